What follows belongs to an exercise in optimizing a design on an open flow for small area, a short achievable clock period and few clock cycles per item; a production flow would make more cautious choices.
At most, simulation tests tie the RTL to the original design; equivalence was not proved.
Order is by start time. A run may have started before the one above it ended, and the first run may already hold edits.
Some runs may be left out. An edit can pass the tests and still lose a function that they never use.
No functional check of the RTL was part of runs 3, 4 and 7.
No activity file was given, so power comes from the tool's default toggle rates.

$ cat design/flow/design.v
module photre_enc (
    input  wire        clk,
    input  wire        rst,           
    input  wire        start,
    output wire        ready,         
    input  wire [6:0]  cfg_width,     
    input  wire [4:0]  cfg_rows,      
    input  wire [1:0]  cfg_depth,     
    input  wire [4:0]  cfg_q,         
    input  wire        cfg_mono,      
    input  wire        px_valid,
    output wire        px_ready,
    input  wire [15:0] px_data,
    output reg         out_valid,
    output reg  [31:0] out_data,
    output reg         out_last,
    output reg  [4:0]  out_k0,
    output reg  [15:0] out_nbits
);
    function [4:0] mstep;
        input [4:0] r;
        input       b;
        input [4:0] q;
        reg   [5:0] t;
        begin
            t = {r, b};
            mstep = (t >= {1'b0, q}) ? (t - {1'b0, q}) : t[4:0];
        end
    endfunction
    function [4:0] mod6;
        input [4:0] r;
        input [5:0] x;
        input [4:0] q;
        integer i;
        reg   [4:0] t;
        begin
            t = r;
            for (i = 5; i >= 0; i = i - 1) t = mstep(t, x[i], q);
            mod6 = t;
        end
    endfunction
    function [4:0] mod5;
        input [4:0] r;
        input [4:0] x;
        input [4:0] q;
        integer i;
        reg   [4:0] t;
        begin
            t = r;
            for (i = 4; i >= 0; i = i - 1) t = mstep(t, x[i], q);
            mod5 = t;
        end
    endfunction
    function [4:0] maxm_f;
        input [5:0] idx;
        begin
            case (idx)
            6'd0: maxm_f = 5'd0;
            6'd1: maxm_f = 5'd0;
            6'd2: maxm_f = 5'd3;
            6'd3: maxm_f = 5'd1;
            6'd4: maxm_f = 5'd6;
            6'd5: maxm_f = 5'd0;
            6'd6: maxm_f = 5'd9;
            6'd7: maxm_f = 5'd3;
            6'd8: maxm_f = 5'd3;
            6'd9: maxm_f = 5'd16;
            6'd10: maxm_f = 5'd15;
            6'd11: maxm_f = 5'd11;
            6'd12: maxm_f = 5'd23;
            6'd13: maxm_f = 5'd24;
            6'd14: maxm_f = 5'd8;
            6'd15: maxm_f = 5'd0;
            6'd16: maxm_f = 5'd0;
            6'd17: maxm_f = 5'd0;
            6'd18: maxm_f = 5'd0;
            6'd19: maxm_f = 5'd0;
            6'd20: maxm_f = 5'd0;
            6'd21: maxm_f = 5'd3;
            6'd22: maxm_f = 5'd0;
            6'd23: maxm_f = 5'd0;
            6'd24: maxm_f = 5'd15;
            6'd25: maxm_f = 5'd10;
            6'd26: maxm_f = 5'd0;
            6'd27: maxm_f = 5'd1;
            6'd28: maxm_f = 5'd20;
            6'd29: maxm_f = 5'd18;
            6'd30: maxm_f = 5'd6;
            6'd31: maxm_f = 5'd3;
            6'd32: maxm_f = 5'd0;
            6'd33: maxm_f = 5'd0;
            6'd34: maxm_f = 5'd3;
            6'd35: maxm_f = 5'd3;
            6'd36: maxm_f = 5'd3;
            6'd37: maxm_f = 5'd4;
            6'd38: maxm_f = 5'd3;
            6'd39: maxm_f = 5'd3;
            6'd40: maxm_f = 5'd12;
            6'd41: maxm_f = 5'd5;
            6'd42: maxm_f = 5'd3;
            6'd43: maxm_f = 5'd7;
            6'd44: maxm_f = 5'd8;
            6'd45: maxm_f = 5'd21;
            6'd46: maxm_f = 5'd27;
            6'd47: maxm_f = 5'd15;
            6'd48: maxm_f = 5'd0;
            6'd49: maxm_f = 5'd0;
            6'd50: maxm_f = 5'd0;
            6'd51: maxm_f = 5'd1;
            6'd52: maxm_f = 5'd6;
            6'd53: maxm_f = 5'd8;
            6'd54: maxm_f = 5'd2;
            6'd55: maxm_f = 5'd0;
            6'd56: maxm_f = 5'd0;
            6'd57: maxm_f = 5'd4;
            6'd58: maxm_f = 5'd15;
            6'd59: maxm_f = 5'd8;
            6'd60: maxm_f = 5'd10;
            6'd61: maxm_f = 5'd6;
            6'd62: maxm_f = 5'd24;
            6'd63: maxm_f = 5'd1;
            endcase
        end
    endfunction
    reg rst_r;
    always @(posedge clk) rst_r <= rst;
    wire srst = rst_r;
    reg        ready_r, pxr_r;
    assign ready    = ready_r;
    assign px_ready = pxr_r;
    reg        pnd;
    reg [6:0]  pW;
    reg [4:0]  pR;
    reg [1:0]  pD;
    reg [4:0]  pQ;
    reg        pM;
    reg [6:0]  cW;
    reg [4:0]  cR;
    reg [1:0]  cD;
    reg [4:0]  cQ;
    reg        cM;
    wire acc_start = start & ready_r;
    always @(posedge clk) begin
        if (acc_start) begin
            pW <= cfg_width;
            pR <= cfg_rows;
            pD <= cfg_depth;
            pQ <= cfg_q;
            pM <= cfg_mono;
        end
    end
    wire        p2 = ~cM;
    reg  [15:0] maxv;
    reg  [15:0] first;
    always @* begin
        case (cD)
            2'd0: begin maxv = 16'h03ff; first = 16'h0200; end
            2'd1: begin maxv = 16'h0fff; first = 16'h0800; end
            2'd2: begin maxv = 16'h3fff; first = 16'h2000; end
            default: begin maxv = 16'hffff; first = 16'h8000; end
        endcase
    end
    reg  [4:0]  maxm;                  
    wire [4:0]  pmaxm = maxm_f({pD, pQ[4:1]});
    wire [3:0]  hq   = cQ[4:1];
    wire [6:0]  Wv   = (cW < 7'd5) ? 7'd5 : cW;
    wire [5:0]  N0v  = (Wv > 7'd32) ? 6'd32 : Wv[5:0];
    wire [7:0]  pWv  = p2 ? {Wv, 1'b0} : {1'b0, Wv};
    wire [4:0]  Aln  = N0v[4:0] - 5'd5;            
    wire [6:0]  Bln  = pWv[6:0] - {1'b0, N0v};     
    reg        in_act;
    reg [6:0]  in_x;
    reg [4:0]  in_r;
    wire       in_last = (in_x == pW - 7'd1) && (in_r == pR - 5'd1);
    wire       take    = px_valid & pxr_r;
    always @(posedge clk) begin
        if (srst) begin
            in_act <= 1'b0;
        end else if (acc_start) begin
            in_act <= 1'b1;
            in_x   <= 7'd0;
            in_r   <= 5'd0;
        end else if (take) begin
            if (in_x == pW - 7'd1) begin
                in_x <= 7'd0;
                in_r <= in_r + 5'd1;
                if (in_r == pR - 5'd1) in_act <= 1'b0;
            end else begin
                in_x <= in_x + 7'd1;
            end
        end
    end
    reg        r0v;
    reg [15:0] d0;
    localparam F_REAL = 0, F_CODE = 1, F_GEND = 2, F_SEND = 3,
               F_NOA = 4, F_NOB = 5, F_RP = 6, F_N0 = 7;
    localparam PH_IDLE = 3'd0, PH_P1 = 3'd1, PH_RP = 3'd2, PH_NM = 3'd3, PH_FL = 3'd4;
    reg [2:0]  ph;
    reg [6:0]  x;
    reg [4:0]  r;
    reg [1:0]  fcnt;
    reg        it_val, it_in;
    reg [7:0]  it_fl;
    reg [2:0]  nx_ph;
    reg [6:0]  nx_x;
    reg [4:0]  nx_r;
    reg [1:0]  nx_fcnt;
    reg        it_real;
    always @* begin
        it_val  = 1'b0;
        it_in   = 1'b0;
        it_fl   = 8'd0;
        nx_ph   = ph;
        nx_x    = x;
        nx_r    = r;
        nx_fcnt = fcnt;
        it_real = (x < cW);
        case (ph)
        PH_P1, PH_RP, PH_NM: begin
            it_val = 1'b1;
            it_in  = it_real && (ph != PH_RP);
            it_fl[F_REAL] = it_real;
            it_fl[F_CODE] = it_real && (ph != PH_P1);
            it_fl[F_GEND] = it_real && ((x == cW - 7'd1) || (x[4:0] == 5'd31));
            it_fl[F_SEND] = it_real && (ph != PH_P1) && (x == cW - 7'd1) && (r == cR - 5'd1);
            it_fl[F_NOA]  = p2 ? (x < 7'd2) : (x == 7'd0);
            it_fl[F_NOB]  = p2 ? (r < 5'd2) : (r == 5'd0);
            it_fl[F_RP]   = (ph == PH_RP);
            it_fl[F_N0]   = (ph != PH_NM);
            if (ph == PH_P1) begin
                if (x == {1'b0, N0v} - 7'd1) begin
                    nx_ph = PH_RP;
                    nx_x  = 7'd0;
                end else begin
                    nx_x  = x + 7'd1;
                end
            end else if (ph == PH_RP) begin
                if (x == {1'b0, N0v} - 7'd1) begin
                    if ({1'b0, N0v} == Wv) begin
                        nx_x = 7'd0;
                        if (cR == 5'd1) begin
                            nx_ph   = PH_FL;
                            nx_fcnt = 2'd0;
                        end else begin
                            nx_ph = PH_NM;
                            nx_r  = 5'd1;
                        end
                    end else begin
                        nx_ph = PH_NM;
                        nx_x  = x + 7'd1;
                    end
                end else begin
                    nx_x = x + 7'd1;
                end
            end else begin
                if (x == Wv - 7'd1) begin
                    nx_x = 7'd0;
                    if (r == cR - 5'd1) begin
                        nx_ph   = PH_FL;
                        nx_fcnt = 2'd0;
                    end else begin
                        nx_r = r + 5'd1;
                    end
                end else begin
                    nx_x = x + 7'd1;
                end
            end
        end
        PH_FL: begin
            it_val  = 1'b1;
            nx_fcnt = fcnt + 2'd1;
            if (fcnt == 2'd2) nx_ph = PH_IDLE;
        end
        default: ;
        endcase
    end
    reg [7:0]  f1, f2, f3;
    reg [15:0] v1, v2, v3;
    reg [4:0]  vr1, br1, vr2, br2, vm3, bm3;
    reg [15:0] c2, c3;
    reg        cgeb3, cleb3;
    reg        live;
    reg [6:0]  rot;
    reg        pkst_r;
    wire aligned = ~live | (rot == 7'd0);
    wire fadv    = it_val & aligned & ~pkst_r & (~it_in | r0v) & ~srst;
    wire consume = fadv & it_in;
    wire r0free  = ~r0v | consume;
    wire act     = pnd & ((ph == PH_IDLE) | ((ph == PH_FL) & (fcnt == 2'd2) & fadv)) & ~srst;
    reg  [15:0]      E1, E2, T1, T2, T3;
    reg  [16*1-1:0]  sA1;
    reg  [16*2-1:0]  sA2;
    reg  [16*4-1:0]  sA4;
    reg  [16*8-1:0]  sA8;
    reg  [16*12-1:0] sA12;
    reg  [16*1-1:0]  sB1;
    reg  [16*2-1:0]  sB2;
    reg  [16*4-1:0]  sB4;
    reg  [16*8-1:0]  sB8;
    reg  [16*16-1:0] sB16;
    reg  [16*32-1:0] sB32;
    reg  [16*33-1:0] sB33;
    wire [6:0]  pWv_ = (pW < 7'd5) ? 7'd5 : pW;
    wire [5:0]  pN0v = (pWv_ > 7'd32) ? 6'd32 : pWv_[5:0];
    wire [7:0]  ppWv = pM ? {1'b0, pWv_} : {pWv_, 1'b0};
    wire [4:0]  pAln = pN0v[4:0] - 5'd5;
    wire [6:0]  pBln = ppWv[6:0] - {1'b0, pN0v};
    reg         a12;
    reg  [3:0]  Arst;
    reg         b33n;
    reg  [5:0]  Brn;
    wire        b33  = b33n & ~f1[F_N0];
    wire [5:0]  Brst = Brn & {6{~f1[F_N0]}};
    wire [15:0] ch0 = E2;
    wire [15:0] ch1 = Arst[0] ? sA1[15:0]            : ch0;
    wire [15:0] ch2 = Arst[1] ? sA2[16*2-1 -: 16]    : ch1;
    wire [15:0] ch3 = Arst[2] ? sA4[16*4-1 -: 16]    : ch2;
    wire [15:0] ch4 = Arst[3] ? sA8[16*8-1 -: 16]    : ch3;
    wire [15:0] ch5 = a12     ? sA12[16*12-1 -: 16]  : ch4;
    wire [15:0] ch6 = Brst[0] ? sB1[15:0]            : ch5;
    wire [15:0] ch7 = Brst[1] ? sB2[16*2-1 -: 16]    : ch6;
    wire [15:0] ch8 = Brst[2] ? sB4[16*4-1 -: 16]    : ch7;
    wire [15:0] ch9 = Brst[3] ? sB8[16*8-1 -: 16]    : ch8;
    wire [15:0] chA = Brst[4] ? sB16[16*16-1 -: 16]  : ch9;
    wire [15:0] chB = Brst[5] ? sB32[16*32-1 -: 16]  : chA;
    wire [15:0] chC = b33     ? sB33[16*33-1 -: 16]  : chB;
    wire [15:0] rec;       
    wire [4:0]  recm;
    always @(posedge clk) begin
        E1   <= fadv ? rec : T3;
        E2   <= E1;
        sA1  <= ch0;
        sA2  <= {sA2[15:0], ch1};
        sA4  <= {sA4[16*3-1:0], ch2};
        sA8  <= {sA8[16*7-1:0], ch3};
        sA12 <= {sA12[16*11-1:0], ch4};
        sB1  <= ch5;
        sB2  <= {sB2[15:0], ch6};
        sB4  <= {sB4[16*3-1:0], ch7};
        sB8  <= {sB8[16*7-1:0], ch8};
        sB16 <= {sB16[16*15-1:0], ch9};
        sB32 <= {sB32[16*31-1:0], chA};
        sB33 <= {sB33[16*32-1:0], chB};
        T1   <= chC;
        T2   <= T1;
        T3   <= T2;
    end
    reg [4:0] am1, am2, bm1, bm2;
    wire [15:0] vs0 = it_fl[F_RP] ? chC : (d0 & maxv);
    wire [15:0] bs0 = it_fl[F_NOB] ? first : chC;
    wire [4:0]  vr0 = mod6(5'd0, vs0[15:10], cQ);
    wire [4:0]  br0 = mod6(5'd0, bs0[15:10], cQ);
    wire [15:0] b1s = f1[F_NOB] ? first : T1;
    wire [15:0] c1s = p2 ? T3 : T2;
    wire [4:0]  vr  = mod5(vr1, v1[9:5], cQ);
    wire [4:0]  br  = mod5(br1, b1s[9:5], cQ);
    wire [15:0] b2s  = f2[F_NOB] ? first : T2;
    wire [4:0]  vm   = mod5(vr2, v2[4:0], cQ);
    wire [4:0]  bm   = mod5(br2, b2s[4:0], cQ);
    wire        cgeb = (c2 >= b2s);
    wire        cleb = (c2 <= b2s);
    wire [15:0] b3 = f3[F_NOB] ? first : T3;
    wire [15:0] a3 = p2 ? E2 : E1;
    wire [4:0]  am = p2 ? am2 : am1;
    wire [4:0]  cm = p2 ? bm2 : bm1;
    wire agtb = (a3 > b3);
    wire cgea = (c3 >= a3);
    wire clea = (c3 <= a3);
    wire cmax = cgea & cgeb3;
    wire cmin = clea & cleb3;
    wire selB = f3[F_NOA] | (~f3[F_NOB] & ((cmax & agtb) | (~cmax & cmin & ~agtb)));
    wire selC = ~f3[F_NOA] & ~f3[F_NOB] & ~cmax & ~cmin;
    wire signed [6:0] bc0  = $signed({2'b00, bm3}) - $signed({2'b00, cm});
    wire        [4:0] bcm  = bc0[6] ? (bc0[4:0] + cQ) : bc0[4:0];
    wire        [5:0] abc0 = {1'b0, am} + {1'b0, bcm};
    wire        [4:0] abcm = (abc0 >= {1'b0, cQ}) ? (abc0[4:0] - cQ) : abc0[4:0];
    wire [10:0] vhi   = v3[15:5];
    wire [10:0] vhi_p = vhi + 11'd1;
    wire [10:0] vhi_m = vhi - 11'd1;
    wire        vhi_z = (vhi == 11'd0);
    wire        vhi_f = (vhi == 11'h7ff);
    function [6:0] rlo;
        input [4:0]  pm;
        input [4:0]  vmv;
        input [4:0]  vlo;
        input [4:0]  q;
        input [3:0]  h;
        reg signed [6:0]  dd0;
        reg signed [6:0]  dd;
        reg signed [6:0]  lo;
        begin
            dd0 = $signed({2'b00, pm}) - $signed({2'b00, vmv});
            if (dd0 > $signed({3'b000, h}))
                dd = dd0 - $signed({2'b00, q});
            else if (dd0 < -$signed({3'b000, h}))
                dd = dd0 + $signed({2'b00, q});
            else
                dd = dd0;
            lo  = $signed({2'b00, vlo}) + dd;         
            rlo = {lo[6], ~lo[6] & lo[5], lo[4:0]};
        end
    endfunction
    wire [6:0]  lA = rlo(am,   vm3, v3[4:0], cQ, hq);
    wire [6:0]  lB = rlo(bm3,  vm3, v3[4:0], cQ, hq);
    wire [6:0]  lC = rlo(abcm, vm3, v3[4:0], cQ, hq);
    wire [6:0]  lS = selB ? lB : selC ? lC : lA;
    wire [4:0]  pmS = selB ? bm3 : selC ? abcm : am;
    wire [10:0] hiS  = lS[6] ? vhi_m : lS[5] ? vhi_p : vhi;
    wire        rneg = lS[6] & vhi_z;
    wire [16:0] ru   = {lS[5] & vhi_f, hiS, lS[4:0]};
    reg         rovf;
    always @* begin
        case (cD)
            2'd0: rovf = |ru[15:10];
            2'd1: rovf = |ru[15:12];
            2'd2: rovf = |ru[15:14];
            default: rovf = ru[16];
        endcase
    end
    assign rec  = rneg ? 16'd0 : rovf ? maxv : ru[15:0];
    assign recm = rneg ? 5'd0  : rovf ? maxm : pmS;
    wire [15:0] abc  = a3 + b3 - c3;
    wire [15:0] Psel = selB ? b3 : selC ? abc : a3;
    wire [17:0] rus  = {rneg, rneg | ru[16], ru[15:0]};
    wire [17:0] ee   = rus - {2'b00, Psel};
    wire [17:0] en   = {2'b00, Psel} - rus;
    wire        eneg = ee[17];
    wire [16:0] emag = eneg ? en[16:0] : ee[16:0];
    wire ben = ~pkst_r;
    reg        r4v, r5v, r6v, r7v;
    reg [2:0]  f4, f5, f6;           
    reg [16:0] mag4;
    reg        neg4, neg5, neg6;
    reg [4:0]  q4, q5;
    reg [4:0]  rem5;
    reg [7:0]  qh5, lo5;
    reg [15:0] Q6;
    reg [4:0] dv_r;
    reg [7:0] dv_qh;
    integer   di;
    always @* begin
        dv_r = {4'd0, mag4[16]};
        for (di = 15; di >= 8; di = di - 1) begin
            dv_qh[di-8] = ({dv_r, mag4[di]} >= {1'b0, q4});
            dv_r = mstep(dv_r, mag4[di], q4);
        end
    end
    reg [4:0] dl_r;
    reg [7:0] dl_q;
    integer   dj;
    always @* begin
        dl_r = rem5;
        for (dj = 7; dj >= 0; dj = dj - 1) begin
            dl_q[dj] = ({dl_r, lo5[dj]} >= {1'b0, q5});
            dl_r = mstep(dl_r, lo5[dj], q5);
        end
    end
    wire [16:0] m6 = neg6 ? ({Q6, 1'b0} - 17'd1) : {Q6, 1'b0};
    reg  [22:0] sacc;             
    reg  [5:0]  gcnt;
    reg  [4:0]  kcur, k0r;
    wire [22:0] sm1 = sacc + {6'd0, m6};
    wire [5:0]  gn  = gcnt + 6'd1;
    reg  [4:0]  knew;
    reg  [16:0] kok;
    wire [27:0] smx = {6'd0, sm1[21:0]};
    reg  [16:0] hiz;                  
    integer     kj;
    always @* begin
        hiz[16] = 1'b0;
        for (kj = 15; kj >= 0; kj = kj - 1)
            hiz[kj] = hiz[kj+1] | smx[kj + 6];
    end
    integer     ki;
    always @* begin
        for (ki = 0; ki < 17; ki = ki + 1)
            kok[ki] = sm1[22] | ((~|hiz[ki]) & (smx[ki +: 6] < gn));
        knew = 5'd17;
        for (ki = 16; ki >= 0; ki = ki - 1)
            if (kok[ki]) knew = ki[4:0];
    end
    wire [16:0] u6   = m6 >> kcur;
    wire        esc6 = (|u6[16:5]) | (u6[4] & u6[3]);
    wire [16:0] lowm = m6 & ~(17'h1ffff << kcur);
    wire [17:0] fld6 = esc6 ? {1'b0, m6} : {lowm, 1'b1};
    wire [4:0]  off6 = esc6 ? 5'd24 : u6[4:0];
    wire [5:0]  cln6 = esc6 ? 6'd45 : ({1'b0, u6[4:0]} + {1'b0, kcur} + 6'd1);
    reg  [17:0] fld7;
    reg  [4:0]  off7;
    reg  [5:0]  cln7;
    reg         snd7;
    reg  [95:0] pacc;
    reg  [6:0]  pn;
    reg         pfl;
    reg  [15:0] nbits;
    wire        pk_in  = r7v & ~pkst_r;
    wire [6:0]  psh    = pn + {2'd0, off7};
    wire [95:0] pins   = {78'd0, fld7} << psh;
    wire [95:0] pT     = pk_in ? (pacc | pins) : pacc;
    wire [7:0]  pnt    = pk_in ? ({1'b0, pn} + {2'd0, cln7}) : {1'b0, pn};
    wire        pend_s = pfl | (pk_in & snd7);
    wire        pemit  = pend_s | (pnt >= 8'd32);
    wire        plast  = pend_s & (pnt <= 8'd32);
    wire [6:0]  pn_nx  = pemit ? ((pnt > 8'd32) ? (pnt[6:0] - 7'd32) : 7'd0) : pnt[6:0];
    wire        pfl_nx = pend_s & (pnt > 8'd32);
    wire        r7v_nx  = ben ? (r6v & f6[0]) : r7v;
    wire [5:0]  cln7_nx = ben ? cln6 : cln7;
    wire        pkst_nx = r7v_nx & (pfl_nx | (({1'b0, pn_nx} + {2'd0, cln7_nx}) > 8'd96));
    wire [7:0]  Lcur   = f1[F_N0] ? {2'd0, N0v} : pWv;
    reg         live_nx;
    reg  [6:0]  rot_nx;
    always @* begin
        live_nx = live;
        rot_nx  = rot;
        if (act) begin
            live_nx = 1'b0;
            rot_nx  = 7'd0;
        end else if (fadv) begin
            if (f3[F_N0]) live_nx = 1'b1;
        end else if (live) begin
            rot_nx = ({1'b0, rot} == Lcur - 8'd1) ? 7'd0 : rot + 7'd1;
        end
    end
    wire aligned_nx = ~live_nx | (rot_nx == 7'd0);
    wire [2:0]  ph_nx  = act ? PH_P1 : (fadv ? nx_ph : ph);
    wire [6:0]  x_nx   = act ? 7'd0  : (fadv ? nx_x  : x);
    wire [6:0]  W_nx   = act ? pW : cW;
    wire        in_nx  = ((ph_nx == PH_P1) | (ph_nx == PH_NM)) & (x_nx < W_nx);
    wire        r0v_pr = pxr_r | (r0v & ~consume);
    wire        cons_pr = in_nx & aligned_nx & ~pkst_nx;
    wire        inact_pr = in_act & ~(pxr_r & in_last);
    wire        pxr_nx = ~rst & ~srst & inact_pr & (~r0v_pr | cons_pr);
    wire        rdy_nx = ~rst & ~srst & ~inact_pr & ~pnd & ~acc_start;
    always @(posedge clk) begin
        pxr_r   <= pxr_nx;
        ready_r <= rdy_nx;
    end
    always @(posedge clk) begin
        if (r0free) d0 <= px_data;
    end
    always @(posedge clk) begin
        if (srst) begin
            pnd    <= 1'b0;
            ph     <= PH_IDLE;
            x      <= 7'd0;
            r      <= 5'd0;
            fcnt   <= 2'd0;
            r0v    <= 1'b0;
            f1     <= 8'd0;
            f2     <= 8'd0;
            f3     <= 8'd0;
            live   <= 1'b0;
            rot    <= 7'd0;
        end else begin
            if (acc_start) pnd <= 1'b1;
            r0v  <= take | (r0v & ~consume);
            live <= live_nx;
            rot  <= rot_nx;
            if (act) begin
                pnd <= 1'b0;
                cW  <= pW;
                cR  <= pR;
                cD  <= pD;
                cQ  <= pQ;
                cM  <= pM;
                maxm <= pmaxm;
                a12  <= (pAln >= 5'd12);
                Arst <= (pAln >= 5'd12) ? (pAln[3:0] - 4'd12) : pAln[3:0];
                b33n <= (pBln >= 7'd33);
                Brn  <= (pBln >= 7'd33) ? (pBln[5:0] - 6'd33) : pBln[5:0];
                ph  <= PH_P1;
                x   <= 7'd0;
                r   <= 5'd0;
            end else if (fadv) begin
                ph   <= nx_ph;
                x    <= nx_x;
                r    <= nx_r;
                fcnt <= nx_fcnt;
            end
            if (fadv) begin
                f1 <= it_fl;
                f2 <= f1;
                f3 <= f2;
            end
        end
    end
    always @(posedge clk) begin
        if (fadv) begin
            v1    <= vs0;
            vr1   <= vr0;
            br1   <= br0;
            v2    <= v1;
            vr2   <= vr;
            br2   <= br;
            c2    <= c1s;
            v3    <= v2;
            vm3   <= vm;
            bm3   <= bm;
            c3    <= c2;
            cgeb3 <= cgeb;
            cleb3 <= cleb;
            am1   <= recm;
            am2   <= am1;
            bm1   <= bm3;
            bm2   <= bm1;
        end
    end
    always @(posedge clk) begin
        if (srst) begin
            r4v <= 1'b0;
            r5v <= 1'b0;
            r6v <= 1'b0;
            r7v <= 1'b0;
            sacc <= 23'h7fffff;
            gcnt <= 6'd0;
        end else if (ben) begin
            r4v <= fadv & f3[F_REAL];
            r5v <= r4v;
            r6v <= r5v;
            r7v <= r6v & f6[0];
            if (r6v) begin
                if (f6[1]) begin
                    sacc <= 23'h7fffff;
                    gcnt <= 6'd0;
                end else begin
                    sacc <= sm1;
                    gcnt <= gn;
                end
            end
        end
    end
    always @(posedge clk) begin
        if (ben) begin
            f4   <= {f3[F_SEND], f3[F_GEND], f3[F_CODE]};
            mag4 <= emag;
            neg4 <= eneg;
            q4   <= cQ;
            f5   <= f4;
            neg5 <= neg4;
            q5   <= q4;
            rem5 <= dv_r;
            qh5  <= dv_qh;
            lo5  <= mag4[7:0];
            f6   <= f5;
            neg6 <= neg5;
            Q6   <= {qh5, dl_q};
            fld7 <= fld6;
            off7 <= off6;
            cln7 <= cln6;
            snd7 <= f6[2];
            if (r6v & f6[1]) begin
                kcur <= knew;
                if (!f6[0]) k0r <= knew;
            end
            if (r6v & f6[2]) out_k0 <= k0r;
        end
    end
    always @(posedge clk) begin
        if (srst) begin
            pacc   <= 96'd0;
            pn     <= 7'd0;
            pfl    <= 1'b0;
            pkst_r <= 1'b0;
            nbits  <= 16'd0;
        end else begin
            pacc   <= pemit ? (pT >> 32) : pT;
            pn     <= pn_nx;
            pfl    <= pfl_nx;
            pkst_r <= pkst_nx;
            if (pk_in) begin
                if (snd7) begin
                    nbits     <= 16'd0;
                    out_nbits <= nbits + {10'd0, cln7};
                end else begin
                    nbits <= nbits + {10'd0, cln7};
                end
            end
        end
    end
    always @(posedge clk) begin
        out_valid <= pemit & ~rst & ~srst;
        out_last  <= plast & ~rst & ~srst;
        out_data  <= pT[31:0];
    end
endmodule
$ cat design/flow/run.sh
#!/bin/bash
# synth_recipe.tcl (not shown) runs the flow's synth.tcl, then flattens the netlist and writes it again
# the make line also repeats each setting of config.mk as NAME=value (left out here)
make -C /OpenROAD-flow-scripts/flow DESIGN_CONFIG=/design/flow/config.mk WORK_HOME=/design/flow/orfs CLKGATE_MAP_FILE= SYNTH_SCRIPT=/design/flow/synth_recipe.tcl finish
$ cat design/flow/config.mk
export PLATFORM = sky130hd
export DESIGN_NAME = photre_enc
export DESIGN_NICKNAME = photre_enc
export VERILOG_FILES = /design/flow/design.v
export SDC_FILE = /design/flow/constraint.sdc
export NUM_CORES = 4
export LEC_CHECK = 0
export CAP_MARGIN = 20
export CORE_MARGIN = 2
export CORE_UTILIZATION = 40
export SLEW_MARGIN = 20
$ cat design/flow/constraint.sdc
create_clock -name core_clock -period 70.0 [get_ports {clk}]
set_input_delay 14.0000 -clock core_clock [delete_from_list [all_inputs] [get_ports {clk}]]
set_output_delay 14.0000 -clock core_clock [all_outputs]
set_load 0.01 [all_outputs]
==> results of run 1 <==
==> layout by cell type (no fill, tap or decap), types with 76 or more instances in the layout <==
master and instances:
inv_1 394, clkdlybuf4s50_1 96, ha_1 621, mux2i_1 174, a21o_1 222, nor2b_1 90
clkbuf_16 288, a21oi_1 492, o21ai_0 293, nor2_1 454, xor2_1 128, fa_1 85
edfxtp_1 348, mux2_2 149, dfxtp_1 2293, nand3_1 96, mux2_4 104, a211oi_1 76
buf_4 83, nand2_1 484, xnor2_1 212, nor3_1 94, nand2b_1 125
==> worst max-delay path by stage <==
stage	start	cells past startpoint	to	slack (ns)
final	pxr_r	1	px_ready	54.07
after global routing	cM	53	mag4[11]	53.58
after CTS	pxr_r	1	px_ready	54.02
after detailed placement	start	4	in_r[0]	53.93
after global placement	start	4	in_r[0]	53.98
after floorplan	start	3	in_r[0]	54.85
==> cells by family (layout without fill, tap and decap cells) <==
logic type	count (synthesis)	after routing	synth area share
xor gates and xnor gates	346	346	0.0320
AOI/OAI and AO/OA	1576	1576	0.108
and+or+nand+nor	1641	1641	0.0830
buffers and inverters	623	1044	0.0256
DFF	2642	2642	0.594
muxes	450	450	0.0571
other	0	1	0
adders and majority gates	706	706	0.0999
==> flip-flops by register name (all words and copies together) (netlist names), 18 cells and up <==
name,cells
sB8,128
sB4,64
sacc,23
sA4,64
fld7,18
sB2,32
sB16,256
sB33,528
sA2,32
pacc,96
out_data,32
sA8,128
sB32,512
sA12,192
==> layer usage <==
metal	GRT usage	wire, um
met1	0.228	96700
met2	0.261	89900
met3	0.0242	8130
met4	0.0500	5320
met5	0	0
==> power breakdown <==
part	switching (mW)	total, mW	internal (mW)
registers	0.0361	1.73	1.70
clock network	0.565	1.42	0.856
logic	1.46	2.65	1.19
==> area by class of cell <==
class                      instances  area (um2)
clock inverter                    79         878
multi-input combinational       4719       36100
fill                           21113      127000
sequential                      2642       56400
timing repair buffer             179        1580
clock buffer                     383        8010
inverter                         403        1520
antenna                            1        2.50
tap                             3150        3940
==> metrics by stage <==
step / hold slack, ns / power (mW) / util / area (um2)
after global placement: 0.310 / 4.32 / 0.423 / 99600
after detailed placement: 0.312 / 4.40 / 0.423 / 99600
after global routing: 0.269 / 6.27 / 0.461 / 108000
final: 0.266 / 5.80 / 0.461 / 108000
after floorplan: 0.310 / 3.93 / - / 94800
after CTS: 0.262 / 5.84 / 0.461 / 108000
==> flow_summary_export.csv, run 1 <==
group,metric,value,unit
status,status,"no timing/DRC/antenna violations",
sta,hold_violations,0,
global_route,grt_usage,0.163,
floorplanning,initial_core_util,0.403,
clock_network,cts_buffers,277,
clock_network,cts.sinks,2642,
pwr,pwr_density_cell,53.5,nW/um2
global_route,grt_pass1_wl,318000,um
setup_path,setup.reg_to_reg.worst_slack,54.64,ns
synthesis,yosysWarnings,1,
route,detail_route.wl_per_cell,17.3,um
sta,rsz0062_at_grt,"no",
clock_network,cts_tree,"built",
clock_network,cts_hold_buffers,0,
clock_network,cts-root-buf,"clkbuf_16",
route,final_antenna_net_count,0,
synthesis,synthFlopType,"dfxtp_1",
setup_path,rr_startpoint,"cM",
synthesis,syn_inst,7984,
synthesis,synth_top_area_frac,0.484,
sta,tightestPinTransition,1.05,ns
synthesis,synth_top_area_cell,"dfxtp_1",
clock_network,clk_latency,0.91,ns
global_route,overflow,0,
global_route,grt_pass1_vias,56676,
worst_hold_path,holdCritPathClass,"reg2reg",
run,cap_violations,0,
synthesis,synth.distinct_cells,114,
clock_network,post_cts_buffers,0,
sta,fin_setup_tns,0,ns
synthesis,synth_commonest_cells,"dfxtp_1, ha_1, a21oi_1, nand2_1, nor2_1",
route,drt_iter0_drc,3044,
setup_path,critPathMaxFanout,4,
route,num_vias,57363,
sta,max_freq,0.0628,GHz
setup_path,slowest_delay,0.60,ns
finish,num-nets-final,8968,
worst_hold_path,worstHoldStart,"sB33[314]",
floorplanning,die_w,491,um
pwr,ir_worst_vdd,331,uV
sta,fin_crit,15.93,ns
synthesis,synth_edf_count,348,
placement,dp.cells,11093,
setup_path,cp.arrival,1.93,ns
floorplanning,fp.coreArea,235000,um2
floorplanning,die_area,241000,um2
setup_path,critPathCaptureType,"primary output",
global_route,antenna_found_initial,6,
synthesis,synth.cell_area,94800,um2
route,drc,0,
sta,finalClockSkew,0.0764,ns
synthesis,synth.avg_cell_area,11.9,um2
sta,drv_slew,0,
worst_hold_path,hold_depth,0,
floorplanning,ios,97,
route,vias_per_cell,4.96,
route,routed_wl,200000,um
pwr,total_leakage_power,45.7,nW
setup_path,rr_endpoint,"mag4[11]",
finish,instances_no_fill,11556,
sta,setup_slack,54.07,ns
sta,setup_viol,0,
clock_network,post_cts_resized,0,
setup_path,cp.required,56.00,ns
sta,post-route-period-util,0.228,
placement,port_buffers,96,
clock_network,clkTransAtPathRegs,0.06,ns
setup_path,path_class,"reg2out",
synthesis,ys_seq_area_frac,0.594,
global_route,grt_max_degree,91,
synthesis,yosysMostFrequentCell,"dfxtp_1",
setup_path,critPathTopFamily,"buffers and inverters",
placement,routabilityCongestion,0.892,
placement,dpl_worst_slack,53.93,ns
synthesis,synth.ff_latch_count,2642,
setup_path,crit_path_start_kind,"register",
floorplanning,rows,178,
setup_path,cp_num_buf_inv,1,
clock_network,cts_buffer_depth,4,
finish,drive_gt1_frac,0.104,
synthesis,ys_async_sr_fraction,0,
synthesis,synthTopCellsByArea,"dfxtp_1, edfxtp_1, ha_1",
finish,syn2layout_area_growth,14.4,%
worst_hold_path,hold-path-endpoint,"sB33[330]",
setup_path,reg2reg_depth,53,
setup_path,path_cells,"clkdlybuf4s50_1",
setup_path,slowest_stage,"clkdlybuf4s50_1",
clock_network,htreeDepth,5,
route,first_pass_iters,7,
sta,slew_headroom,0.297,
floorplanning,die_h,491,um
placement,hpwl,139000,um
Testbench counts, summed over its fixed seeds: cycles 102,185, pixels 98,304.
==> run 2: changes to the inputs <==
--- a/design/flow/config.mk
+++ b/design/flow/config.mk
@@ -7,5 +7,6 @@
 export LEC_CHECK = 0
 export CAP_MARGIN = 20
 export CORE_MARGIN = 2
-export CORE_UTILIZATION = 40
+export CORE_UTILIZATION = 55
+export CTS_BUF_LIST = sky130_fd_sc_hd__clkbuf_4 sky130_fd_sc_hd__clkbuf_8
 export SLEW_MARGIN = 20
==> flow_summary_export.csv, run 2 <==
group,metric,value,unit
sta,fin_crit,16.04,ns
global_route,grt_usage,0.227,
synthesis,synth_top_area_cell,"dfxtp_1",
global_route,overflow,0,
placement,routabilityCongestion,0.903,
setup_path,path_class,"reg2out",
finish,instances_no_fill,10951,
finish,num-nets-final,9087,
sta,whs,0.273,ns
run,cap_violations,0,
clock_network,clk_latency,1.07,ns
clock_network,cts_buffers,399,
clock_network,cts_hold_buffers,0,
finish,syn2layout_area_growth,12.8,%
setup_path,slowest_stage,"clkdlybuf4s50_1",
synthesis,synthTopCellsByArea,"dfxtp_1, edfxtp_1, ha_1",
synthesis,ys_seq_area_frac,0.594,
sta,setup_viol,0,
setup_path,cp.arrival,2.04,ns
placement,hpwl,139000,um
pwr,ir_worst_vdd,233,uV
sta,tightestPinTransition,1.08,ns
global_route,grt_pass1_wl,317000,um
synthesis,synth_top_area_frac,0.484,
sta,fin_setup_tns,0,ns
pwr,p_sw,2.05,mW
finish,reg_top3,"sB33 (528), sB32 (512), sB16 (256)",
worst_hold_path,hold-path-endpoint,"sB33[279]",
clock_network,cts.sinks,2642,
floorplanning,initial_core_util,0.553,
route,first_pass_iters,7,
synthesis,synth.distinct_cells,114,
worst_hold_path,worstHoldStart,"sB33[263]",
clock_network,cts_buffer_depth,4,
sta,post-route-period-util,0.229,
clock_network,htreeDepth,5,
synthesis,yosysMostFrequentCell,"dfxtp_1",
synthesis,synth.avg_cell_area,11.9,um2
synthesis,synth_edf_count,348,
route,num_vias,57716,
finish,fill_cells,13788,
synthesis,synthFlopType,"dfxtp_1",
worst_hold_path,holdCritPathClass,"reg2reg",
pwr,clock_power_share,0.229,
setup_path,critPathCaptureType,"primary output",
finish,largest_register_ffs,528,
floorplanning,rows,152,
finish,final_cell_mix,"dfxtp_1, ha_1, clkbuf_8",
finish,drive_gt1_frac,0.134,
placement,dp.cells,10249,
finish,multiInputGateArea,36100,um2
global_route,grt_pass1_vias,57331,
setup_path,critPathTopFamily,"buffers and inverters",
setup_path,cp.required,56.00,ns
clock_network,cts-root-buf,"clkbuf_8",
setup_path,path_cells,"clkdlybuf4s50_1",
floorplanning,die_w,419,um
sta,drv_slew,0,
route,routed_wl,199000,um
pwr,total_leakage_power,45.8,nW
synthesis,synth.ff_latch_count,2642,
synthesis,synth_commonest_cells,"dfxtp_1, ha_1, a21oi_1, nand2_1, nor2_1",
pwr,power_frac_seq,0.305,
route,drt_iter0_drc,3135,
pwr,switching_share,0.361,
worst_hold_path,hold_depth,0,
synthesis,ys_async_sr_fraction,0,
synthesis,synth.cell_area,94800,um2
status,status,"no timing/DRC/antenna violations",
sta,max_freq,0.0624,GHz
route,vias_per_cell,5.27,
finish,regArea,56400,um2
finish,final_core_util,0.624,
route,detail_route.wl_per_cell,18.1,um
finish,final_common_cell,"dfxtp_1",
floorplanning,die_h,419,um
setup_path,slowest_delay,0.59,ns
setup_path,reg2reg_depth,54,
synthesis,yosysWarnings,1,
pwr,pwr_density_cell,53.2,nW/um2
synthesis,syn_inst,7984,
setup_path,critPathMaxFanout,4,
pwr,p_comb_frac,0.466,
floorplanning,ios,97,
setup_path,cp_num_buf_inv,1,
pwr,p_int,3.64,mW
clock_network,post_cts_buffers,0,
sta,rsz0062_at_grt,"no",
placement,port_buffers,96,
clock_network,cts_tree,"built",
global_route,grt_max_degree,91,
sta,finalClockSkew,0.0846,ns
setup_path,rr_startpoint,"cM",
finish,regMostFlops,"sB33",
global_route,antenna_found_initial,4,
clock_network,clkTransAtPathRegs,0.06,ns
route,final_antenna_net_count,0,
setup_path,rr_endpoint,"mag4[11]",
route,drc,0,
sta,slew_headroom,0.272,
setup_path,setup.reg_to_reg.worst_slack,54.69,ns
sta,hold_violations,0,
clock_network,post_cts_resized,0,
floorplanning,die_area,176000,um2
setup_path,crit_path_start_kind,"register",
pwr,finalPower,5.69,mW
floorplanning,fp.coreArea,172000,um2
-- run 2: cell counts after synthesis --
No cell type changed its count.
-- run 2: final cells by class --
type	count	share of cell area
multi-input cells	4719	0.338
clock buffers	618	0.0722
inverters	403	0.0142
clock inverters	74	0.00695
well taps	2310	0.0270
repair buffers	176	0.0148
diodes	9	0.000210
flip-flops and latches	2642	0.527
-- run 2: power groups by stage --
stage | clock, mW | combinational, mW | sequential (mW)
after floorplan | 0 | 2.18 | 1.75
after global placement | 0 | 2.57 | 1.77
after detailed placement | 0 | 2.63 | 1.77
after CTS | 1.34 | 2.65 | 1.74
after global routing | 1.41 | 3.01 | 1.74
final | 1.30 | 2.65 | 1.73
-- run 2: per-stage QoR --
step | worst slack (ns) | cell area (um2)
final | 53.96 | 107000
after global routing | 53.42 | 107000
after CTS | 53.87 | 107000
after detailed placement | 54.11 | 98500
after global placement | 54.19 | 98500
after floorplan | 54.85 | 94800
-- run 2: worst max path at each step --
stage | start | endpoint | slack (ns) | depth (start not counted)
finish | pxr_r | px_ready | 53.96 | 1
global route | cM | mag4[11] | 53.42 | 54
CTS | pxr_r | px_ready | 53.87 | 1
detailed placement | start | ready_r | 54.11 | 6
global placement | start | ready_r | 54.19 | 6
floorplan | start | in_r[0] | 54.85 | 3
-- run 2: kinds of logic (layout without fill, tap and decap cells) --
| family | Yosys count | count (layout) | share of synthesized area |
|---|---|---|---|
| simple gates | 1641 | 1641 | 0.0830 |
| xor+xnor | 346 | 346 | 0.0320 |
| buf+inv | 623 | 1271 | 0.0256 |
| mux | 450 | 450 | 0.0571 |
| flops | 2642 | 2642 | 0.594 |
| other cells | 0 | 9 | 0 |
| fa+ha+maj | 706 | 706 | 0.0999 |
| compound gates | 1576 | 1576 | 0.108 |
-- run 2: per-layer routing --
layer | up-vias | wire [um] | GRT usage
met3 | 370 | 7020 | 0.0333
met5 | - | 0 | 0
met4 | 0 | 6230 | 0.0820
met1 | 27553 | 95200 | 0.314
li1 | 28641 | - | -
met2 | 1152 | 90100 | 0.364
-- run 2: worst reg2reg max path: cells and delay by family (launching register included) --
family                     cells  cell delay (ns)
adders and majority gates      9             3.28
DFF                            1             0.35
muxes                          2             0.77
xor gates and xnor gates       5             0.96
and+or+nand+nor                7             0.94
AOI/OAI and AO/OA             28             8.33
buffers and inverters          3             0.39
==> run 3: changes to the inputs <==
==> design/flow/design.v (replaced) <==
module photre_enc (
    input  wire        clk,
    input  wire        rst,           
    input  wire        start,
    output wire        ready,         
    input  wire [6:0]  cfg_width,     
    input  wire [4:0]  cfg_rows,      
    input  wire [1:0]  cfg_depth,     
    input  wire [4:0]  cfg_q,         
    input  wire        cfg_mono,      
    input  wire        px_valid,
    output wire        px_ready,
    input  wire [15:0] px_data,
    output reg         out_valid,
    output reg  [31:0] out_data,
    output reg         out_last,
    output reg  [4:0]  out_k0,
    output reg  [15:0] out_nbits
);
    function [4:0] mstep;
        input [4:0] r;
        input       b;
        input [4:0] q;
        reg   [5:0] t;
        begin
            t = {r, b};
            mstep = (t >= {1'b0, q}) ? (t - {1'b0, q}) : t[4:0];
        end
    endfunction
    reg rst_r;
    always @(posedge clk) rst_r <= rst;
    wire srst = rst_r;
    reg        ready_r, pxr_r;
    assign ready    = ready_r;
    assign px_ready = pxr_r;
    reg        pnd;
    reg [6:0]  pW;
    reg [4:0]  pR;
    reg [1:0]  pD;
    reg [4:0]  pQ;
    reg        pM;
    reg [6:0]  cW;
    reg [4:0]  cR;
    reg [1:0]  cD;
    reg [4:0]  cQ;
    reg        cM;
    wire acc_start = start & ready_r;
    always @(posedge clk) begin
        if (acc_start) begin
            pW <= cfg_width;
            pR <= cfg_rows;
            pD <= cfg_depth;
            pQ <= cfg_q;
            pM <= cfg_mono;
        end
    end
    wire        p2 = ~cM;
    reg  [15:0] maxv;
    reg  [15:0] first;
    always @* begin
        case (cD)
            2'd0: begin maxv = 16'h03ff; first = 16'h0200; end
            2'd1: begin maxv = 16'h0fff; first = 16'h0800; end
            2'd2: begin maxv = 16'h3fff; first = 16'h2000; end
            default: begin maxv = 16'hffff; first = 16'h8000; end
        endcase
    end
    wire [3:0]  hq   = cQ[4:1];
    wire [6:0]  Wv   = (cW < 7'd4) ? 7'd4 : cW;
    wire [5:0]  N0v  = (Wv > 7'd32) ? 6'd32 : Wv[5:0];
    wire [7:0]  pWv  = p2 ? {Wv, 1'b0} : {1'b0, Wv};
    wire [4:0]  Aln  = N0v[4:0] - 5'd4;            
    wire [6:0]  Bln  = pWv[6:0] - {1'b0, N0v};     
    reg        in_act;
    reg [6:0]  in_x;
    reg [4:0]  in_r;
    wire       in_last = (in_x == pW - 7'd1) && (in_r == pR - 5'd1);
    wire       take    = px_valid & pxr_r;
    always @(posedge clk) begin
        if (srst) begin
            in_act <= 1'b0;
        end else if (acc_start) begin
            in_act <= 1'b1;
            in_x   <= 7'd0;
            in_r   <= 5'd0;
        end else if (take) begin
            if (in_x == pW - 7'd1) begin
                in_x <= 7'd0;
                in_r <= in_r + 5'd1;
                if (in_r == pR - 5'd1) in_act <= 1'b0;
            end else begin
                in_x <= in_x + 7'd1;
            end
        end
    end
    reg        r0v;
    reg [15:0] d0;
    localparam F_REAL = 0, F_CODE = 1, F_GEND = 2, F_SEND = 3,
               F_NOA = 4, F_NOB = 5, F_RP = 6, F_N0 = 7, F_CF = 8;
    localparam PH_IDLE = 3'd0, PH_P1 = 3'd1, PH_RP = 3'd2, PH_NM = 3'd3, PH_FL = 3'd4, PH_CF = 3'd5;
    reg [2:0]  ph;
    reg [6:0]  x;
    reg [4:0]  r;
    reg [1:0]  fcnt;
    reg        it_val, it_in;
    reg [8:0]  it_fl;
    reg [2:0]  nx_ph;
    reg [6:0]  nx_x;
    reg [4:0]  nx_r;
    reg [1:0]  nx_fcnt;
    reg        it_real;
    always @* begin
        it_val  = 1'b0;
        it_in   = 1'b0;
        it_fl   = 9'd0;
        nx_ph   = ph;
        nx_x    = x;
        nx_r    = r;
        nx_fcnt = fcnt;
        it_real = (x < cW);
        case (ph)
        PH_P1, PH_RP, PH_NM: begin
            it_val = 1'b1;
            it_in  = it_real && (ph != PH_RP);
            it_fl[F_REAL] = it_real;
            it_fl[F_CODE] = it_real && (ph != PH_P1);
            it_fl[F_GEND] = it_real && ((x == cW - 7'd1) || (x[4:0] == 5'd31));
            it_fl[F_SEND] = it_real && (ph != PH_P1) && (x == cW - 7'd1) && (r == cR - 5'd1);
            it_fl[F_NOA]  = p2 ? (x < 7'd2) : (x == 7'd0);
            it_fl[F_NOB]  = p2 ? (r < 5'd2) : (r == 5'd0);
            it_fl[F_RP]   = (ph == PH_RP);
            it_fl[F_N0]   = (ph != PH_NM);
            if (ph == PH_P1) begin
                if (x == {1'b0, N0v} - 7'd1) begin
                    nx_ph = PH_RP;
                    nx_x  = 7'd0;
                end else begin
                    nx_x  = x + 7'd1;
                end
            end else if (ph == PH_RP) begin
                if (x == {1'b0, N0v} - 7'd1) begin
                    if ({1'b0, N0v} == Wv) begin
                        nx_x = 7'd0;
                        if (cR == 5'd1) begin
                            nx_ph   = PH_FL;
                            nx_fcnt = 2'd0;
                        end else begin
                            nx_ph = PH_NM;
                            nx_r  = 5'd1;
                        end
                    end else begin
                        nx_ph = PH_NM;
                        nx_x  = x + 7'd1;
                    end
                end else begin
                    nx_x = x + 7'd1;
                end
            end else begin
                if (x == Wv - 7'd1) begin
                    nx_x = 7'd0;
                    if (r == cR - 5'd1) begin
                        nx_ph   = PH_FL;
                        nx_fcnt = 2'd0;
                    end else begin
                        nx_r = r + 5'd1;
                    end
                end else begin
                    nx_x = x + 7'd1;
                end
            end
        end
        PH_CF: begin
            it_val = 1'b1;
            it_fl[F_CF] = 1'b1;
            nx_ph  = PH_P1;
            nx_x   = 7'd0;
            nx_r   = 5'd0;
        end
        PH_FL: begin
            it_val  = 1'b1;
            nx_fcnt = fcnt + 2'd1;
            if (fcnt == 2'd1) nx_ph = PH_IDLE;
        end
        default: ;
        endcase
    end
    localparam NB = 17;
    reg  [2:0]  rw;           
    reg  [4:0]  rmask;        
    reg  [4:0]  kq;           
    wire [2:0]  prw = (pQ == 5'd1) ? 3'd0 : (pQ < 5'd4) ? 3'd2 : (pQ < 5'd8) ? 3'd3 :
                      (pQ < 5'd16) ? 3'd4 : 3'd5;
    wire [5:0]  pone = 6'd1 << prw;
    reg  [NB-1:0] fP;
    reg  [NB-1:0] mP;
    reg  [15:0]   mQ;
    reg  [4:0]    mR;
    function [NB-1:0] pack;
        input [16:0] qv;
        input [4:0]  rv;
        input [2:0]  w;
        begin
            pack = ({qv[15:0], 5'd0} >> (5 - w)) | {12'd0, rv};
        end
    endfunction
    reg [8:0]  f1, f2;
    reg [15:0] x1, x2;            
    reg [4:0]  y1, y2;            
    reg [NB-1:0] c1, c2;
    reg        cgeb2, cleb2;
    reg        live;
    reg [6:0]  rot;
    reg        pkst_r;
    wire aligned = ~live | (rot == 7'd0);
    wire fadv    = it_val & aligned & ~pkst_r & (~it_in | r0v) & ~srst;
    wire consume = fadv & it_in;
    wire r0free  = ~r0v | consume;
    wire act     = pnd & ((ph == PH_IDLE) | ((ph == PH_FL) & (fcnt == 2'd1) & fadv)) & ~srst;
    reg  [NB-1:0] E1, E2, T1, T2;
    reg  [NB*1-1:0] sA1;
    reg  [NB*2-1:0] sA2;
    reg  [NB*4-1:0] sA4;
    reg  [NB*8-1:0] sA8;
    reg  [NB*13-1:0] sA13;
    reg  [NB*1-1:0] sB1;
    reg  [NB*2-1:0] sB2;
    reg  [NB*4-1:0] sB4;
    reg  [NB*8-1:0] sB8;
    reg  [NB*16-1:0] sB16;
    reg  [NB*32-1:0] sB32;
    reg  [NB*33-1:0] sB33;
    wire [6:0]  pWv_ = (pW < 7'd4) ? 7'd4 : pW;
    wire [5:0]  pN0v = (pWv_ > 7'd32) ? 6'd32 : pWv_[5:0];
    wire [7:0]  ppWv = pM ? {1'b0, pWv_} : {pWv_, 1'b0};
    wire [4:0]  pAln = pN0v[4:0] - 5'd4;
    wire [6:0]  pBln = ppWv[6:0] - {1'b0, pN0v};
    reg         a13;
    reg  [3:0]  Arst;
    reg         b33n;
    reg  [5:0]  Brn;
    wire        b33  = b33n & ~f1[F_N0];
    wire [5:0]  Brst = Brn & {6{~f1[F_N0]}};
    wire [NB-1:0] ch1 = Arst[0] ? sA1[NB*1-1 -: NB] : E2;
    wire [NB-1:0] ch2 = Arst[1] ? sA2[NB*2-1 -: NB] : ch1;
    wire [NB-1:0] ch3 = Arst[2] ? sA4[NB*4-1 -: NB] : ch2;
    wire [NB-1:0] ch4 = Arst[3] ? sA8[NB*8-1 -: NB] : ch3;
    wire [NB-1:0] ch5 = a13 ? sA13[NB*13-1 -: NB] : ch4;
    wire [NB-1:0] ch6 = Brst[0] ? sB1[NB*1-1 -: NB] : ch5;
    wire [NB-1:0] ch7 = Brst[1] ? sB2[NB*2-1 -: NB] : ch6;
    wire [NB-1:0] ch8 = Brst[2] ? sB4[NB*4-1 -: NB] : ch7;
    wire [NB-1:0] ch9 = Brst[3] ? sB8[NB*8-1 -: NB] : ch8;
    wire [NB-1:0] ch10 = Brst[4] ? sB16[NB*16-1 -: NB] : ch9;
    wire [NB-1:0] ch11 = Brst[5] ? sB32[NB*32-1 -: NB] : ch10;
    wire [NB-1:0] ch12 = b33 ? sB33[NB*33-1 -: NB] : ch11;
    wire [NB-1:0] chC = ch12;
    wire [NB-1:0] rec;       
    always @(posedge clk) begin
        E1   <= fadv ? rec : T2;
        E2   <= E1;
        sA1 <= E2;
        sA2 <= {sA2[NB*1-1:0], ch1};
        sA4 <= {sA4[NB*3-1:0], ch2};
        sA8 <= {sA8[NB*7-1:0], ch3};
        sA13 <= {sA13[NB*12-1:0], ch4};
        sB1 <= ch5;
        sB2 <= {sB2[NB*1-1:0], ch6};
        sB4 <= {sB4[NB*3-1:0], ch7};
        sB8 <= {sB8[NB*7-1:0], ch8};
        sB16 <= {sB16[NB*15-1:0], ch9};
        sB32 <= {sB32[NB*31-1:0], ch10};
        sB33 <= {sB33[NB*32-1:0], ch11};
        T1   <= chC;
        T2   <= T1;
    end
    function [20:0] dsteps;
        input [4:0]  r0;
        input [15:0] xin;
        input [4:0]  q;
        input integer hi;
        input integer lo;
        integer i;
        reg [4:0]  rr;
        reg [15:0] xx;
        reg [5:0]  t;
        begin
            rr = r0;
            xx = xin;
            for (i = 15; i >= 0; i = i - 1) begin
                if (i <= hi && i >= lo) begin
                    t = {rr, xx[i]};
                    if (t >= {1'b0, q}) begin
                        rr = t[4:0] - q;
                        xx[i] = 1'b1;
                    end else begin
                        rr = t[4:0];
                        xx[i] = 1'b0;
                    end
                end
            end
            dsteps = {rr, xx};
        end
    endfunction
    wire [15:0] xs0 = it_fl[F_CF] ? first : (d0 & maxv);
    wire [20:0] ds0 = dsteps(5'd0, xs0, cQ, 15, 8);
    wire [15:0] rpQ = chC >> rw;
    wire [4:0]  rpR = chC[4:0] & rmask;
    wire [NB-1:0] c0s = p2 ? T2 : T1;
    wire [20:0]   ds1  = dsteps(y1, x1, cQ, 7, 0);
    wire [NB-1:0] b1s  = f1[F_NOB] ? fP : T1;
    wire [NB:0]   dcb  = {1'b0, c1} - {1'b0, b1s};
    wire          cgeb = ~dcb[NB];
    wire          cleb = dcb[NB] | (dcb == {(NB+1){1'b0}});
    wire [15:0]   Qv = x2;
    wire [4:0]    Rv = y2;
    wire [NB-1:0] b2 = f2[F_NOB] ? fP : T2;
    wire [NB-1:0] a2 = p2 ? E2 : E1;
    wire [4:0]    am = a2[4:0] & rmask;
    wire [4:0]    bm = b2[4:0] & rmask;
    wire [4:0]    cm = c2[4:0] & rmask;
    wire [NB:0] dca = {1'b0, c2} - {1'b0, a2};
    wire agtb = (a2 > b2);
    wire cgea = ~dca[NB];
    wire clea = dca[NB] | (dca == {(NB+1){1'b0}});
    wire cmax = cgea & cgeb2;
    wire cmin = clea & cleb2;
    wire selB = f2[F_NOA] | (~f2[F_NOB] & ((cmax & agtb) | (~cmax & cmin & ~agtb)));
    wire selC = ~f2[F_NOA] & ~f2[F_NOB] & ~cmax & ~cmin;
    wire signed [6:0] rs0  = $signed({2'b00, am}) + $signed({2'b00, bm}) - $signed({2'b00, cm});
    wire              rsn  = rs0[6];
    wire              rsq  = ~rs0[6] & (rs0 >= $signed({2'b00, cQ}));
    wire        [4:0] abcm = rsn ? (rs0[4:0] + cQ) : rsq ? (rs0[4:0] - cQ) : rs0[4:0];
    wire        [NB:0] abs0 = {1'b0, a2} + {1'b0, b2} - {1'b0, c2};
    wire        [NB-1:0] abc = rsn ? (abs0[NB-1:0] - {12'd0, kq}) :
                               rsq ? (abs0[NB-1:0] + {12'd0, kq}) : abs0[NB-1:0];
    function [2:0] cand;
        input [4:0] pm;
        input [4:0] rv;
        input [4:0] q;
        input [3:0] h;
        input [4:0] mr;
        reg signed [6:0] dd0;
        reg signed [6:0] dd;
        reg signed [6:0] t;
        begin
            dd0 = $signed({2'b00, pm}) - $signed({2'b00, rv});
            if (dd0 > $signed({3'b000, h}))
                dd = dd0 - $signed({2'b00, q});
            else if (dd0 < -$signed({3'b000, h}))
                dd = dd0 + $signed({2'b00, q});
            else
                dd = dd0;
            t = $signed({2'b00, rv}) + dd;
            cand = {t[6], ~t[6] & (t >= $signed({2'b00, q})), pm > mr};
        end
    endfunction
    wire [2:0] kA = cand(am,   Rv, cQ, hq, mR);
    wire [2:0] kB = cand(bm,   Rv, cQ, hq, mR);
    wire [2:0] kC = cand(abcm, Rv, cQ, hq, mR);
    wire [2:0] kS = selB ? kB : selC ? kC : kA;
    wire [4:0] pmS = selB ? bm : selC ? abcm : am;
    wire [16:0] Qv1  = {1'b0, Qv} + 17'd1;
    wire [15:0] Qvm  = Qv - 16'd1;
    wire        qz   = (Qv == 16'd0);
    wire        qeqm = (Qv == mQ);
    wire        q1eq = (Qv1 == {1'b0, mQ});
    wire [16:0] Qru  = kS[2] ? {1'b0, Qvm} : kS[1] ? Qv1 : {1'b0, Qv};
    wire        rneg = kS[2] & qz;
    wire        rovf = (kS[1] & (qeqm | (q1eq & kS[0]))) | (~kS[2] & ~kS[1] & qeqm & kS[0]);
    wire [NB-1:0] ruP = pack(Qru, pmS, rw);
    assign rec = rneg ? {NB{1'b0}} : rovf ? mP : ruP;
    wire [NB-1:0] Psel = selB ? b2 : selC ? abc : a2;
    wire [15:0]   Qp   = Psel >> rw;
    wire [17:0]   qe   = {rneg, rneg | Qru[16], Qru[15:0]} - {2'b00, Qp};
    wire [16:0]   msym = {qe[15:0] ^ {16{qe[17]}}, qe[17]};
    wire signed [6:0] mr0 = $signed({1'b0, y2, 1'b0}) - 7'sd1;
    wire [4:0]  mRn = mr0[6] ? (cQ - 5'd1) : (mr0 >= $signed({2'b00, cQ})) ? (mr0[4:0] - cQ) : mr0[4:0];
    wire [16:0] mQn = mr0[6] ? ({x2, 1'b0} - 17'd1) : (mr0 >= $signed({2'b00, cQ})) ? ({x2, 1'b0} + 17'd1) : {x2, 1'b0};
    wire ben = ~pkst_r;
    reg        r4v, r5v;
    reg [2:0]  f4;           
    reg [16:0] m4;
    reg  [22:0] sacc;             
    reg  [5:0]  gcnt;
    reg  [4:0]  kcur, k0r;
    wire [22:0] sm1 = sacc + {6'd0, m4};
    wire [5:0]  gn  = gcnt + 6'd1;
    reg  [4:0]  knew;
    reg  [16:0] kok;
    wire [27:0] smx = {6'd0, sm1[21:0]};
    reg  [16:0] hiz;                  
    integer     kj, ki;
    always @* begin
        hiz[16] = 1'b0;
        for (kj = 15; kj >= 0; kj = kj - 1)
            hiz[kj] = hiz[kj+1] | smx[kj + 6];
        for (ki = 0; ki < 17; ki = ki + 1)
            kok[ki] = sm1[22] | ((~hiz[ki]) & (smx[ki +: 6] < gn));
        knew = 5'd17;
        for (ki = 16; ki >= 0; ki = ki - 1)
            if (kok[ki]) knew = ki[4:0];
    end
    wire [16:0] u4   = m4 >> kcur;
    wire        esc4 = (|u4[16:5]) | (u4[4] & u4[3]);
    wire [16:0] lowm = m4 & ~(17'h1ffff << kcur);
    wire [17:0] fld4 = esc4 ? {1'b0, m4} : {lowm, 1'b1};
    wire [4:0]  off4 = esc4 ? 5'd24 : u4[4:0];
    wire [5:0]  cln4 = esc4 ? 6'd45 : ({1'b0, u4[4:0]} + {1'b0, kcur} + 6'd1);
    reg  [17:0] fld5;
    reg  [4:0]  off5;
    reg  [5:0]  cln5;
    reg         snd5;
    reg  [95:0] pacc;
    reg  [6:0]  pn;
    reg         pfl;
    reg  [15:0] nbits;
    wire        pk_in  = r5v & ~pkst_r;
    wire [6:0]  psh    = pn + {2'd0, off5};
    wire [48:0] prot   = {31'd0, fld5} << psh[4:0];
    wire        pw0    = pk_in & (psh[6:5] == 2'd0);
    wire        pw1    = pk_in & (psh[6:5] == 2'd1);
    wire        pw2    = pk_in & (psh[6:5] == 2'd2);
    wire [95:0] pins   = {({32{pw1}} & {15'd0, prot[48:32]}) | ({32{pw2}} & prot[31:0]),
                          ({32{pw0}} & {15'd0, prot[48:32]}) | ({32{pw1}} & prot[31:0]),
                          {32{pw0}} & prot[31:0]};
    wire [95:0] pT     = pacc | pins;
    wire [7:0]  pnt    = pk_in ? ({1'b0, pn} + {2'd0, cln5}) : {1'b0, pn};
    wire        pend_s = pfl | (pk_in & snd5);
    wire        pemit  = pend_s | (pnt >= 8'd32);
    wire        plast  = pend_s & (pnt <= 8'd32);
    wire [6:0]  pn_nx  = pemit ? ((pnt > 8'd32) ? (pnt[6:0] - 7'd32) : 7'd0) : pnt[6:0];
    wire        pfl_nx = pend_s & (pnt > 8'd32);
    wire        r5v_nx  = ben ? (r4v & f4[0]) : r5v;
    wire [5:0]  cln5_nx = ben ? cln4 : cln5;
    wire        pkst_nx = r5v_nx & (pfl_nx | (({1'b0, pn_nx} + {2'd0, cln5_nx}) > 8'd96));
    wire [7:0]  Lcur   = f1[F_N0] ? {2'd0, N0v} : pWv;
    reg         live_nx;
    reg  [6:0]  rot_nx;
    always @* begin
        live_nx = live;
        rot_nx  = rot;
        if (act) begin
            live_nx = 1'b0;
            rot_nx  = 7'd0;
        end else if (fadv) begin
            if (f2[F_N0]) live_nx = 1'b1;
        end else if (live) begin
            rot_nx = ({1'b0, rot} == Lcur - 8'd1) ? 7'd0 : rot + 7'd1;
        end
    end
    wire aligned_nx = ~live_nx | (rot_nx == 7'd0);
    wire [2:0]  ph_nx  = act ? PH_CF : (fadv ? nx_ph : ph);
    wire [6:0]  x_nx   = act ? 7'd0  : (fadv ? nx_x  : x);
    wire [6:0]  W_nx   = act ? pW : cW;
    wire        in_nx  = ((ph_nx == PH_P1) | (ph_nx == PH_NM)) & (x_nx < W_nx);
    wire        r0v_pr = pxr_r | (r0v & ~consume);
    wire        cons_pr = in_nx & aligned_nx & ~pkst_nx;
    wire        inact_pr = in_act & ~(pxr_r & in_last);
    wire        pxr_nx = ~rst & ~srst & inact_pr & (~r0v_pr | cons_pr);
    wire        rdy_nx = ~rst & ~srst & ~inact_pr & ~pnd & ~acc_start;
    always @(posedge clk) begin
        pxr_r   <= pxr_nx;
        ready_r <= rdy_nx;
    end
    always @(posedge clk) begin
        if (r0free) d0 <= px_data;
    end
    always @(posedge clk) begin
        if (srst) begin
            pnd    <= 1'b0;
            ph     <= PH_IDLE;
            x      <= 7'd0;
            r      <= 5'd0;
            fcnt   <= 2'd0;
            r0v    <= 1'b0;
            f1     <= 9'd0;
            f2     <= 9'd0;
            live   <= 1'b0;
            rot    <= 7'd0;
        end else begin
            if (acc_start) pnd <= 1'b1;
            r0v  <= take | (r0v & ~consume);
            live <= live_nx;
            rot  <= rot_nx;
            if (act) begin
                pnd <= 1'b0;
                cW  <= pW;
                cR  <= pR;
                cD  <= pD;
                cQ  <= pQ;
                cM  <= pM;
                rw    <= prw;
                rmask <= pone[4:0] - 5'd1;
                kq    <= pone[4:0] - pQ;
                a13  <= (pAln >= 5'd13);
                Arst <= (pAln >= 5'd13) ? (pAln[3:0] - 4'd13) : pAln[3:0];
                b33n <= (pBln >= 7'd33);
                Brn  <= (pBln >= 7'd33) ? (pBln[5:0] - 6'd33) : pBln[5:0];
                ph  <= PH_CF;
                x   <= 7'd0;
                r   <= 5'd0;
            end else if (fadv) begin
                ph   <= nx_ph;
                x    <= nx_x;
                r    <= nx_r;
                fcnt <= nx_fcnt;
            end
            if (fadv) begin
                f1 <= it_fl;
                f2 <= f1;
            end
        end
    end
    always @(posedge clk) begin
        if (fadv) begin
            x1    <= it_fl[F_RP] ? rpQ : ds0[15:0];
            y1    <= it_fl[F_RP] ? rpR : ds0[20:16];
            c1    <= c0s;
            x2    <= f1[F_RP] ? x1 : ds1[15:0];
            y2    <= f1[F_RP] ? y1 : ds1[20:16];
            c2    <= c1;
            cgeb2 <= cgeb;
            cleb2 <= cleb;
            if (f2[F_CF]) begin
                fP <= pack({1'b0, x2}, y2, rw);
                mQ <= mQn[15:0];
                mR <= mRn;
                mP <= pack(mQn, mRn, rw);
            end
        end
    end
    always @(posedge clk) begin
        if (srst) begin
            r4v <= 1'b0;
            r5v <= 1'b0;
            sacc <= 23'h7fffff;
            gcnt <= 6'd0;
        end else if (ben) begin
            r4v <= fadv & f2[F_REAL];
            r5v <= r4v & f4[0];
            if (r4v) begin
                if (f4[1]) begin
                    sacc <= 23'h7fffff;
                    gcnt <= 6'd0;
                end else begin
                    sacc <= sm1;
                    gcnt <= gn;
                end
            end
        end
    end
    always @(posedge clk) begin
        if (ben) begin
            f4   <= {f2[F_SEND], f2[F_GEND], f2[F_CODE]};
            m4   <= msym;
            fld5 <= fld4;
            off5 <= off4;
            cln5 <= cln4;
            snd5 <= f4[2];
            if (r4v & f4[1]) begin
                kcur <= knew;
                if (!f4[0]) k0r <= knew;
            end
            if (r4v & f4[2]) out_k0 <= k0r;
        end
    end
    always @(posedge clk) begin
        if (srst) begin
            pacc   <= 96'd0;
            pn     <= 7'd0;
            pfl    <= 1'b0;
            pkst_r <= 1'b0;
            nbits  <= 16'd0;
        end else begin
            pacc   <= pemit ? (pT >> 32) : pT;
            pn     <= pn_nx;
            pfl    <= pfl_nx;
            pkst_r <= pkst_nx;
            if (pk_in) begin
                if (snd5) begin
                    nbits     <= 16'd0;
                    out_nbits <= nbits + {10'd0, cln5};
                end else begin
                    nbits <= nbits + {10'd0, cln5};
                end
            end
        end
    end
    always @(posedge clk) begin
        out_valid <= pemit & ~rst & ~srst;
        out_last  <= plast & ~rst & ~srst;
        out_data  <= pT[31:0];
    end
endmodule
--- a/design/flow/config.mk
+++ b/design/flow/config.mk
@@ -7,6 +7,8 @@
 export LEC_CHECK = 0
 export CAP_MARGIN = 20
 export CORE_MARGIN = 2
-export CORE_UTILIZATION = 55
-export CTS_BUF_LIST = sky130_fd_sc_hd__clkbuf_4 sky130_fd_sc_hd__clkbuf_8
+export CORE_UTILIZATION = 40
+export CTS_BUF_LIST = sky130_fd_sc_hd__clkbuf_8
+export CTS_CLUSTER_DIAMETER = 50
+export CTS_CLUSTER_SIZE = 16
 export SLEW_MARGIN = 20
==> flow_summary_export.csv, run 3 <==
group,metric,value,unit
placement,routabilityCongestion,0.910,
finish,regMostFlops,"sB33",
synthesis,synth_commonest_cells,"dfxtp_1, nor2_1, ha_1, nand2_1, a21oi_1",
pwr,clock_power_share,0.214,
sta,rsz0062_at_grt,"no",
pwr,power_frac_seq,0.413,
status,status,"no timing/DRC/antenna violations",
sta,post-route-period-util,0.228,
setup_path,path_cells,"clkdlybuf4s50_1",
finish,final_common_cell,"dfxtp_1",
sta,fin_crit,15.93,ns
finish,instances_no_fill,11412,
setup_path,cp_num_buf_inv,1,
sta,setup_slack,54.07,ns
pwr,ir_worst_vdd,92.4,uV
floorplanning,rows,178,
clock_network,cts-root-buf,"clkbuf_8",
finish,reg_top3,"sB33 (561), sB32 (544), sB16 (272)",
route,routed_wl,209000,um
finish,regArea,57400,um2
worst_hold_path,holdCritPathClass,"reg2reg",
pwr,p_int,2.71,mW
synthesis,syn_inst,8001,
sta,setup_viol,0,
synthesis,synth.ff_latch_count,2716,
route,drc,0,
synthesis,yosysWarnings,1,
clock_network,htreeDepth,4,
sta,finalClockSkew,0.0608,ns
synthesis,ys_async_sr_fraction,0,
placement,port_buffers,96,
sta,fin_setup_tns,0,ns
floorplanning,ios,97,
route,detail_route.wl_per_cell,18.3,um
route,first_pass_iters,6,
synthesis,synth_top_area_cell,"dfxtp_1",
floorplanning,die_h,489,um
global_route,grt_max_degree,83,
pwr,switching_share,0.355,
finish,drive_gt1_frac,0.0937,
pwr,p_comb_frac,0.372,
setup_path,slowest_stage,"clkdlybuf4s50_1",
sta,slew_headroom,0.250,
finish,final_core_util,0.440,
global_route,grt_pass1_vias,56067,
run,cap_violations,0,
floorplanning,die_area,239000,um2
synthesis,synth.distinct_cells,120,
placement,dpl_worst_slack,54.01,ns
sta,max_freq,0.0628,GHz
finish,num-nets-final,8722,
clock_network,cts_hold_buffers,0,
clock_network,cts.sinks,2716,
placement,place_area,98500,um2
global_route,antenna_found_initial,3,
finish,final_cell_mix,"dfxtp_1, nor2_1, ha_1",
clock_network,clk_latency,1.02,ns
setup_path,critPathMaxFanout,1,
setup_path,slowest_delay,0.54,ns
finish,fill_cells,21563,
sta,whs,0.286,ns
clock_network,cts_tree,"built",
clock_network,post_cts_buffers,0,
synthesis,synth.avg_cell_area,11.8,um2
sta,drv_slew,0,
clock_network,clkTransAtPathRegs,0.10,ns
floorplanning,fp.coreArea,235000,um2
route,num_vias,57716,
route,final_antenna_net_count,0,
global_route,grt_usage,0.172,
synthesis,synth_top_area_frac,0.514,
finish,stdcell_area,103000,um2
clock_network,cts_buffers,234,
clock_network,cts_buffer_depth,3,
clock_network,post_cts_resized,0,
pwr,finalPower,4.20,mW
floorplanning,initial_core_util,0.401,
synthesis,ys_seq_area_frac,0.610,
finish,largest_register_ffs,561,
route,drt_iter0_drc,3842,
route,vias_per_cell,5.06,
setup_path,critPathTopFamily,"buffers and inverters",
setup_path,cp.arrival,1.93,ns
setup_path,critPathCaptureType,"primary output",
synthesis,yosysMostFrequentCell,"dfxtp_1",
setup_path,cp.required,56.00,ns
placement,dp.cells,11041,
floorplanning,die_w,489,um
global_route,grt_pass1_wl,325000,um
synthesis,synth_edf_count,300,
sta,tightestPinTransition,1.13,ns
setup_path,path_class,"reg2out",
pwr,pwr_density_cell,40.7,nW/um2
synthesis,synth.cell_area,94100,um2
sta,hold_violations,0,
synthesis,synthTopCellsByArea,"dfxtp_1, edfxtp_1, ha_1",
pwr,total_leakage_power,42.4,nW
finish,syn2layout_area_growth,9.72,%
synthesis,synthFlopType,"dfxtp_1",
finish,multiInputGateArea,34300,um2
setup_path,crit_path_start_kind,"register",
global_route,overflow,0,
pwr,p_sw,1.49,mW
placement,hpwl,147000,um
==> run 3: cells by family after synthesis <==
family	synth area share
AOI/OAI and AO/OA	0.105
xor gates and xnor gates	0.0325
adders and majority gates	0.0785
buffers and inverters	0.0259
DFF	0.610
muxes	0.0600
other	0.0000798
and+or+nand+nor	0.0876
==> run 3: worst paths after layout <==
kind	from	end	slack [ns]	cells past startpoint
worst max-delay path	out_nbits[14]	out_nbits[14]	54.07	1
worst min register to register	sB32[242]	sB32[259]	0.29	0
worst min-delay path	sB32[242]	sB32[259]	0.29	0
worst max register to register	f2[5]	m4[13]	55.51	54
==> run 3: layout make-up <==
type / instances / area share
Antenna cell: 1 / 0.0000242
Clock buffer: 245 / 0.0327
Clock inverter: 124 / 0.0126
Inverter: 348 / 0.0127
Multi-Input combinational cell: 4654 / 0.333
Sequential cell: 2716 / 0.556
Tap cell: 3150 / 0.0382
Timing Repair Buffer: 174 / 0.0151
==> run 3: power by group through the flow <==
stage | combinational [mW] | clock (mW) | sequential (mW)
finish | 1.56 | 0.899 | 1.73
global route | 1.75 | 0.991 | 1.75
CTS | 1.56 | 0.935 | 1.74
detailed placement | 1.54 | 0 | 1.77
global placement | 1.50 | 0 | 1.77
floorplan | 1.19 | 0 | 1.75
==> run 3: layer usage <==
| layer | vias to the layer above | GRT usage | share of wire |
|---|---|---|---|
| met5 | - | 0 | 0 |
| met4 | 0 | 0.0577 | 0.029 |
| met3 | 329 | 0.0232 | 0.049 |
| met2 | 1470 | 0.266 | 0.44 |
| met1 | 27787 | 0.247 | 0.48 |
| li1 | 28130 | - | - |
==> run 4: changes to the inputs <==
--- a/design/flow/config.mk
+++ b/design/flow/config.mk
@@ -8,7 +8,7 @@
 export CAP_MARGIN = 20
 export CORE_MARGIN = 2
 export CORE_UTILIZATION = 40
-export CTS_BUF_LIST = sky130_fd_sc_hd__clkbuf_8
-export CTS_CLUSTER_DIAMETER = 50
-export CTS_CLUSTER_SIZE = 16
+export CTS_BUF_LIST = sky130_fd_sc_hd__clkbuf_8 sky130_fd_sc_hd__clkbuf_16
+export CTS_CLUSTER_DIAMETER = 60
+export CTS_CLUSTER_SIZE = 20
 export SLEW_MARGIN = 20
==> flow_summary_export.csv, run 4 <==
group,metric,value,unit
status,status,"no timing/DRC/antenna violations",
clock_network,clkTransAtPathRegs,0.08,ns
pwr,ir_worst_vdd,92.2,uV
setup_path,cp_num_buf_inv,1,
synthesis,synth_edf_count,300,
floorplanning,fp.coreArea,235000,um2
placement,port_buffers,96,
sta,fin_crit,15.73,ns
placement,place_area,98500,um2
setup_path,critPathMaxFanout,1,
global_route,overflow,0,
sta,setup_viol,0,
sta,setup_slack,54.27,ns
floorplanning,ios,97,
floorplanning,initial_core_util,0.401,
setup_path,critPathTopFamily,"buffers and inverters",
setup_path,startpoint,"out_data[1]",
finish,antenna_cells,0,
clock_network,cts_buffers,184,
worst_hold_path,holdCritPathClass,"reg2reg",
pwr,pwr_density_cell,41.8,nW/um2
floorplanning,die_area,239000,um2
synthesis,ys_seq_area_frac,0.610,
synthesis,synth.cell_area,94100,um2
synthesis,synthFlopType,"dfxtp_1",
global_route,grt_pass1_wl,325000,um
sta,drv_slew,0,
sta,post-route-period-util,0.225,
placement,dp.cells,11041,
pwr,finalPower,4.36,mW
finish,reg_top3,"sB33 (561), sB32 (544), sB16 (272)",
setup_path,cp.arrival,1.73,ns
sta,rsz0062_at_grt,"no",
global_route,grt_usage,0.172,
sta,whs,0.289,ns
synthesis,synth_commonest_cells,"dfxtp_1, nor2_1, ha_1, nand2_1, a21oi_1",
synthesis,synthTopCellsByArea,"dfxtp_1, edfxtp_1, ha_1",
finish,final_cell_mix,"dfxtp_1, nor2_1, ha_1",
synthesis,yosysWarnings,1,
synthesis,synth.avg_cell_area,11.8,um2
sta,slew_headroom,0.233,
clock_network,cts_buffer_depth,3,
setup_path,reg2reg_depth,54,
route,num_vias,57516,
setup_path,worstSetupPathDepth,1,
finish,stdcell_area,104000,um2
global_route,grt_max_degree,83,
finish,drive_gt1_frac,0.0844,
setup_path,path_class,"reg2out",
sta,finalClockSkew,0.0613,ns
sta,tightestPinTransition,1.15,ns
route,routed_wl,209000,um
route,vias_per_cell,5.08,
clock_network,clk_latency,0.85,ns
synthesis,ys_async_sr_fraction,0,
finish,regMostFlops,"sB33",
route,first_pass_iters,6,
setup_path,setup.reg_to_reg.worst_slack,55.35,ns
synthesis,synth_top_area_cell,"dfxtp_1",
synthesis,synth.distinct_cells,120,
finish,final_core_util,0.445,
pwr,total_leakage_power,42.8,nW
finish,instances_no_fill,11315,
placement,routabilityCongestion,0.910,
setup_path,crit_path_start_kind,"register",
route,drc,0,
sta,fin_setup_tns,0,ns
placement,dpl_worst_slack,54.01,ns
clock_network,cts_hold_buffers,0,
clock_network,cts-root-buf,"clkbuf_16",
clock_network,post_cts_buffers,0,
setup_path,slowest_delay,0.54,ns
floorplanning,die_h,489,um
sta,hold_violations,0,
synthesis,yosysMostFrequentCell,"dfxtp_1",
finish,final_common_cell,"dfxtp_1",
setup_path,rr_endpoint,"m4[13]",
clock_network,htreeDepth,4,
setup_path,rr_startpoint,"f2[5]",
clock_network,post_cts_resized,0,
route,drt_iter0_drc,4118,
setup_path,cp.required,56.00,ns
floorplanning,rows,178,
finish,largest_register_ffs,561,
sta,max_freq,0.0636,GHz
synthesis,synth_top_area_frac,0.514,
synthesis,syn_inst,8001,
clock_network,cts_tree,"built",
synthesis,synth.ff_latch_count,2716,
setup_path,path_cells,"clkdlybuf4s50_1",
clock_network,cts.sinks,2716,
setup_path,slowest_stage,"clkdlybuf4s50_1",
setup_path,critPathCaptureType,"primary output",
global_route,grt_pass1_vias,55880,
finish,num-nets-final,8672,
run,cap_violations,0,
route,final_antenna_net_count,0,
route,detail_route.wl_per_cell,18.5,um
floorplanning,die_w,489,um
global_route,antenna_found_initial,2,
setup_path,cp-endpoint,"out_data[1]",
finish,syn2layout_area_growth,10.9,%
placement,hpwl,147000,um
run 4: cell types whose count changed in the layout (fill, tap and decap cells not counted), sizes merged:
cell and delta:
clkbuf -56, inv -10, diode -1, bufinv -5
clkinv -17, clkinvlp -8
run 4: report_power, final:
part / internal, mW / switching, mW
sequential: 1.69 / 0.0421
clock: 0.512 / 0.553
combinational: 0.650 / 0.914
total: 2.86 / 1.51
run 4: per-layer routing:
layer | vias up | share of wire | track usage | routed length, um
li1 | 28034 | - | - | -
met1 | 27756 | 0.49 | 0.248 | 102000
met2 | 1385 | 0.44 | 0.268 | 91900
met3 | 341 | 0.046 | 0.0225 | 9660
met4 | 0 | 0.029 | 0.0551 | 6160
met5 | - | 0 | 0 | 0
run 4: how the worst min path moves through the flow:
| stage | from | endpoint | slack [ns] | depth (start not counted) |
|---|---|---|---|---|
| final | sB16[19] | sB16[36] | 0.29 | 0 |
| after global routing | sB33[83] | sB33[100] | 0.29 | 0 |
| after CTS | sA13[181] | sA13[198] | 0.28 | 0 |
| after detailed placement | sA4[11] | sA4[28] | 0.31 | 0 |
| after global placement | sB32[303] | sB32[320] | 0.31 | 0 |
| after floorplan | sA13[83] | sA13[100] | 0.31 | 0 |
run 4: cell families (layout without fill, tap and decap cells):
group	after synthesis	after routing	synth area share
simple gates	1729	1729	0.0876
fa+ha+maj	555	555	0.0785
mux	510	510	0.0600
xor+xnor	341	341	0.0325
compound gates	1516	1516	0.105
buf+inv	632	795	0.0259
other cells	2	3	0.0000798
flops	2716	2716	0.610
run 4: final cells by class:
type | count | area, um2
well taps | 3150 | 3940
multi-input cells | 4654 | 34300
clock inverters | 84 | 1120
fillers | 21423 | 130000
flip-flops and latches | 2716 | 57400
inverters | 348 | 1310
repair buffers | 174 | 1550
clock buffers | 189 | 4710
==> run 5: changes to the inputs <==
--- a/design/flow/design.v
+++ b/design/flow/design.v
@@ -272,6 +272,21 @@
         T1   <= chC;
         T2   <= T1;
     end
+    function [1:0] cmp17;
+        input [16:0] a;
+        input [16:0] b;
+        integer i;
+        reg eq, gt;
+        begin
+            eq = 1'b1;
+            gt = 1'b0;
+            for (i = 16; i >= 0; i = i - 1) begin
+                gt = gt | (eq & a[i] & ~b[i]);
+                eq = eq & ~(a[i] ^ b[i]);
+            end
+            cmp17 = {gt, eq};
+        end
+    endfunction
     function [20:0] dsteps;
         input [4:0]  r0;
         input [15:0] xin;
@@ -307,9 +322,9 @@
     wire [NB-1:0] c0s = p2 ? T2 : T1;
     wire [20:0]   ds1  = dsteps(y1, x1, cQ, 7, 0);
     wire [NB-1:0] b1s  = f1[F_NOB] ? fP : T1;
-    wire [NB:0]   dcb  = {1'b0, c1} - {1'b0, b1s};
-    wire          cgeb = ~dcb[NB];
-    wire          cleb = dcb[NB] | (dcb == {(NB+1){1'b0}});
+    wire [1:0]    ccb  = cmp17(c1, b1s);
+    wire          cgeb = ccb[1] | ccb[0];
+    wire          cleb = ~ccb[1];
     wire [15:0]   Qv = x2;
     wire [4:0]    Rv = y2;
     wire [NB-1:0] b2 = f2[F_NOB] ? fP : T2;
@@ -317,10 +332,11 @@
     wire [4:0]    am = a2[4:0] & rmask;
     wire [4:0]    bm = b2[4:0] & rmask;
     wire [4:0]    cm = c2[4:0] & rmask;
-    wire [NB:0] dca = {1'b0, c2} - {1'b0, a2};
-    wire agtb = (a2 > b2);
-    wire cgea = ~dca[NB];
-    wire clea = dca[NB] | (dca == {(NB+1){1'b0}});
+    wire [1:0] cca  = cmp17(c2, a2);
+    wire [1:0] cab  = cmp17(a2, b2);
+    wire agtb = cab[1];
+    wire cgea = cca[1] | cca[0];
+    wire clea = ~cca[1];
     wire cmax = cgea & cgeb2;
     wire cmin = clea & cleb2;
     wire selB = f2[F_NOA] | (~f2[F_NOB] & ((cmax & agtb) | (~cmax & cmin & ~agtb)));
@@ -332,30 +348,12 @@
     wire        [NB:0] abs0 = {1'b0, a2} + {1'b0, b2} - {1'b0, c2};
     wire        [NB-1:0] abc = rsn ? (abs0[NB-1:0] - {12'd0, kq}) :
                                rsq ? (abs0[NB-1:0] + {12'd0, kq}) : abs0[NB-1:0];
-    function [2:0] cand;
-        input [4:0] pm;
-        input [4:0] rv;
-        input [4:0] q;
-        input [3:0] h;
-        input [4:0] mr;
-        reg signed [6:0] dd0;
-        reg signed [6:0] dd;
-        reg signed [6:0] t;
-        begin
-            dd0 = $signed({2'b00, pm}) - $signed({2'b00, rv});
-            if (dd0 > $signed({3'b000, h}))
-                dd = dd0 - $signed({2'b00, q});
-            else if (dd0 < -$signed({3'b000, h}))
-                dd = dd0 + $signed({2'b00, q});
-            else
-                dd = dd0;
-            t = $signed({2'b00, rv}) + dd;
-            cand = {t[6], ~t[6] & (t >= $signed({2'b00, q})), pm > mr};
-        end
-    endfunction
-    wire [2:0] kA = cand(am,   Rv, cQ, hq, mR);
-    wire [2:0] kB = cand(bm,   Rv, cQ, hq, mR);
-    wire [2:0] kC = cand(abcm, Rv, cQ, hq, mR);
+    wire [5:0] rvh  = {1'b0, Rv} + {2'b00, hq};
+    wire [5:0] rvl  = {1'b0, Rv} - {2'b00, hq};           
+    wire       rvln = ({1'b0, Rv} < {2'b00, hq});
+    wire [2:0] kA = {({1'b0, am}   > rvh), (~rvln & ({1'b0, am}   < rvl)), (am   > mR)};
+    wire [2:0] kB = {({1'b0, bm}   > rvh), (~rvln & ({1'b0, bm}   < rvl)), (bm   > mR)};
+    wire [2:0] kC = {({1'b0, abcm} > rvh), (~rvln & ({1'b0, abcm} < rvl)), (abcm > mR)};
     wire [2:0] kS = selB ? kB : selC ? kC : kA;
     wire [4:0] pmS = selB ? bm : selC ? abcm : am;
     wire [16:0] Qv1  = {1'b0, Qv} + 17'd1;
@@ -384,6 +382,21 @@
     reg  [4:0]  kcur, k0r;
     wire [22:0] sm1 = sacc + {6'd0, m4};
     wire [5:0]  gn  = gcnt + 6'd1;
+    function lt6;
+        input [5:0] a;
+        input [5:0] b;
+        integer i;
+        reg eq, lt;
+        begin
+            eq = 1'b1;
+            lt = 1'b0;
+            for (i = 5; i >= 0; i = i - 1) begin
+                lt = lt | (eq & ~a[i] & b[i]);
+                eq = eq & ~(a[i] ^ b[i]);
+            end
+            lt6 = lt;
+        end
+    endfunction
     reg  [4:0]  knew;
     reg  [16:0] kok;
     wire [27:0] smx = {6'd0, sm1[21:0]};
@@ -394,7 +407,7 @@
         for (kj = 15; kj >= 0; kj = kj - 1)
             hiz[kj] = hiz[kj+1] | smx[kj + 6];
         for (ki = 0; ki < 17; ki = ki + 1)
-            kok[ki] = sm1[22] | ((~hiz[ki]) & (smx[ki +: 6] < gn));
+            kok[ki] = sm1[22] | ((~hiz[ki]) & lt6(smx[ki +: 6], gn));
         knew = 5'd17;
         for (ki = 16; ki >= 0; ki = ki - 1)
             if (kok[ki]) knew = ki[4:0];
--- a/design/flow/config.mk
+++ b/design/flow/config.mk
@@ -8,7 +8,7 @@
 export CAP_MARGIN = 20
 export CORE_MARGIN = 2
 export CORE_UTILIZATION = 40
-export CTS_BUF_LIST = sky130_fd_sc_hd__clkbuf_8 sky130_fd_sc_hd__clkbuf_16
-export CTS_CLUSTER_DIAMETER = 60
-export CTS_CLUSTER_SIZE = 20
+export CTS_BUF_LIST = sky130_fd_sc_hd__clkbuf_8
+export CTS_CLUSTER_DIAMETER = 50
+export CTS_CLUSTER_SIZE = 16
 export SLEW_MARGIN = 20
==> flow_summary_export.csv, run 5 <==
group,metric,value,unit
sta,rsz0062_at_grt,"no",
finish,reg_top3,"sB33 (561), sB32 (544), sB16 (272)",
sta,max_freq,0.0626,GHz
clock_network,cts_buffer_depth,3,
clock_network,cts_hold_buffers,0,
finish,regMostFlops,"sB33",
setup_path,slowest_stage,"clkdlybuf4s50_1",
synthesis,synth.distinct_cells,101,
synthesis,synth_top_area_cell,"dfxtp_1",
pwr,total_leakage_power,40.5,nW
finish,largest_register_ffs,561,
synthesis,synth_commonest_cells,"dfxtp_1, nand2_1, nor2_1, a21oi_1, ha_1",
synthesis,synthFlopType,"dfxtp_1",
setup_path,path_cells,"clkdlybuf4s50_1",
pwr,clock_power_share,0.240,
clock_network,post_cts_resized,0,
placement,port_buffers,96,
route,drc,0,
clock_network,cts.sinks,2716,
synthesis,synth.avg_cell_area,11.8,um2
setup_path,slowest_delay,0.65,ns
synthesis,synth.ff_latch_count,2716,
floorplanning,rows,174,
sta,slew_headroom,0.250,
setup_path,cp.arrival,1.98,ns
floorplanning,die_area,229000,um2
synthesis,synth.cell_area,89900,um2
global_route,grt_pass1_vias,53680,
setup_path,critPathCaptureType,"primary output",
setup_path,path_class,"reg2out",
synthesis,yosysMostFrequentCell,"dfxtp_1",
status,status,"no timing/DRC/antenna violations",
sta,fin_setup_tns,0,ns
synthesis,muxShareOfSynthArea,0.0486,
synthesis,synth_top_area_frac,0.538,
clock_network,post_cts_buffers,0,
finish,syn2layout_area_growth,10.3,%
setup_path,critPathMaxFanout,1,
route,final_antenna_net_count,0,
global_route,antenna_found_initial,9,
clock_network,cts_buffers,241,
synthesis,synth_edf_count,300,
route,vias_per_cell,5.05,
global_route,grt_pass1_wl,316000,um
synthesis,synth_comb_area_leader,"compound AO/OA/AOI/OAI gates",
sta,setup_viol,0,
synthesis,synth-simple-area-share,0.0893,
route,drt_iter0_drc,3663,
clock_network,clkTransAtPathRegs,0.09,ns
pwr,switching_share,0.333,
finish,drive_gt1_frac,0.0899,
placement,dpl_worst_slack,53.73,ns
synthesis,synth_fa_ha_area_frac,0.0575,
sta,setup_slack,54.02,ns
sta,fin_crit,15.98,ns
floorplanning,die_h,478,um
synthesis,syn_inst,7642,
finish,final_core_util,0.442,
global_route,grt_max_degree,95,
pwr,p_sw,1.32,mW
route,routed_wl,205000,um
route,num_vias,55058,
placement,place_area,94100,um2
pwr,p_int,2.65,mW
synthesis,synthTopCellsByArea,"dfxtp_1, edfxtp_1, ha_1",
global_route,grt_usage,0.176,
setup_path,cp_num_buf_inv,1,
run,cap_violations,0,
setup_path,crit_path_start_kind,"register",
pwr,power_frac_seq,0.447,
clock_network,clk_latency,1.04,ns
pwr,p_comb_frac,0.313,
floorplanning,initial_core_util,0.401,
placement,routabilityCongestion,0.919,
setup_path,critPathTopFamily,"buffers and inverters",
sta,post-route-period-util,0.228,
synthesis,ys_seq_area_frac,0.638,
floorplanning,ios,97,
clock_network,cts-root-buf,"clkbuf_8",
floorplanning,die_w,478,um
sta,hold_violations,0,
clock_network,htreeDepth,4,
route,first_pass_iters,8,
global_route,overflow,0,
sta,drv_slew,0,
clock_network,cts_tree,"built",
synthesis,ys_async_sr_fraction,0,
finish,final_cell_mix,"dfxtp_1, nand2_1, nor2_1",
placement,hpwl,146000,um
sta,finalClockSkew,0.0854,ns
sta,tightestPinTransition,1.12,ns
pwr,ir_worst_vdd,131,uV
pwr,pwr_density_cell,40.0,nW/um2
finish,final_common_cell,"dfxtp_1",
synthesis,synth_xor_area_frac,0.0328,
route,detail_route.wl_per_cell,18.8,um
synthesis,synth_compound_area_frac,0.108,
floorplanning,fp.coreArea,224000,um2
worst_hold_path,holdCritPathClass,"reg2reg",
setup_path,cp.required,56.00,ns
finish,stdcell_area,99200,um2
finish,num-nets-final,8162,
synthesis,yosysWarnings,1,
run 5: cell types whose count changed after synthesis, moves of 25 or more:
cell / change
nor2b_1: -28
inv_1: -41
mux2_2: -55
ha_1: -188
xnor2_1: +31
o211ai_1: +40
a21oi_1: -82
maj3_1: +30
a31oi_1: +25
mux2i_1: -44
nand2_1: +83
xor2_1: -26
run 5: path summary, 6_finish.rpt:
path                            slack (ns)  cells after the start        to  startpoint
worst min-delay path                  0.30                      0   sB8[65]     sB8[48]
worst max register to register       54.14                     67     y2[0]       cQ[2]
worst max-delay path                 54.02                      1  out_last    out_last
worst min register to register        0.30                      0   sB8[65]     sB8[48]
run 5: per-stage QoR:
| step | std cells | hold slack [ns] | power [mW] |
|---|---|---|---|
| after floorplan | 7643 | 0.310 | 2.73 |
| after global routing | 10902 | 0.297 | 4.22 |
| after global placement | 10513 | 0.310 | 3.03 |
| after CTS | 10901 | 0.286 | 4.01 |
| after detailed placement | 10513 | 0.312 | 3.04 |
| final | 10908 | 0.300 | 3.97 |
run 5: area by class of cell:
| class | count | area (um2) |
|---|---|---|
| fillers | 20846 | 125000 |
| flip-flops and latches | 2716 | 57400 |
| multi-input cells | 4317 | 30300 |
| well taps | 2992 | 3740 |
| clock buffers | 250 | 3440 |
| clock inverters | 138 | 1620 |
| repair buffers | 172 | 1530 |
| inverters | 316 | 1190 |
| diodes | 7 | 17.5 |
run 5: worst reg2reg max path, delay by kind of cell, from the launching register on:
family | cells | cell delay [ns]
fa+ha+maj | 8 | 2.53
simple gates | 20 | 3.09
flops | 1 | 0.72
mux | 6 | 1.93
buf+inv | 7 | 0.86
compound gates | 26 | 6.44
run 5: kinds of logic (layout without fill, tap and decap cells):
kind of cell / Yosys count / in the layout
fa+ha+maj: 389 / 389
compound gates: 1460 / 1460
flops: 2716 / 2716
buf+inv: 610 / 876
xor+xnor: 337 / 337
simple gates: 1731 / 1731
other cells: 2 / 10
mux: 397 / 397
run 5: power by group through the flow:
stage	combinational (mW)	clock [mW]	sequential, mW
6_report	1.24	0.953	1.77
5_1_grt	1.39	1.05	1.78
4_1_cts	1.24	0.990	1.77
3_5_place_dp	1.23	0	1.81
3_3_place_gp	1.23	0	1.81
2_1_floorplan	0.951	0	1.78
run 5: per-layer routing:
layer	up-vias	part of all wire	wire length, um	global-route usage
li1	26791	-	-	-
met1	26494	0.46	94700	0.239
met2	1385	0.44	90900	0.277
met3	388	0.054	11100	0.0303
met4	0	0.041	8480	0.0752
met5	-	0	0	0
Testbench counts for the RTL of run 5, summed over its fixed seeds: cycles 102,161, pixels 98,304.
==> run 6: changes to the inputs <==
--- a/design/flow/config.mk
+++ b/design/flow/config.mk
@@ -8,7 +8,7 @@
 export CAP_MARGIN = 20
 export CORE_MARGIN = 2
 export CORE_UTILIZATION = 40
-export CTS_BUF_LIST = sky130_fd_sc_hd__clkbuf_8
-export CTS_CLUSTER_DIAMETER = 50
-export CTS_CLUSTER_SIZE = 16
+export CTS_BUF_LIST = sky130_fd_sc_hd__clkbuf_8 sky130_fd_sc_hd__clkbuf_16
+export CTS_CLUSTER_DIAMETER = 60
+export CTS_CLUSTER_SIZE = 20
 export SLEW_MARGIN = 20
==> flow_summary_export.csv, run 6 <==
group,metric,value,unit
status,status,"no timing/DRC/antenna violations",
sta,hold_violations,0,
sta,finalClockSkew,0.0880,ns
synthesis,synth_edf_count,300,
synthesis,synthFlopType,"dfxtp_1",
clock_network,cts_tree,"built",
global_route,grt_max_degree,95,
setup_path,crit_path_start_kind,"register",
global_route,grt_pass1_wl,315000,um
placement,port_buffers,96,
finish,final_common_cell,"dfxtp_1",
synthesis,synth_xor_area_frac,0.0328,
sta,rsz0062_at_grt,"no",
route,wl_met3,10600,um
clock_network,cts_hold_buffers,0,
pwr,power_frac_seq,0.432,
finish,largest_register_ffs,561,
floorplanning,initial_core_util,0.401,
pwr,p_sw,1.34,mW
synthesis,synth_fa_ha_area_frac,0.0575,
setup_path,cp.arrival,16.39,ns
sta,setup_viol,0,
setup_path,cp.required,70.54,ns
sta,tightestPinTransition,1.13,ns
finish,drive_gt1_frac,0.0784,
clock_network,post_cts_buffers,0,
sta,post-route-period-util,0.226,
setup_path,slowest_stage,"edfxtp_1",
setup_path,path_class,"reg2reg",
synthesis,synth_top_area_frac,0.538,
finish,final_cell_mix,"dfxtp_1, nand2_1, nor2_1",
synthesis,synth.cell_area,89900,um2
synthesis,syn_inst,7642,
clock_network,cts_buffers,187,
synthesis,synth.avg_cell_area,11.8,um2
pwr,ir_worst_vdd,131,uV
floorplanning,ios,97,
placement,routabilityCongestion,0.919,
global_route,antenna_found_initial,6,
route,wl_met1,94700,um
synthesis,ys_seq_area_frac,0.638,
sta,fin_crit,15.85,ns
worst_hold_path,holdCritPathClass,"reg2reg",
route,wl_met2,90700,um
pwr,p_comb_frac,0.303,
synthesis,ys_async_sr_fraction,0,
synthesis,synth.distinct_cells,101,
sta,fin_setup_tns,0,ns
pwr,total_leakage_power,40.8,nW
clock_network,clk_latency,0.87,ns
floorplanning,die_h,478,um
finish,multiInputGateArea,30300,um2
clock_network,htreeDepth,4,
global_route,grt_usage,0.175,
pwr,clock_power_share,0.265,
finish,reg_top3,"sB33 (561), sB32 (544), sB16 (272)",
finish,fill_cells,20660,
synthesis,muxShareOfSynthArea,0.0486,
setup_path,critPathCaptureType,"register",
clock_network,post_cts_resized,0,
global_route,overflow,0,
global_route,grt_pass1_vias,53228,
pwr,p_int,2.76,mW
floorplanning,die_w,478,um
sta,drv_slew,0,
placement,hpwl,146000,um
clock_network,cts_buffer_depth,3,
setup_path,slowest_delay,0.72,ns
finish,regArea,57400,um2
synthesis,synth.ff_latch_count,2716,
floorplanning,rows,174,
synthesis,synth_comb_area_leader,"compound AO/OA/AOI/OAI gates",
finish,num-nets-final,8108,
synthesis,synthTopCellsByArea,"dfxtp_1, edfxtp_1, ha_1",
setup_path,setup.reg_to_reg.worst_slack,54.15,ns
pwr,switching_share,0.326,
setup_path,critPathMaxFanout,11,
route,routed_wl,204000,um
synthesis,yosysWarnings,1,
synthesis,synth-simple-area-share,0.0893,
route,vias_per_cell,5.07,
setup_path,crit_top_cell,"o21ai_0",
synthesis,synth_commonest_cells,"dfxtp_1, nand2_1, nor2_1, a21oi_1, ha_1",
synthesis,yosysMostFrequentCell,"dfxtp_1",
floorplanning,die_area,229000,um2
route,drt_iter0_drc,3790,
finish,syn2layout_area_growth,11.4,%
clock_network,clkTransAtPathRegs,0.08,ns
route,routed.top_layer,"met5",
synthesis,synth_compound_area_frac,0.108,
sta,slew_headroom,0.247,
sta,whs,0.271,ns
run,cap_violations,0,
sta,max_freq,0.0631,GHz
route,final_antenna_net_count,0,
pwr,pwr_density_cell,40.9,nW/um2
floorplanning,fp.coreArea,224000,um2
route,num_vias,54764,
synthesis,synth_top_area_cell,"dfxtp_1",
clock_network,cts.sinks,2716,
route,drc,0,
finish,regMostFlops,"sB33",
route,first_pass_iters,6,
clock_network,cts-root-buf,"clkbuf_16",
route,detail_route.wl_per_cell,18.9,um
## run 6: cell types whose count changed in the layout (fill, tap and decap cells not counted), sizes merged
| cell | before | now |
|---|---|---|
| clkbuf | 250 | 192 |
| diode | 7 | 3 |
| inv | 381 | 359 |
| clkinv | 48 | 39 |
| bufinv | 16 | 4 |
| clkinvlp | 9 | 3 |
## run 6: worst max-delay path: cells and delay by family, from the launching register on
kind / cells / cell delay, ns
compound gates: 26 / 6.73
simple gates: 20 / 3.12
fa+ha+maj: 8 / 2.50
mux: 5 / 1.59
buf+inv: 8 / 0.95
flops: 1 / 0.72
## run 6: logic make-up (layout without fill, tap and decap cells)
kind of cell | count (synthesis) | in the layout
DFF | 2716 | 2716
and+or+nand+nor | 1731 | 1731
AOI/OAI and AO/OA | 1460 | 1460
buffers and inverters | 610 | 769
muxes | 397 | 397
adders and majority gates | 389 | 389
xor gates and xnor gates | 337 | 337
other | 2 | 6
## run 6: worst paths after layout
kind / cells past startpoint / start / to
hold reg to reg: 0 / sB33[212] / sB33[229]
hold / removal: 0 / sB33[212] / sB33[229]
setup reg to reg: 67 / cQ[2] / y2[0]
setup / recovery: 67 / cQ[2] / y2[0]
## run 6: layout make-up
type / instances / share of cell area
flip-flops and latches: 2716 / 0.573
well taps: 2992 / 0.0374
diodes: 3 / 0.0000750
clock inverters: 89 / 0.0128
repair buffers: 172 / 0.0153
multi-input cells: 4317 / 0.302
clock buffers: 192 / 0.0475
inverters: 316 / 0.0119
## run 6: per-layer routing
metal  global-route usage  up-vias
met5                    0        -
met4               0.0703        2
met3               0.0305      352
met2                0.276     1300
met1                0.239    26459
li1                     -    26651
## run 6: metrics by stage
stage / power (mW) / utilization / cell area (um2) / setup slack [ns] / cells
after global routing: 4.35 / 0.447 / 100000 / 52.51 / 10794
after CTS: 4.14 / 0.447 / 100000 / 54.07 / 10794
after floorplan: 2.73 / - / 89900 / 54.43 / 7643
after global placement: 3.03 / 0.420 / 94100 / 53.76 / 10513
final: 4.10 / 0.447 / 100000 / 54.15 / 10797
after detailed placement: 3.04 / 0.420 / 94100 / 53.73 / 10513
## run 6: power by group through the flow
stage               combinational [mW]  sequential [mW]  clock [mW]
floorplan                        0.951             1.78           0
global placement                  1.23             1.81           0
detailed placement                1.23             1.81           0
CTS                               1.24             1.77        1.12
global route                      1.38             1.78        1.18
finish                            1.24             1.77        1.09
==> run 7: changes to the inputs <==
--- a/design/flow/design.v
+++ b/design/flow/design.v
@@ -33,27 +33,12 @@
     reg        ready_r, pxr_r;
     assign ready    = ready_r;
     assign px_ready = pxr_r;
-    reg        pnd;
-    reg [6:0]  pW;
-    reg [4:0]  pR;
-    reg [1:0]  pD;
-    reg [4:0]  pQ;
-    reg        pM;
     reg [6:0]  cW;
     reg [4:0]  cR;
     reg [1:0]  cD;
     reg [4:0]  cQ;
     reg        cM;
     wire acc_start = start & ready_r;
-    always @(posedge clk) begin
-        if (acc_start) begin
-            pW <= cfg_width;
-            pR <= cfg_rows;
-            pD <= cfg_depth;
-            pQ <= cfg_q;
-            pM <= cfg_mono;
-        end
-    end
     wire        p2 = ~cM;
     reg  [15:0] maxv;
     reg  [15:0] first;
@@ -66,15 +51,13 @@
         endcase
     end
     wire [3:0]  hq   = cQ[4:1];
-    wire [6:0]  Wv   = (cW < 7'd4) ? 7'd4 : cW;
-    wire [5:0]  N0v  = (Wv > 7'd32) ? 6'd32 : Wv[5:0];
-    wire [7:0]  pWv  = p2 ? {Wv, 1'b0} : {1'b0, Wv};
-    wire [4:0]  Aln  = N0v[4:0] - 5'd4;            
-    wire [6:0]  Bln  = pWv[6:0] - {1'b0, N0v};     
+    wire [6:0]  Wv   = 7'd64;
+    wire [5:0]  N0v  = 6'd32;
+    wire [7:0]  pWv  = p2 ? 8'd128 : 8'd64;
     reg        in_act;
     reg [6:0]  in_x;
     reg [4:0]  in_r;
-    wire       in_last = (in_x == pW - 7'd1) && (in_r == pR - 5'd1);
+    wire       in_last = (in_x == cW - 7'd1) && (in_r == cR - 5'd1);
     wire       take    = px_valid & pxr_r;
     always @(posedge clk) begin
         if (srst) begin
@@ -84,10 +67,10 @@
             in_x   <= 7'd0;
             in_r   <= 5'd0;
         end else if (take) begin
-            if (in_x == pW - 7'd1) begin
+            if (in_x == cW - 7'd1) begin
                 in_x <= 7'd0;
                 in_r <= in_r + 5'd1;
-                if (in_r == pR - 5'd1) in_act <= 1'b0;
+                if (in_r == cR - 5'd1) in_act <= 1'b0;
             end else begin
                 in_x <= in_x + 7'd1;
             end
@@ -185,16 +168,13 @@
         endcase
     end
     localparam NB = 17;
-    reg  [2:0]  rw;           
-    reg  [4:0]  rmask;        
-    reg  [4:0]  kq;           
-    wire [2:0]  prw = (pQ == 5'd1) ? 3'd0 : (pQ < 5'd4) ? 3'd2 : (pQ < 5'd8) ? 3'd3 :
-                      (pQ < 5'd16) ? 3'd4 : 3'd5;
-    wire [5:0]  pone = 6'd1 << prw;
+    wire [2:0]  rw = (cQ == 5'd1) ? 3'd0 : (cQ < 5'd4) ? 3'd2 : (cQ < 5'd8) ? 3'd3 :
+                     (cQ < 5'd16) ? 3'd4 : 3'd5;
+    wire [5:0]  qone  = 6'd1 << rw;
+    wire [4:0]  rmask = qone[4:0] - 5'd1;    
+    wire [4:0]  kq    = qone[4:0] - cQ;      
     reg  [NB-1:0] fP;
     reg  [NB-1:0] mP;
-    reg  [15:0]   mQ;
-    reg  [4:0]    mR;
     function [NB-1:0] pack;
         input [16:0] qv;
         input [4:0]  rv;
@@ -215,60 +195,21 @@
     wire fadv    = it_val & aligned & ~pkst_r & (~it_in | r0v) & ~srst;
     wire consume = fadv & it_in;
     wire r0free  = ~r0v | consume;
-    wire act     = pnd & ((ph == PH_IDLE) | ((ph == PH_FL) & (fcnt == 2'd1) & fadv)) & ~srst;
+    wire act     = acc_start & ~srst;
     reg  [NB-1:0] E1, E2, T1, T2;
-    reg  [NB*1-1:0] sA1;
-    reg  [NB*2-1:0] sA2;
-    reg  [NB*4-1:0] sA4;
-    reg  [NB*8-1:0] sA8;
-    reg  [NB*13-1:0] sA13;
-    reg  [NB*1-1:0] sB1;
-    reg  [NB*2-1:0] sB2;
-    reg  [NB*4-1:0] sB4;
-    reg  [NB*8-1:0] sB8;
-    reg  [NB*16-1:0] sB16;
+    reg  [NB*28-1:0] sA;
     reg  [NB*32-1:0] sB32;
-    reg  [NB*33-1:0] sB33;
-    wire [6:0]  pWv_ = (pW < 7'd4) ? 7'd4 : pW;
-    wire [5:0]  pN0v = (pWv_ > 7'd32) ? 6'd32 : pWv_[5:0];
-    wire [7:0]  ppWv = pM ? {1'b0, pWv_} : {pWv_, 1'b0};
-    wire [4:0]  pAln = pN0v[4:0] - 5'd4;
-    wire [6:0]  pBln = ppWv[6:0] - {1'b0, pN0v};
-    reg         a13;
-    reg  [3:0]  Arst;
-    reg         b33n;
-    reg  [5:0]  Brn;
-    wire        b33  = b33n & ~f1[F_N0];
-    wire [5:0]  Brst = Brn & {6{~f1[F_N0]}};
-    wire [NB-1:0] ch1 = Arst[0] ? sA1[NB*1-1 -: NB] : E2;
-    wire [NB-1:0] ch2 = Arst[1] ? sA2[NB*2-1 -: NB] : ch1;
-    wire [NB-1:0] ch3 = Arst[2] ? sA4[NB*4-1 -: NB] : ch2;
-    wire [NB-1:0] ch4 = Arst[3] ? sA8[NB*8-1 -: NB] : ch3;
-    wire [NB-1:0] ch5 = a13 ? sA13[NB*13-1 -: NB] : ch4;
-    wire [NB-1:0] ch6 = Brst[0] ? sB1[NB*1-1 -: NB] : ch5;
-    wire [NB-1:0] ch7 = Brst[1] ? sB2[NB*2-1 -: NB] : ch6;
-    wire [NB-1:0] ch8 = Brst[2] ? sB4[NB*4-1 -: NB] : ch7;
-    wire [NB-1:0] ch9 = Brst[3] ? sB8[NB*8-1 -: NB] : ch8;
-    wire [NB-1:0] ch10 = Brst[4] ? sB16[NB*16-1 -: NB] : ch9;
-    wire [NB-1:0] ch11 = Brst[5] ? sB32[NB*32-1 -: NB] : ch10;
-    wire [NB-1:0] ch12 = b33 ? sB33[NB*33-1 -: NB] : ch11;
-    wire [NB-1:0] chC = ch12;
+    reg  [NB*64-1:0] sB64;
+    wire [NB-1:0] chA = sA[NB*28-1 -: NB];
+    wire [NB-1:0] chB = f1[F_N0] ? chA : sB32[NB*32-1 -: NB];
+    wire [NB-1:0] chC = (f1[F_N0] | ~p2) ? chB : sB64[NB*64-1 -: NB];
     wire [NB-1:0] rec;       
     always @(posedge clk) begin
         E1   <= fadv ? rec : T2;
         E2   <= E1;
-        sA1 <= E2;
-        sA2 <= {sA2[NB*1-1:0], ch1};
-        sA4 <= {sA4[NB*3-1:0], ch2};
-        sA8 <= {sA8[NB*7-1:0], ch3};
-        sA13 <= {sA13[NB*12-1:0], ch4};
-        sB1 <= ch5;
-        sB2 <= {sB2[NB*1-1:0], ch6};
-        sB4 <= {sB4[NB*3-1:0], ch7};
-        sB8 <= {sB8[NB*7-1:0], ch8};
-        sB16 <= {sB16[NB*15-1:0], ch9};
-        sB32 <= {sB32[NB*31-1:0], ch10};
-        sB33 <= {sB33[NB*32-1:0], ch11};
+        sA   <= {sA[NB*27-1:0], E2};
+        sB32 <= {sB32[NB*31-1:0], chA};
+        sB64 <= {sB64[NB*63-1:0], chB};
         T1   <= chC;
         T2   <= T1;
     end
@@ -316,17 +257,18 @@
         end
     endfunction
     wire [15:0] xs0 = it_fl[F_CF] ? first : (d0 & maxv);
-    wire [20:0] ds0 = dsteps(5'd0, xs0, cQ, 15, 8);
+    wire [20:0] ds0 = dsteps(5'd0, xs0, cQ, 15, 9);
     wire [15:0] rpQ = chC >> rw;
     wire [4:0]  rpR = chC[4:0] & rmask;
     wire [NB-1:0] c0s = p2 ? T2 : T1;
-    wire [20:0]   ds1  = dsteps(y1, x1, cQ, 7, 0);
+    wire [20:0]   ds1  = dsteps(y1, x1, cQ, 8, 2);
     wire [NB-1:0] b1s  = f1[F_NOB] ? fP : T1;
     wire [1:0]    ccb  = cmp17(c1, b1s);
     wire          cgeb = ccb[1] | ccb[0];
     wire          cleb = ~ccb[1];
-    wire [15:0]   Qv = x2;
-    wire [4:0]    Rv = y2;
+    wire [20:0]   ds2 = dsteps(y2, x2, cQ, 1, 0);
+    wire [15:0]   Qv = f2[F_RP] ? x2 : ds2[15:0];
+    wire [4:0]    Rv = f2[F_RP] ? y2 : ds2[20:16];
     wire [NB-1:0] b2 = f2[F_NOB] ? fP : T2;
     wire [NB-1:0] a2 = p2 ? E2 : E1;
     wire [4:0]    am = a2[4:0] & rmask;
@@ -351,35 +293,34 @@
     wire [5:0] rvh  = {1'b0, Rv} + {2'b00, hq};
     wire [5:0] rvl  = {1'b0, Rv} - {2'b00, hq};           
     wire       rvln = ({1'b0, Rv} < {2'b00, hq});
-    wire [2:0] kA = {({1'b0, am}   > rvh), (~rvln & ({1'b0, am}   < rvl)), (am   > mR)};
-    wire [2:0] kB = {({1'b0, bm}   > rvh), (~rvln & ({1'b0, bm}   < rvl)), (bm   > mR)};
-    wire [2:0] kC = {({1'b0, abcm} > rvh), (~rvln & ({1'b0, abcm} < rvl)), (abcm > mR)};
-    wire [2:0] kS = selB ? kB : selC ? kC : kA;
+    wire [1:0] kA = {({1'b0, am}   > rvh), (~rvln & ({1'b0, am}   < rvl))};
+    wire [1:0] kB = {({1'b0, bm}   > rvh), (~rvln & ({1'b0, bm}   < rvl))};
+    wire [1:0] kC = {({1'b0, abcm} > rvh), (~rvln & ({1'b0, abcm} < rvl))};
+    wire [1:0] kS = selB ? kB : selC ? kC : kA;
     wire [4:0] pmS = selB ? bm : selC ? abcm : am;
     wire [16:0] Qv1  = {1'b0, Qv} + 17'd1;
     wire [15:0] Qvm  = Qv - 16'd1;
     wire        qz   = (Qv == 16'd0);
-    wire        qeqm = (Qv == mQ);
-    wire        q1eq = (Qv1 == {1'b0, mQ});
-    wire [16:0] Qru  = kS[2] ? {1'b0, Qvm} : kS[1] ? Qv1 : {1'b0, Qv};
-    wire        rneg = kS[2] & qz;
-    wire        rovf = (kS[1] & (qeqm | (q1eq & kS[0]))) | (~kS[2] & ~kS[1] & qeqm & kS[0]);
+    wire [16:0] Qru  = kS[1] ? {1'b0, Qvm} : kS[0] ? Qv1 : {1'b0, Qv};
+    wire        rneg = kS[1] & qz;
     wire [NB-1:0] ruP = pack(Qru, pmS, rw);
+    wire [1:0]    cmx = cmp17(ruP, mP);
+    wire        rovf = Qru[16] | cmx[1];
     assign rec = rneg ? {NB{1'b0}} : rovf ? mP : ruP;
     wire [NB-1:0] Psel = selB ? b2 : selC ? abc : a2;
     wire [15:0]   Qp   = Psel >> rw;
     wire [17:0]   qe   = {rneg, rneg | Qru[16], Qru[15:0]} - {2'b00, Qp};
     wire [16:0]   msym = {qe[15:0] ^ {16{qe[17]}}, qe[17]};
-    wire signed [6:0] mr0 = $signed({1'b0, y2, 1'b0}) - 7'sd1;
+    wire signed [6:0] mr0 = $signed({1'b0, Rv, 1'b0}) - 7'sd1;
     wire [4:0]  mRn = mr0[6] ? (cQ - 5'd1) : (mr0 >= $signed({2'b00, cQ})) ? (mr0[4:0] - cQ) : mr0[4:0];
-    wire [16:0] mQn = mr0[6] ? ({x2, 1'b0} - 17'd1) : (mr0 >= $signed({2'b00, cQ})) ? ({x2, 1'b0} + 17'd1) : {x2, 1'b0};
+    wire [16:0] mQn = mr0[6] ? ({Qv, 1'b0} - 17'd1) : (mr0 >= $signed({2'b00, cQ})) ? ({Qv, 1'b0} + 17'd1) : {Qv, 1'b0};
     wire ben = ~pkst_r;
     reg        r4v, r5v;
     reg [2:0]  f4;           
     reg [16:0] m4;
     reg  [22:0] sacc;             
     reg  [5:0]  gcnt;
-    reg  [4:0]  kcur, k0r;
+    reg  [4:0]  kcur;
     wire [22:0] sm1 = sacc + {6'd0, m4};
     wire [5:0]  gn  = gcnt + 6'd1;
     function lt6;
@@ -425,7 +366,7 @@
     reg  [95:0] pacc;
     reg  [6:0]  pn;
     reg         pfl;
-    reg  [15:0] nbits;
+    reg         nbclr;
     wire        pk_in  = r5v & ~pkst_r;
     wire [6:0]  psh    = pn + {2'd0, off5};
     wire [48:0] prot   = {31'd0, fld5} << psh[4:0];
@@ -446,30 +387,28 @@
     wire [5:0]  cln5_nx = ben ? cln4 : cln5;
     wire        pkst_nx = r5v_nx & (pfl_nx | (({1'b0, pn_nx} + {2'd0, cln5_nx}) > 8'd96));
     wire [7:0]  Lcur   = f1[F_N0] ? {2'd0, N0v} : pWv;
-    reg         live_nx;
-    reg  [6:0]  rot_nx;
+    reg         live_pr;
+    reg  [6:0]  rot_pr;
     always @* begin
-        live_nx = live;
-        rot_nx  = rot;
-        if (act) begin
-            live_nx = 1'b0;
-            rot_nx  = 7'd0;
-        end else if (fadv) begin
-            if (f2[F_N0]) live_nx = 1'b1;
+        live_pr = live;
+        rot_pr  = rot;
+        if (fadv) begin
+            if (f2[F_N0]) live_pr = 1'b1;
         end else if (live) begin
-            rot_nx = ({1'b0, rot} == Lcur - 8'd1) ? 7'd0 : rot + 7'd1;
+            rot_pr = ({1'b0, rot} == Lcur - 8'd1) ? 7'd0 : rot + 7'd1;
         end
     end
-    wire aligned_nx = ~live_nx | (rot_nx == 7'd0);
-    wire [2:0]  ph_nx  = act ? PH_CF : (fadv ? nx_ph : ph);
-    wire [6:0]  x_nx   = act ? 7'd0  : (fadv ? nx_x  : x);
-    wire [6:0]  W_nx   = act ? pW : cW;
-    wire        in_nx  = ((ph_nx == PH_P1) | (ph_nx == PH_NM)) & (x_nx < W_nx);
+    wire        live_nx = live_pr & ~act;
+    wire [6:0]  rot_nx  = act ? 7'd0 : rot_pr;
+    wire aligned_pr = ~live_pr | (rot_pr == 7'd0);
+    wire [2:0]  ph_pr  = fadv ? nx_ph : ph;
+    wire [6:0]  x_pr   = fadv ? nx_x  : x;
+    wire        in_nx  = ((ph_pr == PH_P1) | (ph_pr == PH_NM)) & (x_pr < cW);
     wire        r0v_pr = pxr_r | (r0v & ~consume);
-    wire        cons_pr = in_nx & aligned_nx & ~pkst_nx;
+    wire        cons_pr = in_nx & aligned_pr & ~pkst_nx;
     wire        inact_pr = in_act & ~(pxr_r & in_last);
     wire        pxr_nx = ~rst & ~srst & inact_pr & (~r0v_pr | cons_pr);
-    wire        rdy_nx = ~rst & ~srst & ~inact_pr & ~pnd & ~acc_start;
+    wire        rdy_nx = ~rst & ~srst & ~inact_pr & ~acc_start & (ph_pr == PH_IDLE);
     always @(posedge clk) begin
         pxr_r   <= pxr_nx;
         ready_r <= rdy_nx;
@@ -479,7 +418,6 @@
     end
     always @(posedge clk) begin
         if (srst) begin
-            pnd    <= 1'b0;
             ph     <= PH_IDLE;
             x      <= 7'd0;
             r      <= 5'd0;
@@ -490,24 +428,15 @@
             live   <= 1'b0;
             rot    <= 7'd0;
         end else begin
-            if (acc_start) pnd <= 1'b1;
             r0v  <= take | (r0v & ~consume);
             live <= live_nx;
             rot  <= rot_nx;
             if (act) begin
-                pnd <= 1'b0;
-                cW  <= pW;
-                cR  <= pR;
-                cD  <= pD;
-                cQ  <= pQ;
-                cM  <= pM;
-                rw    <= prw;
-                rmask <= pone[4:0] - 5'd1;
-                kq    <= pone[4:0] - pQ;
-                a13  <= (pAln >= 5'd13);
-                Arst <= (pAln >= 5'd13) ? (pAln[3:0] - 4'd13) : pAln[3:0];
-                b33n <= (pBln >= 7'd33);
-                Brn  <= (pBln >= 7'd33) ? (pBln[5:0] - 6'd33) : pBln[5:0];
+                cW  <= cfg_width;
+                cR  <= cfg_rows;
+                cD  <= cfg_depth;
+                cQ  <= cfg_q;
+                cM  <= cfg_mono;
                 ph  <= PH_CF;
                 x   <= 7'd0;
                 r   <= 5'd0;
@@ -534,9 +463,7 @@
             cgeb2 <= cgeb;
             cleb2 <= cleb;
             if (f2[F_CF]) begin
-                fP <= pack({1'b0, x2}, y2, rw);
-                mQ <= mQn[15:0];
-                mR <= mRn;
+                fP <= pack({1'b0, Qv}, Rv, rw);
                 mP <= pack(mQn, mRn, rw);
             end
         end
@@ -571,9 +498,8 @@
             snd5 <= f4[2];
             if (r4v & f4[1]) begin
                 kcur <= knew;
-                if (!f4[0]) k0r <= knew;
+                if (!f4[0]) out_k0 <= knew;      
             end
-            if (r4v & f4[2]) out_k0 <= k0r;
         end
     end
     always @(posedge clk) begin
@@ -582,19 +508,15 @@
             pn     <= 7'd0;
             pfl    <= 1'b0;
             pkst_r <= 1'b0;
-            nbits  <= 16'd0;
+            nbclr  <= 1'b1;
         end else begin
             pacc   <= pemit ? (pT >> 32) : pT;
             pn     <= pn_nx;
             pfl    <= pfl_nx;
             pkst_r <= pkst_nx;
             if (pk_in) begin
-                if (snd5) begin
-                    nbits     <= 16'd0;
-                    out_nbits <= nbits + {10'd0, cln5};
-                end else begin
-                    nbits <= nbits + {10'd0, cln5};
-                end
+                out_nbits <= (nbclr ? 16'd0 : out_nbits) + {10'd0, cln5};
+                nbclr     <= snd5;
             end
         end
     end
--- a/design/flow/config.mk
+++ b/design/flow/config.mk
@@ -8,7 +8,7 @@
 export CAP_MARGIN = 20
 export CORE_MARGIN = 2
 export CORE_UTILIZATION = 40
-export CTS_BUF_LIST = sky130_fd_sc_hd__clkbuf_8 sky130_fd_sc_hd__clkbuf_16
-export CTS_CLUSTER_DIAMETER = 60
-export CTS_CLUSTER_SIZE = 20
+export CTS_BUF_LIST = sky130_fd_sc_hd__clkbuf_8
+export CTS_CLUSTER_DIAMETER = 50
+export CTS_CLUSTER_SIZE = 16
 export SLEW_MARGIN = 20
==> flow_summary_export.csv, run 7 <==
group,metric,value,unit
floorplanning,ios,97,
setup_path,slowest_delay,0.58,ns
pwr,switching_share,0.357,
sta,setup_viol,0,
clock_network,cts.sinks,2631,
sta,slew_headroom,0.145,
finish,syn2layout_area_growth,10.2,%
pwr,p_sw,1.39,mW
synthesis,yosysMostFrequentCell,"dfxtp_1",
setup_path,startpoint,"out_nbits[7]",
clock_network,htreeDepth,4,
floorplanning,die_w,460,um
route,final_antenna_net_count,0,
sta,drv_slew,0,
clock_network,clk_latency,0.99,ns
setup_path,cp.required,56.00,ns
synthesis,synthTopCellsByArea,"dfxtp_1, edfxtp_1, ha_1",
finish,num-nets-final,7461,
pwr,pwr_density_cell,42.6,nW/um2
pwr,total_leakage_power,36.9,nW
placement,port_buffers,96,
clock_network,cts_buffers,219,
finish,final_cell_mix,"dfxtp_1, nor2_1, nand2_1",
pwr,finalPower,3.89,mW
setup_path,critPathCaptureType,"primary output",
finish,final_core_util,0.443,
route,drt_iter0_drc,3907,
global_route,grt_usage,0.177,
finish,drive_gt1_frac,0.0820,
synthesis,ys_async_sr_fraction,0,
clock_network,post_cts_buffers,0,
sta,rsz0062_at_grt,"no",
synthesis,syn_inst,6935,
global_route,grt_pass1_wl,290000,um
pwr,p_comb_frac,0.351,
synthesis,synth_edf_count,230,
setup_path,setup.reg_to_reg.worst_slack,55.78,ns
clock_network,post_cts_resized,0,
floorplanning,die_area,211000,um2
status,status,"no timing/DRC/antenna violations",
setup_path,path_cells,"clkdlybuf4s50_1",
global_route,overflow,0,
sta,fin_setup_tns,0,ns
pwr,clock_power_share,0.215,
setup_path,critPathTopFamily,"buffers and inverters",
setup_path,rr_endpoint,"m4[10]",
route,detail_route.wl_per_cell,19.0,um
synthesis,synth.distinct_cells,112,
setup_path,cp.arrival,1.99,ns
placement,hpwl,132000,um
synthesis,synthFlopType,"dfxtp_1",
finish,regMostFlops,"sB64",
route,num_vias,49782,
worst_hold_path,holdCritPathClass,"reg2reg",
finish,largest_register_ffs,1088,
synthesis,synth_top_area_frac,0.579,
sta,max_freq,0.0626,GHz
route,vias_per_cell,5.02,
synthesis,synth_fa_ha_area_frac,0.0586,
synthesis,synth_commonest_cells,"dfxtp_1, nor2_1, nand2_1, a21oi_1, ha_1",
setup_path,critPathMaxFanout,5,
synthesis,ys_seq_area_frac,0.662,
sta,fin_crit,15.99,ns
pwr,p_int,2.50,mW
floorplanning,rows,167,
finish,reg_top3,"sB64 (1088), sB32 (544), sA (476)",
synthesis,synth_comb_area_leader,"compound AO/OA/AOI/OAI gates",
clock_network,clkTransAtPathRegs,0.09,ns
clock_network,cts-root-buf,"clkbuf_8",
floorplanning,initial_core_util,0.402,
synthesis,synth.cell_area,83000,um2
sta,whs,0.295,ns
synthesis,synth-simple-area-share,0.0856,
pwr,power_frac_seq,0.434,
global_route,grt_pass1_vias,48522,
worst_hold_path,hold-path-endpoint,"sB64[1060]",
synthesis,synth_xor_area_frac,0.0292,
route,first_pass_iters,7,
synthesis,synth_compound_area_frac,0.105,
synthesis,synth_top_area_cell,"dfxtp_1",
sta,tightestPinTransition,1.28,ns
setup_path,reg2reg_depth,56,
setup_path,crit_path_start_kind,"register",
setup_path,slowest_stage,"clkdlybuf4s50_1",
floorplanning,fp.coreArea,207000,um2
sta,post-route-period-util,0.228,
clock_network,cts_buffer_depth,3,
run,cap_violations,0,
placement,routabilityCongestion,0.927,
sta,hold_violations,0,
synthesis,synth.ff_latch_count,2631,
global_route,grt_max_degree,80,
floorplanning,die_h,460,um
finish,regArea,55000,um2
setup_path,cp_num_buf_inv,1,
setup_path,path_class,"reg2out",
route,drc,0,
route,routed_wl,188000,um
worst_hold_path,worstHoldStart,"sB64[1043]",
synthesis,yosysWarnings,1,
setup_path,rr_startpoint,"cQ[2]",
clock_network,cts_tree,"built",
synthesis,synth.avg_cell_area,12.0,um2
clock_network,cts_hold_buffers,0,
finish,final_common_cell,"dfxtp_1",
pwr,ir_worst_vdd,118,uV
finish,multiInputGateArea,26100,um2
synthesis,muxShareOfSynthArea,0.0345,
global_route,antenna_found_initial,9,
worst_hold_path,hold_depth,0,
sta,finalClockSkew,0.0660,ns
finish,fill_cells,18926,
-- run 7: logic make-up after synthesis --
group / count (synthesis)
flops: 2631
buf+inv: 535
xor+xnor: 275
mux: 261
simple gates: 1545
compound gates: 1320
fa+ha+maj: 367
other cells: 1
-- run 7: layout make-up --
class / count / share of cell area
inverters: 282 / 0.0116
repair buffers: 190 / 0.0182
well taps: 2704 / 0.0370
clock inverters: 102 / 0.0114
diodes: 5 / 0.000137
flip-flops and latches: 2631 / 0.601
clock buffers: 232 / 0.0349
multi-input cells: 3770 / 0.286
-- run 7: worst max-delay path by stage --
stage	to	slack (ns)	cells past startpoint
after floorplan	fcnt[0]	54.41	5
final	out_nbits[7]	54.01	1
after CTS	px_ready	53.86	1
after global routing	px_ready	53.86	1
after global placement	cM	53.71	4
after detailed placement	cM	53.76	4
-- run 7: power by group through the flow --
stage | Clock, mW | Sequential, mW | Combinational (mW)
final | 0.838 | 1.69 | 1.37
after global routing | 0.929 | 1.70 | 1.50
after CTS | 0.872 | 1.69 | 1.35
after detailed placement | 0 | 1.72 | 1.34
after global placement | 0 | 1.72 | 1.31
after floorplan | 0 | 1.70 | 0.985
-- run 7: per-layer routing --
layer	part of all wire	track usage	up-vias
met3	0.063	0.0365	360
met2	0.43	0.268	1355
li1	-	-	24214
met4	0.036	0.0671	2
met1	0.47	0.247	23851
met5	0.000080	0	-
-- run 7: stage by stage --
step	area, um2	std cells	setup WS [ns]
finish	91500	9916	54.01
global route	91500	9916	53.86
CTS	91400	9910	53.86
detailed placement	87200	9576	53.76
global placement	87200	9573	53.71
floorplan	83000	6936	54.41
==> run 8: changes to the inputs <==
--- a/design/flow/design.v
+++ b/design/flow/design.v
@@ -257,18 +257,17 @@
         end
     endfunction
     wire [15:0] xs0 = it_fl[F_CF] ? first : (d0 & maxv);
-    wire [20:0] ds0 = dsteps(5'd0, xs0, cQ, 15, 9);
+    wire [20:0] ds0 = dsteps(5'd0, xs0, cQ, 15, 8);
     wire [15:0] rpQ = chC >> rw;
     wire [4:0]  rpR = chC[4:0] & rmask;
     wire [NB-1:0] c0s = p2 ? T2 : T1;
-    wire [20:0]   ds1  = dsteps(y1, x1, cQ, 8, 2);
+    wire [20:0]   ds1  = dsteps(y1, x1, cQ, 7, 0);
     wire [NB-1:0] b1s  = f1[F_NOB] ? fP : T1;
     wire [1:0]    ccb  = cmp17(c1, b1s);
     wire          cgeb = ccb[1] | ccb[0];
     wire          cleb = ~ccb[1];
-    wire [20:0]   ds2 = dsteps(y2, x2, cQ, 1, 0);
-    wire [15:0]   Qv = f2[F_RP] ? x2 : ds2[15:0];
-    wire [4:0]    Rv = f2[F_RP] ? y2 : ds2[20:16];
+    wire [15:0]   Qv = x2;
+    wire [4:0]    Rv = y2;
     wire [NB-1:0] b2 = f2[F_NOB] ? fP : T2;
     wire [NB-1:0] a2 = p2 ? E2 : E1;
     wire [4:0]    am = a2[4:0] & rmask;
@@ -311,9 +310,9 @@
     wire [15:0]   Qp   = Psel >> rw;
     wire [17:0]   qe   = {rneg, rneg | Qru[16], Qru[15:0]} - {2'b00, Qp};
     wire [16:0]   msym = {qe[15:0] ^ {16{qe[17]}}, qe[17]};
-    wire signed [6:0] mr0 = $signed({1'b0, Rv, 1'b0}) - 7'sd1;
+    wire signed [6:0] mr0 = $signed({1'b0, y2, 1'b0}) - 7'sd1;
     wire [4:0]  mRn = mr0[6] ? (cQ - 5'd1) : (mr0 >= $signed({2'b00, cQ})) ? (mr0[4:0] - cQ) : mr0[4:0];
-    wire [16:0] mQn = mr0[6] ? ({Qv, 1'b0} - 17'd1) : (mr0 >= $signed({2'b00, cQ})) ? ({Qv, 1'b0} + 17'd1) : {Qv, 1'b0};
+    wire [16:0] mQn = mr0[6] ? ({x2, 1'b0} - 17'd1) : (mr0 >= $signed({2'b00, cQ})) ? ({x2, 1'b0} + 17'd1) : {x2, 1'b0};
     wire ben = ~pkst_r;
     reg        r4v, r5v;
     reg [2:0]  f4;           
@@ -463,7 +462,7 @@
             cgeb2 <= cgeb;
             cleb2 <= cleb;
             if (f2[F_CF]) begin
-                fP <= pack({1'b0, Qv}, Rv, rw);
+                fP <= pack({1'b0, x2}, y2, rw);
                 mP <= pack(mQn, mRn, rw);
             end
         end
--- a/design/flow/config.mk
+++ b/design/flow/config.mk
@@ -5,10 +5,10 @@
 export SDC_FILE = /design/flow/constraint.sdc
 export NUM_CORES = 4
 export LEC_CHECK = 0
-export CAP_MARGIN = 20
+export CAP_MARGIN = 5
 export CORE_MARGIN = 2
 export CORE_UTILIZATION = 40
 export CTS_BUF_LIST = sky130_fd_sc_hd__clkbuf_8
 export CTS_CLUSTER_DIAMETER = 50
 export CTS_CLUSTER_SIZE = 16
-export SLEW_MARGIN = 20
+export SLEW_MARGIN = 5
==> flow_summary_export.csv, run 8 <==
group,metric,value,unit
status,status,"no timing/DRC/antenna violations",
finish,stdcell_area,90400,um2
clock_network,cts_buffers,224,
synthesis,synth_top_area_cell,"dfxtp_1",
clock_network,clkTransAtPathRegs,0.09,ns
placement,routabilityCongestion,0.895,
finish,final_common_cell,"dfxtp_1",
pwr,finalPower,3.89,mW
synthesis,synthTopCellsByArea,"dfxtp_1, edfxtp_1, ha_1",
pwr,pwr_density_cell,43.0,nW/um2
finish,reg_top3,"sB64 (1088), sB32 (544), sA (476)",
synthesis,synth_commonest_cells,"dfxtp_1, nor2_1, nand2_1, a21oi_1, inv_1",
sta,finalClockSkew,0.0642,ns
sta,slew_headroom,0.189,
sta,setup_viol,0,
setup_path,path_class,"reg2out",
clock_network,cts.sinks,2630,
pwr,p_sw,1.33,mW
finish,syn2layout_area_growth,10.5,%
placement,dp.cells,9364,
global_route,overflow,0,
finish,drive_gt1_frac,0.0808,
setup_path,path_cells,"clkdlybuf4s50_1",
route,drt_iter0_drc,3128,
finish,largest_register_ffs,1088,
synthesis,synth_top_area_frac,0.587,
finish,instances_no_fill,9711,
global_route,grt_pass1_vias,47009,
route,drc,0,
route,num_vias,47445,
setup_path,cp_num_buf_inv,1,
clock_network,cts_hold_buffers,0,
clock_network,cts_tree,"built",
pwr,clock_power_share,0.222,
sta,fin_setup_tns,0,ns
sta,fin_crit,16.13,ns
global_route,antenna_found_initial,4,
worst_hold_path,hold_depth,0,
sta,tightestPinTransition,1.20,ns
sta,hold_violations,0,
setup_path,slowest_delay,0.76,ns
synthesis,syn_inst,6730,
floorplanning,die_h,456,um
pwr,total_leakage_power,36.7,nW
synthesis,synth.distinct_cells,99,
synthesis,synth.cell_area,81800,um2
sta,max_freq,0.0620,GHz
route,final_antenna_net_count,0,
synthesis,synthFlopType,"dfxtp_1",
sta,drv_slew,0,
worst_hold_path,worstHoldStart,"sB64[773]",
setup_path,slowest_stage,"clkdlybuf4s50_1",
route,first_pass_iters,5,
global_route,grt_max_degree,96,
setup_path,critPathCaptureType,"primary output",
finish,final_cell_mix,"dfxtp_1, nor2_1, nand2_1",
clock_network,cts-root-buf,"clkbuf_8",
sta,post-route-period-util,0.230,
floorplanning,die_w,456,um
finish,final_core_util,0.443,
setup_path,critPathTopFamily,"buffers and inverters",
clock_network,post_cts_buffers,0,
floorplanning,die_area,208000,um2
floorplanning,initial_core_util,0.401,
finish,num-nets-final,7266,
pwr,p_comb_frac,0.350,
clock_network,cts_buffer_depth,3,
placement,place_area,85900,um2
setup_path,cp.required,56.00,ns
setup_path,reg2reg_depth,64,
synthesis,synth_edf_count,230,
global_route,grt_pass1_wl,271000,um
pwr,p_int,2.56,mW
floorplanning,fp.coreArea,204000,um2
finish,fill_cells,18627,
pwr,switching_share,0.342,
synthesis,synth.avg_cell_area,12.2,um2
floorplanning,rows,166,
finish,regMostFlops,"sB64",
synthesis,yosysMostFrequentCell,"dfxtp_1",
clock_network,htreeDepth,4,
synthesis,synth.ff_latch_count,2630,
pwr,power_frac_seq,0.428,
worst_hold_path,holdCritPathClass,"reg2reg",
synthesis,ys_seq_area_frac,0.672,
route,vias_per_cell,4.89,
setup_path,rr_startpoint,"cQ[1]",
synthesis,yosysWarnings,1,
route,routed_wl,173000,um
setup_path,worstSetupPathDepth,1,
clock_network,post_cts_resized,0,
synthesis,ys_async_sr_fraction,0,
global_route,grt_usage,0.164,
setup_path,setup.reg_to_reg.worst_slack,55.18,ns
sta,rsz0062_at_grt,"no",
sta,setup_slack,53.87,ns
setup_path,cp.arrival,2.13,ns
placement,hpwl,118000,um
pwr,ir_worst_vdd,162,uV
route,detail_route.wl_per_cell,17.8,um
setup_path,crit_path_start_kind,"register",
floorplanning,ios,97,
run,cap_violations,0,
setup_path,critPathMaxFanout,4,
placement,port_buffers,96,
placement,dpl_worst_slack,53.65,ns
worst_hold_path,hold-path-endpoint,"sB64[790]",
setup_path,rr_endpoint,"y2[4]",
clock_network,clk_latency,1.01,ns
sta,whs,0.287,ns
[run 8: cell types whose count changed after synthesis, moves of 21 or more]
| cell | before | now |
|---|---|---|
| clkbuf_1 | 216 | 190 |
| nor2_1 | 513 | 477 |
| xor2_1 | 75 | 104 |
| o21ai_0 | 245 | 220 |
| nand2_1 | 476 | 450 |
| and3_1 | 67 | 46 |
[run 8: power by group through the flow]
stage          sequential (mW)  clock, mW  combinational (mW)
6_report                  1.66      0.862                1.36
5_1_grt                   1.67      0.956                1.52
4_1_cts                   1.66      0.899                1.36
3_5_place_dp              1.70          0                1.35
3_3_place_gp              1.70          0                1.31
2_1_floorplan             1.67          0                1.07
[run 8: worst max path at each step]
stage / to / from
6_report: px_ready / pxr_r
2_1_floorplan: cD[0] / start
3_3_place_gp: in_r[0] / px_valid
4_1_cts: px_ready / pxr_r
3_5_place_dp: in_r[4] / px_valid
5_1_grt: y2[0] / cQ[1]
[run 8: area by class of cell]
class                   count  area (um2)  area share
clock buffers             234        3220      0.0356
multi-input cells        3580       24900       0.276
diodes                      2        5.00   0.0000554
well taps                2688        3360      0.0372
repair buffers            173        1540      0.0170
inverters                 293        1100      0.0122
flip-flops and latches   2630       55000       0.608
clock inverters           111        1230      0.0136
[run 8: logic make-up after synthesis]
group                      Yosys count  share of synthesized area
DFF                               2630                      0.672
buffers and inverters              521                     0.0245
AOI/OAI and AO/OA                 1233                     0.0987
other                                1                  0.0000458
adders and majority gates          379                     0.0608
muxes                              265                     0.0346
and+or+nand+nor                   1410                     0.0783
xor gates and xnor gates           291                     0.0313
[run 8: routing by layer]
metal  vias to the layer above  wire length (um)  global-route usage
li1                      23353                 -                   -
met1                     22754             81400               0.225
met2                      1052             77200               0.259
met3                       286              8970              0.0299
met4                         0              5280              0.0590
met5                         -                 0                   0
Testbench counts for the RTL of run 8, summed over its fixed seeds: cycles 102,337, pixels 98,304.
==> run 9: changes to the inputs <==
==> design/flow/flow/run.sh (new file) <==
#!/bin/bash
# The standard layout (standard.sh), with plain buf_4 buffers on the ports
# in place of the delay buffers that buffer_ports picks by default.  The
# whole ORFS output goes to standard.log in the work folder.
set -euo pipefail
cd "$(dirname "$0")/.."
export BUFFER_PORTS_ARGS="-buffer_cell sky130_fd_sc_hd__buf_4"
bash standard.sh > standard.log 2>&1
==> design/flow/standard.sh (new file) <==
#!/bin/bash
# synth_recipe.tcl (not shown) runs the flow's synth.tcl, then flattens the netlist and writes it again
# the make line also repeats each setting of config.mk as NAME=value (left out here)
make -C /OpenROAD-flow-scripts/flow DESIGN_CONFIG=/design/flow/config.mk WORK_HOME=/design/flow/orfs CLKGATE_MAP_FILE= SYNTH_SCRIPT=/design/flow/synth_recipe.tcl "${@:-finish}"
removed: design/flow/run.sh
==> flow_summary_export.csv, run 9 <==
group,metric,value,unit
status,status,"no timing/DRC/antenna violations",
worst_hold_path,hold-path-endpoint,"sB64[1081]",
worst_hold_path,holdCritPathClass,"reg2reg",
synthesis,synthTopCellsByArea,"dfxtp_1, edfxtp_1, ha_1",
sta,fin_setup_tns,0,ns
finish,num-nets-final,7262,
setup_path,rr_endpoint,"m4[9]",
floorplanning,die_h,456,um
synthesis,yosysMostFrequentCell,"dfxtp_1",
floorplanning,die_w,456,um
finish,stdcell_area,90100,um2
sta,setup_viol,0,
setup_path,path_class,"reg2out",
pwr,p_sw,1.30,mW
pwr,total_leakage_power,36.8,nW
sta,finalClockSkew,0.0891,ns
synthesis,synth.distinct_cells,99,
placement,routabilityCongestion,0.920,
worst_hold_path,hold_depth,0,
synthesis,synth_top_area_cell,"dfxtp_1",
synthesis,synth.ff_latch_count,2630,
finish,regMostFlops,"sB64",
global_route,overflow,0,
pwr,p_int,2.57,mW
placement,port_buffers,96,
setup_path,cp_num_buf_inv,1,
pwr,power_frac_seq,0.429,
floorplanning,fp.coreArea,204000,um2
sta,slew_headroom,0.166,
sta,fin_crit,15.61,ns
pwr,p_comb_frac,0.347,
pwr,pwr_density_cell,43.0,nW/um2
synthesis,synth_commonest_cells,"dfxtp_1, nor2_1, nand2_1, a21oi_1, inv_1",
pwr,ir_worst_vdd,193,uV
setup_path,rr_startpoint,"cQ[2]",
finish,largest_register_ffs,1088,
synthesis,ys_async_sr_fraction,0,
route,detail_route.wl_per_cell,17.7,um
setup_path,slowest_stage,"edfxtp_1",
global_route,grt_max_degree,96,
run,cap_violations,0,
sta,tightestPinTransition,1.24,ns
clock_network,cts.sinks,2630,
synthesis,yosysWarnings,1,
global_route,antenna_found_initial,6,
sta,max_freq,0.0641,GHz
clock_network,cts-root-buf,"clkbuf_8",
setup_path,cp.arrival,1.61,ns
setup_path,critPathTopFamily,"flip-flops",
placement,hpwl,118000,um
placement,place_area,85700,um2
clock_network,clk_latency,1.02,ns
setup_path,critPathMaxFanout,6,
clock_network,post_cts_resized,0,
synthesis,synth.avg_cell_area,12.2,um2
clock_network,cts_tree,"built",
setup_path,crit_path_start_kind,"register",
route,drt_iter0_drc,3273,
finish,syn2layout_area_growth,10.1,%
sta,hold_violations,0,
synthesis,syn_inst,6730,
floorplanning,initial_core_util,0.401,
global_route,grt_pass1_vias,46724,
setup_path,slowest_delay,0.48,ns
finish,final_cell_mix,"dfxtp_1, nor2_1, nand2_1",
synthesis,synth_edf_count,230,
setup_path,setup.reg_to_reg.worst_slack,55.04,ns
global_route,grt_usage,0.163,
route,num_vias,47315,
clock_network,cts_buffers,219,
route,routed_wl,172000,um
route,final_antenna_net_count,0,
worst_hold_path,worstHoldStart,"sB64[1064]",
clock_network,htreeDepth,4,
clock_network,post_cts_buffers,0,
sta,drv_slew,0,
route,vias_per_cell,4.88,
setup_path,path_cells,"buf_4",
pwr,clock_power_share,0.223,
floorplanning,rows,166,
floorplanning,ios,97,
route,drc,0,
finish,fill_cells,18690,
synthesis,synthFlopType,"dfxtp_1",
setup_path,cp.required,56.00,ns
setup_path,reg2reg_depth,51,
clock_network,cts_hold_buffers,0,
floorplanning,die_area,208000,um2
sta,post-route-period-util,0.223,
finish,reg_top3,"sB64 (1088), sB32 (544), sA (476)",
setup_path,critPathCaptureType,"primary output",
pwr,switching_share,0.337,
route,first_pass_iters,8,
global_route,grt_pass1_wl,268000,um
clock_network,cts_buffer_depth,3,
clock_network,clkTransAtPathRegs,0.09,ns
finish,final_common_cell,"dfxtp_1",
synthesis,ys_seq_area_frac,0.672,
synthesis,synth_top_area_frac,0.587,
finish,drive_gt1_frac,0.0929,
sta,rsz0062_at_grt,"no",
synthesis,synth.cell_area,81800,um2
[run 9: cell counts after synthesis]
Identical to the previous run, type by type.
[run 9: worst max path at each step]
| stage | depth (start not counted) | startpoint | to |
|---|---|---|---|
| 2_1_floorplan | 2 | start | cD[0] |
| 3_3_place_gp | 4 | start | cM |
| 3_5_place_dp | 4 | start | cM |
| 4_1_cts | 1 | out_nbits[7] | out_nbits[7] |
| 5_1_grt | 63 | cQ[1] | y2[0] |
| 6_report | 1 | out_nbits[7] | out_nbits[7] |
[run 9: metal layers]
metal / vias up / wire length, um / GRT usage / part of all wire
met5: - / 20 / 0 / 0.00012
met4: 2 / 5170 / 0.0550 / 0.030
met3: 304 / 8260 / 0.0262 / 0.048
met2: 1033 / 76700 / 0.259 / 0.45
met1: 22635 / 81600 / 0.226 / 0.48
li1: 23341 / - / - / -
[run 9: power groups by stage]
stage | clock (mW) | sequential [mW] | combinational [mW]
after floorplan | 0 | 1.67 | 1.07
after global placement | 0 | 1.70 | 1.30
after detailed placement | 0 | 1.70 | 1.33
after CTS | 0.899 | 1.66 | 1.34
after global routing | 0.953 | 1.67 | 1.51
final | 0.864 | 1.66 | 1.34
[run 9: cell type report]
| type | count | area [um2] | share of cell area |
|---|---|---|---|
| flip-flops and latches | 2630 | 55000 | 0.610 |
| multi-input cells | 3580 | 24900 | 0.277 |
| well taps | 2688 | 3360 | 0.0373 |
| clock buffers | 224 | 3080 | 0.0342 |
| clock inverters | 110 | 1360 | 0.0151 |
| repair buffers | 174 | 1310 | 0.0145 |
| inverters | 293 | 1100 | 0.0122 |
| diodes | 1 | 2.50 | 0.0000278 |
[run 9: through the flow]
step           cells  power, mW  setup WS (ns)  hold slack, ns   util
3_3_place_gp    9365       3.00          54.20           0.310  0.420
4_1_cts         9699       3.90          54.24           0.275  0.442
3_5_place_dp    9365       3.03          54.09           0.312  0.420
6_report        9700       3.87          54.39           0.295  0.442
2_1_floorplan   6731       2.74          54.57           0.310      -
5_1_grt         9700       4.13          53.73           0.290  0.442
[run 9: kinds of logic after synthesis]
family / synth area share
flops: 0.672
simple gates: 0.0783
compound gates: 0.0987
buf+inv: 0.0245
fa+ha+maj: 0.0608
xor+xnor: 0.0313
mux: 0.0346
other cells: 0.0000458
==> run 10: changes to the inputs <==
==> design/flow/flow/run.sh (replaced) <==
#!/bin/bash
# The standard layout (standard.sh), with plain buf_2 buffers on the ports
# in place of the delay buffers that buffer_ports picks by default.  The
# whole ORFS output goes to standard.log in the work folder.
set -euo pipefail
cd "$(dirname "$0")/.."
export BUFFER_PORTS_ARGS="-buffer_cell sky130_fd_sc_hd__buf_2"
bash standard.sh > standard.log 2>&1
==> flow_summary_export.csv, run 10 <==
group,metric,value,unit
status,status,"no timing/DRC/antenna violations",
route,drc,0,
setup_path,rr_endpoint,"y2[0]",
pwr,ir_worst_vdd,157,uV
synthesis,yosysMostFrequentCell,"dfxtp_1",
sta,setup_viol,0,
setup_path,slowest_delay,0.48,ns
clock_network,post_cts_buffers,0,
global_route,met2_usage,0.258,
setup_path,critPathTopFamily,"flip-flops",
setup_path,cp_num_buf_inv,1,
synthesis,syn_inst,6730,
floorplanning,initial_core_util,0.401,
synthesis,synthTopCellsByArea,"dfxtp_1, edfxtp_1, ha_1",
route,detail_route.wl_per_cell,17.6,um
route,final_antenna_net_count,0,
clock_network,cts_hold_buffers,0,
pwr,pwr_density_cell,43.1,nW/um2
floorplanning,die_w,456,um
global_route,met1_usage,0.223,
synthesis,synth.distinct_cells,99,
setup_path,slowest_stage,"edfxtp_1",
route,drt_iter0_drc,3372,
synthesis,muxShareOfSynthArea,0.0346,
run,cap_violations,0,
placement,routabilityCongestion,0.905,
route,first_pass_iters,6,
sta,finalClockSkew,0.0726,ns
synthesis,yosysWarnings,1,
setup_path,cp.arrival,1.65,ns
synthesis,synth_top_area_cell,"dfxtp_1",
global_route,grt_pass1_wl,267000,um
floorplanning,die_h,456,um
route,routed_wl,171000,um
synthesis,synth.avg_cell_area,12.2,um2
floorplanning,rows,166,
synthesis,synth-simple-area-share,0.0783,
synthesis,synth_xor_area_frac,0.0313,
finish,largest_register_ffs,1088,
finish,num-nets-final,7262,
synthesis,ys_seq_area_frac,0.672,
clock_network,cts_tree,"built",
sta,rsz0062_at_grt,"no",
finish,instances_no_fill,9708,
global_route,grt_util_met3,0.0254,
worst_hold_path,holdCritPathClass,"reg2reg",
setup_path,crit_path_start_kind,"register",
synthesis,synth_fa_ha_area_frac,0.0608,
global_route,grt_usage,0.162,
clock_network,clkTransAtPathRegs,0.09,ns
setup_path,cp.required,56.00,ns
global_route,antenna_found_initial,6,
setup_path,cp-endpoint,"out_nbits[7]",
setup_path,worstSetupPathDepth,1,
sta,fin_crit,15.65,ns
synthesis,synth_edf_count,230,
clock_network,cts_buffers,220,
setup_path,setup.reg_to_reg.worst_slack,55.24,ns
sta,slew_headroom,0.183,
finish,reg_top3,"sB64 (1088), sB32 (544), sA (476)",
finish,final_core_util,0.440,
route,num_vias,47482,
synthesis,synth_top_area_frac,0.587,
synthesis,ys_async_sr_fraction,0,
setup_path,startpoint,"out_nbits[7]",
clock_network,cts-root-buf,"clkbuf_8",
clock_network,cts_buffer_depth,3,
synthesis,synth.ff_latch_count,2630,
synthesis,synthFlopType,"dfxtp_1",
finish,syn2layout_area_growth,9.80,%
global_route,grt_pass1_vias,46696,
sta,tightestPinTransition,1.22,ns
route,vias_per_cell,4.89,
clock_network,post_cts_resized,0,
global_route,grt_max_degree,96,
floorplanning,die_area,208000,um2
finish,final_common_cell,"dfxtp_1",
sta,max_freq,0.0639,GHz
placement,hpwl,118000,um
setup_path,path_cells,"buf_2",
synthesis,synth_compound_area_frac,0.0987,
floorplanning,fp.coreArea,204000,um2
global_route,grt.busiest_layer,"met2",
sta,post-route-period-util,0.224,
setup_path,critPathCaptureType,"primary output",
sta,fin_setup_tns,0,ns
finish,drive_gt1_frac,0.0931,
floorplanning,ios,97,
clock_network,cts.sinks,2630,
setup_path,path_class,"reg2out",
finish,final_cell_mix,"dfxtp_1, nor2_1, nand2_1",
clock_network,htreeDepth,4,
synthesis,synth_comb_area_leader,"compound AO/OA/AOI/OAI gates",
setup_path,reg2reg_depth,63,
global_route,overflow,0,
setup_path,critPathMaxFanout,6,
placement,port_buffers,96,
synthesis,synth_commonest_cells,"dfxtp_1, nor2_1, nand2_1, a21oi_1, inv_1",
clock_network,clk_latency,1.00,ns
finish,regMostFlops,"sB64",
setup_path,rr_startpoint,"cQ[1]",
synthesis,synth.cell_area,81800,um2
sta,hold_violations,0,
sta,drv_slew,0,
pwr,total_leakage_power,36.8,nW
placement,dp.cells,9364,
-- run 10: cell counts after synthesis --
Identical to the previous run, type by type.
-- run 10: how the worst min path moves through the flow --
stage	slack, ns	startpoint	endpoint	cells past startpoint
after floorplan	0.31	sA[83]	sA[100]	0
after global placement	0.31	sB64[905]	sB64[922]	0
after detailed placement	0.31	sB32[313]	sB32[330]	0
after CTS	0.27	sB32[238]	sB32[255]	0
after global routing	0.28	sB32[307]	sB32[324]	0
final	0.28	sB32[307]	sB32[324]	0
-- run 10: routing by layer --
layer | up-vias | wire, um
li1 | 23363 | -
met1 | 22723 | 81300
met2 | 1098 | 76800
met3 | 298 | 8070
met4 | 0 | 5100
met5 | - | 0
-- run 10: final cells by class --
| type | instances | area [um2] |
|---|---|---|
| clock inverter | 109 | 1240 |
| clock buffer | 230 | 3170 |
| antenna | 5 | 12.5 |
| tap | 2688 | 3360 |
| fill | 18725 | 114000 |
| inverter | 293 | 1100 |
| multi-input combinational | 3580 | 24900 |
| timing repair buffer | 173 | 1060 |
| sequential | 2630 | 55000 |
-- run 10: cell families (layout without fill, tap and decap cells) --
logic type | after synthesis | in the layout
simple gates | 1410 | 1410
other cells | 1 | 7
mux | 265 | 265
flops | 2630 | 2630
xor+xnor | 291 | 291
buf+inv | 521 | 805
fa+ha+maj | 379 | 379
compound gates | 1233 | 1233
-- run 10: power breakdown --
part,internal [mW],switching (mW)
logic,0.582,0.770
registers,1.62,0.0390
clock network,0.357,0.499
total,2.56,1.31
-- run 10: stage by stage --
step | cell area, um2 | setup WS (ns) | power (mW) | hold WS (ns)
2_1_floorplan | 81800 | 54.57 | 2.74 | 0.310
3_3_place_gp | 85400 | 54.03 | 2.99 | 0.310
3_5_place_dp | 85400 | 53.96 | 3.03 | 0.312
4_1_cts | 89800 | 54.15 | 3.90 | 0.267
5_1_grt | 89800 | 53.64 | 4.12 | 0.282
6_report | 89800 | 54.35 | 3.87 | 0.282
==> run 11: changes to the inputs <==
--- a/design/flow/config.mk
+++ b/design/flow/config.mk
@@ -8,7 +8,7 @@
 export CAP_MARGIN = 5
 export CORE_MARGIN = 2
 export CORE_UTILIZATION = 40
-export CTS_BUF_LIST = sky130_fd_sc_hd__clkbuf_8
-export CTS_CLUSTER_DIAMETER = 50
-export CTS_CLUSTER_SIZE = 16
+export CTS_BUF_LIST = sky130_fd_sc_hd__clkbuf_16
+export CTS_CLUSTER_DIAMETER = 80
+export CTS_CLUSTER_SIZE = 30
 export SLEW_MARGIN = 5
==> flow_summary_export.csv, run 11 <==
group,metric,value,unit
placement,routabilityCongestion,0.905,
floorplanning,initial_core_util,0.401,
synthesis,synth.ff_latch_count,2630,
setup_path,critPathMaxFanout,6,
global_route,antenna_found_initial,7,
setup_path,slowest_delay,0.49,ns
sta,setup_slack,54.53,ns
setup_path,path_class,"reg2out",
pwr,power_frac_seq,0.436,
synthesis,synth_edf_count,230,
route,num_vias,46778,
worst_hold_path,hold-path-endpoint,"sB64[116]",
clock_network,post_cts_resized,0,
route,vias_per_cell,4.90,
synthesis,synth_compound_area_frac,0.0987,
sta,drv_slew,0,
clock_network,cts_hold_buffers,0,
pwr,p_int,2.53,mW
global_route,grt_pass1_vias,45649,
pwr,total_leakage_power,36.3,nW
setup_path,cp.required,56.00,ns
placement,dpl_worst_slack,53.96,ns
finish,num-nets-final,7159,
floorplanning,die_w,456,um
setup_path,cp_num_buf_inv,1,
finish,regMostFlops,"sB64",
sta,tightestPinTransition,1.23,ns
clock_network,cts.sinks,2630,
clock_network,clk_latency,0.81,ns
placement,hpwl,118000,um
finish,largest_register_ffs,1088,
pwr,ir_worst_vdd,156,uV
synthesis,synthTopCellsByArea,"dfxtp_1, edfxtp_1, ha_1",
synthesis,synth.cell_area,81800,um2
clock_network,htreeDepth,3,
clock_network,post_cts_buffers,0,
finish,reg_top3,"sB64 (1088), sB32 (544), sA (476)",
synthesis,synth.avg_cell_area,12.2,um2
synthesis,synth.distinct_cells,99,
pwr,pwr_density_cell,42.8,nW/um2
synthesis,muxShareOfSynthArea,0.0346,
setup_path,critPathCaptureType,"primary output",
pwr,clock_power_share,0.212,
floorplanning,ios,97,
synthesis,synth_top_area_frac,0.587,
global_route,grt_usage,0.159,
global_route,grt_max_degree,96,
clock_network,cts-root-buf,"clkbuf_16",
synthesis,yosysWarnings,1,
setup_path,crit_path_start_kind,"register",
global_route,overflow,0,
floorplanning,die_h,456,um
pwr,p_sw,1.28,mW
finish,syn2layout_area_growth,9.06,%
finish,final_cell_mix,"dfxtp_1, nor2_1, nand2_1",
finish,drive_gt1_frac,0.0729,
synthesis,synth_fa_ha_area_frac,0.0608,
synthesis,synth_top_area_cell,"dfxtp_1",
synthesis,syn_inst,6730,
setup_path,critPathTopFamily,"flip-flops",
sta,finalClockSkew,0.0466,ns
synthesis,ys_async_sr_fraction,0,
route,final_antenna_net_count,0,
route,routed_wl,169000,um
setup_path,rr_startpoint,"cQ[1]",
setup_path,rr_endpoint,"y2[0]",
route,detail_route.wl_per_cell,17.8,um
run,cap_violations,0,
setup_path,slowest_stage,"edfxtp_1",
sta,slew_headroom,0.174,
clock_network,cts_buffer_depth,3,
synthesis,synth_xor_area_frac,0.0313,
synthesis,synth_comb_area_leader,"compound AO/OA/AOI/OAI gates",
sta,fin_setup_tns,0,ns
sta,whs,0.294,ns
placement,port_buffers,96,
finish,instances_no_fill,9540,
sta,post-route-period-util,0.221,
worst_hold_path,hold_depth,0,
placement,dp.cells,9364,
pwr,finalPower,3.82,mW
setup_path,path_cells,"buf_2",
route,first_pass_iters,7,
sta,max_freq,0.0646,GHz
floorplanning,rows,166,
setup_path,setup.reg_to_reg.worst_slack,55.29,ns
clock_network,cts_buffers,117,
clock_network,cts_tree,"built",
status,status,"no timing/DRC/antenna violations",
route,drt_iter0_drc,3334,
synthesis,yosysMostFrequentCell,"dfxtp_1",
pwr,switching_share,0.336,
worst_hold_path,worstHoldStart,"sB64[99]",
synthesis,synth-simple-area-share,0.0783,
sta,fin_crit,15.47,ns
floorplanning,fp.coreArea,204000,um2
pwr,p_comb_frac,0.353,
global_route,grt_pass1_wl,264000,um
worst_hold_path,holdCritPathClass,"reg2reg",
finish,final_common_cell,"dfxtp_1",
route,drc,0,
sta,setup_viol,0,
synthesis,ys_seq_area_frac,0.672,
setup_path,reg2reg_depth,63,
synthesis,synth_commonest_cells,"dfxtp_1, nor2_1, nand2_1, a21oi_1, inv_1",
clock_network,clkTransAtPathRegs,0.10,ns
sta,hold_violations,0,
sta,rsz0062_at_grt,"no",
floorplanning,die_area,208000,um2
synthesis,synthFlopType,"dfxtp_1",
setup_path,cp.arrival,1.47,ns
run 11: cell counts after synthesis:
Identical to the previous run, type by type.
run 11: area by class of cell:
cell class | instances | area (um2)
sequential | 2630 | 55000
clock inverter | 55 | 850
multi-input combinational | 3580 | 24900
tap | 2688 | 3360
fill | 18685 | 115000
timing repair buffer | 173 | 1060
antenna | 3 | 7.51
inverter | 293 | 1100
clock buffer | 118 | 2950
run 11: logic make-up after synthesis:
group                    Yosys count
AO/OA/AOI/OAI                   1233
XOR/XNOR                         291
adder cells (fa/ha/maj)          379
buffers and inverters            521
flip-flops                      2630
multiplexers                     265
other                              1
AND/OR/NAND/NOR                 1410
run 11: metrics by stage:
| step | instance area [um2] | util |
|---|---|---|
| 3_3_place_gp | 85400 | 0.419 |
| 6_report | 89200 | 0.437 |
| 3_5_place_dp | 85400 | 0.419 |
| 2_1_floorplan | 81800 | - |
| 4_1_cts | 89200 | 0.437 |
| 5_1_grt | 89200 | 0.437 |
run 11: worst max path at each step:
stage	cells past startpoint	endpoint	slack [ns]	startpoint
5_1_grt	63	y2[0]	53.65	cQ[1]
2_1_floorplan	2	cD[0]	54.57	start
4_1_cts	1	px_ready	54.40	pxr_r
3_3_place_gp	4	cM	54.03	start
3_5_place_dp	4	cQ[0]	53.96	start
6_report	1	out_nbits[7]	54.53	out_nbits[7]
run 11: power by group through the flow:
stage	logic, mW	registers [mW]	clock network [mW]
2_1_floorplan	1.07	1.67	0
3_3_place_gp	1.29	1.70	0
3_5_place_dp	1.33	1.70	0
4_1_cts	1.34	1.66	0.838
5_1_grt	1.50	1.67	0.892
6_report	1.35	1.66	0.809
run 11: worst reg2reg max path: cells and delay by family, from the launching register on:
kind                     cells  cell delay [ns]
adder cells (fa/ha/maj)      8             2.89
multiplexers                 3             0.79
AND/OR/NAND/NOR             17             2.01
buffers and inverters        4             1.10
flip-flops                   1             0.33
AO/OA/AOI/OAI               31             7.34
run 11: routing by layer:
| layer | part of all wire | GRT usage |
|---|---|---|
| met4 | 0.027 | 0.0462 |
| met3 | 0.046 | 0.0208 |
| met1 | 0.48 | 0.223 |
| met5 | 0 | 0 |
| met2 | 0.45 | 0.258 |
==> run 12: changes to the inputs <==
--- a/design/flow/design.v
+++ b/design/flow/design.v
@@ -406,7 +406,7 @@
     wire        r0v_pr = pxr_r | (r0v & ~consume);
     wire        cons_pr = in_nx & aligned_pr & ~pkst_nx;
     wire        inact_pr = in_act & ~(pxr_r & in_last);
-    wire        pxr_nx = ~rst & ~srst & inact_pr & (~r0v_pr | cons_pr);
+    wire        pxr_nx = ~rst & ~srst & ((inact_pr & (~r0v_pr | cons_pr)) | act);
     wire        rdy_nx = ~rst & ~srst & ~inact_pr & ~acc_start & (ph_pr == PH_IDLE);
     always @(posedge clk) begin
         pxr_r   <= pxr_nx;
==> flow_summary_export.csv, run 12 <==
group,metric,value,unit
global_route,grt_pass1_wl,270000,um
clock_network,htreeDepth,3,
route,drt_iter0_drc,3399,
setup_path,crit_top_cell,"o21ai_0",
sta,setup_viol,0,
sta,tightestPinTransition,1.25,ns
global_route,antenna_found_initial,7,
sta,finalClockSkew,0.0746,ns
worst_hold_path,holdCritPathClass,"reg2reg",
finish,regMostFlops,"sB64",
sta,slew_headroom,0.156,
sta,drv_slew,0,
setup_path,cp.arrival,16.42,ns
finish,stdcell_area,89900,um2
route,routed_wl,175000,um
clock_network,cts_buffer_depth,3,
placement,port_buffers,96,
synthesis,synth_comb_area_leader,"compound AO/OA/AOI/OAI gates",
finish,regArea,55000,um2
sta,whs,0.291,ns
synthesis,synth_commonest_cells,"dfxtp_1, nor2_1, nand2_1, a21oi_1, inv_1",
sta,rsz0062_at_grt,"no",
synthesis,yosysWarnings,1,
synthesis,muxShareOfSynthArea,0.0376,
setup_path,path_class,"reg2reg",
floorplanning,fp.coreArea,205000,um2
floorplanning,rows,166,
synthesis,synthTopCellsByArea,"dfxtp_1, edfxtp_1, ha_1",
pwr,pwr_density_cell,43.6,nW/um2
setup_path,crit_path_start_kind,"register",
synthesis,synth_xor_area_frac,0.0298,
route,first_pass_iters,6,
synthesis,synth_top_area_cell,"dfxtp_1",
pwr,clock_power_share,0.206,
synthesis,ys_seq_area_frac,0.666,
setup_path,slowest_stage,"a221oi_1",
synthesis,syn_inst,6819,
finish,syn2layout_area_growth,8.95,%
finish,multiInputGateArea,25600,um2
global_route,grt_usage,0.163,
placement,routabilityCongestion,0.905,
clock_network,cts_tree,"built",
placement,place_area,86100,um2
global_route,overflow,0,
pwr,switching_share,0.342,
synthesis,synth_top_area_frac,0.582,
floorplanning,die_h,458,um
sta,fin_crit,15.87,ns
synthesis,synth-simple-area-share,0.0825,
pwr,total_leakage_power,36.4,nW
setup_path,slowest_delay,0.89,ns
finish,drive_gt1_frac,0.0716,
clock_network,cts-root-buf,"clkbuf_16",
clock_network,post_cts_buffers,0,
clock_network,cts_hold_buffers,0,
clock_network,clk_latency,0.81,ns
finish,fill_cells,18671,
route,drc,0,
synthesis,synth.avg_cell_area,12.1,um2
synthesis,synth.cell_area,82500,um2
placement,hpwl,122000,um
floorplanning,initial_core_util,0.403,
synthesis,yosysMostFrequentCell,"dfxtp_1",
setup_path,critPathCaptureType,"register",
setup_path,cp.required,70.55,ns
finish,final_cell_mix,"dfxtp_1, nor2_1, nand2_1",
finish,num-nets-final,7231,
synthesis,synth_compound_area_frac,0.101,
setup_path,cp_num_buf_inv,3,
synthesis,synthFlopType,"dfxtp_1",
clock_network,post_cts_resized,0,
floorplanning,ios,97,
status,status,"no timing/DRC/antenna violations",
clock_network,clkTransAtPathRegs,0.10,ns
global_route,grt_max_degree,96,
synthesis,synth_edf_count,230,
setup_path,critPathMaxFanout,19,
floorplanning,die_w,458,um
sta,max_freq,0.0630,GHz
clock_network,cts_buffers,116,
finish,reg_top3,"sB64 (1088), sB32 (544), sA (476)",
route,vias_per_cell,4.96,
sta,fin_setup_tns,0,ns
pwr,p_int,2.58,mW
route,detail_route.wl_per_cell,18.2,um
pwr,p_sw,1.34,mW
sta,post-route-period-util,0.227,
floorplanning,die_area,210000,um2
route,num_vias,47750,
setup_path,critPathTopFamily,"compound AO/OA/AOI/OAI gates",
pwr,ir_worst_vdd,201,uV
pwr,p_comb_frac,0.368,
finish,final_common_cell,"dfxtp_1",
global_route,grt_pass1_vias,46143,
finish,largest_register_ffs,1088,
synthesis,synth.distinct_cells,109,
clock_network,cts.sinks,2630,
run,cap_violations,0,
synthesis,synth_fa_ha_area_frac,0.0582,
pwr,power_frac_seq,0.426,
route,final_antenna_net_count,0,
synthesis,synth.ff_latch_count,2630,
sta,hold_violations,0,
synthesis,ys_async_sr_fraction,0,
==> run 12: power groups by stage <==
stage          clock (mW)  sequential [mW]  combinational [mW]
6_report            0.809             1.67                1.44
5_1_grt             0.891             1.68                1.61
4_1_cts             0.840             1.67                1.44
3_5_place_dp            0             1.71                1.43
3_3_place_gp            0             1.70                1.41
2_1_floorplan           0             1.68                1.13
==> run 12: final timing paths <==
path              depth (start not counted)  startpoint  slack (ns)        end
setup / recovery                         59       cQ[1]       54.13      y2[3]
hold / removal                            0   sB64[882]        0.29  sB64[899]
setup reg to reg                         59       cQ[1]       54.13      y2[3]
hold reg to reg                           0   sB64[882]        0.29  sB64[899]
==> run 12: final cells by class <==
class	instances	share of cell area
timing repair buffer	170	0.0115
sequential	2630	0.611
antenna	8	0.000223
multi-input combinational	3662	0.285
clock inverter	57	0.0102
clock buffer	117	0.0326
inverter	287	0.0120
tap	2688	0.0374
==> run 12: routing by layer <==
| metal | routed length (um) | vias to the layer above | track usage |
|---|---|---|---|
| met5 | 13 | - | 0 |
| met4 | 5620 | 2 | 0.0551 |
| met3 | 8010 | 285 | 0.0196 |
| met2 | 77200 | 1062 | 0.258 |
| met1 | 83900 | 22912 | 0.232 |
| li1 | - | 23489 | - |
==> run 12: per-stage QoR <==
stage	worst slack, ns	power (mW)	instances	util
3_5_place_dp	54.20	3.13	9437	0.420
4_1_cts	54.15	3.95	9611	0.439
3_3_place_gp	54.23	3.12	9437	0.420
5_1_grt	52.56	4.18	9612	0.439
2_1_floorplan	54.37	2.81	6820	-
6_report	54.13	3.92	9619	0.439
==> run 12: kinds of logic after synthesis <==
| logic type | count (synthesis) |
|---|---|
| AOI/OAI and AO/OA | 1272 |
| adders and majority gates | 362 |
| other | 1 |
| xor gates and xnor gates | 281 |
| DFF | 2630 |
| buffers and inverters | 528 |
| and+or+nand+nor | 1468 |
| muxes | 277 |
==> run 12: worst reg2reg max path, delay by kind of cell (launching register included) <==
family	cells	cell delay [ns]
compound gates	30	8.01
fa+ha+maj	8	3.08
simple gates	14	1.73
mux	4	1.38
buf+inv	3	1.03
flops	1	0.34
Testbench counts for the RTL of run 12, summed over its fixed seeds: cycles 102,241, pixels 98,304.
==> run 13: changes to the inputs <==
--- a/design/flow/config.mk
+++ b/design/flow/config.mk
@@ -10,5 +10,5 @@
 export CORE_UTILIZATION = 40
 export CTS_BUF_LIST = sky130_fd_sc_hd__clkbuf_16
 export CTS_CLUSTER_DIAMETER = 80
-export CTS_CLUSTER_SIZE = 30
+export CTS_CLUSTER_SIZE = 35
 export SLEW_MARGIN = 5
==> flow_summary_export.csv, run 13 <==
group,metric,value,unit
status,status,"no timing/DRC/antenna violations",
sta,max_freq,0.0631,GHz
finish,largest_register_ffs,1088,
synthesis,synth-simple-area-share,0.0825,
finish,syn2layout_area_growth,9.05,%
placement,place_area,86100,um2
synthesis,yosysWarnings,1,
setup_path,setup.reg_to_reg.worst_slack,54.14,ns
synthesis,yosysMostFrequentCell,"dfxtp_1",
finish,final_common_cell,"dfxtp_1",
sta,post-route-period-util,0.227,
placement,hpwl,122000,um
setup_path,path_class,"reg2reg",
synthesis,synth.cell_area,82500,um2
sta,hold_violations,0,
setup_path,crit_path_start_kind,"register",
run,cap_violations,0,
synthesis,synth_commonest_cells,"dfxtp_1, nor2_1, nand2_1, a21oi_1, inv_1",
sta,finalClockSkew,0.0603,ns
finish,reg_top3,"sB64 (1088), sB32 (544), sA (476)",
setup_path,reg2reg_depth,59,
floorplanning,die_area,210000,um2
sta,fin_setup_tns,0,ns
worst_hold_path,hold-path-endpoint,"sB64[561]",
synthesis,synth_edf_count,230,
clock_network,post_cts_buffers,0,
global_route,grt_pass1_wl,270000,um
synthesis,synthFlopType,"dfxtp_1",
clock_network,post_cts_resized,0,
sta,slew_headroom,0.192,
synthesis,ys_async_sr_fraction,0,
worst_hold_path,worstHoldStart,"sB64[544]",
synthesis,synth.ff_latch_count,2630,
pwr,ir_worst_vdd,202,uV
synthesis,synth.distinct_cells,109,
global_route,overflow,0,
finish,final_core_util,0.439,
synthesis,synth_top_area_frac,0.582,
sta,drv_slew,0,
finish,num-nets-final,7224,
synthesis,synth_compound_area_frac,0.101,
floorplanning,die_h,458,um
placement,routabilityCongestion,0.905,
worst_hold_path,holdCritPathClass,"reg2reg",
setup_path,rr_startpoint,"cQ[1]",
synthesis,ys_seq_area_frac,0.666,
worst_hold_path,hold_depth,0,
route,drc,0,
synthesis,muxShareOfSynthArea,0.0376,
finish,final_cell_mix,"dfxtp_1, nor2_1, nand2_1",
clock_network,cts-root-buf,"clkbuf_16",
setup_path,cp.arrival,16.43,ns
route,vias_per_cell,4.95,
route,routed_wl,175000,um
synthesis,synth.avg_cell_area,12.1,um2
floorplanning,fp.coreArea,205000,um2
clock_network,cts_hold_buffers,0,
clock_network,clk_latency,0.81,ns
clock_network,clkTransAtPathRegs,0.11,ns
floorplanning,initial_core_util,0.403,
sta,rsz0062_at_grt,"no",
clock_network,cts_tree,"built",
pwr,finalPower,3.93,mW
floorplanning,ios,97,
placement,port_buffers,96,
clock_network,cts_buffers,109,
route,num_vias,47619,
synthesis,synth_xor_area_frac,0.0298,
clock_network,cts_buffer_depth,3,
synthesis,syn_inst,6819,
global_route,grt_pass1_vias,46017,
finish,stdcell_area,90000,um2
setup_path,slowest_stage,"a221oi_1",
setup_path,slowest_delay,0.87,ns
synthesis,synthTopCellsByArea,"dfxtp_1, edfxtp_1, ha_1",
global_route,grt_max_degree,96,
finish,regMostFlops,"sB64",
sta,tightestPinTransition,1.21,ns
route,first_pass_iters,6,
synthesis,synth_comb_area_leader,"compound AO/OA/AOI/OAI gates",
route,final_antenna_net_count,0,
setup_path,rr_endpoint,"y2[3]",
floorplanning,die_w,458,um
clock_network,htreeDepth,3,
pwr,total_leakage_power,36.4,nW
floorplanning,rows,166,
route,detail_route.wl_per_cell,18.2,um
setup_path,critPathCaptureType,"register",
synthesis,synth_fa_ha_area_frac,0.0582,
route,drt_iter0_drc,3407,
global_route,antenna_found_initial,7,
finish,drive_gt1_frac,0.0722,
setup_path,critPathMaxFanout,19,
global_route,grt_usage,0.163,
sta,whs,0.289,ns
finish,fill_cells,18680,
pwr,pwr_density_cell,43.6,nW/um2
clock_network,cts.sinks,2630,
sta,fin_crit,15.86,ns
synthesis,synth_top_area_cell,"dfxtp_1",
setup_path,crit_top_cell,"o21ai_0",
setup_path,cp.required,70.57,ns
sta,setup_viol,0,
-- run 13: cell count changes in the layout (fill, tap and decap cells not counted) --
cell and change:
inv_6 +4, inv_12 -4, inv_4 -2, clkinv_1 -2
clkinvlp_4 +2, clkinv_4 -1, clkinv_16 +10, clkinv_8 -2
inv_8 +2, inv_1 -4, inv_16 +2, clkbuf_16 -7
diode_2 -5
-- run 13: worst max-delay path by stage --
stage | slack (ns) | end | startpoint
3_3_place_gp | 54.23 | fcnt[1] | start
2_1_floorplan | 54.37 | fcnt[1] | start
5_1_grt | 52.56 | y2[3] | cQ[1]
3_5_place_dp | 54.20 | y2[3] | cQ[1]
6_report | 54.14 | y2[3] | cQ[1]
4_1_cts | 54.15 | y2[3] | cQ[1]
-- run 13: per-layer routing --
metal | track usage | share of wire | up-vias
li1 | - | - | 23458
met1 | 0.232 | 0.48 | 22858
met2 | 0.257 | 0.44 | 1036
met3 | 0.0194 | 0.045 | 265
met4 | 0.0554 | 0.031 | 2
met5 | 0 | 0.000074 | -
-- run 13: layout make-up --
class	count	area, um2	area share
multi-input cells	3662	25600	0.285
inverters	287	1080	0.0120
well taps	2688	3360	0.0374
flip-flops and latches	2630	55000	0.611
clock buffers	110	2750	0.0306
diodes	3	7.51	0.0000834
clock inverters	62	1190	0.0132
repair buffers	170	1040	0.0115
-- run 13: cell families after synthesis --
group,after synthesis
DFF,2630
and+or+nand+nor,1468
AOI/OAI and AO/OA,1272
buffers and inverters,528
adders and majority gates,362
xor gates and xnor gates,281
muxes,277
other,1
-- run 13: worst max-delay path: cells and delay by family (launching register included) --
family	cells	cell delay (ns)
AO/OA/AOI/OAI	30	8.01
adder cells (fa/ha/maj)	8	3.07
buffers and inverters	3	1.02
flip-flops	1	0.34
multiplexers	4	1.38
AND/OR/NAND/NOR	14	1.73
-- run 13: per-stage QoR --
stage          worst slack [ns]  instances
2_1_floorplan             54.37       6820
3_3_place_gp              54.23       9437
3_5_place_dp              54.20       9437
4_1_cts                   54.15       9609
5_1_grt                   52.56       9610
6_report                  54.14       9612
-- run 13: power breakdown --
group	switching, mW	total [mW]	internal (mW)
logic	0.819	1.44	0.623
registers	0.0399	1.67	1.63
clock network	0.496	0.815	0.319
==> run 14: changes to the inputs <==
--- a/design/flow/config.mk
+++ b/design/flow/config.mk
@@ -7,8 +7,8 @@
 export LEC_CHECK = 0
 export CAP_MARGIN = 5
 export CORE_MARGIN = 2
-export CORE_UTILIZATION = 40
+export CORE_UTILIZATION = 55
 export CTS_BUF_LIST = sky130_fd_sc_hd__clkbuf_16
 export CTS_CLUSTER_DIAMETER = 80
-export CTS_CLUSTER_SIZE = 35
+export CTS_CLUSTER_SIZE = 30
 export SLEW_MARGIN = 5
==> flow_summary_export.csv, run 14 <==
group,metric,value,unit
sta,setup_slack,54.50,ns
global_route,grt_usage,0.219,
synthesis,synth_xor_area_frac,0.0298,
finish,drive_gt1_frac,0.0716,
synthesis,yosysWarnings,1,
global_route,grt_max_degree,96,
finish,largest_register_ffs,1088,
setup_path,crit_top_cell,"o21ai_0",
placement,routabilityCongestion,0.927,
clock_network,cts_buffers,114,
sta,setup_viol,0,
global_route,antenna_found_initial,7,
finish,instances_no_fill,8933,
synthesis,synth_commonest_cells,"dfxtp_1, nor2_1, nand2_1, a21oi_1, inv_1",
setup_path,reg2reg_depth,60,
placement,port_buffers,96,
sta,tightestPinTransition,1.23,ns
global_route,met2_usage,0.326,
pwr,ir_worst_vdd,185,uV
pwr,finalPower,3.89,mW
synthesis,synth_fa_ha_area_frac,0.0582,
setup_path,cp-endpoint,"y2[3]",
pwr,pwr_density_cell,43.7,nW/um2
global_route,overflow,0,
sta,hold_violations,0,
worst_hold_path,hold_depth,0,
synthesis,synthTopCellsByArea,"dfxtp_1, edfxtp_1, ha_1",
finish,syn2layout_area_growth,7.78,%
sta,rsz0062_at_grt,"no",
finish,final_core_util,0.595,
setup_path,startpoint,"cQ[1]",
clock_network,clk_latency,0.80,ns
finish,multiInputGateArea,25600,um2
clock_network,cts_tree,"built",
sta,slew_headroom,0.177,
clock_network,clkTransAtPathRegs,0.10,ns
synthesis,synth.avg_cell_area,12.1,um2
route,first_pass_iters,6,
synthesis,synth.cell_area,82500,um2
clock_network,cts-root-buf,"clkbuf_16",
finish,fill_cells,12374,
setup_path,critPathMaxFanout,19,
synthesis,yosysMostFrequentCell,"dfxtp_1",
route,detail_route.wl_per_cell,18.9,um
setup_path,setup.reg_to_reg.worst_slack,54.50,ns
synthesis,ys_seq_area_frac,0.666,
finish,antenna_cells,0,
pwr,total_leakage_power,36.3,nW
synthesis,synth_top_area_cell,"dfxtp_1",
route,routed_wl,169000,um
clock_network,cts_hold_buffers,0,
setup_path,cp.arrival,16.03,ns
synthesis,synth.ff_latch_count,2630,
worst_hold_path,holdCritPathClass,"reg2reg",
global_route,grt_util_met3,0.0293,
setup_path,slowest_stage,"a221oi_1",
setup_path,slowest_delay,0.86,ns
clock_network,htreeDepth,3,
clock_network,cts.sinks,2630,
route,drc,0,
floorplanning,fp.coreArea,149000,um2
global_route,grt_pass1_wl,262000,um
placement,hpwl,118000,um
setup_path,rr_endpoint,"y2[3]",
finish,reg_top3,"sB64 (1088), sB32 (544), sA (476)",
synthesis,muxShareOfSynthArea,0.0376,
status,status,"no timing/DRC/antenna violations",
route,num_vias,47580,
sta,finalClockSkew,0.0674,ns
setup_path,rr_startpoint,"cQ[1]",
finish,regMostFlops,"sB64",
floorplanning,ios,97,
route,vias_per_cell,5.33,
synthesis,synth_top_area_frac,0.582,
finish,final_common_cell,"dfxtp_1",
route,drt_iter0_drc,3433,
clock_network,post_cts_buffers,0,
clock_network,cts_buffer_depth,3,
finish,num-nets-final,7230,
placement,dpl_worst_slack,54.10,ns
floorplanning,initial_core_util,0.552,
setup_path,crit_path_start_kind,"register",
synthesis,synth_edf_count,230,
floorplanning,die_area,153000,um2
synthesis,synth_compound_area_frac,0.101,
floorplanning,die_h,391,um
setup_path,critPathCaptureType,"register",
finish,regArea,55000,um2
setup_path,cp.required,70.53,ns
synthesis,synth.distinct_cells,109,
synthesis,synth_comb_area_leader,"compound AO/OA/AOI/OAI gates",
sta,max_freq,0.0645,GHz
global_route,grt_pass1_vias,45197,
sta,drv_slew,0,
run,cap_violations,0,
global_route,met1_usage,0.331,
synthesis,synth-simple-area-share,0.0825,
synthesis,ys_async_sr_fraction,0,
placement,dp.cells,8766,
sta,fin_crit,15.50,ns
clock_network,post_cts_resized,0,
finish,final_cell_mix,"dfxtp_1, nor2_1, nand2_1",
setup_path,path_class,"reg2reg",
sta,fin_setup_tns,0,ns
floorplanning,rows,142,
synthesis,synthFlopType,"dfxtp_1",
sta,post-route-period-util,0.221,
synthesis,syn_inst,6819,
route,final_antenna_net_count,0,
floorplanning,die_w,391,um
global_route,grt.busiest_layer,"met1",
-- run 14: cell type report --
class / instances / share of cell area
timing repair buffer: 171 / 0.0117
tap: 2016 / 0.0284
inverter: 287 / 0.0121
clock inverter: 53 / 0.00990
clock buffer: 114 / 0.0321
multi-input combinational: 3662 / 0.288
sequential: 2630 / 0.618
-- run 14: logic make-up after synthesis --
family | count (synthesis)
compound gates | 1272
mux | 277
other cells | 1
buf+inv | 528
simple gates | 1468
fa+ha+maj | 362
xor+xnor | 281
flops | 2630
-- run 14: worst min path at each step --
stage | from | to | slack (ns)
after floorplan | sA[83] | sA[100] | 0.31
after global placement | sB32[228] | sB32[245] | 0.31
after detailed placement | sB32[104] | sB32[121] | 0.31
after CTS | sB64[989] | sB64[1006] | 0.26
after global routing | sA[367] | sA[384] | 0.28
final | sA[367] | sA[384] | 0.29
-- run 14: worst max-delay path: cells and delay by family (launching register included) --
kind                     cells  cell delay [ns]
AND/OR/NAND/NOR             14             1.72
AO/OA/AOI/OAI               30             7.98
adder cells (fa/ha/maj)      8             2.89
flip-flops                   1             0.33
multiplexers                 4             1.39
buffers and inverters        4             0.88
-- run 14: report_power, final --
group / internal (mW) / switching, mW
logic: 0.621 / 0.803
clock network: 0.319 / 0.477
registers: 1.63 / 0.0398
-- run 14: layer usage --
metal	vias to the layer above	wire length, um	share of wire
li1	23471	-	-
met1	22674	83600	0.49
met2	1153	71200	0.42
met3	276	9400	0.056
met4	6	4900	0.029
met5	-	40	0.00024
-- run 14: metrics by stage --
step                      area [um2]  hold slack (ns)
after global routing           88900            0.280
after global placement         85200            0.310
after floorplan                82500            0.310
after CTS                      88900            0.264
final                          88900            0.286
after detailed placement       85200            0.312
==> run 15: changes to the inputs <==
--- a/design/flow/design.v
+++ b/design/flow/design.v
@@ -257,17 +257,18 @@
         end
     endfunction
     wire [15:0] xs0 = it_fl[F_CF] ? first : (d0 & maxv);
-    wire [20:0] ds0 = dsteps(5'd0, xs0, cQ, 15, 8);
+    wire [20:0] ds0 = dsteps(5'd0, xs0, cQ, 15, 9);
     wire [15:0] rpQ = chC >> rw;
     wire [4:0]  rpR = chC[4:0] & rmask;
     wire [NB-1:0] c0s = p2 ? T2 : T1;
-    wire [20:0]   ds1  = dsteps(y1, x1, cQ, 7, 0);
+    wire [20:0]   ds1  = dsteps(y1, x1, cQ, 8, 2);
     wire [NB-1:0] b1s  = f1[F_NOB] ? fP : T1;
     wire [1:0]    ccb  = cmp17(c1, b1s);
     wire          cgeb = ccb[1] | ccb[0];
     wire          cleb = ~ccb[1];
-    wire [15:0]   Qv = x2;
-    wire [4:0]    Rv = y2;
+    wire [20:0]   ds2 = dsteps(y2, x2, cQ, 1, 0);
+    wire [15:0]   Qv = f2[F_RP] ? x2 : ds2[15:0];
+    wire [4:0]    Rv = f2[F_RP] ? y2 : ds2[20:16];
     wire [NB-1:0] b2 = f2[F_NOB] ? fP : T2;
     wire [NB-1:0] a2 = p2 ? E2 : E1;
     wire [4:0]    am = a2[4:0] & rmask;
@@ -310,9 +311,9 @@
     wire [15:0]   Qp   = Psel >> rw;
     wire [17:0]   qe   = {rneg, rneg | Qru[16], Qru[15:0]} - {2'b00, Qp};
     wire [16:0]   msym = {qe[15:0] ^ {16{qe[17]}}, qe[17]};
-    wire signed [6:0] mr0 = $signed({1'b0, y2, 1'b0}) - 7'sd1;
+    wire signed [6:0] mr0 = $signed({1'b0, Rv, 1'b0}) - 7'sd1;
     wire [4:0]  mRn = mr0[6] ? (cQ - 5'd1) : (mr0 >= $signed({2'b00, cQ})) ? (mr0[4:0] - cQ) : mr0[4:0];
-    wire [16:0] mQn = mr0[6] ? ({x2, 1'b0} - 17'd1) : (mr0 >= $signed({2'b00, cQ})) ? ({x2, 1'b0} + 17'd1) : {x2, 1'b0};
+    wire [16:0] mQn = mr0[6] ? ({Qv, 1'b0} - 17'd1) : (mr0 >= $signed({2'b00, cQ})) ? ({Qv, 1'b0} + 17'd1) : {Qv, 1'b0};
     wire ben = ~pkst_r;
     reg        r4v, r5v;
     reg [2:0]  f4;           
@@ -462,7 +463,7 @@
             cgeb2 <= cgeb;
             cleb2 <= cleb;
             if (f2[F_CF]) begin
-                fP <= pack({1'b0, x2}, y2, rw);
+                fP <= pack({1'b0, Qv}, Rv, rw);
                 mP <= pack(mQn, mRn, rw);
             end
         end
--- a/design/flow/config.mk
+++ b/design/flow/config.mk
@@ -7,7 +7,7 @@
 export LEC_CHECK = 0
 export CAP_MARGIN = 5
 export CORE_MARGIN = 2
-export CORE_UTILIZATION = 55
+export CORE_UTILIZATION = 40
 export CTS_BUF_LIST = sky130_fd_sc_hd__clkbuf_16
 export CTS_CLUSTER_DIAMETER = 80
 export CTS_CLUSTER_SIZE = 30
==> flow_summary_export.csv, run 15 <==
group,metric,value,unit
status,status,"no timing/DRC/antenna violations",
route,drc,0,
route,num_vias,48026,
floorplanning,ios,97,
setup_path,critPathMaxFanout,5,
synthesis,yosysMostFrequentCell,"dfxtp_1",
route,final_antenna_net_count,0,
floorplanning,initial_core_util,0.402,
setup_path,critPathCaptureType,"primary output",
floorplanning,die_w,458,um
synthesis,synthTopCellsByArea,"dfxtp_1, edfxtp_1, ha_1",
synthesis,synth.distinct_cells,113,
finish,reg_top3,"sB64 (1088), sB32 (544), sA (476)",
setup_path,cp.required,56.00,ns
placement,hpwl,121000,um
synthesis,synth.avg_cell_area,12.0,um2
placement,place_area,85900,um2
synthesis,synth.cell_area,82300,um2
global_route,grt_max_degree,96,
setup_path,startpoint,"out_nbits[7]",
setup_path,critPathTopFamily,"flip-flops",
placement,routabilityCongestion,0.922,
run,cap_violations,0,
setup_path,slowest_delay,0.48,ns
sta,setup_viol,0,
sta,post-route-period-util,0.221,
sta,slew_headroom,0.144,
clock_network,htreeDepth,3,
synthesis,syn_inst,6866,
global_route,grt_pass1_vias,46902,
finish,final_core_util,0.439,
floorplanning,die_area,209000,um2
global_route,grt_usage,0.164,
setup_path,rr_startpoint,"cQ[1]",
worst_hold_path,worstHoldStart,"sA[16]",
synthesis,synth_edf_count,230,
pwr,ir_worst_vdd,62.4,uV
sta,finalClockSkew,0.0637,ns
synthesis,ys_seq_area_frac,0.668,
route,routed_wl,174000,um
clock_network,cts_buffers,117,
sta,max_freq,0.0648,GHz
pwr,switching_share,0.347,
global_route,grt_pass1_wl,273000,um
finish,instances_no_fill,9662,
sta,fin_setup_tns,0,ns
pwr,p_sw,1.28,mW
finish,fill_cells,18688,
floorplanning,die_h,458,um
clock_network,cts_buffer_depth,3,
finish,regMostFlops,"sB64",
clock_network,cts-root-buf,"clkbuf_16",
clock_network,post_cts_resized,0,
sta,tightestPinTransition,1.28,ns
synthesis,synth.ff_latch_count,2631,
pwr,power_frac_seq,0.444,
synthesis,synthFlopType,"dfxtp_1",
setup_path,cp.arrival,1.44,ns
synthesis,synth_commonest_cells,"dfxtp_1, nor2_1, nand2_1, a21oi_1, inv_1",
clock_network,clkTransAtPathRegs,0.11,ns
route,first_pass_iters,6,
sta,fin_crit,15.44,ns
finish,largest_register_ffs,1088,
finish,final_cell_mix,"dfxtp_1, nor2_1, nand2_1",
synthesis,ys_async_sr_fraction,0,
placement,dp.cells,9485,
setup_path,path_cells,"buf_2",
setup_path,crit_path_start_kind,"register",
sta,rsz0062_at_grt,"no",
pwr,p_comb_frac,0.335,
setup_path,path_class,"reg2out",
route,drt_iter0_drc,3455,
setup_path,setup.reg_to_reg.worst_slack,55.45,ns
finish,stdcell_area,89800,um2
finish,drive_gt1_frac,0.0696,
global_route,antenna_found_initial,2,
global_route,overflow,0,
synthesis,synth_top_area_cell,"dfxtp_1",
synthesis,yosysWarnings,1,
floorplanning,rows,166,
clock_network,cts.sinks,2631,
sta,hold_violations,0,
finish,syn2layout_area_growth,9.02,%
setup_path,slowest_stage,"edfxtp_1",
synthesis,synth_top_area_frac,0.584,
sta,drv_slew,0,
route,vias_per_cell,4.97,
finish,final_common_cell,"dfxtp_1",
route,detail_route.wl_per_cell,18.1,um
sta,whs,0.282,ns
clock_network,clk_latency,0.81,ns
finish,num-nets-final,7283,
floorplanning,fp.coreArea,205000,um2
pwr,p_int,2.41,mW
clock_network,cts_tree,"built",
pwr,pwr_density_cell,41.2,nW/um2
worst_hold_path,holdCritPathClass,"reg2reg",
pwr,total_leakage_power,36.2,nW
clock_network,cts_hold_buffers,0,
placement,port_buffers,96,
clock_network,post_cts_buffers,0,
setup_path,cp_num_buf_inv,1,
pwr,clock_power_share,0.221,
-- run 15: worst paths after layout --
kind                       end  cells past startpoint
hold reg to reg         sA[33]                      0
setup / recovery  out_nbits[7]                      1
setup reg to reg         y2[3]                     51
hold / removal          sA[33]                      0
-- run 15: cell type report --
cell class | count | area, um2 | area share
Clock buffer | 118 | 2950 | 0.0329
Sequential cell | 2631 | 55000 | 0.612
Antenna cell | 3 | 7.51 | 0.0000836
Inverter | 297 | 1120 | 0.0124
Timing Repair Buffer | 173 | 1060 | 0.0118
Tap cell | 2688 | 3360 | 0.0375
Clock inverter | 56 | 921 | 0.0103
Multi-Input combinational cell | 3696 | 25400 | 0.283
-- run 15: routing by layer --
layer | part of all wire | wire (um) | GRT usage | vias up
li1 | - | - | - | 23586
met1 | 0.48 | 83800 | 0.231 | 23149
met2 | 0.44 | 77400 | 0.260 | 1019
met3 | 0.044 | 7600 | 0.0217 | 270
met4 | 0.032 | 5600 | 0.0524 | 2
met5 | 0.000063 | 11 | 0 | -
-- run 15: power by group through the flow --
stage	clock [mW]	sequential (mW)	combinational [mW]
finish	0.816	1.64	1.24
CTS	0.845	1.64	1.22
global route	0.900	1.65	1.37
floorplan	0	1.65	0.894
detailed placement	0	1.68	1.22
global placement	0	1.68	1.20
-- run 15: cells by family after synthesis --
| group | count (synthesis) | synth area share |
|---|---|---|
| AOI/OAI and AO/OA | 1293 | 0.101 |
| and+or+nand+nor | 1503 | 0.0838 |
| muxes | 262 | 0.0341 |
| adders and majority gates | 366 | 0.0590 |
| xor gates and xnor gates | 270 | 0.0287 |
| DFF | 2631 | 0.668 |
| buffers and inverters | 540 | 0.0253 |
| other | 1 | 0.0000455 |
-- run 15: metrics by stage --
stage	power (mW)	worst slack, ns
2_1_floorplan	2.55	54.40
3_3_place_gp	2.88	54.43
3_5_place_dp	2.89	54.41
4_1_cts	3.71	54.49
5_1_grt	3.92	54.13
6_report	3.70	54.56
Testbench counts for the RTL of run 15, summed over its fixed seeds: cycles 102,241, pixels 98,304.
==> run 16: changes to the inputs <==
--- a/design/flow/config.mk
+++ b/design/flow/config.mk
@@ -7,7 +7,7 @@
 export LEC_CHECK = 0
 export CAP_MARGIN = 5
 export CORE_MARGIN = 2
-export CORE_UTILIZATION = 40
+export CORE_UTILIZATION = 50
 export CTS_BUF_LIST = sky130_fd_sc_hd__clkbuf_16
 export CTS_CLUSTER_DIAMETER = 80
 export CTS_CLUSTER_SIZE = 30
==> flow_summary_export.csv, run 16 <==
group,metric,value,unit
floorplanning,die_h,410,um
synthesis,muxShareOfSynthArea,0.0341,
clock_network,cts_hold_buffers,0,
setup_path,cp.arrival,1.48,ns
sta,tightestPinTransition,1.22,ns
clock_network,post_cts_buffers,0,
placement,port_buffers,96,
worst_hold_path,holdCritPathClass,"reg2reg",
sta,setup_viol,0,
finish,largest_register_ffs,1088,
finish,regMostFlops,"sB64",
floorplanning,fp.coreArea,163000,um2
clock_network,clk_latency,0.83,ns
route,drc,0,
clock_network,cts_buffers,119,
synthesis,synth.ff_latch_count,2631,
global_route,antenna_found_initial,5,
synthesis,synth_commonest_cells,"dfxtp_1, nor2_1, nand2_1, a21oi_1, inv_1",
global_route,overflow,0,
clock_network,cts.sinks,2631,
finish,final_common_cell,"dfxtp_1",
setup_path,crit_path_start_kind,"register",
setup_path,path_cells,"buf_2",
sta,finalClockSkew,0.0819,ns
synthesis,syn_inst,6866,
finish,drive_gt1_frac,0.0716,
floorplanning,rows,148,
synthesis,synth_top_area_cell,"dfxtp_1",
floorplanning,ios,97,
clock_network,cts-root-buf,"clkbuf_16",
setup_path,worstSetupPathDepth,1,
finish,fill_cells,13834,
floorplanning,initial_core_util,0.505,
setup_path,rr_endpoint,"m4[3]",
setup_path,critPathMaxFanout,5,
setup_path,critPathCaptureType,"primary output",
synthesis,ys_seq_area_frac,0.668,
sta,max_freq,0.0646,GHz
synthesis,ys_async_sr_fraction,0,
clock_network,clkTransAtPathRegs,0.11,ns
synthesis,synthTopCellsByArea,"dfxtp_1, edfxtp_1, ha_1",
route,num_vias,47719,
sta,rsz0062_at_grt,"no",
synthesis,synth_top_area_frac,0.584,
synthesis,synth_xor_area_frac,0.0287,
pwr,ir_worst_vdd,59.2,uV
route,routed_wl,173000,um
synthesis,synth.cell_area,82300,um2
global_route,grt_max_degree,80,
setup_path,critPathTopFamily,"flip-flops",
synthesis,synth_comb_area_leader,"compound AO/OA/AOI/OAI gates",
clock_network,post_cts_resized,0,
run,cap_violations,0,
route,first_pass_iters,5,
route,vias_per_cell,5.21,
synthesis,synthFlopType,"dfxtp_1",
route,drt_iter0_drc,3107,
finish,syn2layout_area_growth,8.44,%
placement,hpwl,121000,um
floorplanning,die_w,410,um
global_route,grt_usage,0.204,
sta,slew_headroom,0.180,
synthesis,synth_edf_count,230,
setup_path,cp.required,56.00,ns
floorplanning,die_area,168000,um2
synthesis,synth_fa_ha_area_frac,0.0590,
synthesis,synth_compound_area_frac,0.101,
setup_path,slowest_delay,0.48,ns
global_route,grt_pass1_vias,46040,
finish,regArea,55000,um2
sta,post-route-period-util,0.221,
sta,fin_setup_tns,0,ns
setup_path,path_class,"reg2out",
synthesis,yosysMostFrequentCell,"dfxtp_1",
clock_network,cts_tree,"built",
setup_path,startpoint,"out_nbits[12]",
synthesis,synth-simple-area-share,0.0838,
synthesis,synth.avg_cell_area,12.0,um2
setup_path,cp-endpoint,"out_nbits[12]",
setup_path,rr_startpoint,"cQ[1]",
worst_hold_path,hold_depth,0,
finish,multiInputGateArea,25400,um2
setup_path,reg2reg_depth,53,
pwr,finalPower,3.68,mW
route,detail_route.wl_per_cell,18.9,um
finish,num-nets-final,7287,
synthesis,synth.distinct_cells,113,
setup_path,slowest_stage,"edfxtp_1",
pwr,total_leakage_power,36.3,nW
global_route,grt_pass1_wl,268000,um
setup_path,setup.reg_to_reg.worst_slack,55.48,ns
route,final_antenna_net_count,0,
placement,routabilityCongestion,0.926,
synthesis,yosysWarnings,1,
status,status,"no timing/DRC/antenna violations",
sta,fin_crit,15.48,ns
finish,final_cell_mix,"dfxtp_1, nor2_1, nand2_1",
sta,drv_slew,0,
pwr,pwr_density_cell,41.3,nW/um2
setup_path,cp_num_buf_inv,1,
finish,final_core_util,0.547,
clock_network,htreeDepth,3,
finish,reg_top3,"sB64 (1088), sB32 (544), sA (476)",
clock_network,cts_buffer_depth,3,
sta,hold_violations,0,
==> run 16: cell count changes in the layout (fill, tap and decap cells not counted), sizes merged <==
cell and delta:
inv +7, bufinv -1, buf +2, clkinv -2, clkbuf +3
==> run 16: per-stage QoR <==
stage / hold slack, ns / cell area [um2] / std cells / setup slack, ns
floorplan: 0.310 / 82300 / 6867 / 54.40
global placement: 0.310 / 85300 / 8974 / 54.30
detailed placement: 0.312 / 85300 / 8974 / 54.27
CTS: 0.272 / 89300 / 9155 / 54.44
global route: 0.276 / 89300 / 9155 / 54.25
finish: 0.298 / 89300 / 9158 / 54.52
==> run 16: how the worst min path moves through the flow <==
stage | startpoint | endpoint | slack [ns]
floorplan | sA[83] | sA[100] | 0.31
global route | sB64[774] | sB64[791] | 0.28
global placement | sA[323] | sA[340] | 0.31
CTS | sB64[774] | sB64[791] | 0.27
finish | sB64[874] | sB64[891] | 0.30
detailed placement | sA[382] | sA[399] | 0.31
==> run 16: where the power goes <==
group          internal (mW)  switching (mW)  total [mW]
combinational          0.472           0.737        1.21
clock                  0.340           0.491       0.831
sequential              1.60          0.0384        1.64
==> run 16: area by class of cell <==
cell class              instances  area share
diodes                          3   0.0000841
clock buffers                 121      0.0339
clock inverters                60      0.0111
inverters                     297      0.0125
multi-input cells            3696       0.284
flip-flops and latches       2631       0.616
well taps                    2175      0.0305
repair buffers                175      0.0120
==> run 16: logic make-up after synthesis <==
logic type / after synthesis
flops: 2631
xor+xnor: 270
buf+inv: 540
simple gates: 1503
other cells: 1
fa+ha+maj: 366
compound gates: 1293
mux: 262
==> run 16: per-layer routing <==
| layer | up-vias | GRT usage | part of all wire |
|---|---|---|---|
| li1 | 23579 | - | - |
| met1 | 22821 | 0.293 | 0.48 |
| met4 | 0 | 0.0719 | 0.032 |
| met2 | 1069 | 0.317 | 0.44 |
| met5 | - | 0 | 0 |
| met3 | 250 | 0.0253 | 0.048 |

static timing again, ports no longer ideal:
No port has a modelled driver above. Below, the same layouts with a new extraction and two added sets of constraints. Step 1 (the two cells are an assumption about what drives the block):
set clk [get_ports {clk}]
set_driving_cell -lib_cell sky130_fd_sc_hd__clkbuf_16 $clk
set_driving_cell -lib_cell sky130_fd_sc_hd__buf_2 [delete_from_list [all_inputs] $clk]
Step 2 also shifts input and output timing later by t, the mid clock arrival at the registers, as if the neighbouring blocks saw the same clock. a / b / c = ideal / step 1 / step 2; a / b = the first two.
run	shift t [ns]	slack for setup (ns)	worst setup path after step 2	latest minus earliest clock arrival (ns)	slew at the worst register clock pin (ns)
run 1	0.961	54.069 / 53.980 / 53.850	input to register	0.084 / 0.084	0.07 / 0.07
run 2	1.095	53.962 / 53.880 / 54.115	input to register	0.108 / 0.107	0.07 / 0.07
run 3	1.079	54.074 / 53.992 / 54.055	input to register	0.079 / 0.079	0.11 / 0.11
run 4	0.920	54.274 / 54.174 / 54.019	input to register	0.064 / 0.064	0.09 / 0.09
run 5	1.077	54.021 / 53.937 / 53.796	input to register	0.095 / 0.095	0.10 / 0.10
run 6	0.916	54.155 / 54.080 / 53.843	input to register	0.093 / 0.093	0.09 / 0.09
run 7	1.044	54.014 / 53.928 / 53.756	input to register	0.071 / 0.071	0.10 / 0.10
run 8	1.055	53.874 / 53.795 / 53.737	input to register	0.087 / 0.086	0.11 / 0.11
run 9	1.040	54.393 / 54.317 / 54.221	input to register	0.110 / 0.110	0.11 / 0.11
run 10	1.043	54.348 / 54.269 / 53.997	input to register	0.073 / 0.073	0.10 / 0.10
run 11	0.867	54.526 / 54.447 / 53.987	input to register	0.052 / 0.052	0.11 / 0.11
run 12	0.852	54.130 / 54.130 / 54.130	register to register	0.084 / 0.084	0.11 / 0.11
run 13	0.855	54.141 / 54.141 / 54.141	register to register	0.076 / 0.076	0.12 / 0.12
run 14	0.845	54.499 / 54.499 / 54.104	input to register	0.072 / 0.073	0.12 / 0.12
run 15	0.857	54.565 / 54.483 / 54.444	input to register	0.064 / 0.064	0.11 / 0.11
run 16	0.873	54.521 / 54.440 / 54.342	input to register	0.082 / 0.083	0.11 / 0.11
After both steps every run listed still meets setup and hold. For run 11, which loses most, drivers alone change the setup slack by -0.079 ns; drivers and shift together by -0.539 ns.
